From an optimization exercise on the open Yosys and OpenROAD flow, aimed at small area, a short achievable clock period and few clock cycles; shortcuts taken in it are not production practice. Function was checked by simulation only, so behaviour that the tests miss may differ from the original. The runs stand in the order in which they began. Some may have run side by side, so a run need not build on the results above it, and the first need not be the original design. The series may have gaps, and a smaller design here may also do less where the tests do not look.

==> flow/design.v <==
module courier_core (
    input  wire        clk,
    input  wire        rst,           
    output wire [13:0] imem_addr,
    input  wire [31:0] imem_rdata,
    output wire [9:0]  dmem_addr,
    output wire        dmem_we,
    output wire [3:0]  dmem_be,
    output wire [31:0] dmem_wdata,
    input  wire [31:0] dmem_rdata,
    output reg         halted,
    output reg  [3:0]  halt_cause,    
    output reg  [31:0] halt_info,
    output reg  [14:0] halt_pc
);
    localparam [3:0] C_ILLEGAL = 4'h1, C_IMEM = 4'h2, C_DMEM_RANGE = 4'h3,
                     C_ALIGN = 4'h5, C_TRAP = 4'hB;
    localparam R_ADD = 0, R_AND = 1, R_OR = 2, R_XOR = 3, R_SHR = 4, R_SHL = 5,
               R_MUL = 6, R_SW16 = 7, R_SW32 = 8, R_CRC = 9, R_BFX = 10,
               R_BFI = 11, R_PASSB = 12;
    localparam B_REG = 3'd0, B_SIMM = 3'd1, B_ZIMM = 3'd2, B_LUI = 3'd3,
               B_LINK = 3'd4, B_WORD = 3'd5, B_PC = 3'd6;
    reg [31:0] regs [1:31];
    reg [31:1] rv;                  
    reg        fz, fn, fc, fv;
    reg [14:0] pc_f;                
    reg        d_v;                 
    reg [14:0] d_pc;
    reg        dh_v;                
    reg [31:0] dh_w;
    reg        e_v;
    reg [14:0] e_pc;
    reg [31:0] e_A, e_B;
    reg [15:0] e_imm;
    reg [4:0]  e_rd;
    reg [12:0] e_sel;
    reg        e_sub, e_wr, e_zn, e_cv, e_ld, e_st;
    reg [1:0]  e_size;              
    reg        e_br, e_bl, e_bnext, e_bbad, e_jr;
    reg [3:0]  e_cond;
    reg [20:0] e_btgt;
    reg        e_ptrap, e_yield;
    reg [3:0]  e_pcause;
    reg [1:0]  e_shk;               
    reg [1:0]  e_cnt;               
    reg        e_mul;
    reg [31:0] e_acc;
    reg        w_v, w_wr, w_ld;
    reg [4:0]  w_rd;
    reg [31:0] w_res;
    reg [1:0]  w_size, w_lane;
    reg        w_st;
    reg [9:0]  w_addr;
    reg [3:0]  w_be;
    reg [31:0] w_data;
    function [31:0] crc32c_byte(input [31:0] c_in, input [7:0] d);
        integer b;
        reg [31:0] c;
        begin
            c = c_in ^ {24'd0, d};
            for (b = 0; b < 8; b = b + 1)
                c = c[0] ? ((c >> 1) ^ 32'h82F63B78) : (c >> 1);
            crc32c_byte = c;
        end
    endfunction
    function cond_holds(input [3:0] cc, input z, input n, input c, input v);
        begin
            case (cc)
                4'h0: cond_holds = z;
                4'h1: cond_holds = !z;
                4'h2: cond_holds = c;
                4'h3: cond_holds = !c;
                4'h4: cond_holds = n;
                4'h5: cond_holds = !n;
                4'h6: cond_holds = v;
                4'h7: cond_holds = !v;
                4'h8: cond_holds = c && !z;
                4'h9: cond_holds = !c || z;
                4'hA: cond_holds = (n == v);
                4'hB: cond_holds = (n != v);
                4'hC: cond_holds = !z && (n == v);
                4'hD: cond_holds = z || (n != v);
                default: cond_holds = 1'b1;
            endcase
        end
    endfunction
    reg [31:0] ld_val;
    always @* begin
        case (w_size)
            2'd2: ld_val = dmem_rdata;
            2'd1: ld_val = w_lane[1] ? {16'd0, dmem_rdata[31:16]} : {16'd0, dmem_rdata[15:0]};
            default: begin
                case (w_lane)
                    2'd0: ld_val = {24'd0, dmem_rdata[7:0]};
                    2'd1: ld_val = {24'd0, dmem_rdata[15:8]};
                    2'd2: ld_val = {24'd0, dmem_rdata[23:16]};
                    default: ld_val = {24'd0, dmem_rdata[31:24]};
                endcase
            end
        endcase
    end
    wire [31:0] w_val = w_ld ? ld_val : w_res;
    wire        w_fwd = w_v && w_wr;
    wire [31:0] bx      = e_sub ? ~e_B : e_B;
    wire [32:0] sum     = {1'b0, e_A} + {1'b0, bx} + {32'd0, e_sub};
    wire        add_v   = (e_A[31] == bx[31]) && (sum[31] != e_A[31]);
    wire [31:0] fhi     = (e_shk == 2'd3) ? e_A : (e_shk == 2'd2) ? {32{e_A[31]}} : 32'd0;
    wire [63:0] fsh     = {fhi, e_A} >> e_B[4:0];
    wire [31:0] shr_r   = fsh[31:0];
    wire [4:0]  shl_amt = e_sel[R_BFI] ? e_imm[4:0] : e_B[4:0];
    wire [31:0] shl_r   = e_A << shl_amt;
    wire [4:0]  bf_p    = e_imm[4:0];
    wire [4:0]  bf_wm1  = e_imm[9:5];
    wire [4:0]  bf_top  = bf_p + bf_wm1;
    reg  [31:0] bf_mask, bfi_m;
    integer k;
    always @* begin
        for (k = 0; k < 32; k = k + 1) begin
            bf_mask[k] = (k[4:0] <= bf_wm1);
            bfi_m[k]   = (k[4:0] >= bf_p) && (k[4:0] <= bf_top);
        end
    end
    wire        bfx_sgn = e_imm[10] && e_A[bf_top];
    wire [31:0] bfx_r   = (shr_r & bf_mask) | (bfx_sgn ? ~bf_mask : 32'd0);
    wire [31:0] bfi_r   = (e_B & ~bfi_m) | (shl_r & bfi_m);
    wire [31:0] mul_r   = e_acc + e_A * {24'd0, e_B[7:0]};
    wire [31:0] crc_r   = crc32c_byte(e_B, e_A[7:0]);
    wire [31:0] e_res =
          ({32{e_sel[R_ADD]}}   & sum[31:0])
        | ({32{e_sel[R_AND]}}   & (e_A & e_B))
        | ({32{e_sel[R_OR]}}    & (e_A | e_B))
        | ({32{e_sel[R_XOR]}}   & (e_A ^ e_B))
        | ({32{e_sel[R_SHR]}}   & shr_r)
        | ({32{e_sel[R_SHL]}}   & shl_r)
        | ({32{e_sel[R_MUL]}}   & mul_r)
        | ({32{e_sel[R_SW16]}}  & {e_A[23:16], e_A[31:24], e_A[7:0], e_A[15:8]})
        | ({32{e_sel[R_SW32]}}  & {e_A[7:0], e_A[15:8], e_A[23:16], e_A[31:24]})
        | ({32{e_sel[R_CRC]}}   & crc_r)
        | ({32{e_sel[R_BFX]}}   & bfx_r)
        | ({32{e_sel[R_BFI]}}   & bfi_r)
        | ({32{e_sel[R_PASSB]}} & e_B);
    wire [31:0] agu      = e_A + {{16{e_imm[15]}}, e_imm};
    wire [2:0]  e_nbytes = (e_size == 2'd2) ? 3'd4 : (e_size == 2'd1) ? 3'd2 : 3'd1;
    wire        m_range  = ({1'b0, agu} + {30'd0, e_nbytes}) > 33'd4096;
    wire        m_align  = (e_size == 2'd2) ? (agu[1:0] != 2'b00) :
                           (e_size == 2'd1) ? agu[0] : 1'b0;
    wire        m_trap   = (e_ld || e_st) && (m_range || m_align);
    wire        br_take  = e_br && cond_holds(e_cond, fz, fn, fc, fv);
    wire        br_trap  = br_take && e_bbad;
    wire        jr_ok    = (e_A[31:14] == 18'd0);
    wire        jr_trap  = e_jr && !jr_ok;
    wire        e_redirect = e_v && ((br_take && !e_bbad && !e_bnext) || (e_jr && jr_ok));
    wire [13:0] e_target = e_br ? e_btgt[13:0] : e_A[13:0];
    wire        e_hold   = e_v && ((e_cnt != 2'd0) || (e_ld && w_st));
    wire        e_done   = e_v && !e_hold;
    wire        e_trap   = e_ptrap || m_trap || br_trap || jr_trap;
    wire        e_halt   = e_done && (e_trap || e_yield);
    wire        e_wr_now = e_wr && (!e_bl || br_take);
    wire        e_fwd    = e_v && e_wr_now && !e_ld;
    reg  [3:0]  t_cause;
    reg  [31:0] t_info;
    always @* begin
        if (e_ptrap) begin t_cause = e_pcause; t_info = e_B; end
        else if (m_trap) begin t_cause = m_range ? C_DMEM_RANGE : C_ALIGN; t_info = agu; end
        else if (br_trap) begin t_cause = C_IMEM; t_info = {{11{e_btgt[20]}}, e_btgt}; end
        else if (jr_trap) begin t_cause = C_IMEM; t_info = e_A; end
        else begin t_cause = 4'd0; t_info = 32'd0; end
    end
    reg [3:0]  st_be;
    reg [31:0] st_data;
    always @* begin
        case (e_size)
            2'd2: begin st_be = 4'b1111; st_data = e_B; end
            2'd1: begin st_be = agu[1] ? 4'b1100 : 4'b0011; st_data = {e_B[15:0], e_B[15:0]}; end
            default: begin st_be = 4'b0001 << agu[1:0]; st_data = {4{e_B[7:0]}}; end
        endcase
    end
    wire [31:0] di     = dh_v ? dh_w : imem_rdata;
    wire [5:0]  d_op   = di[31:26];
    wire [4:0]  d_rd   = di[25:21];
    wire [4:0]  d_ra   = di[20:16];
    wire [4:0]  d_rb   = di[15:11];
    wire [4:0]  d_aux  = di[10:6];
    wire [5:0]  d_func = di[5:0];
    wire [15:0] d_imm  = di[15:0];
    wire        d_rrb  = (d_op == 6'h00) && (d_func[5:4] == 2'b00);    
    wire [4:0]  d_rbp  = d_rrb ? d_rb : d_rd;                          
    wire [31:0] rf_a = (d_ra  == 5'd0) ? 32'd0 : (rv[d_ra]  ? regs[d_ra]  : 32'd0);
    wire [31:0] rf_b = (d_rbp == 5'd0) ? 32'd0 : (rv[d_rbp] ? regs[d_rbp] : 32'd0);
    wire [31:0] d_va = (e_fwd && e_rd == d_ra)  ? e_res :
                       (w_fwd && w_rd == d_ra)  ? w_val : rf_a;
    wire [31:0] d_vb = (e_fwd && e_rd == d_rbp) ? e_res :
                       (w_fwd && w_rd == d_rbp) ? w_val : rf_b;
    wire [5:0]  bf_w   = {1'b0, d_imm[9:5]} + 6'd1;
    wire        bf_bad = ({1'b0, d_imm[4:0]} + bf_w) > 6'd32;
    wire [20:0] d_btgt = {6'd0, d_pc} + {di[19], di[19:0]};
    wire [14:0] d_link = d_pc + 15'd1;
    reg [12:0] n_sel;
    reg        n_sub, n_wr, n_zn, n_cv, n_ld, n_st, n_br, n_bl, n_jr, n_ptrap, n_yield, n_mul;
    reg        n_usea, n_useb;
    reg [1:0]  n_size, n_shk, n_cnt;
    reg [3:0]  n_pcause;
    reg [2:0]  n_bsrc;
    reg [4:0]  n_rd;
    reg        ill;
    always @* begin
        n_sel = 13'd0; n_sub = 1'b0; n_wr = 1'b0; n_zn = 1'b0; n_cv = 1'b0;
        n_ld = 1'b0; n_st = 1'b0; n_br = 1'b0; n_bl = 1'b0; n_jr = 1'b0;
        n_ptrap = 1'b0; n_yield = 1'b0; n_mul = 1'b0; n_size = 2'd2; n_shk = 2'd0;
        n_cnt = 2'd0; n_pcause = C_ILLEGAL; n_bsrc = B_REG; n_rd = d_rd; ill = 1'b0;
        n_usea = 1'b1; n_useb = 1'b0;
        case (d_op)
            6'h00: begin
                if (d_aux != 5'd0 && d_func != 6'h12) ill = 1'b1;
                else begin
                    case (d_func)
                        6'h00: begin n_sel[R_ADD] = 1'b1; n_wr = 1'b1; n_zn = 1'b1; n_cv = 1'b1; n_useb = 1'b1; end
                        6'h01: begin n_sel[R_ADD] = 1'b1; n_sub = 1'b1; n_wr = 1'b1; n_zn = 1'b1; n_cv = 1'b1; n_useb = 1'b1; end
                        6'h02: begin n_sel[R_AND] = 1'b1; n_wr = 1'b1; n_zn = 1'b1; n_useb = 1'b1; end
                        6'h03: begin n_sel[R_OR]  = 1'b1; n_wr = 1'b1; n_zn = 1'b1; n_useb = 1'b1; end
                        6'h04: begin n_sel[R_XOR] = 1'b1; n_wr = 1'b1; n_zn = 1'b1; n_useb = 1'b1; end
                        6'h05: begin n_sel[R_SHL] = 1'b1; n_wr = 1'b1; n_zn = 1'b1; n_useb = 1'b1; end
                        6'h06: begin n_sel[R_SHR] = 1'b1; n_shk = 2'd1; n_wr = 1'b1; n_zn = 1'b1; n_useb = 1'b1; end
                        6'h07: begin n_sel[R_SHR] = 1'b1; n_shk = 2'd2; n_wr = 1'b1; n_zn = 1'b1; n_useb = 1'b1; end
                        6'h08: begin n_sel[R_SHR] = 1'b1; n_shk = 2'd3; n_wr = 1'b1; n_zn = 1'b1; n_useb = 1'b1; end
                        6'h09: begin n_sel[R_MUL] = 1'b1; n_mul = 1'b1; n_cnt = 2'd3; n_wr = 1'b1; n_zn = 1'b1; n_useb = 1'b1; end
                        6'h0A: begin
                            if (d_rd != 5'd0) ill = 1'b1;
                            else begin n_sel[R_ADD] = 1'b1; n_sub = 1'b1; n_zn = 1'b1; n_cv = 1'b1; n_useb = 1'b1; end
                        end
                        6'h10: begin
                            if (d_rb != 5'd0) ill = 1'b1;
                            else begin n_sel[R_SW16] = 1'b1; n_wr = 1'b1; n_zn = 1'b1; end
                        end
                        6'h11: begin
                            if (d_rb != 5'd0) ill = 1'b1;
                            else begin n_sel[R_SW32] = 1'b1; n_wr = 1'b1; n_zn = 1'b1; end
                        end
                        6'h12: begin
                            if (d_rb != 5'd0 || d_aux > 5'd2) ill = 1'b1;
                            else begin
                                n_sel[R_CRC] = 1'b1; n_wr = 1'b1; n_zn = 1'b1; n_useb = 1'b1;
                                n_cnt = (d_aux == 5'd0) ? 2'd0 : (d_aux == 5'd1) ? 2'd1 : 2'd3;
                            end
                        end
                        6'h20, 6'h21: begin
                            if (d_rb != 5'd0 || (d_func == 6'h20 && d_rd != 5'd0)) ill = 1'b1;
                            else begin
                                n_sel[R_PASSB] = 1'b1; n_bsrc = B_LINK;
                                n_wr = (d_func == 6'h21);
                                n_jr = !(d_func == 6'h21 && d_rd != 5'd0 && d_rd == d_ra);
                            end
                        end
                        default: ill = 1'b1;
                    endcase
                end
            end
            6'h01: begin n_sel[R_ADD] = 1'b1; n_bsrc = B_SIMM; n_wr = 1'b1; n_zn = 1'b1; n_cv = 1'b1; end
            6'h02: begin n_sel[R_AND] = 1'b1; n_bsrc = B_ZIMM; n_wr = 1'b1; n_zn = 1'b1; end
            6'h03: begin n_sel[R_OR]  = 1'b1; n_bsrc = B_ZIMM; n_wr = 1'b1; n_zn = 1'b1; end
            6'h04: begin n_sel[R_XOR] = 1'b1; n_bsrc = B_ZIMM; n_wr = 1'b1; n_zn = 1'b1; end
            6'h05: begin
                if (d_ra != 5'd0) ill = 1'b1;
                else begin n_sel[R_PASSB] = 1'b1; n_bsrc = B_LUI; n_wr = 1'b1; end
            end
            6'h06: begin
                if (d_rd != 5'd0) ill = 1'b1;
                else begin n_sel[R_ADD] = 1'b1; n_sub = 1'b1; n_bsrc = B_SIMM; n_zn = 1'b1; n_cv = 1'b1; end
            end
            6'h07: begin
                if (d_imm[15:7] != 9'd0) ill = 1'b1;
                else begin
                    n_bsrc = B_ZIMM; n_wr = 1'b1; n_zn = 1'b1;
                    if (d_imm[6:5] == 2'd0) n_sel[R_SHL] = 1'b1;
                    else begin n_sel[R_SHR] = 1'b1; n_shk = d_imm[6:5]; end
                end
            end
            6'h08: begin
                if (d_imm[15:11] != 5'd0 || bf_bad) ill = 1'b1;
                else begin n_sel[R_BFX] = 1'b1; n_shk = 2'd1; n_bsrc = B_ZIMM; n_wr = 1'b1; n_zn = 1'b1; end
            end
            6'h09: begin
                if (d_imm[15:10] != 6'd0 || bf_bad) ill = 1'b1;
                else begin n_sel[R_BFI] = 1'b1; n_wr = 1'b1; n_zn = 1'b1; n_useb = 1'b1; end
            end
            6'h0A: begin n_ld = 1'b1; n_wr = 1'b1; n_size = 2'd2; end
            6'h0B: begin n_ld = 1'b1; n_wr = 1'b1; n_size = 2'd1; end
            6'h0C: begin n_ld = 1'b1; n_wr = 1'b1; n_size = 2'd0; end
            6'h0D: begin n_st = 1'b1; n_size = 2'd2; n_useb = 1'b1; end
            6'h0E: begin n_st = 1'b1; n_size = 2'd1; n_useb = 1'b1; end
            6'h0F: begin n_st = 1'b1; n_size = 2'd0; n_useb = 1'b1; end
            6'h18, 6'h19: begin
                n_usea = 1'b0;
                if (di[21:20] != 2'd0 || di[25:22] == 4'hF) ill = 1'b1;
                else begin
                    n_br = 1'b1;
                    if (d_op == 6'h19) begin
                        n_bl = 1'b1; n_wr = 1'b1; n_rd = 5'd31;
                        n_sel[R_PASSB] = 1'b1; n_bsrc = B_LINK;
                    end
                end
            end
            6'h2F: begin
                n_usea = 1'b0;
                if (di[25:0] != 26'd0) ill = 1'b1;
                else n_yield = 1'b1;
            end
            6'h30: begin
                n_usea = 1'b0;
                if (di[25:16] != 10'd0) ill = 1'b1;
                else begin n_ptrap = 1'b1; n_pcause = C_TRAP; n_bsrc = B_ZIMM; end
            end
            default: ill = 1'b1;
        endcase
        if (ill || d_pc[14]) begin
            n_sel = 13'd0; n_wr = 1'b0; n_zn = 1'b0; n_cv = 1'b0; n_ld = 1'b0; n_st = 1'b0;
            n_br = 1'b0; n_bl = 1'b0; n_jr = 1'b0; n_yield = 1'b0; n_mul = 1'b0; n_cnt = 2'd0;
            n_ptrap = 1'b1; n_usea = 1'b0; n_useb = 1'b0;
            n_pcause = d_pc[14] ? C_IMEM : C_ILLEGAL;
            n_bsrc = d_pc[14] ? B_PC : B_WORD;
        end
        if (n_rd == 5'd0) n_wr = 1'b0;
    end
    reg [31:0] d_B;
    always @* begin
        case (n_bsrc)
            B_REG:   d_B = d_vb;
            B_SIMM:  d_B = {{16{d_imm[15]}}, d_imm};
            B_ZIMM:  d_B = {16'd0, d_imm};
            B_LUI:   d_B = {d_imm, 16'd0};
            B_LINK:  d_B = {17'd0, d_link};
            B_WORD:  d_B = di;
            default: d_B = {17'd0, d_pc};
        endcase
    end
    wire load_use = e_v && e_ld && e_wr &&
                    ((n_usea && e_rd == d_ra) || (n_useb && e_rd == d_rbp));
    wire d_stall  = e_hold || load_use;
    wire kill     = e_redirect || e_halt;
    wire d_go     = d_v && !d_stall && !kill;
    wire e_adv    = !e_v || e_done;
    assign imem_addr  = e_redirect ? e_target : pc_f[13:0];
    assign dmem_addr  = w_st ? w_addr : agu[11:2];
    assign dmem_we    = w_st;
    assign dmem_be    = w_be;
    assign dmem_wdata = w_data;
    always @(posedge clk) begin
        if (rst) begin
            pc_f <= 15'd0;
            d_v <= 1'b0; dh_v <= 1'b0; d_pc <= 15'd0;
            e_v <= 1'b0; e_cnt <= 2'd0;
            w_v <= 1'b0; w_st <= 1'b0;
            fz <= 1'b0; fn <= 1'b0; fc <= 1'b0; fv <= 1'b0;
            rv <= 31'd0;
            halted <= 1'b0; halt_cause <= 4'd0; halt_info <= 32'd0; halt_pc <= 15'd0;
        end else begin
            if (halted || e_halt) begin
                d_v <= 1'b0; dh_v <= 1'b0;
            end else if (!d_v || d_go || e_redirect) begin
                d_v <= 1'b1; dh_v <= 1'b0;
                d_pc <= e_redirect ? {1'b0, e_target} : pc_f;
                pc_f <= (e_redirect ? {1'b0, e_target} : pc_f) + 15'd1;
            end else begin
                dh_v <= 1'b1; dh_w <= di;
            end
            if (e_adv) begin
                e_v <= d_go;
                e_cnt <= d_go ? n_cnt : 2'd0;
                e_pc <= d_pc; e_A <= d_va; e_B <= d_B; e_imm <= d_imm;
                e_rd <= n_rd; e_sel <= n_sel; e_sub <= n_sub; e_wr <= n_wr;
                e_zn <= n_zn; e_cv <= n_cv; e_ld <= n_ld; e_st <= n_st; e_size <= n_size;
                e_br <= n_br; e_bl <= n_bl; e_bnext <= (di[19:0] == 20'd1);
                e_bbad <= d_btgt[20] || (d_btgt[19:14] != 6'd0);
                e_jr <= n_jr; e_cond <= di[25:22]; e_btgt <= d_btgt;
                e_ptrap <= n_ptrap; e_yield <= n_yield; e_pcause <= n_pcause;
                e_shk <= n_shk; e_mul <= n_mul; e_acc <= 32'd0;
            end else if (e_cnt != 2'd0) begin
                e_cnt <= e_cnt - 2'd1;
                if (e_mul) begin
                    e_acc <= mul_r;
                    e_A <= {e_A[23:0], 8'd0};
                    e_B <= {8'd0, e_B[31:8]};
                end else begin
                    e_B <= crc_r;
                    e_A <= {8'd0, e_A[31:8]};
                end
            end
            if (e_done && !e_trap && !e_yield) begin
                if (e_zn) begin fz <= (e_res == 32'd0); fn <= e_res[31]; end
                if (e_cv) begin fc <= sum[32]; fv <= add_v; end
            end
            if (e_halt) begin
                halted <= 1'b1; halt_cause <= t_cause; halt_info <= t_info; halt_pc <= e_pc;
            end
            w_v  <= e_done && !e_trap && !e_yield && e_wr_now;
            w_st <= e_done && !e_trap && e_st;
            w_rd <= e_rd; w_ld <= e_ld; w_wr <= e_wr_now;
            w_res <= e_res; w_size <= e_size; w_lane <= agu[1:0];
            w_addr <= agu[11:2]; w_be <= st_be; w_data <= st_data;
            if (w_v && w_wr) rv[w_rd] <= 1'b1;
        end
    end
    always @(posedge clk) begin
        if (!rst && w_v && w_wr) regs[w_rd] <= w_val;
    end
endmodule
==> flow/run.sh <==
#!/bin/bash
# synth_recipe.tcl (not shown) runs the flow's synth.tcl, then flattens the netlist and writes it again
# the make line also repeats each setting of config.mk as NAME=value (left out here)
make -C /OpenROAD-flow-scripts/flow DESIGN_CONFIG=/design/flow/config.mk WORK_HOME=/design/flow/orfs CLKGATE_MAP_FILE= SYNTH_SCRIPT=/design/flow/synth_recipe.tcl finish
==> flow/config.mk <==
export PLATFORM = sky130hd
export DESIGN_NAME = courier_core
export DESIGN_NICKNAME = courier_core
export VERILOG_FILES = /design/flow/design.v
export SDC_FILE = /design/flow/constraint.sdc
export NUM_CORES = 4
export LEC_CHECK = 0
export CAP_MARGIN = 20
export CORE_MARGIN = 2
export CORE_UTILIZATION = 40
export PLACE_DENSITY = 0.6
export SLEW_MARGIN = 20
==> flow/constraint.sdc <==
create_clock -name core_clock -period 15.0 [get_ports {clk}]
set_input_delay 3.0000 -clock core_clock [delete_from_list [all_inputs] [get_ports {clk}]]
set_output_delay 3.0000 -clock core_clock [all_outputs]
set_load 0.01 [all_outputs]
==> tab_implementation.tex, run 1 <==
\begin{tabular}{lr}
\hline
Metric & Value \\
\hline
\multicolumn{2}{l}{\textbf{Outcome}} \\
\quad Status & timing/DRC/antenna clean \\
\multicolumn{2}{l}{\textbf{Floorplanning}} \\
\quad Area of the die & around 240000 um\^{}2 \\
\quad Width of the chip & between 400 and 500 um \\
\quad Top Ports & about 180 \\
\quad Die outline height & 485 um \\
\quad Std cell rows & $\sim$180 \\
\quad Initial cell density of the core & 0.402 \\
\quad Area of the core & 230000 um\^{}2 \\
\multicolumn{2}{l}{\textbf{Drt}} \\
\quad Residual antenna-violating net count after detailed routing & 0 \\
\quad Mean number of vias per cell & 6.63 \\
\quad Post-detailed-route wirelength per cell & 34.2 um \\
\quad TritonRoute pass-1 iters & 8 \\
\quad Routed wire length & $\sim$420000 um \\
\quad Routed via count & 80809 \\
\quad Iteration-0 DRC count of the detailed router & around 12000 \\
\quad Detailed-route DRC error count & 0 \\
\multicolumn{2}{l}{\textbf{Synthesis}} \\
\quad Post-synth EDFFs & between 1000 and 1500 \\
\quad Cell area after synthesis & 92600 um\^{}2 \\
\quad Number of cells produced by synthesis & roughly 9100 \\
\quad Number of warnings printed during yosys synthesis & 1 \\
\quad Simple-gate portion of the synthesized area & 0.160 \\
\quad Number of library cell types mapped by synthesis & 104 \\
\quad Register bit count reported by yosys & about 1400 \\
\quad Per-instance average area after synthesis & approximately 10 um\^{}2 \\
\quad Multiplexer fraction of the synthesized cell area & 0.102 \\
\quad Part of the Yosys area used for sequential elements & 0.449 \\
\quad Prevailing post-synth register cell & sky130\_fd\_sc\_hd\_\_edfxtp\_1 \\
\quad Post-synthesis compound-gate area fraction & 0.141 \\
\quad Xor-xnor portion of the synthesized cell area & 0.0290 \\
\quad Net count after synthesis & 9601 \\
\quad Post-synthesis share of cell area spent on full adders, half adders and majority gates & 0.0712 \\
\quad Largest family of logic cells by synthesized area & simple AND/OR/NAND/NOR gates \\
\quad Async S/R FF share, synth & 0 \\
\multicolumn{2}{l}{\textbf{Clock tree}} \\
\quad Clock slew seen by the registers of the worst setup and hold paths & about 0.060 ns \\
\quad CTS tree & built \\
\quad Clock buffers created by TritonCTS & between 150 and 200 \\
\quad Count of hold-fix buffers inserted at cts & 0 \\
\quad Post-cts resize count & 0 \\
\quad CTS Buffer Depth & 3 \\
\quad Worst-skew pair later-pin latency & 0.86 ns \\
\quad Clk root buf & sky130\_fd\_sc\_hd\_\_clkbuf\_16 \\
\quad Post-CTS Setup Inserts & 0 \\
\quad H-tree levels & 4 \\
\quad Sink count of the clock tree & around 1400 \\
\multicolumn{2}{l}{\textbf{Global routing}} \\
\quad Global routing met2 resource utilization & 0.527 \\
\quad Met1 Usage GRT & 0.428 \\
\quad Overall routing resource usage & 0.343 \\
\quad Fraction of met3 tracks used by global routing & 0.0811 \\
\quad Maximum number of pins on one net before global-route repair & about 150 \\
\quad Number of antenna violations at the first check in global routing & 33 \\
\quad GR peak layer & met2 \\
\quad First-pass GRT wire length & between 500000 and 600000 um \\
\quad Overflow left after global routing & 0 \\
\quad Vias in the first global route & between 70000 and 80000 \\
\multicolumn{2}{l}{\textbf{Setup path}} \\
\quad Critical path class & reg2reg \\
\quad Critical Path Sink & fz \\
\quad Setup slack on the worst flop-to-flop path & 5.86 ns \\
\quad Startpoint kind of the worst setup timing path & flop \\
\quad Critical R2R Capture & fz \\
\quad Type of destination of the critical path & flop \\
\quad Worst flop-to-flop path startpoint & e\_A[18] \\
\quad Worst r2r path cells & 21 \\
\quad Worst EP required & approximately 16 ns \\
\quad Largest fanout on the critical path & 14 \\
\quad Data arrival time of the worst path & $\sim$9.9 ns \\
\quad Timing startpoint of the critical path & e\_A[18] \\
\multicolumn{2}{l}{\textbf{STA}} \\
\quad Number of endpoints failing setup at the final stage & 0 \\
\quad Max-slew headroom & 0.152 \\
\quad Final Hold Vio Count & 0 \\
\quad Total Neg Setup Slack & 0 ns \\
\quad Slew at the pin closest to its max-slew limit & roughly 1.3 ns \\
\quad Min cycle time layout & approximately 9.1 ns \\
\quad Unrepaired setup endpoints after global routing & false \\
\quad Fin. max-slew vios & 0 \\
\quad Layout Skew & between 0.08 and 0.09 ns \\
\quad Share of the cycle needed by the critical path after routing & 0.610 \\
\quad Max Clk Rate & roughly 110 MHz \\
\multicolumn{2}{l}{\textbf{Layout}} \\
\quad Sequential cell area & around 42000 um\^{}2 \\
\quad Fraction of the core area covered by cells at the end of the flow & 0.450 \\
\quad Filler instances & 21375 \\
\quad Ratio of cells with drive above 1 in the final layout & 0.111 \\
\quad Area delta synth->final & 11.9\% \\
\quad Final net count & approximately 9500 \\
\quad Area of the multi-input gates & 47300 um\^{}2 \\
\multicolumn{2}{l}{\textbf{Place}} \\
\quad Port-buffer cells & about 180 \\
\quad DP HPWL & between 200000 and 300000 um \\
\quad Routability-driven placement congestion ratio & about 1.1 \\
\multicolumn{2}{l}{\textbf{Worst hold path}} \\
\quad HP Class & reg2reg \\
\multicolumn{2}{l}{\textbf{Run}} \\
\quad Max-cap check violation count & 0 \\
\hline
\end{tabular}
[layout by cell type, fill, tap and decap left out, types with 111 or more instances in the layout]
cell                              synthesis  routed
sky130_fd_sc_hd__nand2_1               1758    1757
sky130_fd_sc_hd__edfxtp_1              1302    1302
sky130_fd_sc_hd__nor2_1                 606     572
sky130_fd_sc_hd__nand3_1                543     543
sky130_fd_sc_hd__inv_1                  413     406
sky130_fd_sc_hd__a21oi_1                361     351
sky130_fd_sc_hd__mux4_2                 301     301
sky130_fd_sc_hd__o21ai_0                305     298
sky130_fd_sc_hd__a311oi_1               270     270
sky130_fd_sc_hd__buf_4                    3     269
sky130_fd_sc_hd__ha_1                   220     220
sky130_fd_sc_hd__xnor2_1                196     196
sky130_fd_sc_hd__mux2i_1                201     194
sky130_fd_sc_hd__fa_1                   192     192
sky130_fd_sc_hd__clkdlybuf4s50_1          0     177
sky130_fd_sc_hd__clkbuf_16                0     160
sky130_fd_sc_hd__dfxtp_1                124     123
sky130_fd_sc_hd__and3_1                 112     112
sky130_fd_sc_hd__nor3_1                 111     111
[Yosys cell counts, types with 69 or more instances]
cell type                  count  area (um^2)
sky130_fd_sc_hd__nand2_1    1758         6600
sky130_fd_sc_hd__inv_1       413         1550
sky130_fd_sc_hd__fa_1        192         3840
sky130_fd_sc_hd__mux4_2      301         6780
sky130_fd_sc_hd__a31oi_1     106          663
sky130_fd_sc_hd__a311oi_1    270         2360
sky130_fd_sc_hd__dfxtp_1     124         2480
sky130_fd_sc_hd__xor2_1       98          858
sky130_fd_sc_hd__a211oi_1     96          721
sky130_fd_sc_hd__and3_1      112          701
sky130_fd_sc_hd__xnor2_1     196         1720
sky130_fd_sc_hd__clkbuf_1    605         2270
sky130_fd_sc_hd__nand3_1     543         2720
sky130_fd_sc_hd__ha_1        220         2750
sky130_fd_sc_hd__buf_1        76          285
sky130_fd_sc_hd__a21oi_1     361         1810
sky130_fd_sc_hd__o21ai_0     305         1530
sky130_fd_sc_hd__nor3_1      111          556
sky130_fd_sc_hd__mux2i_1     201         2010
sky130_fd_sc_hd__edfxtp_1   1302        39100
sky130_fd_sc_hd__o211ai_1     77          578
sky130_fd_sc_hd__nor2_1      606         2270
sky130_fd_sc_hd__a22oi_1      69          518
[area by class of cell]
| class | instances | area share |
|---|---|---|
| multi-input cells | 6542 | 0.456 |
| repair buffers | 454 | 0.0381 |
| inverters | 435 | 0.0160 |
| well taps | 3026 | 0.0365 |
| flip-flops and latches | 1426 | 0.401 |
| diodes | 18 | 0.000435 |
| clock inverters | 104 | 0.0110 |
| clock buffers | 186 | 0.0401 |
[worst max-delay path, cell delays in order, from the launching register on]
cell	delay [ns]
sky130_fd_sc_hd__edfxtp_1	0.72
sky130_fd_sc_hd__buf_4	0.38
sky130_fd_sc_hd__inv_1	0.76
sky130_fd_sc_hd__nor2_1	0.16
sky130_fd_sc_hd__fa_1	0.57
sky130_fd_sc_hd__inv_1	0.06
sky130_fd_sc_hd__fa_1	0.45
sky130_fd_sc_hd__fa_1	0.51
sky130_fd_sc_hd__inv_1	0.05
sky130_fd_sc_hd__fa_1	0.37
sky130_fd_sc_hd__ha_1	0.37
sky130_fd_sc_hd__a21oi_1	0.41
sky130_fd_sc_hd__o21ai_1	0.39
sky130_fd_sc_hd__a221oi_1	0.73
sky130_fd_sc_hd__o221ai_1	0.24
sky130_fd_sc_hd__a21oi_1	0.54
sky130_fd_sc_hd__nand4b_1	0.77
sky130_fd_sc_hd__nor4_1	0.48
sky130_fd_sc_hd__nand4b_1	0.12
sky130_fd_sc_hd__or3_1	0.36
sky130_fd_sc_hd__nor2_1	0.38
sky130_fd_sc_hd__mux2_1	0.21
[sequential cells by signal, indices dropped and copies added (netlist names), 15 cells and up]
signal	flops
regs	992
dh_w	32
e_A	32
e_B	32
e_acc	32
halt_info	32
w_data	32
w_res	32
rv	31
e_btgt	21
e_imm	16
d_pc	15
e_pc	15
halt_pc	15
pc_f	15
[metrics by stage]
stage          std cells  setup WS, ns  hold slack [ns]  cell area, um^2
2_1_floorplan       9123          4.89            0.419            92600
3_3_place_gp       11880          5.17            0.449            98100
3_5_place_dp       11881          5.13            0.459            98100
4_1_cts            12171          5.98            0.473           103000
5_1_grt            12177          5.59            0.492           104000
6_report           12191          5.86            0.466           104000
[routing by layer]
metal | routed length [um] | vias to the layer above
met4 | 34400 | 28
met2 | 184000 | 5646
li1 | - | 33527
met3 | 44400 | 1461
met5 | 169 | -
met1 | 153000 | 40147
[kinds of logic after synthesis]
family | Yosys count
compound gates | 1856
xor+xnor | 299
fa+ha+maj | 412
buf+inv | 1155
flops | 1426
mux | 560
simple gates | 3415
[how the worst min path moves through the flow]
stage	start	end	slack [ns]	cells after the start
global route	halt_info[31]	halt_info[31]	0.49	2
finish	pc_f[0]	pc_f[0]	0.47	1
global placement	pc_f[0]	pc_f[0]	0.45	1
CTS	pc_f[0]	pc_f[0]	0.47	1
detailed placement	pc_f[0]	pc_f[0]	0.46	1
floorplan	e_yield	w_v	0.42	1
Testbench counts, summed over its fixed seeds: cycles 233,783.
Power of run 1 is not shown: the default activity estimate is doubtful for this run.
==> run 2: changes to the inputs <==
==> flow/design.v (replaced) <==
module courier_core (
    input  wire        clk,
    input  wire        rst,           
    output wire [13:0] imem_addr,
    input  wire [31:0] imem_rdata,
    output wire [9:0]  dmem_addr,
    output wire        dmem_we,
    output wire [3:0]  dmem_be,
    output wire [31:0] dmem_wdata,
    input  wire [31:0] dmem_rdata,
    output reg         halted,
    output reg  [3:0]  halt_cause,    
    output reg  [31:0] halt_info,
    output reg  [14:0] halt_pc
);
    localparam [3:0] C_ILLEGAL = 4'h1, C_IMEM = 4'h2, C_DMEM_RANGE = 4'h3,
                     C_ALIGN = 4'h5, C_TRAP = 4'hB;
    localparam R_ADD = 0, R_AND = 1, R_OR = 2, R_XOR = 3, R_SHR = 4, R_SHL = 5,
               R_SW16 = 6, R_SW32 = 7, R_CRC = 8, R_BFX = 9, R_BFI = 10, R_PASSB = 11;
    localparam NSEL = 12;
    localparam B_REG = 3'd0, B_SIMM = 3'd1, B_ZIMM = 3'd2, B_LUI = 3'd3,
               B_LINK = 3'd4, B_WORD = 3'd5, B_PC = 3'd6;
    reg [31:0] regs [1:31];
    reg [31:1] rv;                  
    reg        fz, fn, fc, fv;
    reg [14:0] pc_f;                
    reg        a_v;                 
    reg [14:0] a_pc;
    reg        a_pt, i_pt;          
    localparam NB = 4;
    reg [NB-1:0] bt_v;
    reg [13:0] bt_tag [0:NB-1];
    reg [13:0] bt_tgt [0:NB-1];
    reg [1:0]  bt_ptr;
    reg        bt_hit;
    reg [13:0] bt_t;
    integer    q;
    always @* begin
        bt_hit = 1'b0;
        bt_t = 14'd0;
        for (q = 0; q < NB; q = q + 1)
            if (bt_v[q] && bt_tag[q] == pc_f[13:0] && !pc_f[14]) begin
                bt_hit = 1'b1;
                bt_t = bt_t | bt_tgt[q];
            end
    end
    reg        i_v;
    reg [14:0] i_pc;
    reg [31:0] i_w;
    reg [20:0] i_btgt;              
    reg [4:0]  i_rbp;               
    reg        i_bnext;             
    reg        e_v;
    reg [14:0] e_pc;
    reg [31:0] e_A, e_B;
    reg [1:0]  e_wa, e_wb;          
    reg [15:0] e_imm;
    reg [4:0]  e_rd;
    reg [NSEL-1:0] e_sel;
    reg        e_sub, e_wr, e_zn, e_cv, e_ld, e_st;
    reg [1:0]  e_size;              
    reg        e_br, e_bl, e_bnext, e_bbad, e_jr;
    reg        e_pt;                
    reg        e_ptb;               
    reg        e_bok;               
    reg [14:0] e_seq;               
    reg [3:0]  e_cond;
    reg [20:0] e_btgt;
    reg        e_ptrap, e_yield;
    reg [3:0]  e_pcause;
    reg [1:0]  e_shk;               
    reg [2:0]  e_cnt;               
    reg        e_mul;
    reg [31:0] e_ms, e_mc;          
    reg        m_v, m_ld;
    reg [4:0]  m_rd;
    reg [31:0] m_res;
    reg [1:0]  m_size, m_lane;
    reg        m_st;
    reg [9:0]  m_addr;
    reg [3:0]  m_be;
    reg [31:0] m_data;
    reg        w_v, w_ld;
    reg [4:0]  w_rd;
    reg [31:0] w_res;
    reg [1:0]  w_size, w_lane;
    function [31:0] crc32c_byte(input [31:0] c_in, input [7:0] d);
        reg [31:0] x;
        begin
            x = c_in ^ {24'd0, d};
            crc32c_byte[0] = ^(x & 32'h0000011F);
            crc32c_byte[1] = ^(x & 32'h0000023F);
            crc32c_byte[2] = ^(x & 32'h0000047E);
            crc32c_byte[3] = ^(x & 32'h000008FC);
            crc32c_byte[4] = ^(x & 32'h000010E6);
            crc32c_byte[5] = ^(x & 32'h000020D2);
            crc32c_byte[6] = ^(x & 32'h000040BA);
            crc32c_byte[7] = ^(x & 32'h0000806A);
            crc32c_byte[8] = ^(x & 32'h000100D5);
            crc32c_byte[9] = ^(x & 32'h000200B5);
            crc32c_byte[10] = ^(x & 32'h00040074);
            crc32c_byte[11] = ^(x & 32'h000800E8);
            crc32c_byte[12] = ^(x & 32'h001000CE);
            crc32c_byte[13] = ^(x & 32'h00200082);
            crc32c_byte[14] = ^(x & 32'h0040001A);
            crc32c_byte[15] = ^(x & 32'h00800035);
            crc32c_byte[16] = ^(x & 32'h0100006B);
            crc32c_byte[17] = ^(x & 32'h020000D7);
            crc32c_byte[18] = ^(x & 32'h040000B0);
            crc32c_byte[19] = ^(x & 32'h0800007F);
            crc32c_byte[20] = ^(x & 32'h100000FE);
            crc32c_byte[21] = ^(x & 32'h200000E3);
            crc32c_byte[22] = ^(x & 32'h400000D9);
            crc32c_byte[23] = ^(x & 32'h800000AC);
            crc32c_byte[24] = ^(x & 32'h00000046);
            crc32c_byte[25] = ^(x & 32'h0000008D);
            crc32c_byte[26] = ^(x & 32'h00000004);
            crc32c_byte[27] = ^(x & 32'h00000008);
            crc32c_byte[28] = ^(x & 32'h00000011);
            crc32c_byte[29] = ^(x & 32'h00000023);
            crc32c_byte[30] = ^(x & 32'h00000047);
            crc32c_byte[31] = ^(x & 32'h0000008F);
        end
    endfunction
    function [32:0] ks_add(input [31:0] a, input [31:0] b, input cin);
        reg [31:0] g, p, gg, pg;
        integer i, s;
        begin
            g = a & b;
            p = a ^ b;
            gg = g;
            pg = p;
            gg[0] = g[0] | (p[0] & cin);
            for (s = 1; s < 32; s = s * 2)
                for (i = 31; i >= s; i = i - 1) begin
                    gg[i] = gg[i] | (pg[i] & gg[i - s]);
                    pg[i] = pg[i] & pg[i - s];
                end
            ks_add = {gg[31], p ^ {gg[30:0], cin}};
        end
    endfunction
    function cond_holds(input [3:0] cc, input z, input n, input c, input v);
        begin
            case (cc)
                4'h0: cond_holds = z;
                4'h1: cond_holds = !z;
                4'h2: cond_holds = c;
                4'h3: cond_holds = !c;
                4'h4: cond_holds = n;
                4'h5: cond_holds = !n;
                4'h6: cond_holds = v;
                4'h7: cond_holds = !v;
                4'h8: cond_holds = c && !z;
                4'h9: cond_holds = !c || z;
                4'hA: cond_holds = (n == v);
                4'hB: cond_holds = (n != v);
                4'hC: cond_holds = !z && (n == v);
                4'hD: cond_holds = z || (n != v);
                default: cond_holds = 1'b1;
            endcase
        end
    endfunction
    reg [31:0] ld_val;
    always @* begin
        case (w_size)
            2'd2: ld_val = dmem_rdata;
            2'd1: ld_val = w_lane[1] ? {16'd0, dmem_rdata[31:16]} : {16'd0, dmem_rdata[15:0]};
            default: begin
                case (w_lane)
                    2'd0: ld_val = {24'd0, dmem_rdata[7:0]};
                    2'd1: ld_val = {24'd0, dmem_rdata[15:8]};
                    2'd2: ld_val = {24'd0, dmem_rdata[23:16]};
                    default: ld_val = {24'd0, dmem_rdata[31:24]};
                endcase
            end
        endcase
    end
    wire [31:0] w_val = w_ld ? ld_val : w_res;
    wire [31:0] eA = e_A;
    wire [31:0] eB = e_B;
    wire [31:0] bx      = e_sub ? ~eB : eB;
    wire [32:0] sum     = ks_add(eA, bx, e_sub);
    wire        z_add   = ((eA ^ bx) == {(eA[30:0] | bx[30:0]), e_sub});
    wire        add_v   = (eA[31] == bx[31]) && (sum[31] != eA[31]);
    wire [31:0] fhi     = (e_shk == 2'd3) ? eA : (e_shk == 2'd2) ? {32{eA[31]}} : 32'd0;
    wire [63:0] fsh     = {fhi, eA} >> eB[4:0];
    wire [31:0] shr_r   = fsh[31:0];
    wire [4:0]  shl_amt = e_sel[R_BFI] ? e_imm[4:0] : eB[4:0];
    wire [31:0] shl_r   = eA << shl_amt;
    wire [4:0]  bf_p    = e_imm[4:0];
    wire [4:0]  bf_wm1  = e_imm[9:5];
    wire [4:0]  bf_top  = bf_p + bf_wm1;
    reg  [31:0] bf_mask, bfi_m;
    integer k;
    always @* begin
        for (k = 0; k < 32; k = k + 1) begin
            bf_mask[k] = (k[4:0] <= bf_wm1);
            bfi_m[k]   = (k[4:0] >= bf_p) && (k[4:0] <= bf_top);
        end
    end
    wire        bfx_sgn = e_imm[10] && eA[bf_top];
    wire [31:0] bfx_r   = (shr_r & bf_mask) | (bfx_sgn ? ~bf_mask : 32'd0);
    wire [31:0] bfi_r   = (eB & ~bfi_m) | (shl_r & bfi_m);
    wire [31:0] crc_r   = crc32c_byte(e_B, e_A[7:0]);
    reg  [31:0] pp [0:9];
    reg  [31:0] cs_s, cs_c;
    integer j;
    function [63:0] csa(input [31:0] x, input [31:0] y, input [31:0] z);
        csa = {x ^ y ^ z, ((x & y) | (x & z) | (y & z)) << 1};
    endfunction
    reg [63:0] l1a, l1b, l1c, l2a, l2b, l3a, l4a, l5a;
    always @* begin
        for (j = 0; j < 8; j = j + 1)
            pp[j] = e_B[j] ? (e_A << j) : 32'd0;
        l1a = csa(pp[0], pp[1], pp[2]);
        l1b = csa(pp[3], pp[4], pp[5]);
        l1c = csa(pp[6], pp[7], e_ms);
        l2a = csa(l1a[63:32], l1a[31:0], l1b[63:32]);
        l2b = csa(l1b[31:0], l1c[63:32], l1c[31:0]);
        l3a = csa(l2a[63:32], l2a[31:0], l2b[63:32]);
        l4a = csa(l3a[63:32], l3a[31:0], l2b[31:0]);
        l5a = csa(l4a[63:32], l4a[31:0], e_mc);
        cs_s = l5a[63:32];
        cs_c = l5a[31:0];
    end
    wire [31:0] e_res_o =
          ({32{e_sel[R_AND]}}   & (eA & eB))
        | ({32{e_sel[R_OR]}}    & (eA | eB))
        | ({32{e_sel[R_XOR]}}   & (eA ^ eB))
        | ({32{e_sel[R_SHR]}}   & shr_r)
        | ({32{e_sel[R_SHL]}}   & shl_r)
        | ({32{e_sel[R_SW16]}}  & {eA[23:16], eA[31:24], eA[7:0], eA[15:8]})
        | ({32{e_sel[R_SW32]}}  & {eA[7:0], eA[15:8], eA[23:16], eA[31:24]})
        | ({32{e_sel[R_CRC]}}   & crc_r)
        | ({32{e_sel[R_BFX]}}   & bfx_r)
        | ({32{e_sel[R_BFI]}}   & bfi_r)
        | ({32{e_sel[R_PASSB]}} & eB);
    wire [31:0] e_res = e_res_o | ({32{e_sel[R_ADD]}} & sum[31:0]);
    wire        e_z   = e_sel[R_ADD] ? z_add : (e_res_o == 32'd0);
    wire [32:0] agu_s    = ks_add(eA, {{16{e_imm[15]}}, e_imm}, 1'b0);
    wire [31:0] agu      = agu_s[31:0];
    wire [2:0]  e_nbytes = (e_size == 2'd2) ? 3'd4 : (e_size == 2'd1) ? 3'd2 : 3'd1;
    wire        m_range  = ({1'b0, agu} + {30'd0, e_nbytes}) > 33'd4096;
    wire        m_align  = (e_size == 2'd2) ? (agu[1:0] != 2'b00) :
                           (e_size == 2'd1) ? agu[0] : 1'b0;
    wire        m_trap   = (e_ld || e_st) && (m_range || m_align);
    wire        st_ok    = (agu[31:12] == 20'd0) && !m_align;
    wire        br_take  = e_br && cond_holds(e_cond, fz, fn, fc, fv);
    wire        br_trap  = br_take && e_bbad;
    wire        jr_ok    = (eA[31:14] == 18'd0);
    wire        jr_trap  = e_jr && !jr_ok;
    wire        br_jump  = br_take && e_bok;
    wire        e_redirect = e_v && ((e_br && (br_jump != e_pt)) || (e_jr && jr_ok));
    wire [14:0] e_target = e_br ? (e_pt ? e_seq : {1'b0, e_btgt[13:0]}) : {1'b0, eA[13:0]};
    wire        e_wait   = (e_wa != 2'd0) || (e_wb != 2'd0);
    wire        e_hold   = e_v && ((e_cnt != 3'd0) || e_wait);
    wire        e_done   = e_v && !e_hold;
    wire        e_trap   = e_ptrap || m_trap || br_trap || jr_trap;
    wire        e_halt   = e_done && (e_trap || e_yield);
    wire        e_wr_now = e_wr && (!e_bl || br_take);
    wire        e_fwd    = e_v && e_wr_now && !e_ld;
    reg  [3:0]  t_cause;
    reg  [31:0] t_info;
    always @* begin
        if (e_ptrap) begin t_cause = e_pcause; t_info = eB; end
        else if (e_ld || e_st) begin t_cause = m_range ? C_DMEM_RANGE : C_ALIGN; t_info = agu; end
        else if (e_br) begin t_cause = C_IMEM; t_info = {{11{e_btgt[20]}}, e_btgt}; end
        else if (e_jr) begin t_cause = C_IMEM; t_info = eA; end
        else begin t_cause = 4'd0; t_info = 32'd0; end
    end
    reg [3:0]  st_be;
    reg [31:0] st_data;
    always @* begin
        case (e_size)
            2'd2: begin st_be = 4'b1111; st_data = eB; end
            2'd1: begin st_be = agu[1] ? 4'b1100 : 4'b0011; st_data = {eB[15:0], eB[15:0]}; end
            default: begin st_be = 4'b0001 << agu[1:0]; st_data = {4{eB[7:0]}}; end
        endcase
    end
    wire [31:0] di     = i_w;
    wire [14:0] d_pc   = i_pc;
    wire [5:0]  d_op   = di[31:26];
    wire [4:0]  d_rd   = di[25:21];
    wire [4:0]  d_ra   = di[20:16];
    wire [4:0]  d_rb   = di[15:11];
    wire [4:0]  d_aux  = di[10:6];
    wire [5:0]  d_func = di[5:0];
    wire [15:0] d_imm  = di[15:0];
    wire [4:0]  d_rbp  = i_rbp;                                        
    wire        w_hit_a = w_v && (w_rd == d_ra);
    wire        w_hit_b = w_v && (w_rd == d_rbp);
    wire        m_hit_a = m_v && (m_rd == d_ra);
    wire        m_hit_b = m_v && (m_rd == d_rbp);
    wire        e_hit_a = e_v && e_wr_now && (e_rd == d_ra);
    wire        e_hit_b = e_v && e_wr_now && (e_rd == d_rbp);
    wire [31:0] rf_a = (d_ra  == 5'd0) ? 32'd0 : (rv[d_ra]  ? regs[d_ra]  : 32'd0);
    wire [31:0] rf_b = (d_rbp == 5'd0) ? 32'd0 : (rv[d_rbp] ? regs[d_rbp] : 32'd0);
    wire        f_hit_a = e_fwd && (e_rd == d_ra);
    wire        f_hit_b = e_fwd && (e_rd == d_rbp);
    wire [31:0] d_va = f_hit_a ? e_res : m_hit_a ? m_res : w_hit_a ? w_val : rf_a;
    wire [31:0] d_vb = f_hit_b ? e_res : m_hit_b ? m_res : w_hit_b ? w_val : rf_b;
    wire [5:0]  bf_w   = {1'b0, d_imm[9:5]} + 6'd1;
    wire        bf_bad = ({1'b0, d_imm[4:0]} + bf_w) > 6'd32;
    wire [20:0] d_btgt = i_btgt;
    wire [14:0] d_link = d_pc + 15'd1;
    reg [NSEL-1:0] n_sel;
    reg        n_sub, n_wr, n_zn, n_cv, n_ld, n_st, n_br, n_bl, n_jr, n_ptrap, n_yield, n_mul;
    reg        n_useb;
    reg [1:0]  n_size, n_shk;
    reg [2:0]  n_cnt;
    reg [3:0]  n_pcause;
    reg [2:0]  n_bsrc;
    reg [4:0]  n_rd;
    reg        ill;
    always @* begin
        n_sel = {NSEL{1'b0}}; n_sub = 1'b0; n_wr = 1'b0; n_zn = 1'b0; n_cv = 1'b0;
        n_ld = 1'b0; n_st = 1'b0; n_br = 1'b0; n_bl = 1'b0; n_jr = 1'b0;
        n_ptrap = 1'b0; n_yield = 1'b0; n_mul = 1'b0; n_size = 2'd2; n_shk = 2'd0;
        n_cnt = 3'd0; n_pcause = C_ILLEGAL; n_bsrc = B_REG; n_rd = d_rd; ill = 1'b0;
        n_useb = 1'b0;
        case (d_op)
            6'h00: begin
                if (d_aux != 5'd0 && d_func != 6'h12) ill = 1'b1;
                else begin
                    case (d_func)
                        6'h00: begin n_sel[R_ADD] = 1'b1; n_wr = 1'b1; n_zn = 1'b1; n_cv = 1'b1; n_useb = 1'b1; end
                        6'h01: begin n_sel[R_ADD] = 1'b1; n_sub = 1'b1; n_wr = 1'b1; n_zn = 1'b1; n_cv = 1'b1; n_useb = 1'b1; end
                        6'h02: begin n_sel[R_AND] = 1'b1; n_wr = 1'b1; n_zn = 1'b1; n_useb = 1'b1; end
                        6'h03: begin n_sel[R_OR]  = 1'b1; n_wr = 1'b1; n_zn = 1'b1; n_useb = 1'b1; end
                        6'h04: begin n_sel[R_XOR] = 1'b1; n_wr = 1'b1; n_zn = 1'b1; n_useb = 1'b1; end
                        6'h05: begin n_sel[R_SHL] = 1'b1; n_wr = 1'b1; n_zn = 1'b1; n_useb = 1'b1; end
                        6'h06: begin n_sel[R_SHR] = 1'b1; n_shk = 2'd1; n_wr = 1'b1; n_zn = 1'b1; n_useb = 1'b1; end
                        6'h07: begin n_sel[R_SHR] = 1'b1; n_shk = 2'd2; n_wr = 1'b1; n_zn = 1'b1; n_useb = 1'b1; end
                        6'h08: begin n_sel[R_SHR] = 1'b1; n_shk = 2'd3; n_wr = 1'b1; n_zn = 1'b1; n_useb = 1'b1; end
                        6'h09: begin n_sel[R_ADD] = 1'b1; n_mul = 1'b1; n_cnt = 3'd4; n_wr = 1'b1; n_zn = 1'b1; n_useb = 1'b1; end
                        6'h0A: begin
                            if (d_rd != 5'd0) ill = 1'b1;
                            else begin n_sel[R_ADD] = 1'b1; n_sub = 1'b1; n_zn = 1'b1; n_cv = 1'b1; n_useb = 1'b1; end
                        end
                        6'h10: begin
                            if (d_rb != 5'd0) ill = 1'b1;
                            else begin n_sel[R_SW16] = 1'b1; n_wr = 1'b1; n_zn = 1'b1; end
                        end
                        6'h11: begin
                            if (d_rb != 5'd0) ill = 1'b1;
                            else begin n_sel[R_SW32] = 1'b1; n_wr = 1'b1; n_zn = 1'b1; end
                        end
                        6'h12: begin
                            if (d_rb != 5'd0 || d_aux > 5'd2) ill = 1'b1;
                            else begin
                                n_sel[R_CRC] = 1'b1; n_wr = 1'b1; n_zn = 1'b1; n_useb = 1'b1;
                                n_cnt = (d_aux == 5'd0) ? 3'd0 : (d_aux == 5'd1) ? 3'd1 : 3'd3;
                            end
                        end
                        6'h20, 6'h21: begin
                            if (d_rb != 5'd0 || (d_func == 6'h20 && d_rd != 5'd0)) ill = 1'b1;
                            else begin
                                n_sel[R_PASSB] = 1'b1; n_bsrc = B_LINK;
                                n_wr = (d_func == 6'h21);
                                n_jr = !(d_func == 6'h21 && d_rd != 5'd0 && d_rd == d_ra);
                            end
                        end
                        default: ill = 1'b1;
                    endcase
                end
            end
            6'h01: begin n_sel[R_ADD] = 1'b1; n_bsrc = B_SIMM; n_wr = 1'b1; n_zn = 1'b1; n_cv = 1'b1; end
            6'h02: begin n_sel[R_AND] = 1'b1; n_bsrc = B_ZIMM; n_wr = 1'b1; n_zn = 1'b1; end
            6'h03: begin n_sel[R_OR]  = 1'b1; n_bsrc = B_ZIMM; n_wr = 1'b1; n_zn = 1'b1; end
            6'h04: begin n_sel[R_XOR] = 1'b1; n_bsrc = B_ZIMM; n_wr = 1'b1; n_zn = 1'b1; end
            6'h05: begin
                if (d_ra != 5'd0) ill = 1'b1;
                else begin n_sel[R_PASSB] = 1'b1; n_bsrc = B_LUI; n_wr = 1'b1; end
            end
            6'h06: begin
                if (d_rd != 5'd0) ill = 1'b1;
                else begin n_sel[R_ADD] = 1'b1; n_sub = 1'b1; n_bsrc = B_SIMM; n_zn = 1'b1; n_cv = 1'b1; end
            end
            6'h07: begin
                if (d_imm[15:7] != 9'd0) ill = 1'b1;
                else begin
                    n_bsrc = B_ZIMM; n_wr = 1'b1; n_zn = 1'b1;
                    if (d_imm[6:5] == 2'd0) n_sel[R_SHL] = 1'b1;
                    else begin n_sel[R_SHR] = 1'b1; n_shk = d_imm[6:5]; end
                end
            end
            6'h08: begin
                if (d_imm[15:11] != 5'd0 || bf_bad) ill = 1'b1;
                else begin n_sel[R_BFX] = 1'b1; n_shk = 2'd1; n_bsrc = B_ZIMM; n_wr = 1'b1; n_zn = 1'b1; end
            end
            6'h09: begin
                if (d_imm[15:10] != 6'd0 || bf_bad) ill = 1'b1;
                else begin n_sel[R_BFI] = 1'b1; n_wr = 1'b1; n_zn = 1'b1; n_useb = 1'b1; end
            end
            6'h0A: begin n_ld = 1'b1; n_wr = 1'b1; n_size = 2'd2; end
            6'h0B: begin n_ld = 1'b1; n_wr = 1'b1; n_size = 2'd1; end
            6'h0C: begin n_ld = 1'b1; n_wr = 1'b1; n_size = 2'd0; end
            6'h0D: begin n_st = 1'b1; n_size = 2'd2; n_useb = 1'b1; end
            6'h0E: begin n_st = 1'b1; n_size = 2'd1; n_useb = 1'b1; end
            6'h0F: begin n_st = 1'b1; n_size = 2'd0; n_useb = 1'b1; end
            6'h18, 6'h19: begin
                if (di[21:20] != 2'd0 || di[25:22] == 4'hF) ill = 1'b1;
                else begin
                    n_br = 1'b1;
                    if (d_op == 6'h19) begin
                        n_bl = 1'b1; n_wr = 1'b1; n_rd = 5'd31;
                        n_sel[R_PASSB] = 1'b1; n_bsrc = B_LINK;
                    end
                end
            end
            6'h2F: begin
                if (di[25:0] != 26'd0) ill = 1'b1;
                else n_yield = 1'b1;
            end
            6'h30: begin
                if (di[25:16] != 10'd0) ill = 1'b1;
                else begin n_ptrap = 1'b1; n_pcause = C_TRAP; n_bsrc = B_ZIMM; end
            end
            default: ill = 1'b1;
        endcase
        if (ill || d_pc[14]) begin
            n_sel = {NSEL{1'b0}}; n_wr = 1'b0; n_zn = 1'b0; n_cv = 1'b0; n_ld = 1'b0; n_st = 1'b0;
            n_br = 1'b0; n_bl = 1'b0; n_jr = 1'b0; n_yield = 1'b0; n_mul = 1'b0; n_cnt = 3'd0;
            n_ptrap = 1'b1; n_useb = 1'b0;
            n_pcause = d_pc[14] ? C_IMEM : C_ILLEGAL;
            n_bsrc = d_pc[14] ? B_PC : B_WORD;
        end
        if (n_rd == 5'd0) n_wr = 1'b0;
    end
    reg [31:0] d_B;
    always @* begin
        case (n_bsrc)
            B_REG:   d_B = d_vb;
            B_SIMM:  d_B = {{16{d_imm[15]}}, d_imm};
            B_ZIMM:  d_B = {16'd0, d_imm};
            B_LUI:   d_B = {d_imm, 16'd0};
            B_LINK:  d_B = {17'd0, d_link};
            B_WORD:  d_B = di;
            default: d_B = {17'd0, d_pc};
        endcase
    end
    wire [1:0] n_wa = (e_hit_a && e_ld) ? 2'd2 : (!e_hit_a && m_hit_a && m_ld) ? 2'd1 : 2'd0;
    wire [1:0] n_wb = ((n_bsrc != B_REG) || !n_useb) ? 2'd0 :
                      (e_hit_b && e_ld) ? 2'd2 : (!e_hit_b && m_hit_b && m_ld) ? 2'd1 : 2'd0;
    wire       e_acc   = !e_hold;
    wire       e_v_n   = e_acc ? (i_v && !e_redirect) : 1'b1;
    wire [1:0] e_wa_n  = e_acc ? n_wa : ((e_wa != 2'd0) ? e_wa - 2'd1 : 2'd0);
    wire [1:0] e_wb_n  = e_acc ? n_wb : ((e_wb != 2'd0) ? e_wb - 2'd1 : 2'd0);
    wire [2:0] e_cnt_n = e_acc ? ((i_v && !e_redirect) ? n_cnt : 3'd0) :
                         e_wait ? e_cnt : ((e_cnt != 3'd0) ? e_cnt - 3'd1 : 3'd0);
    wire       hold_n  = e_v_n && ((e_cnt_n != 3'd0) || (e_wa_n != 2'd0) || (e_wb_n != 2'd0));
    wire ir_free  = !i_v || !e_hold;           
    wire d_isbr    = i_v && (di[31:27] == 5'b01100) && (di[21:20] == 2'd0) &&
                     (di[25:22] != 4'hF) && !d_pc[14];
    wire d_fstable = !(e_v && (e_zn || e_cv));
    wire d_tok     = !(d_btgt[20] || (d_btgt[19:14] != 6'd0)) && !i_bnext;
    wire d_pt      = d_isbr && d_tok &&
                     (d_fstable ? cond_holds(di[25:22], fz, fn, fc, fv) : di[19]);
    wire d_redirect = d_pt && !i_pt && !e_hold && !e_redirect;
    assign imem_addr  = pc_f[13:0];
    assign dmem_addr  = m_addr;
    assign dmem_we    = m_st;
    assign dmem_be    = m_be;
    assign dmem_wdata = m_data;
    always @(posedge clk) begin
        if (rst) begin
            pc_f <= 15'd0; a_v <= 1'b0;
            bt_v <= {NB{1'b0}}; bt_ptr <= 2'd0;
            i_v <= 1'b0;
            e_v <= 1'b0; e_cnt <= 3'd0; e_wa <= 2'd0; e_wb <= 2'd0;
            m_v <= 1'b0; m_st <= 1'b0; w_v <= 1'b0;
            fz <= 1'b0; fn <= 1'b0; fc <= 1'b0; fv <= 1'b0;
            rv <= 31'd0;
            halted <= 1'b0;
        end else begin
            if (e_redirect) begin
                a_v <= 1'b0; pc_f <= e_target;
                i_v <= 1'b0;
            end else if (d_redirect) begin
                a_v <= 1'b0; pc_f <= {1'b0, d_btgt[13:0]};
                i_v <= 1'b0;
            end else begin
                a_v <= 1'b1;
                if (!hold_n) pc_f <= bt_hit ? {1'b0, bt_t} : pc_f + 15'd1;
                if (!e_hold) i_v <= a_v;
            end
            e_v <= e_v_n; e_cnt <= e_cnt_n; e_wa <= e_wa_n; e_wb <= e_wb_n;
            if (e_done) begin
                if (e_zn) begin fz <= e_z; fn <= e_res[31]; end
                if (e_cv) begin fc <= sum[32]; fv <= add_v; end
            end
            if (!halted) halted <= e_halt;
            if (e_done && e_br && br_jump && !e_ptb) begin
                bt_v[bt_ptr] <= 1'b1;
                bt_ptr <= bt_ptr + 2'd1;
            end
            m_v  <= e_done && e_wr_now;
            m_st <= e_done && e_st && st_ok && !halted;
            w_v  <= m_v;
            if (w_v) rv[w_rd] <= 1'b1;
        end
    end
    always @(posedge clk) begin
        a_pc <= pc_f;
        if (e_redirect || d_redirect) a_pt <= 1'b0;
        else a_pt <= bt_hit;
        if (!e_redirect && !d_redirect && !e_hold) begin
            i_pc <= a_pc; i_w <= imem_rdata; i_pt <= a_pt;
            i_btgt <= {6'd0, a_pc} + {imem_rdata[19], imem_rdata[19:0]};
            i_bnext <= (imem_rdata[19:0] == 20'd1);
            i_rbp <= ((imem_rdata[31:26] == 6'h00) && (imem_rdata[5:4] == 2'b00)) ?
                     imem_rdata[15:11] : imem_rdata[25:21];
        end
        if (!e_hold) begin
            e_pc <= d_pc; e_A <= d_va; e_B <= d_B; e_imm <= d_imm;
            e_rd <= n_rd; e_sel <= n_sel; e_sub <= n_sub; e_wr <= n_wr;
            e_zn <= n_zn; e_cv <= n_cv; e_ld <= n_ld; e_st <= n_st; e_size <= n_size;
            e_br <= n_br; e_bl <= n_bl; e_bnext <= i_bnext;
            e_bbad <= d_btgt[20] || (d_btgt[19:14] != 6'd0);
            e_jr <= n_jr; e_cond <= di[25:22]; e_btgt <= d_btgt;
            e_pt <= d_pt || i_pt; e_ptb <= i_pt;
            e_seq <= d_link; e_bok <= d_tok;
            e_ptrap <= n_ptrap; e_yield <= n_yield; e_pcause <= n_pcause;
            e_shk <= n_shk; e_mul <= n_mul; e_ms <= 32'd0; e_mc <= 32'd0;
        end else begin
            if (e_wait) begin
                if (e_wa == 2'd1) e_A <= w_val;
                if (e_wb == 2'd1) e_B <= w_val;
            end else if (e_cnt != 3'd0) begin
                if (e_mul) begin
                    if (e_cnt == 3'd1) begin
                        e_A <= cs_s; e_B <= cs_c;
                    end else begin
                        e_ms <= cs_s; e_mc <= cs_c;
                        e_A <= {eA[23:0], 8'd0};
                        e_B <= {8'd0, eB[31:8]};
                    end
                end else begin
                    e_B <= crc_r;
                    e_A <= {8'd0, eA[31:8]};
                end
            end
        end
        if (!halted) begin
            halt_cause <= t_cause; halt_info <= t_info; halt_pc <= e_pc;
        end
        if (e_done && e_br && br_jump && !e_ptb) begin
            bt_tag[bt_ptr] <= e_pc[13:0];
            bt_tgt[bt_ptr] <= e_btgt[13:0];
        end
        m_rd <= e_rd; m_ld <= e_ld;
        m_res <= e_res; m_size <= e_size; m_lane <= agu[1:0];
        m_addr <= agu[11:2]; m_be <= st_be; m_data <= st_data;
        w_rd <= m_rd; w_ld <= m_ld;
        w_res <= m_res; w_size <= m_size; w_lane <= m_lane;
        if (w_v) regs[w_rd] <= w_val;
    end
endmodule
--- a/flow/config.mk
+++ b/flow/config.mk
@@ -6,7 +6,8 @@
 export NUM_CORES = 4
 export LEC_CHECK = 0
-export CAP_MARGIN = 20
+export ABC_CLOCK_PERIOD_IN_PS = 4000
+export CAP_MARGIN = 60
 export CORE_MARGIN = 2
 export CORE_UTILIZATION = 40
 export PLACE_DENSITY = 0.6
-export SLEW_MARGIN = 20
+export SLEW_MARGIN = 60
==> tab_implementation.tex, run 2 <==
\begin{tabular}{lr}
\hline
Metric & Value \\
\hline
\multicolumn{2}{l}{\textbf{Synthesis}} \\
\quad Share of the synthesized area in the top cell type & 0.414 (-0.00793) \\
\quad List of most frequent post-synthesis cells & 1405 x sky130\_fd\_sc\_hd\_\_edfxtp\_1, 686 x sky130\_fd\_sc\_hd\_\_nand2\_1, 669 x sky130\_fd\_sc\_hd\_\_mux4\_2, 594 x sky130\_fd\_sc\_hd\_\_nor2\_1, 540 x sky130\_fd\_sc\_hd\_\_inv\_1 \\
\quad Async S/R FF share, synth & 0 (unchanged) \\
\quad Post-synth EDFFs & 1405 (+7.9\%) \\
\quad Cell area after synthesis & 102000 um\^{}2 (+10\%) \\
\quad Register bit count reported by yosys & 1692 (+19\%) \\
\quad Part of the Yosys area used for sequential elements & 0.471 (+0.0217) \\
\quad Per-instance average area after synthesis & 12.1 um\^{}2 (+19\%) \\
\quad Leading cell types by total area after synthesis & sky130\_fd\_sc\_hd\_\_edfxtp\_1 41\%, sky130\_fd\_sc\_hd\_\_mux4\_2 15\%, sky130\_fd\_sc\_hd\_\_dfxtp\_1 5.6\% \\
\quad Number of warnings printed during yosys synthesis & 2 (+1) \\
\quad Most used standard cell by instance count after synthesis & sky130\_fd\_sc\_hd\_\_edfxtp\_1 \\
\quad Number of library cell types mapped by synthesis & 99 (-4.8\%) \\
\quad Number of cells produced by synthesis & 8418 (-7.7\%) \\
\quad Cell taking the most area after synthesis & sky130\_fd\_sc\_hd\_\_edfxtp\_1 \\
\quad Prevailing post-synth register cell & sky130\_fd\_sc\_hd\_\_edfxtp\_1 \\
\quad Net count after synthesis & 8931 (-7.0\%) \\
\multicolumn{2}{l}{\textbf{Clock tree}} \\
\quad CTS tree & built \\
\quad Post-cts resize count & 0 (unchanged) \\
\quad Clk root buf & sky130\_fd\_sc\_hd\_\_clkbuf\_16 \\
\quad CTS Buffer Depth & 3 (unchanged) \\
\quad Worst-skew pair later-pin latency & 0.90 ns (+0.04 ns) \\
\quad Clock buffers created by TritonCTS & 183 (+17\%) \\
\quad H-tree levels & 4 (unchanged) \\
\quad Clock slew seen by the registers of the worst setup and hold paths & 0.07 ns (about the same) \\
\quad Post-CTS Setup Inserts & 0 (unchanged) \\
\quad Count of hold-fix buffers inserted at cts & 0 (unchanged) \\
\quad Sink count of the clock tree & 1692 (+19\%) \\
\multicolumn{2}{l}{\textbf{Floorplanning}} \\
\quad Std cell rows & 185 (+5.1\%) \\
\quad Die outline height & 509 um (+4.8\%) \\
\quad Area of the core & 254000 um\^{}2 (+10\%) \\
\quad Top Ports & 179 (unchanged) \\
\quad Area of the die & 259000 um\^{}2 (+9.9\%) \\
\quad Initial cell density of the core & 0.401 (-0.000977) \\
\quad Width of the chip & 509 um (+4.8\%) \\
\multicolumn{2}{l}{\textbf{STA}} \\
\quad Layout Skew & 0.0761 ns (-0.00466 ns) \\
\quad Max-slew headroom & 0.555 (+0.403) \\
\quad Final Hold Vio Count & 0 (unchanged) \\
\quad Max Clk Rate & 164 MHz (+50\%) \\
\quad Unrepaired setup endpoints after global routing & false \\
\quad Min cycle time layout & 6.08 ns (-3.06 ns) \\
\quad Number of endpoints failing setup at the final stage & 0 (unchanged) \\
\quad Slew at the pin closest to its max-slew limit & 0.666 ns (-0.602 ns) \\
\quad Total Neg Setup Slack & 0 ns (unchanged) \\
\quad Share of the cycle needed by the critical path after routing & 0.405 (-0.204) \\
\quad Fin. max-slew vios & 0 (unchanged) \\
\multicolumn{2}{l}{\textbf{Worst hold path}} \\
\quad HP Class & reg2reg \\
\multicolumn{2}{l}{\textbf{Layout}} \\
\quad Filler instances & 22650 (+6.0\%) \\
\quad Regs by FF count & regs x992, bt\_tag x56, bt\_tgt x56 \\
\quad Ratio of cells with drive above 1 in the final layout & 0.200 (+0.0887) \\
\quad Top library cells by usage in the layout, fill and taps aside & 1405 x sky130\_fd\_sc\_hd\_\_edfxtp\_1, 680 x sky130\_fd\_sc\_hd\_\_nand2\_1, 669 x sky130\_fd\_sc\_hd\_\_mux4\_2, 554 x sky130\_fd\_sc\_hd\_\_nor2\_1, 490 x sky130\_fd\_sc\_hd\_\_inv\_1 \\
\quad Most common cell after layout, fill and taps aside & sky130\_fd\_sc\_hd\_\_edfxtp\_1 \\
\quad Largest reg by FF count & regs \\
\quad Number of flip-flops under the largest register name & 992 (unchanged) \\
\quad Final net count & 8970 (-5.5\%) \\
\quad Area delta synth->final & 14.9\% \\
\multicolumn{2}{l}{\textbf{Drt}} \\
\quad Mean number of vias per cell & 6.50 (-2.0\%) \\
\quad Post-detailed-route wirelength per cell & 34.8 um (+1.9\%) \\
\quad Routed via count & 78020 (-3.5\%) \\
\quad Detailed-route DRC error count & 0 (unchanged) \\
\quad Residual antenna-violating net count after detailed routing & 0 (unchanged) \\
\quad Iteration-0 DRC count of the detailed router & 11070 (-4.2\%) \\
\quad Routed wire length & 418000 um (+0.38\%) \\
\quad TritonRoute pass-1 iters & 8 (unchanged) \\
\multicolumn{2}{l}{\textbf{Setup path}} \\
\quad Type of destination of the critical path & flop \\
\quad Largest fanout on the critical path & 4 (-10) \\
\quad Worst EP required & 15.63 ns (-0.16 ns) \\
\quad Data arrival time of the worst path & 6.72 ns (-3.22 ns) \\
\quad Startpoint kind of the worst setup timing path & input pin \\
\quad Critical path class & in2reg \\
\multicolumn{2}{l}{\textbf{Global routing}} \\
\quad GR peak layer & met2 \\
\quad Overall routing resource usage & 0.318 (-0.0251) \\
\quad Fraction of met3 tracks used by global routing & 0.0687 (-0.0124) \\
\quad Global routing met2 resource utilization & 0.490 (-0.0374) \\
\quad Number of antenna violations at the first check in global routing & 20 (-39\%) \\
\quad Maximum number of pins on one net before global-route repair & 71 (-52\%) \\
\quad Overflow left after global routing & 0 (unchanged) \\
\quad Vias in the first global route & 75908 (+0.12\%) \\
\quad Met1 Usage GRT & 0.413 (-0.0148) \\
\quad First-pass GRT wire length & 585000 um (+0.70\%) \\
\multicolumn{2}{l}{\textbf{Outcome}} \\
\quad Status & timing/DRC/antenna clean \\
\multicolumn{2}{l}{\textbf{Place}} \\
\quad Port-buffer cells & 178 (unchanged) \\
\quad Routability-driven placement congestion ratio & 1.05 (-2.8\%) \\
\quad DP HPWL & 280000 um (+0.75\%) \\
\multicolumn{2}{l}{\textbf{Run}} \\
\quad Max-cap check violation count & 0 (unchanged) \\
\hline
\end{tabular}
-- run 2: cell count changes in the layout (fill, tap and decap cells not counted), moves of 48 or more --
cell                       before   now
sky130_fd_sc_hd__nand2_1     1757   680
sky130_fd_sc_hd__nand3_1      543   103
sky130_fd_sc_hd__mux4_2       301   669
sky130_fd_sc_hd__a311oi_1     270    12
sky130_fd_sc_hd__dfxtp_1      123   267
sky130_fd_sc_hd__a21oi_1      351   481
sky130_fd_sc_hd__edfxtp_1    1302  1405
sky130_fd_sc_hd__inv_1        406   490
sky130_fd_sc_hd__and3_1       112    45
sky130_fd_sc_hd__buf_6          0    50
sky130_fd_sc_hd__buf_4        269   221
-- run 2: cell type report --
type	instances	area (um^2)	share of cell area
Timing Repair Buffer	546	5580	0.0477
Clock inverter	118	1730	0.0148
Clock buffer	227	4900	0.0419
Sequential cell	1692	48000	0.410
Multi-Input combinational cell	5488	50500	0.431
Antenna cell	22	55.1	0.000471
Inverter	546	2080	0.0177
Tap cell	3366	4210	0.0360
-- run 2: cells by family (layout without fill, tap and decap cells) --
logic type,after synthesis,in the layout,synth area share
AO/OA/AOI/OAI,1760,1760,0.114
XOR/XNOR,347,347,0.0300
adder cells (fa/ha/maj),447,447,0.0710
buffers and inverters,1238,1437,0.0467
flip-flops,1692,1692,0.471
multiplexers,988,988,0.180
other,0,22,0
AND/OR/NAND/NOR,1946,1946,0.0873
-- run 2: critical path, cell delays in order --
cell                              delay [ns]
sky130_fd_sc_hd__clkdlybuf4s50_1        0.62
sky130_fd_sc_hd__ha_1                   0.25
sky130_fd_sc_hd__inv_1                  0.08
sky130_fd_sc_hd__fa_1                   0.41
sky130_fd_sc_hd__nor2b_1                0.14
sky130_fd_sc_hd__o21ai_0                0.11
sky130_fd_sc_hd__a21boi_0               0.26
sky130_fd_sc_hd__o21ai_0                0.14
sky130_fd_sc_hd__a21boi_0               0.25
sky130_fd_sc_hd__o21ai_0                0.14
sky130_fd_sc_hd__a21boi_0               0.25
sky130_fd_sc_hd__o21ai_0                0.15
sky130_fd_sc_hd__a21oi_1                0.23
sky130_fd_sc_hd__a221oi_1               0.11
sky130_fd_sc_hd__dlymetal6s2s_1         0.19
sky130_fd_sc_hd__o21ba_2                0.20
sky130_fd_sc_hd__o21a_1                 0.18
-- run 2: path summary, 6_finish.rpt --
path                 start    endpoint  slack [ns]  cells after the start
max          imem_rdata[0]  i_btgt[20]        8.92                     17
min              m_lane[0]   w_lane[0]        0.34                      0
max reg2reg         e_B[3]     e_B[31]        9.14                     19
min reg2reg      m_lane[0]   w_lane[0]        0.34                      0
-- run 2: metal layers --
layer	part of all wire	wire length [um]	vias to the layer above
met3	0.099	41400	1173
met2	0.45	189000	4994
met1	0.38	158000	39841
met4	0.071	29700	6
li1	-	-	32006
met5	0.00011	44	-
-- run 2: metrics by stage --
| stage | util | area, um^2 | hold slack, ns | cells | worst slack (ns) |
|---|---|---|---|---|---|
| final | 0.461 | 117000 | 0.339 | 12005 | 8.92 |
| after global routing | 0.461 | 117000 | 0.347 | 11984 | 8.54 |
| after global placement | 0.424 | 108000 | 0.320 | 11535 | 8.04 |
| after floorplan | - | 102000 | 0.310 | 8418 | 9.25 |
| after CTS | 0.459 | 116000 | 0.343 | 11969 | 9.03 |
| after detailed placement | 0.433 | 110000 | 0.316 | 11624 | 8.09 |
Testbench counts for the RTL of run 2, summed over its fixed seeds: cycles 253,483.
Power of run 2 is not shown: the default activity estimate is doubtful for this run.
==> run 3: changes to the inputs <==
--- a/flow/design.v
+++ b/flow/design.v
@@ -28,4 +28,5 @@
     reg [14:0] a_pc;
     reg        a_pt, i_pt;          
+    reg [13:0] a_ptgt, i_ptgt;      
     localparam NB = 4;
     reg [NB-1:0] bt_v;
@@ -63,4 +64,5 @@
     reg        e_pt;                
     reg        e_ptb;               
+    reg [13:0] e_ptgt;
     reg        e_bok;               
     reg [14:0] e_seq;               
@@ -251,5 +253,7 @@
     wire        jr_trap  = e_jr && !jr_ok;
     wire        br_jump  = br_take && e_bok;
-    wire        e_redirect = e_v && ((e_br && (br_jump != e_pt)) || (e_jr && jr_ok));
+    wire        jr_pred  = e_ptb && (eA[13:0] == e_ptgt);
+    wire        e_redirect = e_v && ((e_br && (br_jump != e_pt)) || (e_jr && jr_ok && !jr_pred));
+    wire        bt_new   = e_done && ((e_br && br_jump) || (e_jr && jr_ok)) && !e_ptb;
     wire [14:0] e_target = e_br ? (e_pt ? e_seq : {1'b0, e_btgt[13:0]}) : {1'b0, eA[13:0]};
     wire        e_wait   = (e_wa != 2'd0) || (e_wb != 2'd0);
@@ -457,4 +461,5 @@
     wire d_pt      = d_isbr && d_tok &&
                      (d_fstable ? cond_holds(di[25:22], fz, fn, fc, fv) : di[19]);
+    wire [32:0] i_btgt_n = ks_add({17'd0, a_pc}, {{12{imem_rdata[19]}}, imem_rdata[19:0]}, 1'b0);
     wire d_redirect = d_pt && !i_pt && !e_hold && !e_redirect;
     assign imem_addr  = pc_f[13:0];
@@ -491,5 +496,5 @@
             end
             if (!halted) halted <= e_halt;
-            if (e_done && e_br && br_jump && !e_ptb) begin
+            if (bt_new) begin
                 bt_v[bt_ptr] <= 1'b1;
                 bt_ptr <= bt_ptr + 2'd1;
@@ -505,7 +510,8 @@
         if (e_redirect || d_redirect) a_pt <= 1'b0;
         else a_pt <= bt_hit;
+        a_ptgt <= bt_t;
         if (!e_redirect && !d_redirect && !e_hold) begin
-            i_pc <= a_pc; i_w <= imem_rdata; i_pt <= a_pt;
-            i_btgt <= {6'd0, a_pc} + {imem_rdata[19], imem_rdata[19:0]};
+            i_pc <= a_pc; i_w <= imem_rdata; i_pt <= a_pt; i_ptgt <= a_ptgt;
+            i_btgt <= i_btgt_n[20:0];
             i_bnext <= (imem_rdata[19:0] == 20'd1);
             i_rbp <= ((imem_rdata[31:26] == 6'h00) && (imem_rdata[5:4] == 2'b00)) ?
@@ -519,5 +525,5 @@
             e_bbad <= d_btgt[20] || (d_btgt[19:14] != 6'd0);
             e_jr <= n_jr; e_cond <= di[25:22]; e_btgt <= d_btgt;
-            e_pt <= d_pt || i_pt; e_ptb <= i_pt;
+            e_pt <= d_pt || i_pt; e_ptb <= i_pt; e_ptgt <= i_ptgt;
             e_seq <= d_link; e_bok <= d_tok;
             e_ptrap <= n_ptrap; e_yield <= n_yield; e_pcause <= n_pcause;
@@ -545,7 +551,7 @@
             halt_cause <= t_cause; halt_info <= t_info; halt_pc <= e_pc;
         end
-        if (e_done && e_br && br_jump && !e_ptb) begin
+        if (bt_new) begin
             bt_tag[bt_ptr] <= e_pc[13:0];
-            bt_tgt[bt_ptr] <= e_btgt[13:0];
+            bt_tgt[bt_ptr] <= e_br ? e_btgt[13:0] : eA[13:0];
         end
         m_rd <= e_rd; m_ld <= e_ld;
==> tab_implementation.tex, run 3 <==
\begin{tabular}{lr}
\hline
Metric & Value \\
\hline
\multicolumn{2}{l}{\textbf{Outcome}} \\
\quad Status & timing/DRC/antenna clean \\
\multicolumn{2}{l}{\textbf{Drt}} \\
\quad TritonRoute pass-1 iters & 8 (unchanged) \\
\quad Routed via count & 79170 (+1.5\%) \\
\quad Detailed-route DRC error count & 0 (unchanged) \\
\quad Post-detailed-route wirelength per cell & 34.3 um (-1.5\%) \\
\quad Iteration-0 DRC count of the detailed router & 11179 (+0.98\%) \\
\quad Routed wire length & 417000 um (-0.18\%) \\
\quad Mean number of vias per cell & 6.51 (+0.12\%) \\
\quad Residual antenna-violating net count after detailed routing & 0 (unchanged) \\
\multicolumn{2}{l}{\textbf{Clock tree}} \\
\quad Post-CTS Setup Inserts & 0 (unchanged) \\
\quad Clk root buf & sky130\_fd\_sc\_hd\_\_clkbuf\_16 \\
\quad Sink count of the clock tree & 1734 (+2.5\%) \\
\quad Clock buffers created by TritonCTS & 185 (+1.1\%) \\
\quad Worst-skew pair later-pin latency & 0.88 ns (-0.02 ns) \\
\quad H-tree levels & 4 (unchanged) \\
\quad CTS Buffer Depth & 3 (unchanged) \\
\quad Post-cts resize count & 0 (unchanged) \\
\quad Count of hold-fix buffers inserted at cts & 0 (unchanged) \\
\quad Clock slew seen by the registers of the worst setup and hold paths & 0.07 ns (about the same) \\
\quad CTS tree & built \\
\multicolumn{2}{l}{\textbf{Floorplanning}} \\
\quad Area of the core & 257000 um\^{}2 (+1.5\%) \\
\quad Top Ports & 179 (unchanged) \\
\quad Width of the chip & 513 um (+0.90\%) \\
\quad Area of the die & 263000 um\^{}2 (+1.8\%) \\
\quad Initial cell density of the core & 0.403 (+0.00147) \\
\quad Die outline height & 513 um (+0.90\%) \\
\quad Std cell rows & 186 (+0.54\%) \\
\multicolumn{2}{l}{\textbf{STA}} \\
\quad Min cycle time layout & 6.30 ns (+0.224 ns) \\
\quad Max Clk Rate & 159 MHz (-3.5\%) \\
\quad Final Hold Vio Count & 0 (unchanged) \\
\quad Slew at the pin closest to its max-slew limit & 0.699 ns (+0.0330 ns) \\
\quad Layout Skew & 0.0644 ns (-0.0117 ns) \\
\quad Total Neg Setup Slack & 0 ns (unchanged) \\
\quad Unrepaired setup endpoints after global routing & false \\
\quad Number of endpoints failing setup at the final stage & 0 (unchanged) \\
\quad Share of the cycle needed by the critical path after routing & 0.420 (+0.0149) \\
\quad Fin. max-slew vios & 0 (unchanged) \\
\quad Max-slew headroom & 0.531 (-0.0238) \\
\multicolumn{2}{l}{\textbf{Layout}} \\
\quad Most common cell after layout, fill and taps aside & sky130\_fd\_sc\_hd\_\_edfxtp\_1 \\
\quad Number of flip-flops under the largest register name & 992 (unchanged) \\
\quad Largest reg by FF count & regs \\
\quad Final net count & 9133 (+1.8\%) \\
\quad Top library cells by usage in the layout, fill and taps aside & 1433 x sky130\_fd\_sc\_hd\_\_edfxtp\_1, 710 x sky130\_fd\_sc\_hd\_\_nand2\_1, 682 x sky130\_fd\_sc\_hd\_\_mux4\_2, 608 x sky130\_fd\_sc\_hd\_\_nor2\_1, 508 x sky130\_fd\_sc\_hd\_\_a21oi\_1 \\
\quad Area delta synth->final & 14.1\% \\
\quad Regs by FF count & regs x992, bt\_tag x56, bt\_tgt x56 \\
\quad Ratio of cells with drive above 1 in the final layout & 0.198 (-0.00145) \\
\multicolumn{2}{l}{\textbf{Synthesis}} \\
\quad Per-instance average area after synthesis & 12.1 um\^{}2 (about the same) \\
\quad Post-synth EDFFs & 1433 (+2.0\%) \\
\quad Number of warnings printed during yosys synthesis & 2 (unchanged) \\
\quad Share of the synthesized area in the top cell type & 0.415 (+0.000665) \\
\quad Prevailing post-synth register cell & sky130\_fd\_sc\_hd\_\_edfxtp\_1 \\
\quad Cell taking the most area after synthesis & sky130\_fd\_sc\_hd\_\_edfxtp\_1 \\
\quad Number of library cell types mapped by synthesis & 111 (+12\%) \\
\quad List of most frequent post-synthesis cells & 1433 x sky130\_fd\_sc\_hd\_\_edfxtp\_1, 716 x sky130\_fd\_sc\_hd\_\_nand2\_1, 682 x sky130\_fd\_sc\_hd\_\_mux4\_2, 640 x sky130\_fd\_sc\_hd\_\_nor2\_1, 544 x sky130\_fd\_sc\_hd\_\_inv\_1 \\
\quad Part of the Yosys area used for sequential elements & 0.473 (+0.00235) \\
\quad Async S/R FF share, synth & 0 (unchanged) \\
\quad Number of cells produced by synthesis & 8577 (+1.9\%) \\
\quad Net count after synthesis & 9089 (+1.8\%) \\
\quad Most used standard cell by instance count after synthesis & sky130\_fd\_sc\_hd\_\_edfxtp\_1 \\
\quad Leading cell types by total area after synthesis & sky130\_fd\_sc\_hd\_\_edfxtp\_1 41\%, sky130\_fd\_sc\_hd\_\_mux4\_2 15\%, sky130\_fd\_sc\_hd\_\_dfxtp\_1 5.8\% \\
\quad Register bit count reported by yosys & 1734 (+2.5\%) \\
\quad Cell area after synthesis & 104000 um\^{}2 (+1.8\%) \\
\multicolumn{2}{l}{\textbf{Global routing}} \\
\quad First-pass GRT wire length & 586000 um (+0.16\%) \\
\quad Maximum number of pins on one net before global-route repair & 124 (+75\%) \\
\quad Number of antenna violations at the first check in global routing & 17 (-15\%) \\
\quad Overflow left after global routing & 0 (unchanged) \\
\quad Vias in the first global route & 76942 (+1.4\%) \\
\quad Overall routing resource usage & 0.311 (-0.00761) \\
\multicolumn{2}{l}{\textbf{Place}} \\
\quad Routability-driven placement congestion ratio & 1.03 (-1.7\%) \\
\quad Port-buffer cells & 178 (unchanged) \\
\quad DP HPWL & 283000 um (+1.2\%) \\
\multicolumn{2}{l}{\textbf{Worst hold path}} \\
\quad HP Class & reg2reg \\
\quad Worst hold stages & 0 (unchanged) \\
\multicolumn{2}{l}{\textbf{Setup path}} \\
\quad Type of destination of the critical path & flop \\
\quad Largest fanout on the critical path & 60 (+56) \\
\quad Worst r2r path cells & 20 (+1) \\
\quad Worst EP required & 15.58 ns (-0.05 ns) \\
\quad Startpoint kind of the worst setup timing path & flop \\
\quad Data arrival time of the worst path & 6.88 ns (+0.16 ns) \\
\quad Critical path class & reg2reg \\
\multicolumn{2}{l}{\textbf{Run}} \\
\quad Max-cap check violation count & 0 (unchanged) \\
\hline
\end{tabular}
==> run 3: critical path, cell delays in order (launching register included) <==
cell and delay, ns:
sky130_fd_sc_hd__edfxtp_1 0.37, sky130_fd_sc_hd__buf_4 0.24, sky130_fd_sc_hd__clkbuf_8 0.35, sky130_fd_sc_hd__inv_2 0.38, sky130_fd_sc_hd__buf_4 0.35, sky130_fd_sc_hd__buf_12 0.23, sky130_fd_sc_hd__nor2_1 0.10, sky130_fd_sc_hd__fa_1 0.55
sky130_fd_sc_hd__inv_1 0.06, sky130_fd_sc_hd__fa_1 0.49, sky130_fd_sc_hd__inv_1 0.05, sky130_fd_sc_hd__fa_1 0.49, sky130_fd_sc_hd__inv_1 0.06, sky130_fd_sc_hd__fa_1 0.48, sky130_fd_sc_hd__inv_1 0.05, sky130_fd_sc_hd__fa_1 0.56
sky130_fd_sc_hd__a222oi_1 0.52, sky130_fd_sc_hd__clkdlybuf4s15_2 0.31, sky130_fd_sc_hd__nor2_1 0.06, sky130_fd_sc_hd__nor3_1 0.17, sky130_fd_sc_hd__a31oi_1 0.05
==> run 3: cells by family (layout without fill, tap and decap cells) <==
logic type,after synthesis,after routing,share of synthesized area
and+or+nand+nor,2000,2000,0.0868
AOI/OAI and AO/OA,1788,1788,0.113
DFF,1734,1734,0.473
buffers and inverters,1253,1447,0.0472
muxes,967,967,0.177
adders and majority gates,446,446,0.0696
xor gates and xnor gates,389,389,0.0335
other,0,12,0
==> run 3: metrics by stage <==
step           std cells  instance area, um^2  utilization  setup slack, ns  hold slack [ns]
2_1_floorplan       8577               104000            -             8.97            0.310
3_3_place_gp       11704               109000        0.425             7.48            0.315
3_5_place_dp       11808               112000        0.434             8.03            0.316
4_1_cts            12145               118000        0.458             8.91            0.325
5_1_grt            12156               118000        0.459             8.56            0.342
6_report           12167               118000        0.460             8.70            0.323
==> run 3: worst paths after layout <==
| path | start | endpoint | slack [ns] |
|---|---|---|---|
| hold reg to reg | m_size[0] | w_size[0] | 0.32 |
| setup reg to reg | e_B[1] | e_B[20] | 8.70 |
| hold / removal | m_size[0] | w_size[0] | 0.32 |
| setup / recovery | e_B[1] | e_B[20] | 8.70 |
==> run 3: metal layers <==
layer	GRT usage	wire [um]	vias up
met5	0	63	-
met4	0.184	29300	10
met3	0.0703	44000	1207
met2	0.477	188000	5256
met1	0.402	156000	40301
li1	-	-	32396
==> run 3: area by class of cell <==
type / count / area, um^2
Multi-Input combinational cell: 5590 / 51000
Timing Repair Buffer: 556 / 5530
Sequential cell: 1734 / 49100
Tap cell: 3384 / 4230
Fill cell: 23009 / 139000
Inverter: 554 / 2110
Clock buffer: 240 / 5000
Clock inverter: 97 / 1230
Antenna cell: 12 / 30.0
Testbench counts for the RTL of run 3, summed over its fixed seeds: cycles 246,413.
Power of run 3 is not shown: the default activity estimate is doubtful for this run.
==> run 4: changes to the inputs <==
--- a/flow/design.v
+++ b/flow/design.v
@@ -49,5 +49,5 @@
     reg [14:0] i_pc;
     reg [31:0] i_w;
-    reg [20:0] i_btgt;              
+    reg [13:0] i_btgt;              
     reg [4:0]  i_rbp;               
     reg        i_bnext;             
@@ -306,5 +306,5 @@
     wire [5:0]  bf_w   = {1'b0, d_imm[9:5]} + 6'd1;
     wire        bf_bad = ({1'b0, d_imm[4:0]} + bf_w) > 6'd32;
-    wire [20:0] d_btgt = i_btgt;
+    wire [20:0] d_btgt = {6'd0, d_pc} + {di[19], di[19:0]};
     wire [14:0] d_link = d_pc + 15'd1;
     reg [NSEL-1:0] n_sel;
@@ -461,5 +461,4 @@
     wire d_pt      = d_isbr && d_tok &&
                      (d_fstable ? cond_holds(di[25:22], fz, fn, fc, fv) : di[19]);
-    wire [32:0] i_btgt_n = ks_add({17'd0, a_pc}, {{12{imem_rdata[19]}}, imem_rdata[19:0]}, 1'b0);
     wire d_redirect = d_pt && !i_pt && !e_hold && !e_redirect;
     assign imem_addr  = pc_f[13:0];
@@ -483,5 +482,5 @@
                 i_v <= 1'b0;
             end else if (d_redirect) begin
-                a_v <= 1'b0; pc_f <= {1'b0, d_btgt[13:0]};
+                a_v <= 1'b0; pc_f <= {1'b0, i_btgt};
                 i_v <= 1'b0;
             end else begin
@@ -513,5 +512,5 @@
         if (!e_redirect && !d_redirect && !e_hold) begin
             i_pc <= a_pc; i_w <= imem_rdata; i_pt <= a_pt; i_ptgt <= a_ptgt;
-            i_btgt <= i_btgt_n[20:0];
+            i_btgt <= a_pc[13:0] + imem_rdata[13:0];
             i_bnext <= (imem_rdata[19:0] == 20'd1);
             i_rbp <= ((imem_rdata[31:26] == 6'h00) && (imem_rdata[5:4] == 2'b00)) ?
==> tab_implementation.tex, run 4 <==
\begin{tabular}{lr}
\hline
Metric & Value \\
\hline
\multicolumn{2}{l}{\textbf{STA}} \\
\quad Fin. max-slew vios & 0 (unchanged) \\
\quad Max Clk Rate & 175 MHz (+10\%) \\
\quad Share of the cycle needed by the critical path after routing & 0.381 (-0.0391) \\
\quad Final Hold Vio Count & 0 (unchanged) \\
\quad Layout Skew & 0.0754 ns (+0.0111 ns) \\
\quad Max-slew headroom & 0.512 (-0.0192) \\
\quad Number of endpoints failing setup at the final stage & 0 (unchanged) \\
\quad Total Neg Setup Slack & 0 ns (unchanged) \\
\quad Slew at the pin closest to its max-slew limit & 0.725 ns (+0.0261 ns) \\
\quad Min cycle time layout & 5.72 ns (-0.587 ns) \\
\quad Unrepaired setup endpoints after global routing & false \\
\multicolumn{2}{l}{\textbf{Drt}} \\
\quad Iteration-0 DRC count of the detailed router & 11855 (+6.0\%) \\
\quad Uppermost signal routing layer after detailed routing & met5 \\
\quad Detailed-route DRC error count & 0 (unchanged) \\
\quad Total length of routed met2 wires & 183000 um (-2.7\%) \\
\quad Routed via count & 79963 (+1.0\%) \\
\quad Residual antenna-violating net count after detailed routing & 0 (unchanged) \\
\quad Routed wire length & 420000 um (+0.55\%) \\
\quad Mean number of vias per cell & 6.55 (+0.68\%) \\
\quad TritonRoute pass-1 iters & 9 (+1) \\
\quad Post-detailed-route wirelength per cell & 34.4 um (+0.23\%) \\
\quad M1 WL & 158000 um (+1.2\%) \\
\quad Total length of routed met3 wires & 47000 um (+6.7\%) \\
\multicolumn{2}{l}{\textbf{Setup path}} \\
\quad Number of buffer and inverter stages on the critical path & 3 (-7) \\
\quad Worst flop-to-flop path startpoint & e\_A[6] \\
\quad Type of destination of the critical path & flop \\
\quad Setup slack on the worst flop-to-flop path & 9.28 ns (+0.59 ns) \\
\quad Critical path class & reg2reg \\
\quad Delay-heaviest family, CP & compound AO/OA/AOI/OAI gates \\
\quad Peak per-stage delay on the critical path & 0.64 ns (+0.08 ns) \\
\quad Slowest stage cell on the critical path & sky130\_fd\_sc\_hd\_\_ha\_1 \\
\quad Data arrival time of the worst path & 6.27 ns (-0.61 ns) \\
\quad Worst EP required & 15.55 ns (-0.03 ns) \\
\quad Cell Chain, Critical Path & buf\_4, inv\_1, ha\_1, xor2\_4, xnor2\_1, xnor2\_1, a21oi\_1, o21ai\_0, a221o\_1, a21oi\_1, o31ai\_1, buf\_4, a21o\_1, a221oi\_1, a31oi\_1 \\
\quad Largest fanout on the critical path & 24 (-60\%) \\
\quad Worst r2r path cells & 15 (-25\%) \\
\quad Critical R2R Capture & e\_B[4] \\
\quad Startpoint kind of the worst setup timing path & flop \\
\multicolumn{2}{l}{\textbf{Clock tree}} \\
\quad Clock slew seen by the registers of the worst setup and hold paths & 0.06 ns (about the same) \\
\quad CTS tree & built \\
\quad Post-CTS Setup Inserts & 0 (unchanged) \\
\quad Sink count of the clock tree & 1727 (-0.40\%) \\
\quad Post-cts resize count & 0 (unchanged) \\
\quad CTS Buffer Depth & 3 (unchanged) \\
\quad Count of hold-fix buffers inserted at cts & 0 (unchanged) \\
\quad Worst-skew pair later-pin latency & 0.88 ns (about the same) \\
\quad H-tree levels & 4 (unchanged) \\
\quad Clk root buf & sky130\_fd\_sc\_hd\_\_clkbuf\_16 \\
\quad Clock buffers created by TritonCTS & 184 (-0.54\%) \\
\multicolumn{2}{l}{\textbf{Synthesis}} \\
\quad Cell area after synthesis & 104000 um\^{}2 (-0.18\%) \\
\quad Simple-gate portion of the synthesized area & 0.0850 (-0.00180) \\
\quad Per-instance average area after synthesis & 12.1 um\^{}2 (about the same) \\
\quad Xor-xnor portion of the synthesized cell area & 0.0336 (+0.000144) \\
\quad Number of warnings printed during yosys synthesis & 2 (unchanged) \\
\quad Post-synth EDFFs & 1426 (-0.49\%) \\
\quad Prevailing post-synth register cell & sky130\_fd\_sc\_hd\_\_edfxtp\_1 \\
\quad Cell taking the most area after synthesis & sky130\_fd\_sc\_hd\_\_edfxtp\_1 \\
\quad Number of library cell types mapped by synthesis & 96 (-14\%) \\
\quad Most used standard cell by instance count after synthesis & sky130\_fd\_sc\_hd\_\_edfxtp\_1 \\
\quad Register bit count reported by yosys & 1727 (-0.40\%) \\
\quad Async S/R FF share, synth & 0 (unchanged) \\
\quad List of most frequent post-synthesis cells & 1426 x sky130\_fd\_sc\_hd\_\_edfxtp\_1, 704 x sky130\_fd\_sc\_hd\_\_nand2\_1, 671 x sky130\_fd\_sc\_hd\_\_mux4\_2, 626 x sky130\_fd\_sc\_hd\_\_nor2\_1, 564 x sky130\_fd\_sc\_hd\_\_inv\_1 \\
\quad Number of cells produced by synthesis & 8570 (-0.082\%) \\
\quad Share of the synthesized area in the top cell type & 0.414 (-0.00129) \\
\quad Largest family of logic cells by synthesized area & multiplexers \\
\quad Part of the Yosys area used for sequential elements & 0.472 (-0.00119) \\
\quad Multiplexer fraction of the synthesized cell area & 0.181 (+0.00332) \\
\quad Net count after synthesis & 9099 (+0.11\%) \\
\quad Post-synthesis share of cell area spent on full adders, half adders and majority gates & 0.0718 (+0.00225) \\
\quad Leading cell types by total area after synthesis & sky130\_fd\_sc\_hd\_\_edfxtp\_1 41\%, sky130\_fd\_sc\_hd\_\_mux4\_2 15\%, sky130\_fd\_sc\_hd\_\_dfxtp\_1 5.8\% \\
\quad Post-synthesis compound-gate area fraction & 0.110 (-0.00268) \\
\multicolumn{2}{l}{\textbf{Floorplanning}} \\
\quad Width of the chip & 513 um (about the same) \\
\quad Die outline height & 513 um (about the same) \\
\quad Area of the die & 263000 um\^{}2 (-0.18\%) \\
\quad Std cell rows & 186 (unchanged) \\
\quad Initial cell density of the core & 0.403 (about the same) \\
\quad Area of the core & 257000 um\^{}2 (about the same) \\
\quad Top Ports & 179 (unchanged) \\
\multicolumn{2}{l}{\textbf{Global routing}} \\
\quad Number of antenna violations at the first check in global routing & 34 (+17) \\
\quad Overflow left after global routing & 0 (unchanged) \\
\quad First-pass GRT wire length & 591000 um (+0.90\%) \\
\quad Maximum number of pins on one net before global-route repair & 87 (-30\%) \\
\quad Overall routing resource usage & 0.314 (+0.00308) \\
\quad Vias in the first global route & 77024 (+0.11\%) \\
\multicolumn{2}{l}{\textbf{Layout}} \\
\quad Ratio of cells with drive above 1 in the final layout & 0.198 (-0.000653) \\
\quad Post-route design area & 118000 um\^{}2 (+0.17\%) \\
\quad Regs by FF count & regs x992, bt\_tag x56, bt\_tgt x56 \\
\quad Fraction of the core area covered by cells at the end of the flow & 0.461 (+0.00122) \\
\quad Most common cell after layout, fill and taps aside & sky130\_fd\_sc\_hd\_\_edfxtp\_1 \\
\quad Area of the multi-input gates & 51200 um\^{}2 (+0.40\%) \\
\quad Final net count & 9172 (+0.43\%) \\
\quad Sequential cell area & 48900 um\^{}2 (-0.41\%) \\
\quad Filler instances & 22775 (-1.0\%) \\
\quad Largest reg by FF count & regs \\
\quad Top library cells by usage in the layout, fill and taps aside & 1426 x sky130\_fd\_sc\_hd\_\_edfxtp\_1, 700 x sky130\_fd\_sc\_hd\_\_nand2\_1, 671 x sky130\_fd\_sc\_hd\_\_mux4\_2, 586 x sky130\_fd\_sc\_hd\_\_nor2\_1, 519 x sky130\_fd\_sc\_hd\_\_inv\_1 \\
\quad Area delta synth->final & 14.5\% \\
\quad Number of flip-flops under the largest register name & 992 (unchanged) \\
\multicolumn{2}{l}{\textbf{Place}} \\
\quad Placed standard-cell area & 112000 um\^{}2 (-0.12\%) \\
\quad Routability-driven placement congestion ratio & 1.08 (+4.8\%) \\
\quad Port-buffer cells & 178 (unchanged) \\
\quad DP HPWL & 283000 um (-0.14\%) \\
\multicolumn{2}{l}{\textbf{Run}} \\
\quad Max-cap check violation count & 0 (unchanged) \\
\multicolumn{2}{l}{\textbf{Worst hold path}} \\
\quad HP Class & reg2reg \\
\quad Worst hold stages & 0 (unchanged) \\
\quad Min-Delay Startpoint & m\_lane[0] \\
\quad Hold EP & w\_lane[0] \\
\multicolumn{2}{l}{\textbf{Outcome}} \\
\quad Status & timing/DRC/antenna clean \\
\hline
\end{tabular}
==> run 4: cell count changes after synthesis, moves of 20 or more <==
| cell | previous run | this run |
|---|---|---|
| sky130_fd_sc_hd__a211oi_1 | 112 | 87 |
| sky130_fd_sc_hd__a21oi_1 | 517 | 466 |
| sky130_fd_sc_hd__a31oi_1 | 65 | 103 |
| sky130_fd_sc_hd__inv_1 | 544 | 564 |
| sky130_fd_sc_hd__mux2i_1 | 227 | 301 |
| sky130_fd_sc_hd__o211ai_1 | 73 | 101 |
| sky130_fd_sc_hd__o21ai_0 | 378 | 337 |
==> run 4: cells by family (layout without fill, tap and decap cells) <==
logic type	Yosys count	count (layout)
AND/OR/NAND/NOR	1958	1958
buffers and inverters	1264	1494
other	0	22
flip-flops	1727	1727
AO/OA/AOI/OAI	1744	1744
multiplexers	1022	1022
XOR/XNOR	392	392
adder cells (fa/ha/maj)	463	463
==> run 4: metal layers <==
layer | GRT usage | up-vias
met3 | 0.0730 | 1330
met2 | 0.465 | 5578
met4 | 0.199 | 14
met1 | 0.415 | 40519
li1 | - | 32522
met5 | 0.00110 | -
==> run 4: how the worst max path moves through the flow <==
stage | slack [ns] | end | depth (start not counted) | start
after global routing | 9.25 | halt_cause[1] | 14 | e_imm[0]
final | 9.28 | e_B[4] | 15 | e_A[6]
after detailed placement | 8.65 | i_btgt[13] | 14 | imem_rdata[1]
after global placement | 8.49 | e_B[1] | 11 | dmem_rdata[25]
after floorplan | 8.71 | e_bbad | 8 | e_wa[1]
after CTS | 9.38 | halt_cause[1] | 14 | e_imm[0]
==> run 4: layout make-up <==
| cell class | instances | area share |
|---|---|---|
| antenna | 22 | 0.000465 |
| clock buffer | 228 | 0.0411 |
| clock inverter | 115 | 0.0122 |
| inverter | 580 | 0.0187 |
| multi-input combinational | 5579 | 0.432 |
| sequential | 1727 | 0.413 |
| tap | 3384 | 0.0357 |
| timing repair buffer | 571 | 0.0466 |
==> run 4: stage by stage <==
step	hold slack (ns)	setup slack, ns	std cells
after floorplan	0.310	8.71	8570
after global placement	0.316	8.49	11718
after detailed placement	0.312	8.65	11827
after CTS	0.342	9.38	12170
after global routing	0.352	9.25	12193
final	0.345	9.28	12206
Testbench counts for the RTL of run 4, summed over its fixed seeds: cycles 246,413.
Power of run 4 is not shown: the default activity estimate is doubtful for this run.
==> run 5: changes to the inputs <==
--- a/flow/config.mk
+++ b/flow/config.mk
@@ -10,4 +10,6 @@
 export CORE_MARGIN = 2
 export CORE_UTILIZATION = 40
+export CTS_CLUSTER_DIAMETER = 60
+export CTS_CLUSTER_SIZE = 30
 export PLACE_DENSITY = 0.6
 export SLEW_MARGIN = 60
==> tab_implementation.tex, run 5 <==
\begin{tabular}{lr}
\hline
Metric & Value \\
\hline
\multicolumn{2}{l}{\textbf{STA}} \\
\quad Final Hold Vio Count & 0 (unchanged) \\
\quad Min cycle time layout & 5.68 ns (-0.0412 ns) \\
\quad Share of the cycle needed by the critical path after routing & 0.378 (-0.00275) \\
\quad Max-slew headroom & 0.508 (-0.00323) \\
\quad Fin. max-slew vios & 0 (unchanged) \\
\quad Unrepaired setup endpoints after global routing & false \\
\quad Slew at the pin closest to its max-slew limit & 0.730 ns (+0.00480 ns) \\
\quad Max Clk Rate & 176 MHz (+0.73\%) \\
\quad Layout Skew & 0.0758 ns (+0.000372 ns) \\
\quad Number of endpoints failing setup at the final stage & 0 (unchanged) \\
\quad Worst hold margin & 0.323 ns (-0.0218 ns) \\
\quad Total Neg Setup Slack & 0 ns (unchanged) \\
\multicolumn{2}{l}{\textbf{Synthesis}} \\
\quad Largest family of logic cells by synthesized area & multiplexers \\
\quad Post-synthesis share of cell area spent on full adders, half adders and majority gates & 0.0718 (unchanged) \\
\quad Leading cell types by total area after synthesis & sky130\_fd\_sc\_hd\_\_edfxtp\_1 41\%, sky130\_fd\_sc\_hd\_\_mux4\_2 15\%, sky130\_fd\_sc\_hd\_\_dfxtp\_1 5.8\% \\
\quad Xor-xnor portion of the synthesized cell area & 0.0336 (unchanged) \\
\quad Multiplexer fraction of the synthesized cell area & 0.181 (unchanged) \\
\quad Async S/R FF share, synth & 0 (unchanged) \\
\quad Post-synth EDFFs & 1426 (unchanged) \\
\quad Post-synthesis compound-gate area fraction & 0.110 (unchanged) \\
\quad Number of warnings printed during yosys synthesis & 2 (unchanged) \\
\quad Net count after synthesis & 9099 (unchanged) \\
\quad Number of library cell types mapped by synthesis & 96 (unchanged) \\
\quad Part of the Yosys area used for sequential elements & 0.472 (unchanged) \\
\quad Per-instance average area after synthesis & 12.1 um\^{}2 (unchanged) \\
\quad Cell area after synthesis & 104000 um\^{}2 (unchanged) \\
\quad Register bit count reported by yosys & 1727 (unchanged) \\
\quad List of most frequent post-synthesis cells & 1426 x sky130\_fd\_sc\_hd\_\_edfxtp\_1, 704 x sky130\_fd\_sc\_hd\_\_nand2\_1, 671 x sky130\_fd\_sc\_hd\_\_mux4\_2, 626 x sky130\_fd\_sc\_hd\_\_nor2\_1, 564 x sky130\_fd\_sc\_hd\_\_inv\_1 \\
\quad Number of cells produced by synthesis & 8570 (unchanged) \\
\quad Cell taking the most area after synthesis & sky130\_fd\_sc\_hd\_\_edfxtp\_1 \\
\quad Most used standard cell by instance count after synthesis & sky130\_fd\_sc\_hd\_\_edfxtp\_1 \\
\quad Prevailing post-synth register cell & sky130\_fd\_sc\_hd\_\_edfxtp\_1 \\
\quad Simple-gate portion of the synthesized area & 0.0850 (unchanged) \\
\quad Share of the synthesized area in the top cell type & 0.414 (unchanged) \\
\multicolumn{2}{l}{\textbf{Clock tree}} \\
\quad Clock slew seen by the registers of the worst setup and hold paths & 0.10 ns (+0.04 ns) \\
\quad CTS Buffer Depth & 3 (unchanged) \\
\quad Worst-skew pair later-pin latency & 0.87 ns (about the same) \\
\quad Clock buffers created by TritonCTS & 130 (-29\%) \\
\quad Sink count of the clock tree & 1727 (unchanged) \\
\quad Count of hold-fix buffers inserted at cts & 0 (unchanged) \\
\quad Clk root buf & sky130\_fd\_sc\_hd\_\_clkbuf\_16 \\
\quad CTS tree & built \\
\quad Post-CTS Setup Inserts & 0 (unchanged) \\
\quad H-tree levels & 4 (unchanged) \\
\quad Post-cts resize count & 0 (unchanged) \\
\multicolumn{2}{l}{\textbf{Global routing}} \\
\quad Vias in the first global route & 76335 (-0.89\%) \\
\quad First-pass GRT wire length & 589000 um (-0.33\%) \\
\quad Number of antenna violations at the first check in global routing & 33 (-2.9\%) \\
\quad Overflow left after global routing & 0 (unchanged) \\
\quad Maximum number of pins on one net before global-route repair & 87 (unchanged) \\
\quad Overall routing resource usage & 0.313 (-0.000885) \\
\multicolumn{2}{l}{\textbf{Floorplanning}} \\
\quad Area of the die & 263000 um\^{}2 (unchanged) \\
\quad Top Ports & 179 (unchanged) \\
\quad Std cell rows & 186 (unchanged) \\
\quad Initial cell density of the core & 0.403 (unchanged) \\
\quad Die outline height & 513 um (unchanged) \\
\quad Area of the core & 257000 um\^{}2 (unchanged) \\
\quad Width of the chip & 513 um (unchanged) \\
\multicolumn{2}{l}{\textbf{Setup path}} \\
\quad Largest fanout on the critical path & 18 (-25\%) \\
\quad Type of destination of the critical path & flop \\
\quad Startpoint kind of the worst setup timing path & flop \\
\quad Critical path class & reg2reg \\
\quad Data arrival time of the worst path & 6.21 ns (-0.06 ns) \\
\quad Worst EP required & 15.54 ns (about the same) \\
\multicolumn{2}{l}{\textbf{Layout}} \\
\quad Largest reg by FF count & regs \\
\quad Regs by FF count & regs x992, bt\_tag x56, bt\_tgt x56 \\
\quad Final net count & 9121 (-0.56\%) \\
\quad Number of flip-flops under the largest register name & 992 (unchanged) \\
\quad Post-route design area & 117000 um\^{}2 (-1.2\%) \\
\quad Number of standard cells in the final layout excluding fillers & 12101 (-0.86\%) \\
\quad Top library cells by usage in the layout, fill and taps aside & 1426 x sky130\_fd\_sc\_hd\_\_edfxtp\_1, 700 x sky130\_fd\_sc\_hd\_\_nand2\_1, 671 x sky130\_fd\_sc\_hd\_\_mux4\_2, 586 x sky130\_fd\_sc\_hd\_\_nor2\_1, 519 x sky130\_fd\_sc\_hd\_\_inv\_1 \\
\quad Area delta synth->final & 13.1\% \\
\quad Most common cell after layout, fill and taps aside & sky130\_fd\_sc\_hd\_\_edfxtp\_1 \\
\quad Ratio of cells with drive above 1 in the final layout & 0.194 (-0.00327) \\
\multicolumn{2}{l}{\textbf{Place}} \\
\quad Placed standard-cell area & 112000 um\^{}2 (unchanged) \\
\quad Placed Cells incl. Taps & 11827 (unchanged) \\
\quad Routability-driven placement congestion ratio & 1.08 (unchanged) \\
\quad DP HPWL & 283000 um (unchanged) \\
\quad Port-buffer cells & 178 (unchanged) \\
\multicolumn{2}{l}{\textbf{Drt}} \\
\quad Routed via count & 79158 (-1.0\%) \\
\quad Routed wire length & 419000 um (-0.23\%) \\
\quad Iteration-0 DRC count of the detailed router & 11898 (+0.36\%) \\
\quad TritonRoute pass-1 iters & 8 (-1) \\
\quad Detailed-route DRC error count & 0 (unchanged) \\
\quad Post-detailed-route wirelength per cell & 34.6 um (+0.64\%) \\
\quad Residual antenna-violating net count after detailed routing & 0 (unchanged) \\
\quad Mean number of vias per cell & 6.54 (-0.15\%) \\
\multicolumn{2}{l}{\textbf{Outcome}} \\
\quad Status & timing/DRC/antenna clean \\
\multicolumn{2}{l}{\textbf{Run}} \\
\quad Max-cap check violation count & 0 (unchanged) \\
\multicolumn{2}{l}{\textbf{Worst hold path}} \\
\quad HP Class & reg2reg \\
\hline
\end{tabular}
==> run 5: cell counts after synthesis <==
Identical to the previous run, type by type.
==> run 5: per-layer routing <==
| metal | vias up | track usage | share of wire |
|---|---|---|---|
| met2 | 5424 | 0.464 | 0.44 |
| met1 | 40067 | 0.413 | 0.38 |
| li1 | 32366 | - | - |
| met4 | 12 | 0.195 | 0.075 |
| met3 | 1289 | 0.0758 | 0.11 |
| met5 | - | 0 | 0.00021 |
==> run 5: final cells by class <==
cell class / count / area, um^2
Inverter: 580 / 2210
Clock buffer: 137 / 3280
Multi-Input combinational cell: 5579 / 51200
Clock inverter: 104 / 1600
Sequential cell: 1727 / 48900
Tap cell: 3384 / 4230
Timing Repair Buffer: 574 / 5540
Fill cell: 22882 / 140000
Antenna cell: 16 / 40.0
==> run 5: kinds of logic (layout without fill, tap and decap cells) <==
family                     after synthesis  in the layout
and+or+nand+nor                       1958           1958
adders and majority gates              463            463
xor gates and xnor gates               392            392
buffers and inverters                 1264           1395
other                                    0             16
DFF                                   1727           1727
AOI/OAI and AO/OA                     1744           1744
muxes                                 1022           1022
==> run 5: through the flow <==
stage               setup slack [ns]   util
finish                          9.32  0.455
global route                    9.27  0.455
CTS                             9.40  0.453
detailed placement              8.65  0.434
global placement                8.49  0.425
floorplan                       8.71      -
==> run 5: critical path: stages, from the launching register on <==
cell,delay [ns]
sky130_fd_sc_hd__edfxtp_1,0.65
sky130_fd_sc_hd__ha_1,0.34
sky130_fd_sc_hd__fa_2,0.76
sky130_fd_sc_hd__mux4_2,0.56
sky130_fd_sc_hd__mux4_2,0.46
sky130_fd_sc_hd__nand2_1,0.11
sky130_fd_sc_hd__a21boi_2,0.08
sky130_fd_sc_hd__buf_4,0.21
sky130_fd_sc_hd__and2_2,0.40
sky130_fd_sc_hd__a31oi_1,0.44
sky130_fd_sc_hd__a21boi_1,0.60
sky130_fd_sc_hd__o21ai_0,0.28
sky130_fd_sc_hd__a221oi_1,0.41
sky130_fd_sc_hd__a31oi_1,0.08
==> run 5: path summary, 6_finish.rpt <==
check,endpoint,from,depth (start not counted),slack [ns]
setup / recovery,e_B[5],e_imm[5],13,9.32
hold / removal,w_res[4],m_res[4],0,0.32
setup reg to reg,e_B[5],e_imm[5],13,9.32
hold reg to reg,w_res[4],m_res[4],0,0.32
Power of run 5 is not shown: the default activity estimate is doubtful for this run.
==> run 6: changes to the inputs <==
--- a/flow/design.v
+++ b/flow/design.v
@@ -49,5 +49,4 @@
     reg [14:0] i_pc;
     reg [31:0] i_w;
-    reg [13:0] i_btgt;              
     reg [4:0]  i_rbp;               
     reg        i_bnext;             
@@ -242,6 +241,7 @@
     wire [32:0] agu_s    = ks_add(eA, {{16{e_imm[15]}}, e_imm}, 1'b0);
     wire [31:0] agu      = agu_s[31:0];
-    wire [2:0]  e_nbytes = (e_size == 2'd2) ? 3'd4 : (e_size == 2'd1) ? 3'd2 : 3'd1;
-    wire        m_range  = ({1'b0, agu} + {30'd0, e_nbytes}) > 33'd4096;
+    wire        m_range  = (agu[31:12] != 20'd0) ||
+                           ((e_size == 2'd2) && (agu[11:2] == 10'h3FF) && (agu[1:0] != 2'd0)) ||
+                           ((e_size == 2'd1) && (agu[11:0] == 12'hFFF));
     wire        m_align  = (e_size == 2'd2) ? (agu[1:0] != 2'b00) :
                            (e_size == 2'd1) ? agu[0] : 1'b0;
@@ -482,5 +482,5 @@
                 i_v <= 1'b0;
             end else if (d_redirect) begin
-                a_v <= 1'b0; pc_f <= {1'b0, i_btgt};
+                a_v <= 1'b0; pc_f <= {1'b0, d_btgt[13:0]};
                 i_v <= 1'b0;
             end else begin
@@ -512,5 +512,4 @@
         if (!e_redirect && !d_redirect && !e_hold) begin
             i_pc <= a_pc; i_w <= imem_rdata; i_pt <= a_pt; i_ptgt <= a_ptgt;
-            i_btgt <= a_pc[13:0] + imem_rdata[13:0];
             i_bnext <= (imem_rdata[19:0] == 20'd1);
             i_rbp <= ((imem_rdata[31:26] == 6'h00) && (imem_rdata[5:4] == 2'b00)) ?
--- a/flow/config.mk
+++ b/flow/config.mk
@@ -10,6 +10,4 @@
 export CORE_MARGIN = 2
 export CORE_UTILIZATION = 40
-export CTS_CLUSTER_DIAMETER = 60
-export CTS_CLUSTER_SIZE = 30
 export PLACE_DENSITY = 0.6
 export SLEW_MARGIN = 60
==> tab_implementation.tex, run 6 <==
\begin{tabular}{lr}
\hline
Metric & Value \\
\hline
\multicolumn{2}{l}{\textbf{STA}} \\
\quad Max-slew headroom & 0.511 (+0.00228) \\
\quad Fin. max-slew vios & 0 (unchanged) \\
\quad Unrepaired setup endpoints after global routing & false \\
\quad Share of the cycle needed by the critical path after routing & 0.390 (+0.0114) \\
\quad Min cycle time layout & 5.85 ns (+0.171 ns) \\
\quad Slew at the pin closest to its max-slew limit & 0.730 ns (-0.000114 ns) \\
\quad Max Clk Rate & 171 MHz (-2.9\%) \\
\quad Final Hold Vio Count & 0 (unchanged) \\
\quad Number of endpoints failing setup at the final stage & 0 (unchanged) \\
\quad Total Neg Setup Slack & 0 ns (unchanged) \\
\quad Layout Skew & 0.0762 ns (+0.000382 ns) \\
\multicolumn{2}{l}{\textbf{Synthesis}} \\
\quad Post-synth EDFFs & 1412 (-0.98\%) \\
\quad Number of warnings printed during yosys synthesis & 2 (unchanged) \\
\quad Cell taking the most area after synthesis & sky130\_fd\_sc\_hd\_\_edfxtp\_1 \\
\quad Part of the Yosys area used for sequential elements & 0.474 (+0.00253) \\
\quad Share of the synthesized area in the top cell type & 0.415 (+0.00171) \\
\quad Number of library cell types mapped by synthesis & 102 (+6.3\%) \\
\quad Cell area after synthesis & 102000 um\^{}2 (-1.4\%) \\
\quad Async S/R FF share, synth & 0 (unchanged) \\
\quad Leading cell types by total area after synthesis & sky130\_fd\_sc\_hd\_\_edfxtp\_1 42\%, sky130\_fd\_sc\_hd\_\_mux4\_2 15\%, sky130\_fd\_sc\_hd\_\_dfxtp\_1 5.9\% \\
\quad Per-instance average area after synthesis & 12.2 um\^{}2 (+0.61\%) \\
\quad Most used standard cell by instance count after synthesis & sky130\_fd\_sc\_hd\_\_edfxtp\_1 \\
\quad Prevailing post-synth register cell & sky130\_fd\_sc\_hd\_\_edfxtp\_1 \\
\quad Number of cells produced by synthesis & 8400 (-2.0\%) \\
\quad Register bit count reported by yosys & 1713 (-0.81\%) \\
\quad List of most frequent post-synthesis cells & 1412 x sky130\_fd\_sc\_hd\_\_edfxtp\_1, 715 x sky130\_fd\_sc\_hd\_\_nand2\_1, 670 x sky130\_fd\_sc\_hd\_\_mux4\_2, 609 x sky130\_fd\_sc\_hd\_\_nor2\_1, 538 x sky130\_fd\_sc\_hd\_\_inv\_1 \\
\quad Net count after synthesis & 8910 (-2.1\%) \\
\multicolumn{2}{l}{\textbf{Global routing}} \\
\quad Number of antenna violations at the first check in global routing & 35 (+6.1\%) \\
\quad First-pass GRT wire length & 591000 um (+0.23\%) \\
\quad Overflow left after global routing & 0 (unchanged) \\
\quad Maximum number of pins on one net before global-route repair & 89 (+2.3\%) \\
\quad Overall routing resource usage & 0.321 (+0.00802) \\
\quad Vias in the first global route & 76492 (+0.21\%) \\
\multicolumn{2}{l}{\textbf{Setup path}} \\
\quad Critical path class & reg2reg \\
\quad Peak per-stage delay on the critical path & 0.57 ns (-0.19 ns) \\
\quad Worst EP required & 15.72 ns (+0.18 ns) \\
\quad Largest fanout on the critical path & 35 (+17) \\
\quad Data arrival time of the worst path & 6.57 ns (+0.36 ns) \\
\quad Type of destination of the critical path & flop \\
\quad Most used cell along the critical path & sky130\_fd\_sc\_hd\_\_fa\_1 \\
\quad Startpoint kind of the worst setup timing path & flop \\
\quad Cell Chain, Critical Path & buf\_4, clkinv\_1, buf\_4, nor2\_1, fa\_1, inv\_1, fa\_1, inv\_1, fa\_1, inv\_1, fa\_1, inv\_1, fa\_1, nand2\_1, a31oi\_2, a21oi\_1, o22a\_1, o21ai\_0 \\
\quad Slowest stage cell on the critical path & sky130\_fd\_sc\_hd\_\_fa\_1 \\
\multicolumn{2}{l}{\textbf{Clock tree}} \\
\quad Count of hold-fix buffers inserted at cts & 0 (unchanged) \\
\quad CTS Buffer Depth & 3 (unchanged) \\
\quad H-tree levels & 4 (unchanged) \\
\quad Post-cts resize count & 0 (unchanged) \\
\quad Sink count of the clock tree & 1713 (-0.81\%) \\
\quad Worst-skew pair later-pin latency & 0.90 ns (+0.03 ns) \\
\quad Clk root buf & sky130\_fd\_sc\_hd\_\_clkbuf\_16 \\
\quad Post-CTS Setup Inserts & 0 (unchanged) \\
\quad Clock buffers created by TritonCTS & 180 (+38\%) \\
\quad CTS tree & built \\
\quad Clock slew seen by the registers of the worst setup and hold paths & 0.07 ns (-0.03 ns) \\
\multicolumn{2}{l}{\textbf{Floorplanning}} \\
\quad Area of the die & 259000 um\^{}2 (-1.4\%) \\
\quad Width of the chip & 509 um (-0.69\%) \\
\quad Die outline height & 509 um (-0.69\%) \\
\quad Area of the core & 254000 um\^{}2 (-1.3\%) \\
\quad Top Ports & 179 (unchanged) \\
\quad Std cell rows & 185 (-0.54\%) \\
\quad Initial cell density of the core & 0.402 (-0.000534) \\
\multicolumn{2}{l}{\textbf{Run}} \\
\quad Max-cap check violation count & 0 (unchanged) \\
\multicolumn{2}{l}{\textbf{Outcome}} \\
\quad Status & timing/DRC/antenna clean \\
\multicolumn{2}{l}{\textbf{Layout}} \\
\quad Area delta synth->final & 14.4\% \\
\quad Final net count & 8942 (-2.0\%) \\
\quad Ratio of cells with drive above 1 in the final layout & 0.200 (+0.00530) \\
\quad Largest reg by FF count & regs \\
\quad Number of flip-flops under the largest register name & 992 (unchanged) \\
\quad Regs by FF count & regs x992, bt\_tag x56, bt\_tgt x56 \\
\quad Top library cells by usage in the layout, fill and taps aside & 1412 x sky130\_fd\_sc\_hd\_\_edfxtp\_1, 708 x sky130\_fd\_sc\_hd\_\_nand2\_1, 670 x sky130\_fd\_sc\_hd\_\_mux4\_2, 569 x sky130\_fd\_sc\_hd\_\_nor2\_1, 495 x sky130\_fd\_sc\_hd\_\_inv\_1 \\
\quad Filler instances & 22586 (-1.3\%) \\
\quad Most common cell after layout, fill and taps aside & sky130\_fd\_sc\_hd\_\_edfxtp\_1 \\
\multicolumn{2}{l}{\textbf{Place}} \\
\quad Port-buffer cells & 178 (unchanged) \\
\quad DP HPWL & 283000 um (+0.12\%) \\
\quad Routability-driven placement congestion ratio & 1.14 (+5.7\%) \\
\multicolumn{2}{l}{\textbf{Drt}} \\
\quad Routed via count & 78831 (-0.41\%) \\
\quad Residual antenna-violating net count after detailed routing & 0 (unchanged) \\
\quad Routed wire length & 421000 um (+0.65\%) \\
\quad Mean number of vias per cell & 6.59 (+0.69\%) \\
\quad Post-detailed-route wirelength per cell & 35.2 um (+1.8\%) \\
\quad Iteration-0 DRC count of the detailed router & 11850 (-0.40\%) \\
\quad Detailed-route DRC error count & 0 (unchanged) \\
\quad TritonRoute pass-1 iters & 10 (+2) \\
\multicolumn{2}{l}{\textbf{Worst hold path}} \\
\quad HP Class & reg2reg \\
\hline
\end{tabular}
[run 6: cells by family after synthesis]
logic type,share of synthesized area
flops,0.474
mux,0.177
buf+inv,0.0468
simple gates,0.0859
compound gates,0.115
xor+xnor,0.0311
fa+ha+maj,0.0704
[run 6: cell type report]
| class | count | area [um^2] | share of cell area |
|---|---|---|---|
| clock inverters | 124 | 1630 | 0.0140 |
| multi-input cells | 5452 | 50200 | 0.430 |
| flip-flops and latches | 1713 | 48500 | 0.415 |
| clock buffers | 216 | 4820 | 0.0412 |
| inverters | 549 | 2090 | 0.0179 |
| diodes | 13 | 32.5 | 0.000278 |
| well taps | 3366 | 4210 | 0.0360 |
| repair buffers | 536 | 5370 | 0.0460 |
[run 6: final timing paths]
check,startpoint,slack (ns),endpoint,cells past startpoint
hold reg to reg,m_size[1],0.33,w_size[1],0
setup reg to reg,e_B[1],9.15,e_A[12],18
setup / recovery,e_B[1],9.15,e_A[12],18
hold / removal,m_size[1],0.33,w_size[1],0
[run 6: worst max-delay path, delay by kind of cell (launching register included)]
kind | cells | cell delay [ns]
fa+ha+maj | 5 | 2.37
buf+inv | 7 | 1.73
compound gates | 4 | 0.85
simple gates | 2 | 0.34
flops | 1 | 0.32
[run 6: routing by layer]
metal,share of wire,up-vias,GRT usage
li1,-,31948,-
met1,0.36,40041,0.398
met2,0.44,5346,0.485
met3,0.12,1462,0.0955
met4,0.080,34,0.213
met5,0.00073,-,0.00201
[run 6: stage by stage]
| step | hold slack [ns] | utilization | instances | instance area, um^2 | setup WS, ns |
|---|---|---|---|---|---|
| floorplan | 0.310 | - | 8400 | 102000 | 9.09 |
| global placement | 0.314 | 0.424 | 11520 | 108000 | 8.95 |
| detailed placement | 0.318 | 0.433 | 11607 | 110000 | 9.13 |
| CTS | 0.323 | 0.458 | 11947 | 116000 | 9.54 |
| global route | 0.330 | 0.460 | 11958 | 117000 | 9.08 |
| finish | 0.331 | 0.460 | 11969 | 117000 | 9.15 |
Testbench counts for the RTL of run 6, summed over its fixed seeds: cycles 246,413.
Power of run 6 is not shown: the default activity estimate is doubtful for this run.
==> run 7: changes to the inputs <==
--- a/flow/config.mk
+++ b/flow/config.mk
@@ -10,4 +10,6 @@
 export CORE_MARGIN = 2
 export CORE_UTILIZATION = 40
+export CTS_CLUSTER_DIAMETER = 60
+export CTS_CLUSTER_SIZE = 30
 export PLACE_DENSITY = 0.6
 export SLEW_MARGIN = 60
==> tab_implementation.tex, run 7 <==
\begin{tabular}{lr}
\hline
Metric & Value \\
\hline
\multicolumn{2}{l}{\textbf{STA}} \\
\quad Unrepaired setup endpoints after global routing & false \\
\quad Slew at the pin closest to its max-slew limit & 0.640 ns (-0.0893 ns) \\
\quad Total Neg Setup Slack & 0 ns (unchanged) \\
\quad Number of endpoints failing setup at the final stage & 0 (unchanged) \\
\quad Layout Skew & 0.0863 ns (+0.0101 ns) \\
\quad Min cycle time layout & 6.06 ns (+0.213 ns) \\
\quad Max-slew headroom & 0.561 (+0.0503) \\
\quad Share of the cycle needed by the critical path after routing & 0.404 (+0.0142) \\
\quad Final Hold Vio Count & 0 (unchanged) \\
\quad Fin. max-slew vios & 0 (unchanged) \\
\quad Max Clk Rate & 165 MHz (-3.5\%) \\
\multicolumn{2}{l}{\textbf{Clock tree}} \\
\quad Clock buffers created by TritonCTS & 136 (-24\%) \\
\quad Clk root buf & sky130\_fd\_sc\_hd\_\_clkbuf\_16 \\
\quad Clock slew seen by the registers of the worst setup and hold paths & 0.07 ns (about the same) \\
\quad Post-cts resize count & 0 (unchanged) \\
\quad Count of hold-fix buffers inserted at cts & 0 (unchanged) \\
\quad CTS tree & built \\
\quad Sink count of the clock tree & 1713 (unchanged) \\
\quad Post-CTS Setup Inserts & 0 (unchanged) \\
\quad CTS Buffer Depth & 3 (unchanged) \\
\quad Worst-skew pair later-pin latency & 0.88 ns (-0.02 ns) \\
\quad H-tree levels & 4 (unchanged) \\
\multicolumn{2}{l}{\textbf{Synthesis}} \\
\quad Share of the synthesized area in the top cell type & 0.415 (unchanged) \\
\quad Number of cells produced by synthesis & 8400 (unchanged) \\
\quad Cell taking the most area after synthesis & sky130\_fd\_sc\_hd\_\_edfxtp\_1 \\
\quad Part of the Yosys area used for sequential elements & 0.474 (unchanged) \\
\quad Prevailing post-synth register cell & sky130\_fd\_sc\_hd\_\_edfxtp\_1 \\
\quad Post-synth EDFFs & 1412 (unchanged) \\
\quad Net count after synthesis & 8910 (unchanged) \\
\quad Most used standard cell by instance count after synthesis & sky130\_fd\_sc\_hd\_\_edfxtp\_1 \\
\quad Leading cell types by total area after synthesis & sky130\_fd\_sc\_hd\_\_edfxtp\_1 42\%, sky130\_fd\_sc\_hd\_\_mux4\_2 15\%, sky130\_fd\_sc\_hd\_\_dfxtp\_1 5.9\% \\
\quad Number of warnings printed during yosys synthesis & 2 (unchanged) \\
\quad Cell area after synthesis & 102000 um\^{}2 (unchanged) \\
\quad List of most frequent post-synthesis cells & 1412 x sky130\_fd\_sc\_hd\_\_edfxtp\_1, 715 x sky130\_fd\_sc\_hd\_\_nand2\_1, 670 x sky130\_fd\_sc\_hd\_\_mux4\_2, 609 x sky130\_fd\_sc\_hd\_\_nor2\_1, 538 x sky130\_fd\_sc\_hd\_\_inv\_1 \\
\quad Per-instance average area after synthesis & 12.2 um\^{}2 (unchanged) \\
\quad Register bit count reported by yosys & 1713 (unchanged) \\
\quad Number of library cell types mapped by synthesis & 102 (unchanged) \\
\quad Async S/R FF share, synth & 0 (unchanged) \\
\multicolumn{2}{l}{\textbf{Layout}} \\
\quad Area delta synth->final & 13.2\% \\
\quad Ratio of cells with drive above 1 in the final layout & 0.197 (-0.00266) \\
\quad Regs by FF count & regs x992, bt\_tag x56, bt\_tgt x56 \\
\quad Largest reg by FF count & regs \\
\quad Number of flip-flops under the largest register name & 992 (unchanged) \\
\quad Top library cells by usage in the layout, fill and taps aside & 1412 x sky130\_fd\_sc\_hd\_\_edfxtp\_1, 709 x sky130\_fd\_sc\_hd\_\_nand2\_1, 670 x sky130\_fd\_sc\_hd\_\_mux4\_2, 569 x sky130\_fd\_sc\_hd\_\_nor2\_1, 494 x sky130\_fd\_sc\_hd\_\_inv\_1 \\
\quad Most common cell after layout, fill and taps aside & sky130\_fd\_sc\_hd\_\_edfxtp\_1 \\
\quad Final net count & 8898 (-0.49\%) \\
\multicolumn{2}{l}{\textbf{Drt}} \\
\quad Residual antenna-violating net count after detailed routing & 0 (unchanged) \\
\quad Routed via count & 78842 (+0.014\%) \\
\quad Post-detailed-route wirelength per cell & 35.3 um (+0.22\%) \\
\quad Detailed-route DRC error count & 0 (unchanged) \\
\quad Iteration-0 DRC count of the detailed router & 12083 (+2.0\%) \\
\quad Mean number of vias per cell & 6.63 (+0.67\%) \\
\quad Routed wire length & 420000 um (-0.43\%) \\
\quad TritonRoute pass-1 iters & 9 (-1) \\
\multicolumn{2}{l}{\textbf{Floorplanning}} \\
\quad Initial cell density of the core & 0.402 (unchanged) \\
\quad Top Ports & 179 (unchanged) \\
\quad Width of the chip & 509 um (unchanged) \\
\quad Area of the die & 259000 um\^{}2 (unchanged) \\
\quad Area of the core & 254000 um\^{}2 (unchanged) \\
\quad Std cell rows & 185 (unchanged) \\
\quad Die outline height & 509 um (unchanged) \\
\multicolumn{2}{l}{\textbf{Setup path}} \\
\quad Peak per-stage delay on the critical path & 0.62 ns (+0.05 ns) \\
\quad Delay-heaviest family, CP & adder cells \\
\quad Cell Chain, Critical Path & buf\_4, clkinv\_1, buf\_4, nor2\_1, fa\_1, inv\_1, fa\_1, inv\_1, fa\_1, inv\_1, fa\_1, inv\_1, fa\_1, nand2\_1, a31oi\_2, a21oi\_1, o22a\_1, o21ai\_0 \\
\quad Largest fanout on the critical path & 35 (unchanged) \\
\quad Startpoint kind of the worst setup timing path & flop \\
\quad Number of buffer and inverter stages on the critical path & 7 (unchanged) \\
\quad Critical path class & reg2reg \\
\quad Worst EP required & 15.69 ns (-0.03 ns) \\
\quad Most used cell along the critical path & sky130\_fd\_sc\_hd\_\_fa\_1 \\
\quad Data arrival time of the worst path & 6.76 ns (+0.19 ns) \\
\quad Type of destination of the critical path & flop \\
\quad Slowest stage cell on the critical path & sky130\_fd\_sc\_hd\_\_fa\_1 \\
\multicolumn{2}{l}{\textbf{Place}} \\
\quad Routability-driven placement congestion ratio & 1.14 (unchanged) \\
\quad Port-buffer cells & 178 (unchanged) \\
\quad DP HPWL & 283000 um (unchanged) \\
\multicolumn{2}{l}{\textbf{Global routing}} \\
\quad Maximum number of pins on one net before global-route repair & 89 (unchanged) \\
\quad First-pass GRT wire length & 588000 um (-0.47\%) \\
\quad Number of antenna violations at the first check in global routing & 28 (-20\%) \\
\quad Overflow left after global routing & 0 (unchanged) \\
\quad Vias in the first global route & 76062 (-0.56\%) \\
\quad Overall routing resource usage & 0.319 (-0.00166) \\
\multicolumn{2}{l}{\textbf{Worst hold path}} \\
\quad HP Class & reg2reg \\
\multicolumn{2}{l}{\textbf{Outcome}} \\
\quad Status & timing/DRC/antenna clean \\
\multicolumn{2}{l}{\textbf{Run}} \\
\quad Max-cap check violation count & 0 (unchanged) \\
\hline
\end{tabular}
## run 7: cell counts after synthesis
No cell type changed its count.
## run 7: layout make-up
class                      instances  area (um^2)
antenna                           22         55.1
clock buffer                     140         3480
clock inverter                   113         1640
fill                           22674       138000
inverter                         549         2090
multi-input combinational       5452        50200
sequential                      1713        48500
tap                             3366         4210
timing repair buffer             536         5350
## run 7: cells by family (layout without fill, tap and decap cells)
kind of cell,Yosys count,in the layout,share of synthesized area
xor gates and xnor gates,357,357,0.0311
DFF,1713,1713,0.474
and+or+nand+nor,1949,1949,0.0859
muxes,960,960,0.177
adders and majority gates,444,444,0.0704
AOI/OAI and AO/OA,1742,1742,0.115
buffers and inverters,1235,1338,0.0468
other,0,22,0
## run 7: metrics by stage
step / hold slack (ns) / area, um^2 / std cells / worst slack, ns / utilization
CTS: 0.341 / 115000 / 11860 / 9.53 / 0.453
detailed placement: 0.318 / 110000 / 11607 / 9.13 / 0.433
global placement: 0.314 / 108000 / 11520 / 8.95 / 0.424
floorplan: 0.310 / 102000 / 8400 / 9.09 / -
global route: 0.346 / 115000 / 11869 / 8.94 / 0.455
finish: 0.339 / 116000 / 11891 / 8.94 / 0.455
## run 7: final timing paths
check | end | depth (start not counted) | startpoint | slack [ns]
max | e_A[12] | 18 | e_B[1] | 8.94
min | w_size[0] | 0 | m_size[0] | 0.34
max reg2reg | e_A[12] | 18 | e_B[1] | 8.94
min reg2reg | w_size[0] | 0 | m_size[0] | 0.34
## run 7: per-layer routing
layer | vias up | global-route usage | share of wire
li1 | 31864 | - | -
met1 | 40178 | 0.400 | 0.36
met2 | 5358 | 0.485 | 0.45
met3 | 1410 | 0.0876 | 0.11
met4 | 32 | 0.212 | 0.079
met5 | - | 0.00201 | 0.00060
Power of run 7 is not shown: the default activity estimate is doubtful for this run.
==> run 8: changes to the inputs <==
--- a/flow/design.v
+++ b/flow/design.v
@@ -71,4 +71,5 @@
     reg [3:0]  e_pcause;
     reg [1:0]  e_shk;               
+    reg [4:0]  e_sh;                
     reg [2:0]  e_cnt;               
     reg        e_mul;
@@ -185,8 +186,7 @@
     wire        add_v   = (eA[31] == bx[31]) && (sum[31] != eA[31]);
     wire [31:0] fhi     = (e_shk == 2'd3) ? eA : (e_shk == 2'd2) ? {32{eA[31]}} : 32'd0;
-    wire [63:0] fsh     = {fhi, eA} >> eB[4:0];
+    wire [63:0] fsh     = {fhi, eA} >> e_sh;
     wire [31:0] shr_r   = fsh[31:0];
-    wire [4:0]  shl_amt = e_sel[R_BFI] ? e_imm[4:0] : eB[4:0];
-    wire [31:0] shl_r   = eA << shl_amt;
+    wire [31:0] shl_r   = eA << e_sh;
     wire [4:0]  bf_p    = e_imm[4:0];
     wire [4:0]  bf_wm1  = e_imm[9:5];
@@ -527,8 +527,13 @@
             e_ptrap <= n_ptrap; e_yield <= n_yield; e_pcause <= n_pcause;
             e_shk <= n_shk; e_mul <= n_mul; e_ms <= 32'd0; e_mc <= 32'd0;
+            e_sh <= n_sel[R_BFI] ? d_imm[4:0] :
+                    (n_sel[R_SHR] || n_sel[R_SHL] || n_sel[R_BFX]) ? d_B[4:0] : 5'd0;
         end else begin
             if (e_wait) begin
                 if (e_wa == 2'd1) e_A <= w_val;
-                if (e_wb == 2'd1) e_B <= w_val;
+                if (e_wb == 2'd1) begin
+                    e_B <= w_val;
+                    if (e_sel[R_SHR] || e_sel[R_SHL]) e_sh <= w_val[4:0];
+                end
             end else if (e_cnt != 3'd0) begin
                 if (e_mul) begin
==> tab_implementation.tex, run 8 <==
\begin{tabular}{lr}
\hline
Metric & Value \\
\hline
\multicolumn{2}{l}{\textbf{Synthesis}} \\
\quad Prevailing post-synth register cell & sky130\_fd\_sc\_hd\_\_edfxtp\_1 \\
\quad Number of library cell types mapped by synthesis & 106 (+3.9\%) \\
\quad Most used standard cell by instance count after synthesis & sky130\_fd\_sc\_hd\_\_edfxtp\_1 \\
\quad Per-instance average area after synthesis & 12.2 um\^{}2 (+0.21\%) \\
\quad Register bit count reported by yosys & 1718 (+0.29\%) \\
\quad List of most frequent post-synthesis cells & 1417 x sky130\_fd\_sc\_hd\_\_edfxtp\_1, 675 x sky130\_fd\_sc\_hd\_\_nand2\_1, 657 x sky130\_fd\_sc\_hd\_\_mux4\_2, 581 x sky130\_fd\_sc\_hd\_\_nor2\_1, 547 x sky130\_fd\_sc\_hd\_\_inv\_1 \\
\quad Async S/R FF share, synth & 0 (unchanged) \\
\quad Net count after synthesis & 8892 (-0.20\%) \\
\quad Cell taking the most area after synthesis & sky130\_fd\_sc\_hd\_\_edfxtp\_1 \\
\quad Post-synth EDFFs & 1417 (+0.35\%) \\
\quad Part of the Yosys area used for sequential elements & 0.476 (+0.00136) \\
\quad Cell area after synthesis & 102000 um\^{}2 (about the same) \\
\quad Number of cells produced by synthesis & 8384 (-0.19\%) \\
\quad Share of the synthesized area in the top cell type & 0.417 (+0.00137) \\
\quad Leading cell types by total area after synthesis & sky130\_fd\_sc\_hd\_\_edfxtp\_1 42\%, sky130\_fd\_sc\_hd\_\_mux4\_2 14\%, sky130\_fd\_sc\_hd\_\_dfxtp\_1 5.9\% \\
\quad Number of warnings printed during yosys synthesis & 2 (unchanged) \\
\multicolumn{2}{l}{\textbf{Drt}} \\
\quad Mean number of vias per cell & 6.61 (-0.26\%) \\
\quad Residual antenna-violating net count after detailed routing & 0 (unchanged) \\
\quad Detailed-route DRC error count & 0 (unchanged) \\
\quad TritonRoute pass-1 iters & 7 (-2) \\
\quad Post-detailed-route wirelength per cell & 37.0 um (+4.7\%) \\
\quad Routed via count & 78905 (+0.080\%) \\
\quad Routed wire length & 441000 um (+5.1\%) \\
\quad Iteration-0 DRC count of the detailed router & 11566 (-4.3\%) \\
\multicolumn{2}{l}{\textbf{Global routing}} \\
\quad First-pass GRT wire length & 611000 um (+4.0\%) \\
\quad Overflow left after global routing & 0 (unchanged) \\
\quad Vias in the first global route & 76742 (+0.89\%) \\
\quad Number of antenna violations at the first check in global routing & 27 (-3.6\%) \\
\quad Maximum number of pins on one net before global-route repair & 77 (-13\%) \\
\quad Overall routing resource usage & 0.335 (+0.0161) \\
\multicolumn{2}{l}{\textbf{Clock tree}} \\
\quad CTS Buffer Depth & 3 (unchanged) \\
\quad H-tree levels & 4 (unchanged) \\
\quad Clock slew seen by the registers of the worst setup and hold paths & 0.07 ns (about the same) \\
\quad Sink count of the clock tree & 1718 (+0.29\%) \\
\quad Post-CTS Setup Inserts & 0 (unchanged) \\
\quad Count of hold-fix buffers inserted at cts & 0 (unchanged) \\
\quad Clock buffers created by TritonCTS & 139 (+2.2\%) \\
\quad CTS tree & built \\
\quad Clk root buf & sky130\_fd\_sc\_hd\_\_clkbuf\_16 \\
\quad Worst-skew pair later-pin latency & 0.88 ns (about the same) \\
\quad Post-cts resize count & 0 (unchanged) \\
\multicolumn{2}{l}{\textbf{STA}} \\
\quad Fin. max-slew vios & 0 (unchanged) \\
\quad Share of the cycle needed by the critical path after routing & 0.404 (-0.000453) \\
\quad Max Clk Rate & 165 MHz (+0.11\%) \\
\quad Min cycle time layout & 6.05 ns (-0.00680 ns) \\
\quad Total Neg Setup Slack & 0 ns (unchanged) \\
\quad Worst hold margin & 0.340 ns (+0.00111 ns) \\
\quad Layout Skew & 0.0852 ns (-0.00111 ns) \\
\quad Slew at the pin closest to its max-slew limit & 0.740 ns (+0.0996 ns) \\
\quad Final Hold Vio Count & 0 (unchanged) \\
\quad Unrepaired setup endpoints after global routing & false \\
\quad Max-slew headroom & 0.501 (-0.0594) \\
\quad Number of endpoints failing setup at the final stage & 0 (unchanged) \\
\multicolumn{2}{l}{\textbf{Layout}} \\
\quad Filler instances & 22651 (-0.10\%) \\
\quad Top library cells by usage in the layout, fill and taps aside & 1417 x sky130\_fd\_sc\_hd\_\_edfxtp\_1, 667 x sky130\_fd\_sc\_hd\_\_nand2\_1, 657 x sky130\_fd\_sc\_hd\_\_mux4\_2, 548 x sky130\_fd\_sc\_hd\_\_nor2\_1, 510 x sky130\_fd\_sc\_hd\_\_inv\_1 \\
\quad Area delta synth->final & 14.1\% \\
\quad Regs by FF count & regs x992, bt\_tag x56, bt\_tgt x56 \\
\quad Final net count & 8943 (+0.51\%) \\
\quad Largest reg by FF count & regs \\
\quad Most common cell after layout, fill and taps aside & sky130\_fd\_sc\_hd\_\_edfxtp\_1 \\
\quad Post-route design area & 116000 um\^{}2 (+0.80\%) \\
\quad Fraction of the core area covered by cells at the end of the flow & 0.459 (+0.00366) \\
\quad Ratio of cells with drive above 1 in the final layout & 0.206 (+0.00914) \\
\quad Number of flip-flops under the largest register name & 992 (unchanged) \\
\multicolumn{2}{l}{\textbf{Setup path}} \\
\quad Data arrival time of the worst path & 6.58 ns (-0.18 ns) \\
\quad Worst EP required & 15.52 ns (-0.17 ns) \\
\quad Startpoint kind of the worst setup timing path & flop \\
\quad Setup slack on the worst flop-to-flop path & 8.95 ns (about the same) \\
\quad Timing startpoint of the critical path & e\_A[2] \\
\quad Largest fanout on the critical path & 22 (-37\%) \\
\quad Critical R2R Capture & e\_B[15] \\
\quad Worst flop-to-flop path startpoint & e\_A[2] \\
\quad Critical path class & reg2reg \\
\quad Type of destination of the critical path & flop \\
\quad Worst r2r path cells & 14 (-4) \\
\quad Critical Path Sink & e\_B[15] \\
\multicolumn{2}{l}{\textbf{Place}} \\
\quad Port-buffer cells & 178 (unchanged) \\
\quad Routability-driven placement congestion ratio & 1.06 (-6.7\%) \\
\quad DP HPWL & 303000 um (+7.0\%) \\
\quad Placed standard-cell area & 111000 um\^{}2 (+0.74\%) \\
\multicolumn{2}{l}{\textbf{Outcome}} \\
\quad Status & timing/DRC/antenna clean \\
\multicolumn{2}{l}{\textbf{Floorplanning}} \\
\quad Width of the chip & 509 um (about the same) \\
\quad Area of the core & 254000 um\^{}2 (unchanged) \\
\quad Initial cell density of the core & 0.402 (about the same) \\
\quad Area of the die & 259000 um\^{}2 (about the same) \\
\quad Std cell rows & 185 (unchanged) \\
\quad Top Ports & 179 (unchanged) \\
\quad Die outline height & 509 um (about the same) \\
\multicolumn{2}{l}{\textbf{Worst hold path}} \\
\quad HP Class & reg2reg \\
\quad Worst hold stages & 0 (unchanged) \\
\multicolumn{2}{l}{\textbf{Run}} \\
\quad Max-cap check violation count & 0 (unchanged) \\
\hline
\end{tabular}
run 8: layout make-up:
class	instances	area [um^2]	area share
Multi-Input combinational cell	5432	50400	0.433
Sequential cell	1718	48600	0.418
Timing Repair Buffer	586	5830	0.0500
Tap cell	3366	4210	0.0362
Clock buffer	144	3540	0.0304
Inverter	558	2120	0.0182
Clock inverter	115	1650	0.0142
Antenna cell	13	32.5	0.000279
run 8: worst min path at each step:
stage | start | slack (ns) | endpoint
after floorplan | m_lane[0] | 0.31 | w_lane[0]
after global placement | m_lane[0] | 0.32 | w_lane[0]
after detailed placement | m_lane[0] | 0.31 | w_lane[0]
after CTS | m_size[0] | 0.34 | w_size[0]
after global routing | m_size[0] | 0.34 | w_size[0]
final | m_size[0] | 0.34 | w_size[0]
run 8: cell families (layout without fill, tap and decap cells):
logic type               count (synthesis)  in the layout  share of synthesized area
AND/OR/NAND/NOR                       1945           1945                     0.0873
AO/OA/AOI/OAI                         1755           1755                      0.116
flip-flops                            1718           1718                      0.476
buffers and inverters                 1234           1403                     0.0466
multiplexers                           935            935                      0.173
adder cells (fa/ha/maj)                442            442                     0.0701
XOR/XNOR                               355            355                     0.0307
other                                    0             13                          0
run 8: through the flow:
step	setup slack (ns)	std cells
6_report	8.95	11932
5_1_grt	9.01	11920
4_1_cts	9.08	11902
3_5_place_dp	8.87	11643
3_3_place_gp	8.08	11537
2_1_floorplan	9.18	8384
run 8: critical path: stages (launching register included):
cell and delay [ns]:
sky130_fd_sc_hd__edfxtp_1 0.36, sky130_fd_sc_hd__buf_4 0.53, sky130_fd_sc_hd__inv_1 0.42, sky130_fd_sc_hd__ha_2 0.69, sky130_fd_sc_hd__xor3_1 0.60, sky130_fd_sc_hd__xnor2_2 0.45, sky130_fd_sc_hd__xnor2_1 0.14, sky130_fd_sc_hd__a211oi_2 0.43
sky130_fd_sc_hd__o221ai_1 0.29, sky130_fd_sc_hd__a211oi_4 0.48, sky130_fd_sc_hd__o21ai_1 0.32, sky130_fd_sc_hd__o2bb2ai_1 0.35, sky130_fd_sc_hd__a221oi_1 0.38, sky130_fd_sc_hd__buf_1 0.23, sky130_fd_sc_hd__a21oi_1 0.06
run 8: layer usage:
metal,GRT usage,vias up,share of wire
li1,-,31955,-
met1,0.428,40419,0.37
met2,0.515,5159,0.45
met3,0.0754,1350,0.10
met4,0.216,22,0.079
met5,0,-,0.00034
Testbench counts for the RTL of run 8, summed over its fixed seeds: cycles 246,413.
Power of run 8 is not shown: the default activity estimate is doubtful for this run.
==> run 9: changes to the inputs <==
--- a/flow/config.mk
+++ b/flow/config.mk
@@ -10,6 +10,4 @@
 export CORE_MARGIN = 2
 export CORE_UTILIZATION = 40
-export CTS_CLUSTER_DIAMETER = 60
-export CTS_CLUSTER_SIZE = 30
 export PLACE_DENSITY = 0.6
 export SLEW_MARGIN = 60
==> tab_implementation.tex, run 9 <==
\begin{tabular}{lr}
\hline
Metric & Value \\
\hline
\multicolumn{2}{l}{\textbf{Worst hold path}} \\
\quad Worst hold stages & 0 (unchanged) \\
\quad Hold EP & w\_size[1] \\
\quad HP Class & reg2reg \\
\quad Min-Delay Startpoint & m\_size[1] \\
\multicolumn{2}{l}{\textbf{Outcome}} \\
\quad Status & timing/DRC/antenna clean \\
\multicolumn{2}{l}{\textbf{Layout}} \\
\quad Regs by FF count & regs x992, bt\_tag x56, bt\_tgt x56 \\
\quad Final net count & 8988 (+0.50\%) \\
\quad Number of flip-flops under the largest register name & 992 (unchanged) \\
\quad Ratio of cells with drive above 1 in the final layout & 0.206 (about the same) \\
\quad Largest reg by FF count & regs \\
\quad Top library cells by usage in the layout, fill and taps aside & 1417 x sky130\_fd\_sc\_hd\_\_edfxtp\_1, 667 x sky130\_fd\_sc\_hd\_\_nand2\_1, 657 x sky130\_fd\_sc\_hd\_\_mux4\_2, 548 x sky130\_fd\_sc\_hd\_\_nor2\_1, 510 x sky130\_fd\_sc\_hd\_\_inv\_1 \\
\quad Area delta synth->final & 15.0\% \\
\quad Most common cell after layout, fill and taps aside & sky130\_fd\_sc\_hd\_\_edfxtp\_1 \\
\quad Post-route design area & 117000 um\^{}2 (+0.80\%) \\
\multicolumn{2}{l}{\textbf{Floorplanning}} \\
\quad Std cell rows & 185 (unchanged) \\
\quad Area of the die & 259000 um\^{}2 (unchanged) \\
\quad Width of the chip & 509 um (unchanged) \\
\quad Area of the core & 254000 um\^{}2 (unchanged) \\
\quad Die outline height & 509 um (unchanged) \\
\quad Initial cell density of the core & 0.402 (unchanged) \\
\quad Top Ports & 179 (unchanged) \\
\multicolumn{2}{l}{\textbf{Drt}} \\
\quad Routed via count & 79175 (+0.34\%) \\
\quad Post-detailed-route wirelength per cell & 36.8 um (-0.28\%) \\
\quad Iteration-0 DRC count of the detailed router & 11592 (+0.22\%) \\
\quad Mean number of vias per cell & 6.59 (-0.32\%) \\
\quad Routed wire length & 443000 um (+0.38\%) \\
\quad TritonRoute pass-1 iters & 8 (+1) \\
\quad Detailed-route DRC error count & 0 (unchanged) \\
\quad Residual antenna-violating net count after detailed routing & 0 (unchanged) \\
\multicolumn{2}{l}{\textbf{STA}} \\
\quad Max-slew headroom & 0.534 (+0.0321) \\
\quad Slew at the pin closest to its max-slew limit & 0.695 ns (-0.0453 ns) \\
\quad Total Neg Setup Slack & 0 ns (unchanged) \\
\quad Layout Skew & 0.0528 ns (-0.0324 ns) \\
\quad Number of endpoints failing setup at the final stage & 0 (unchanged) \\
\quad Final Hold Vio Count & 0 (unchanged) \\
\quad Fin. max-slew vios & 0 (unchanged) \\
\quad Min cycle time layout & 6.19 ns (+0.140 ns) \\
\quad Max Clk Rate & 161 MHz (-2.3\%) \\
\quad Unrepaired setup endpoints after global routing & false \\
\quad Share of the cycle needed by the critical path after routing & 0.413 (+0.00933) \\
\multicolumn{2}{l}{\textbf{Synthesis}} \\
\quad Part of the Yosys area used for sequential elements & 0.476 (unchanged) \\
\quad Async S/R FF share, synth & 0 (unchanged) \\
\quad Cell taking the most area after synthesis & sky130\_fd\_sc\_hd\_\_edfxtp\_1 \\
\quad Number of cells produced by synthesis & 8384 (unchanged) \\
\quad Leading cell types by total area after synthesis & sky130\_fd\_sc\_hd\_\_edfxtp\_1 42\%, sky130\_fd\_sc\_hd\_\_mux4\_2 14\%, sky130\_fd\_sc\_hd\_\_dfxtp\_1 5.9\% \\
\quad Most used standard cell by instance count after synthesis & sky130\_fd\_sc\_hd\_\_edfxtp\_1 \\
\quad Cell area after synthesis & 102000 um\^{}2 (unchanged) \\
\quad List of most frequent post-synthesis cells & 1417 x sky130\_fd\_sc\_hd\_\_edfxtp\_1, 675 x sky130\_fd\_sc\_hd\_\_nand2\_1, 657 x sky130\_fd\_sc\_hd\_\_mux4\_2, 581 x sky130\_fd\_sc\_hd\_\_nor2\_1, 547 x sky130\_fd\_sc\_hd\_\_inv\_1 \\
\quad Per-instance average area after synthesis & 12.2 um\^{}2 (unchanged) \\
\quad Register bit count reported by yosys & 1718 (unchanged) \\
\quad Net count after synthesis & 8892 (unchanged) \\
\quad Post-synth EDFFs & 1417 (unchanged) \\
\quad Prevailing post-synth register cell & sky130\_fd\_sc\_hd\_\_edfxtp\_1 \\
\quad Number of library cell types mapped by synthesis & 106 (unchanged) \\
\quad Share of the synthesized area in the top cell type & 0.417 (unchanged) \\
\quad Number of warnings printed during yosys synthesis & 2 (unchanged) \\
\multicolumn{2}{l}{\textbf{Clock tree}} \\
\quad Count of hold-fix buffers inserted at cts & 0 (unchanged) \\
\quad Sink count of the clock tree & 1718 (unchanged) \\
\quad Post-CTS Setup Inserts & 0 (unchanged) \\
\quad Clk root buf & sky130\_fd\_sc\_hd\_\_clkbuf\_16 \\
\quad Post-cts resize count & 0 (unchanged) \\
\quad H-tree levels & 4 (unchanged) \\
\quad Clock buffers created by TritonCTS & 183 (+32\%) \\
\quad Clock slew seen by the registers of the worst setup and hold paths & 0.07 ns (about the same) \\
\quad CTS Buffer Depth & 3 (unchanged) \\
\quad CTS tree & built \\
\quad Worst-skew pair later-pin latency & 0.87 ns (about the same) \\
\multicolumn{2}{l}{\textbf{Global routing}} \\
\quad Maximum number of pins on one net before global-route repair & 77 (unchanged) \\
\quad First-pass GRT wire length & 614000 um (+0.40\%) \\
\quad Overall routing resource usage & 0.337 (+0.00132) \\
\quad Number of antenna violations at the first check in global routing & 25 (-7.4\%) \\
\quad Vias in the first global route & 77493 (+0.98\%) \\
\quad Overflow left after global routing & 0 (unchanged) \\
\multicolumn{2}{l}{\textbf{Setup path}} \\
\quad Critical R2R Capture & e\_B[15] \\
\quad Critical path class & reg2reg \\
\quad Type of destination of the critical path & flop \\
\quad Worst flop-to-flop path startpoint & e\_A[2] \\
\quad Largest fanout on the critical path & 22 (unchanged) \\
\quad Startpoint kind of the worst setup timing path & flop \\
\quad Setup slack on the worst flop-to-flop path & 8.81 ns (-0.14 ns) \\
\quad Worst r2r path cells & 14 (unchanged) \\
\quad Data arrival time of the worst path & 6.76 ns (+0.18 ns) \\
\quad Worst EP required & 15.57 ns (+0.05 ns) \\
\multicolumn{2}{l}{\textbf{Place}} \\
\quad Routability-driven placement congestion ratio & 1.06 (unchanged) \\
\quad Placed standard-cell area & 111000 um\^{}2 (unchanged) \\
\quad Port-buffer cells & 178 (unchanged) \\
\quad DP HPWL & 303000 um (unchanged) \\
\multicolumn{2}{l}{\textbf{Run}} \\
\quad Max-cap check violation count & 0 (unchanged) \\
\hline
\end{tabular}
-- run 9: final cells by class --
| cell class | count | area [um^2] |
|---|---|---|
| clock inverters | 111 | 1300 |
| clock buffers | 224 | 4840 |
| flip-flops and latches | 1718 | 48600 |
| inverters | 558 | 2120 |
| fillers | 22572 | 137000 |
| diodes | 15 | 37.5 |
| multi-input cells | 5432 | 50400 |
| repair buffers | 587 | 5820 |
| well taps | 3366 | 4210 |
-- run 9: worst max path at each step --
stage                    to  depth (start not counted)      startpoint  slack, ns
detailed placement  e_B[15]                         10  dmem_rdata[15]       8.87
finish              e_B[15]                         14          e_A[2]       8.81
CTS                 e_B[15]                         14          e_B[2]       9.06
global route        e_B[15]                         14          e_A[2]       8.94
floorplan            e_bbad                          8        e_cnt[0]       9.18
global placement    e_B[15]                         13          e_A[2]       8.08
-- run 9: through the flow --
stage          instances  utilization  hold slack, ns  worst slack [ns]
2_1_floorplan       8384            -           0.310              9.18
3_3_place_gp       11537        0.426           0.316              8.08
3_5_place_dp       11643        0.436           0.312              8.87
4_1_cts            11978        0.460           0.316              9.06
5_1_grt            11997        0.462           0.324              8.94
6_report           12011        0.462           0.316              8.81
-- run 9: worst max-delay path, cell delays in order (launching register included) --
cell	delay (ns)
sky130_fd_sc_hd__edfxtp_1	0.35
sky130_fd_sc_hd__buf_4	0.52
sky130_fd_sc_hd__inv_1	0.42
sky130_fd_sc_hd__ha_2	0.68
sky130_fd_sc_hd__xor3_1	0.60
sky130_fd_sc_hd__xnor2_2	0.46
sky130_fd_sc_hd__xnor2_1	0.14
sky130_fd_sc_hd__a211oi_2	0.44
sky130_fd_sc_hd__o221ai_1	0.29
sky130_fd_sc_hd__a211oi_2	0.56
sky130_fd_sc_hd__o21ai_1	0.38
sky130_fd_sc_hd__o2bb2ai_1	0.35
sky130_fd_sc_hd__a221oi_1	0.37
sky130_fd_sc_hd__buf_1	0.24
sky130_fd_sc_hd__a21oi_1	0.06
-- run 9: cell families after synthesis --
logic type / after synthesis / share of synthesized area
mux: 935 / 0.173
simple gates: 1945 / 0.0873
flops: 1718 / 0.476
fa+ha+maj: 442 / 0.0701
xor+xnor: 355 / 0.0307
buf+inv: 1234 / 0.0466
compound gates: 1755 / 0.116
-- run 9: routing by layer --
metal / GRT usage / part of all wire / vias up
met5: 0 / 0.00037 / -
met4: 0.224 / 0.079 / 24
met3: 0.0775 / 0.10 / 1366
met2: 0.516 / 0.45 / 5235
met1: 0.427 / 0.37 / 40458
li1: - / - / 32092
Power of run 9 is not shown: the default activity estimate is doubtful for this run.

static timing again, ports no longer ideal:
No port has a modelled driver above. Below, the same layouts with a new extraction and two added sets of constraints.
Step 1, drivers: a clkbuf_16 drives clk and a buf_2 each remaining input, both assumed.
Step 2, shift: input delay + t, output delay - t, t = (earliest + latest rising clock arrival at the registers) / 2. This alone moves slack from input paths to output paths.
Three values: ideal, step 1, step 2; two values: the first two.
| run | t, ns | setup WS [ns] | pins driven straight from the clock port |
|---|---|---|---|
| run 1 | 0.910 | 5.856 / 5.856 / 5.053 | 1 |
| run 2 | 0.953 | 8.919 / 8.877 / 7.924 | 1 |
| run 3 | 0.938 | 8.695 / 8.695 / 7.873 | 1 |
| run 4 | 0.938 | 9.282 / 9.282 / 8.603 | 1 |
| run 5 | 0.922 | 9.323 / 9.323 / 8.625 | 1 |
| run 6 | 0.953 | 9.152 / 9.152 / 8.968 | 1 |
| run 7 | 0.933 | 8.939 / 8.939 / 8.939 | 1 |
| run 8 | 0.925 | 8.946 / 8.946 / 8.816 | 1 |
| run 9 | 0.932 | 8.806 / 8.806 / 8.643 | 1 |
After both steps setup and hold are still met in every run listed. The setup slack of run 2, which loses most, moves by -0.042 ns with the drivers and by -0.995 ns with both steps.
